What follows belongs to an exercise in optimizing a design on an open flow for small area, a short achievable clock period and few clock cycles per item; a production flow would make more cautious choices. Where RTL was checked, it was by simulation tests only, not by an equivalence proof against the original. Order is by start time. A run may have started before the one above it ended, and the first run may already hold edits. Some runs may be left out. An edit can pass the tests and still lose a function that they never use. Function not checked in runs 2, 7, 10, 12, 13 and 15 to 24: the RTL went through the layout flow alone. Power is estimated from default activity; no workload was simulated.

==> flow/design.v <==
module lzw_enc (
    input  wire       clk,
    input  wire       rst,
    input  wire       in_valid,
    output wire       in_ready,
    input  wire [7:0] in_data,
    input  wire       in_last,
    input  wire       in_fc,
    output wire       out_valid,
    input  wire       out_ready,
    output wire [7:0] out_data,
    output wire       out_last
);
    localparam MAXC    = 384;           
    localparam NBUILT  = MAXC - 258;    
    localparam S_RUN   = 2'd0;          
    localparam S_END   = 2'd1;          
    localparam S_FLUSH = 2'd2;          
    reg [1:0]  state;
    reg [8:0]  next;        
    reg [8:0]  w;           
    reg        w_ok;        
    reg        fc;          
    reg        pending;     
    reg [8:0]  dict_prefix [0:NBUILT-1];
    reg [7:0]  dict_byte   [0:NBUILT-1];
    reg [39:0] pbuf;
    reg [5:0]  pcnt;
    reg        flush;
    wire [NBUILT-1:0] match;
    genvar g;
    generate
        for (g = 0; g < NBUILT; g = g + 1) begin : g_search
            assign match[g] = (next > g + 258) && (dict_prefix[g] == w) &&
                              (dict_byte[g] == in_data);
        end
    endgenerate
    wire [6:0] hit_idx;
    generate
        for (g = 0; g < 7; g = g + 1) begin : g_idx
            wire [NBUILT-1:0] sel;
            genvar j;
            for (j = 0; j < NBUILT; j = j + 1) begin : g_bit
                if (((j >> g) & 1) != 0) begin : g_on
                    assign sel[j] = match[j];
                end else begin : g_off
                    assign sel[j] = 1'b0;
                end
            end
            assign hit_idx[g] = |sel;
        end
    endgenerate
    wire       hit      = |match;
    wire [8:0] hit_code = {2'd0, hit_idx} + 9'd258;
    assign in_ready  = (state == S_RUN) && (pcnt < 6'd8);
    wire   take_in   = in_valid && in_ready;
    assign out_valid = (pcnt >= 6'd8) || (flush && pcnt != 6'd0);
    assign out_data  = pbuf[7:0];
    assign out_last  = flush && (pcnt <= 6'd8);
    wire   take_out  = out_valid && out_ready;
    wire [8:0] new_idx = next - 9'd258;
    reg [26:0] push_bits;
    reg [5:0]  push_n;
    always @(*) begin
        push_bits = 27'd0;
        push_n    = 6'd0;
        if (take_in && w_ok && !hit) begin
            if (pending) begin
                push_bits = {9'd0, 9'd256, w};
                push_n    = 6'd18;
            end else begin
                push_bits = {18'd0, w};
                push_n    = 6'd9;
            end
        end else if (state == S_END && !flush && pcnt < 6'd8) begin
            if (pending) begin
                push_bits = {9'd257, 9'd256, w};
                push_n    = 6'd27;
            end else begin
                push_bits = {9'd0, 9'd257, w};
                push_n    = 6'd18;
            end
        end
    end
    always @(posedge clk) begin
        if (rst) begin
            state   <= S_RUN;
            next    <= 9'd258;
            w       <= 9'd0;
            w_ok    <= 1'b0;
            fc      <= 1'b0;
            pending <= 1'b0;
            pbuf    <= 40'd0;
            pcnt    <= 6'd0;
            flush   <= 1'b0;
        end else begin
            if (push_n != 6'd0) begin
                pbuf <= pbuf | ({13'd0, push_bits} << pcnt);
                pcnt <= pcnt + push_n;
            end else if (take_out) begin
                pbuf <= pbuf >> 8;
                pcnt <= (pcnt >= 6'd8) ? pcnt - 6'd8 : 6'd0;
            end
            case (state)
            S_RUN: begin
                if (take_in) begin
                    if (!w_ok) begin
                        w    <= {1'b0, in_data};
                        w_ok <= 1'b1;
                        fc   <= in_fc;
                    end else if (hit) begin
                        w <= hit_code;
                    end else begin
                        if (pending) begin
                            next    <= 9'd258;
                            pending <= 1'b0;
                        end else if (next < MAXC) begin
                            dict_prefix[new_idx[6:0]] <= w;
                            dict_byte[new_idx[6:0]]   <= in_data;
                            next <= next + 9'd1;
                            if (next == MAXC - 1 && fc)
                                pending <= 1'b1;
                        end
                        w <= {1'b0, in_data};
                    end
                    if (in_last)
                        state <= S_END;
                end
            end
            S_END: begin
                if (!flush && pcnt < 6'd8) begin
                    flush <= 1'b1;
                    state <= S_FLUSH;
                end
            end
            S_FLUSH: begin
                if (take_out && out_last) begin
                    state   <= S_RUN;
                    next    <= 9'd258;
                    w_ok    <= 1'b0;
                    pending <= 1'b0;
                    flush   <= 1'b0;
                end
            end
            default: state <= S_RUN;
            endcase
        end
    end
endmodule
==> flow/run.sh <==
#!/bin/bash
# synth_recipe.tcl (not shown) runs the flow's synth.tcl, then flattens the netlist and writes it again
# the make line also repeats each setting of config.mk as NAME=value (left out here)
make -C /OpenROAD-flow-scripts/flow DESIGN_CONFIG=/design/flow/config.mk WORK_HOME=/design/flow/orfs CLKGATE_MAP_FILE= SYNTH_SCRIPT=/design/flow/synth_recipe.tcl finish
==> flow/config.mk <==
export PLATFORM = sky130hd
export DESIGN_NAME = lzw_enc
export DESIGN_NICKNAME = lzw_enc
export VERILOG_FILES = /design/flow/design.v
export SDC_FILE = /design/flow/constraint.sdc
export NUM_CORES = 4
export LEC_CHECK = 0
export CAP_MARGIN = 20
export CORE_MARGIN = 2
export CORE_UTILIZATION = 40
export SLEW_MARGIN = 20
==> flow/constraint.sdc <==
create_clock -name core_clock -period 10.0 [get_ports {clk}]
set_input_delay 2.0000 -clock core_clock [delete_from_list [all_inputs] [get_ports {clk}]]
set_output_delay 2.0000 -clock core_clock [all_outputs]
set_load 0.01 [all_outputs]
==> impl_metrics.json, run 1 <==
{
  "maxCapViolations": 0,
  "coreArea_um2": 243000,
  "period_share_pct": 78.3,
  "h-tree-depth": 4,
  "timing.setup.tns_ns": 0,
  "wl_per_cell_um": 28.5,
  "die_w_um": 498,
  "netlist_instances": 6561,
  "rr_startpoint": "next[2]$_SDFFE_PP0P_",
  "io_buffer_count": 24,
  "hold_viol": 0,
  "outcome": "finished clean",
  "post-route-min-period_ns": 7.83,
  "fin_skew_ns": 0.0828,
  "holdBufCountCts": 0,
  "clkSinkCount": 2212,
  "hp-start": "pbuf[33]$_SDFFE_PP0P_",
  "overflow": 0,
  "ys_top_cells_by_area": "edfxtp_1 66%, xnor2_1 13%, xor2_1 6.5%",
  "r2r_slack_ns": 2.17,
  "total_power_mw": 20.7,
  "viasPerCell": 5.51,
  "max_freq_mhz": 128,
  "synth_top_area_share_pct": 66.0,
  "grt_use_total_pct": 23.0,
  "initial_core_util_pct": 40.1,
  "routed_wl_um": 290000,
  "die_area_um2": 248000,
  "yosys.cell_types.count": 91,
  "power_density_nw_per_um2": 188,
  "rsz0062_at_grt": "no",
  "numCtsBuffers": 227,
  "final_cell_mix": "2142 x edfxtp_1, 1428 x xnor2_1, 719 x xor2_1, 350 x nand4_1, 297 x buf_4",
  "crit_type": "reg2reg",
  "hold_ws_ns": 0.468,
  "startpoint": "next[2]$_SDFFE_PP0P_",
  "p_leak_nw": 34.8,
  "antenna_left": 0,
  "cp-start-kind": "flip-flop",
  "setup_viol": 0,
  "cts_tree": "built",
  "async_flop_share_pct": 0,
  "maxSlewViolCount": 0,
  "cp.required_ns": 10.53,
  "grt_max_degree": 94,
  "dpl.hpwl_um": 186000,
  "cts.path.max_buffers": 3,
  "yosys_warnings": 1,
  "critPathMaxFanout": 21,
  "gp_congestion": 1.01,
  "postCtsSetupBuffers": 0,
  "fp-row-count": 181,
  "ys_seq_area_share_pct": 67.4,
  "final_common_cell": "edfxtp_1",
  "synth_edf_count": 2142,
  "hold_class": "reg2reg",
  "clkLatencyLatePin_ns": 0.90,
  "hold_depth": 2,
  "rr_worst_depth": 15,
  "avgSynthCellArea_um2": 14.9,
  "cts_resized": 0,
  "vias": 56200,
  "drt_pass1_iterations": 6,
  "maxSlewHeadroom_pct": 13.0,
  "cts-root-buf": "clkbuf_16",
  "holdPathEnd": "pbuf[33]$_SDFFE_PP0P_",
  "clk_pin_slew_ns": 0.07,
  "area_growth_pct": 13.0,
  "antenna_found_initial": 12,
  "dieHeight_um": 498,
  "initialDrtViolationCount": 5976,
  "num_io_pins": 25,
  "cp_data_arrival_time_ns": 8.36,
  "r2r-end": "dict_prefix[70][6]$_DFFE_PP_",
  "drc_errors": 0,
  "worst_pin_slew_ns": 1.30,
  "ir_worst_vdd_uv": 159,
  "synth_nets": 6585,
  "grt_pass1_vias": 53700,
  "synth_top_flop_cell": "edfxtp_1",
  "drive_gt1_share_pct": 10.9,
  "synth_top_cell_by_area": "edfxtp_1",
  "cp-end-kind": "flip-flop",
  "ys_ff_latch": 2212,
  "grt_first_pass_wirelength_um": 413000,
  "synthesis.area_um2": 97500,
  "nets": 6813
}
[worst max-delay path: stages, from the launching register on]
cell,delay [ns]
dfxtp_1,1.00
buf_4,0.44
nand2_1,0.18
nor3b_1,1.08
a2111oi_0,0.27
nand3_1,0.37
o2111ai_1,0.17
nor4_1,0.68
nand3_1,0.39
nor4_4,0.29
buf_4,0.31
nand3_1,0.43
or3_2,0.73
buf_4,0.25
nor2_1,0.49
buf_4,0.38
[cells by family after synthesis]
kind of cell / Yosys count / share of synthesized area, %
multiplexers: 16 / 0.171
AO/OA/AOI/OAI: 372 / 2.73
buffers and inverters: 393 / 2.20
flip-flops: 2212 / 67.4
XOR/XNOR: 2147 / 19.3
AND/OR/NAND/NOR: 1411 / 8.04
adder cells (fa/ha/maj): 10 / 0.136
[registers in the layout, summed over array words and instances (netlist names)]
register	flops
fc	1
pbuf	40
flush	1
dict_prefix	1134
w_ok	1
pending	1
w	9
state	2
pcnt	6
dict_byte	1008
next	9
[cell usage after synthesis (21+ instances only)]
library cell and n:
nand2_1 135, nor2_1 237, a31oi_1 24, xnor2_1 1428, nand3_1 160, and3_1 22, o21ai_0 63, nand4_1 350
edfxtp_1 2142, a211oi_1 28, or3_1 22, o211ai_1 31, dfxtp_1 70, nor4_1 183, buf_4 93, clkbuf_1 68
nor3_1 155, inv_1 21, a21oi_1 65, o2111ai_1 21, buf_2 188, xor2_1 719
[through the flow]
stage	cells	worst slack (ns)	area (µm²)	utilization [%]
CTS	10200	2.54	110000	45.3
finish	10200	2.17	110000	45.3
detailed placement	9760	1.86	103000	42.4
global placement	9760	1.89	103000	42.4
floorplan	6561	3.75	97500	-
global route	10200	2.25	110000	45.3
[metal layers]
metal  vias to the layer above  GRT usage, %  wire [µm]
met5                         -             0         27
met4                         4          7.14      10000
met3                       480          4.32      21600
met2                      2142          34.9     130000
met1                     29000          33.2     129000
li1                      24600             -          -
[cell type report]
cell class              count  area, µm²
clock inverters           117       1020
repair buffers            368       3440
well taps                3202       4010
flip-flops and latches   2212      65800
inverters                  24       90.1
fillers                 21300     133000
multi-input cells        3956      29700
clock buffers             297       6060
diodes                     10       25.0
[worst max-delay path by stage]
stage,endpoint,cells after the start
2_1_floorplan,dict_byte[115][0]$_DFFE_PP_,17
3_3_place_gp,dict_prefix[70][7]$_DFFE_PP_,17
3_5_place_dp,dict_prefix[70][7]$_DFFE_PP_,17
4_1_cts,dict_byte[99][2]$_DFFE_PP_,13
5_1_grt,dict_byte[99][5]$_DFFE_PP_,14
6_report,dict_prefix[70][6]$_DFFE_PP_,15
[report_power, final]
group | internal [mW] | total (mW) | switching, mW
sequential | 10.4 | 10.5 | 0.138
combinational | 0.766 | 2.13 | 1.37
clock | 4.50 | 8.12 | 3.62
Testbench counts, summed over its fixed seeds: cycles 143,056, items 85,491.
==> run 2: changes to the inputs <==
==> flow/design.v (replaced) <==
module lzw_enc (
    input  wire       clk,
    input  wire       rst,
    input  wire       in_valid,
    output wire       in_ready,
    input  wire [7:0] in_data,
    input  wire       in_last,
    input  wire       in_fc,
    output wire       out_valid,
    input  wire       out_ready,
    output wire [7:0] out_data,
    output wire       out_last
);
    localparam PB = 56;    
    localparam TH = 22;    
    reg        kv, kl, kf;      
    reg  [7:0] kd;
    reg        sv, sl, sf;      
    reg  [7:0] sd;
    assign in_ready = ~sv;
    wire take_in = in_valid & ~sv;
    reg  [8:0] w;       
    reg        wv;      
    reg        tl;      
    reg        fc;      
    reg        pend;    
    reg  [7:0] nx;      
    reg  [8:0] dp [2:127];
    reg  [7:0] db [2:127];
    reg        ev;      
    reg  [8:0] ec;      
    reg        eclr;    
    reg        etl;     
    reg  [PB-1:0]   pb;
    reg  [5:0]      pc;
    reg  [PB/8-1:0] lb;      
    reg             ov;
    assign out_valid = ov;
    assign out_data  = pb[7:0];
    assign out_last  = lb[0];
    wire [5:0] e_room = !ev ? 6'd0 :
                        (eclr & etl) ? 6'd34 :
                        etl ? 6'd25 :
                        eclr ? 6'd18 : 6'd9;
    wire stall = ({1'b0, pc} + {1'b0, e_room}) > TH;
    wire go    = kv & ~stall;       
    wire tgo   = tl & ~stall;       
    wire [127:0] m;
    assign m[1:0] = 2'b00;
    genvar g;
    generate
        for (g = 2; g < 128; g = g + 1) begin : g_ent
            assign m[g] = (nx > g) && (dp[g] == w) && (db[g] == kd);
            always @(posedge clk)
                if (nx == g) begin
                    dp[g] <= w;
                    db[g] <= kd;
                end
        end
    endgenerate
    wire hit = |m;
    wire [6:0] hj;
    generate
        for (g = 0; g < 7; g = g + 1) begin : g_enc
            wire [127:0] sel;
            genvar j;
            for (j = 0; j < 128; j = j + 1) begin : g_b
                if (((j >> g) & 1) != 0) begin : g_on
                    assign sel[j] = m[j];
                end else begin : g_off
                    assign sel[j] = 1'b0;
                end
            end
            assign hj[g] = |sel;
        end
    endgenerate
    wire miss = go & wv & ~hit;
    wire [26:0] ebits = {(eclr & etl) ? 9'd257 : 9'd0,
                         eclr ? 9'd256 : (etl ? 9'd257 : 9'd0),
                         ec};
    wire [5:0]  e_n   = !ev ? 6'd0 :
                        (eclr & etl) ? 6'd27 :
                        (eclr | etl) ? 6'd18 : 6'd9;
    wire [PB-1:0] merged = pb | ({{(PB-27){1'b0}}, ebits} << pc);
    wire [6:0]  pc_s  = {1'b0, pc} + {1'b0, e_n};
    wire [6:0]  pc_r  = (ev & etl) ? ((pc_s + 7'd7) & 7'h78) : pc_s;
    wire [2:0]  lastb = pc_r[5:3] - 3'd1;
    wire [PB/8-1:0] lb_m = lb | ((ev & etl) ? ({{(PB/8-1){1'b0}}, 1'b1} << lastb) : {PB/8{1'b0}});
    wire pop = ov & out_ready;
    wire [6:0]  pc_n  = pop ? pc_r - 7'd8 : pc_r;
    always @(posedge clk) begin
        if (rst) begin
            kv   <= 1'b0;
            sv   <= 1'b0;
            wv   <= 1'b0;
            tl   <= 1'b0;
            pend <= 1'b0;
            nx   <= 8'd2;
            ev   <= 1'b0;
            ec   <= 9'd0;
            eclr <= 1'b0;
            etl  <= 1'b0;
            pb   <= {PB{1'b0}};
            pc   <= 6'd0;
            lb   <= {PB/8{1'b0}};
            ov   <= 1'b0;
        end else begin
            if (go || !kv) begin
                if (sv) begin
                    kd <= sd; kl <= sl; kf <= sf;
                    sv <= 1'b0;
                end else begin
                    kd <= in_data; kl <= in_last; kf <= in_fc;
                    kv <= take_in;
                end
            end else if (take_in) begin
                sd <= in_data; sl <= in_last; sf <= in_fc;
                sv <= 1'b1;
            end
            if (go) begin
                if (!wv) begin
                    w    <= {1'b0, kd};
                    fc   <= kf;
                    nx   <= 8'd2;
                    pend <= 1'b0;
                end else if (hit) begin
                    w <= {1'b1, 1'b0, hj};
                end else begin
                    w <= {1'b0, kd};
                    if (pend) begin
                        nx   <= 8'd2;
                        pend <= 1'b0;
                    end else if (!nx[7]) begin
                        nx <= nx + 8'd1;
                        if (nx == 8'd127 && fc)
                            pend <= 1'b1;
                    end
                end
                wv <= ~kl;
            end
            if (go && kl)
                tl <= 1'b1;
            else if (tgo)
                tl <= 1'b0;
            ev   <= miss | tgo;
            ec   <= (miss | tgo) ? w : 9'd0;
            eclr <= (miss | tgo) & pend;
            etl  <= tgo;
            pb <= pop ? (merged >> 8) : merged;
            lb <= pop ? (lb_m >> 1) : lb_m;
            pc <= pc_n[5:0];
            ov <= (pc_n >= 7'd8);
        end
    end
endmodule
==> impl_metrics.json, run 2 <==
{
  "outcome": "finished clean",
  "avgSynthCellArea_um2": 15.0,
  "io_buffer_count": 24,
  "period_share_pct": 62.2,
  "gp_congestion": 0.891,
  "path_buf_inv": 1,
  "setup_viol": 0,
  "yosys-top-cells-count": "2172 x edfxtp_1, 1262 x xnor2_1, 891 x xor2_1",
  "cp_data_arrival_time_ns": 7.01,
  "routed_wl_um": 256000,
  "timing.setup.tns_ns": 0,
  "overflow": 0,
  "power_density_nw_per_um2": 186,
  "clk_pin_slew_ns": 0.07,
  "post-route-min-period_ns": 6.22,
  "final_common_cell": "edfxtp_1",
  "wl_per_cell_um": 24.9,
  "max_freq_mhz": 161,
  "clkLatencyLatePin_ns": 0.89,
  "fin_skew_ns": 0.0960,
  "maxSlewHeadroom_pct": 17.0,
  "h-tree-depth": 4,
  "synth_top_flop_cell": "edfxtp_1",
  "cts_resized": 0,
  "vias": 54700,
  "hold_class": "reg2reg",
  "dpl.hpwl_um": 152000,
  "nets": 6811,
  "rsz0062_at_grt": "no",
  "ys_top_cells_by_area": "edfxtp_1 66%, xnor2_1 11%, xor2_1 7.9%",
  "crit_path_max_incr_delay_ns": 0.90,
  "drt_pass1_iterations": 8,
  "cts.path.max_buffers": 3,
  "drc_errors": 0,
  "maxCapViolations": 0,
  "num_io_pins": 25,
  "setup_ws_ns": 3.78,
  "grt_use_total_pct": 20.1,
  "hold_ws_ns": 0.460,
  "synth_top_cell_by_area": "edfxtp_1",
  "coreArea_um2": 246000,
  "p_leak_nw": 34.8,
  "r2r-end": "pend$_SDFFE_PP0P_",
  "largest_reg_flops": 1134,
  "slowest_stage": "nor2b_1",
  "path_delay_family": "simple AND/OR/NAND/NOR gates",
  "yosys_warnings": 3,
  "rr_startpoint": "nx[1]$_SDFFE_PP1P_",
  "clkSinkCount": 2267,
  "antenna_left": 0,
  "place_ws_ns": 3.83,
  "area_growth_pct": 12.4,
  "cts_tree": "built",
  "hp-start": "lb[6]$_SDFF_PP0_",
  "initial_core_util_pct": 40.3,
  "numCtsBuffers": 231,
  "synth_most_common_cell": "edfxtp_1",
  "final_cell_mix": "2172 x edfxtp_1, 1262 x xnor2_1, 891 x xor2_1, 327 x nand4_1, 259 x nor2_1",
  "synth_nets": 6645,
  "maxSlewViolCount": 0,
  "viasPerCell": 5.32,
  "cts-root-buf": "clkbuf_16",
  "grt_first_pass_wirelength_um": 375000,
  "antenna_found_initial": 8,
  "drive_gt1_share_pct": 9.54,
  "total_power_mw": 20.7,
  "postCtsSetupBuffers": 0,
  "die_area_um2": 252000,
  "holdPathEnd": "lb[6]$_SDFF_PP0_",
  "grt_max_degree": 103,
  "worst_pin_slew_ns": 1.24,
  "ir_worst_vdd_uv": 195,
  "cp.required_ns": 10.79,
  "rr_worst_depth": 12,
  "async_flop_share_pct": 0,
  "holdBufCountCts": 0,
  "hold_depth": 2,
  "critPathMaxFanout": 21,
  "cp-start-kind": "flip-flop",
  "synth_top_area_share_pct": 65.8,
  "synthesis.area_um2": 99200,
  "yosys.cell_types.count": 93,
  "cp-end-kind": "flip-flop",
  "grt_pass1_vias": 53600,
  "ys_seq_area_share_pct": 67.7,
  "path_cells": "inv_1 > ha_1 > nand2b_1 > nor2b_1 > nor2_1 > o2111ai_1 > o41ai_1 > a2111oi_0 > nand4_1 > o41a_1 > nor3_1 > mux2i_1",
  "hold_viol": 0,
  "die_w_um": 502,
  "synth_edf_count": 2172,
  "initialDrtViolationCount": 5164,
  "netlist_instances": 6607,
  "fp-row-count": 182,
  "ys_ff_latch": 2267,
  "crit_type": "reg2reg",
  "dieHeight_um": 502,
  "r2r_slack_ns": 3.78
}
[run 2: worst min-delay path, delay by kind of cell, from the launching register on]
kind               cells  cell delay, ns
AOI/OAI and AO/OA      1            0.05
and+or+nand+nor        1            0.07
DFF                    1            0.31
[run 2: through the flow]
stage                     instance area (µm²)  utilization, %  instances
after global routing                   112000            45.3      10300
after global placement                 104000            42.2       9851
after CTS                              111000            45.3      10300
after floorplan                         99200               -       6607
final                                  112000            45.3      10300
after detailed placement               104000            42.2       9852
[run 2: metal layers]
layer  part of all wire [%]  GRT usage, %
met2                     47          32.6
met3                    5.8          3.08
met1                     44          27.5
met5                      0             0
met4                    3.2          6.51
[run 2: cells by family after synthesis]
family,Yosys count,share of synthesized area (%)
flip-flops,2267,67.7
AO/OA/AOI/OAI,383,2.69
multiplexers,34,0.380
buffers and inverters,385,2.36
XOR/XNOR,2154,19.0
adder cells (fa/ha/maj),24,0.318
AND/OR/NAND/NOR,1360,7.53
[run 2: worst max path at each step]
stage	from	end	slack (ns)	cells past startpoint
6_report	nx[1]$_SDFFE_PP1P_	pend$_SDFFE_PP0P_	3.78	12
5_1_grt	nx[1]$_SDFFE_PP1P_	pend$_SDFFE_PP0P_	3.64	12
4_1_cts	nx[1]$_SDFFE_PP1P_	ec[8]$_SDFF_PP0_	3.81	12
3_3_place_gp	nx[5]$_SDFFE_PP0P_	ec[2]$_SDFF_PP0_	3.86	11
2_1_floorplan	nx[1]$_SDFFE_PP1P_	w[2]$_DFFE_PP_	4.64	15
3_5_place_dp	nx[1]$_SDFFE_PP1P_	ec[8]$_SDFF_PP0_	3.83	12
[run 2: cell type report]
type / instances / area [µm²]
antenna: 1 / 2.50
clock buffer: 277 / 5970
clock inverter: 154 / 1670
fill: 21400 / 135000
inverter: 32 / 120
multi-input combinational: 3955 / 29800
sequential: 2267 / 67100
tap: 3312 / 4140
timing repair buffer: 286 / 2620
[run 2: power by group]
| part | total [mW] | switching [mW] | internal [mW] | leakage, nW |
|---|---|---|---|---|
| Combinational | 1.49 | 0.996 | 0.497 | 10.7 |
| Clock | 8.66 | 3.73 | 4.93 | 3.70 |
| Sequential | 10.5 | 0.0450 | 10.5 | 20.3 |
==> run 3: changes to the inputs <==
--- a/flow/design.v
+++ b/flow/design.v
@@ -11,8 +11,7 @@
     output wire [7:0] out_data,
     output wire       out_last
 );
-    localparam PB = 56;    
-    localparam TH = 22;    
+    localparam PB = 48;    
     reg        kv, kl, kf;      
     reg  [7:0] kd;
     reg        sv, sl, sf;      
@@ -42,17 +41,33 @@
                         (eclr & etl) ? 6'd34 :
                         etl ? 6'd25 :
                         eclr ? 6'd18 : 6'd9;
-    wire stall = ({1'b0, pc} + {1'b0, e_room}) > TH;
-    wire go    = kv & ~stall;       
-    wire tgo   = tl & ~stall;       
+    wire [6:0] fill = {1'b0, pc} + {1'b0, e_room};
+    wire stall_s = fill > (pend ? PB - 18 : PB - 9);
+    wire stall_t = fill > PB - 34;
+    wire tgo   = tl & ~stall_t;                     
+    wire go    = kv & (tl ? ~stall_t : ~stall_s);   
+    wire [15:0] grp_gt, grp_eq;
+    wire [7:0]  pos_gt, pos_eq;
+    genvar g;
+    generate
+        for (g = 0; g < 16; g = g + 1) begin : g_grp
+            assign grp_gt[g] = nx[7] | (nx[6:3] > g);
+            assign grp_eq[g] = ~nx[7] & (nx[6:3] == g);
+        end
+        for (g = 0; g < 8; g = g + 1) begin : g_pos
+            assign pos_gt[g] = nx[2:0] > g;
+            assign pos_eq[g] = nx[2:0] == g;
+        end
+    endgenerate
     wire [127:0] m;
     assign m[1:0] = 2'b00;
-    genvar g;
     generate
         for (g = 2; g < 128; g = g + 1) begin : g_ent
-            assign m[g] = (nx > g) && (dp[g] == w) && (db[g] == kd);
+            wire vld = grp_gt[g >> 3] | (grp_eq[g >> 3] & pos_gt[g & 7]);
+            wire wen = grp_eq[g >> 3] & pos_eq[g & 7];
+            assign m[g] = vld && (dp[g] == w) && (db[g] == kd);
             always @(posedge clk)
-                if (nx == g) begin
+                if (wen) begin
                     dp[g] <= w;
                     db[g] <= kd;
                 end
==> flow/flow/run.sh (new file) <==
#!/bin/bash
# The standard layout (standard.sh), with repair_timing aiming for a larger setup margin.
set -euo pipefail
sed 's/SETUP_SLACK_MARGIN=[0-9.]*/SETUP_SLACK_MARGIN=7/' standard.sh > standard_margin.sh
bash standard_margin.sh > standard.log 2>&1
==> flow/standard.sh (new file) <==
#!/bin/bash
# synth_recipe.tcl (not shown) runs the flow's synth.tcl, then flattens the netlist and writes it again
# the make line also repeats each setting of config.mk as NAME=value (left out here)
make -C /OpenROAD-flow-scripts/flow DESIGN_CONFIG=/design/flow/config.mk WORK_HOME=/design/flow/orfs CLKGATE_MAP_FILE= SYNTH_SCRIPT=/design/flow/synth_recipe.tcl "${@:-finish}"
--- a/flow/config.mk
+++ b/flow/config.mk
@@ -5,7 +5,9 @@
 export SDC_FILE = /design/flow/constraint.sdc
 export NUM_CORES = 4
 export LEC_CHECK = 0
+export ABC_CLOCK_PERIOD_IN_PS = 3000
 export CAP_MARGIN = 20
 export CORE_MARGIN = 2
-export CORE_UTILIZATION = 40
+export CORE_UTILIZATION = 50
+export SETUP_SLACK_MARGIN = 5
 export SLEW_MARGIN = 20
removed: flow/run.sh
==> impl_metrics.json, run 3 <==
{
  "outcome": "finished clean",
  "drive_gt1_share_pct": 18.8,
  "synth_most_common_cell": "edfxtp_1",
  "slowest_stage": "or4_4",
  "coreArea_um2": 199000,
  "antenna_found_initial": 23,
  "path_delay_family": "simple AND/OR/NAND/NOR gates",
  "ys_ff_latch": 2258,
  "dieHeight_um": 451,
  "numCtsBuffers": 234,
  "final_common_cell": "edfxtp_1",
  "hold_class": "reg2reg",
  "gp_congestion": 1.02,
  "crit_path_max_incr_delay_ns": 0.55,
  "dpl.hpwl_um": 171000,
  "synth_nets": 6877,
  "die_area_um2": 204000,
  "yosys_warnings": 3,
  "io_buffer_count": 24,
  "path_buf_inv": 4,
  "critPathMaxFanout": 11,
  "wl_per_cell_um": 37.5,
  "drt_pass1_iterations": 6,
  "path_cells": "buf_6 > buf_16 > buf_16 > xor2_1 > nor4_1 > nand2_1 > nor3_1 > or4_4 > nor4_4 > nand4_1 > nor4_4 > buf_6 > nor2_4 > mux2_4",
  "area_growth_pct": 21.7,
  "synth_top_cell_by_area": "edfxtp_1",
  "setup_viol": 0,
  "utilization_pct": 61.1,
  "cp-start-kind": "flip-flop",
  "maxSlewHeadroom_pct": 13.7,
  "ys_seq_area_share_pct": 66.9,
  "yosys-top-cells-count": "2172 x edfxtp_1, 1087 x xnor2_1, 1068 x xor2_1",
  "synth_edf_count": 2172,
  "async_flop_share_pct": 0,
  "crit_type": "reg2reg",
  "cp-end-kind": "flip-flop",
  "ys_top_cells_by_area": "edfxtp_1 65%, xnor2_1 9.5%, xor2_1 9.3%",
  "grt_pass1_vias": 61200,
  "power_density_nw_per_um2": 173,
  "die_w_um": 451,
  "grt_use_total_pct": 37.1,
  "initialDrtViolationCount": 9649,
  "drc_errors": 0,
  "hold_viol": 0,
  "synth_top_flop_cell": "edfxtp_1",
  "antenna_left": 0,
  "maxSlewViolCount": 0,
  "maxCapViolations": 0,
  "routed_wl_um": 386000,
  "nets": 7482,
  "r2r_slack_ns": 5.92,
  "yosys.cell_types.count": 86,
  "post-route-min-period_ns": 4.08,
  "cp.required_ns": 10.67,
  "cp_data_arrival_time_ns": 4.75,
  "fin_skew_ns": 0.0651,
  "dp_cells": 9439,
  "h-tree-depth": 4,
  "clkSinkCount": 2258,
  "netlist_instances": 6834,
  "largest_reg_flops": 1134,
  "cts.path.max_buffers": 3,
  "num_io_pins": 25,
  "timing.setup.tns_ns": 0,
  "cts-root-buf": "clkbuf_16",
  "synth_top_area_share_pct": 65.1,
  "worst_pin_slew_ns": 1.28,
  "overflow": 0,
  "grt_first_pass_wirelength_um": 519000,
  "vias": 65900,
  "p_leak_nw": 40.4,
  "rsz0062_at_grt": "yes",
  "clkLatencyLatePin_ns": 0.92,
  "ir_worst_vdd_uv": 176,
  "max_freq_mhz": 245,
  "final_cell_mix": "2172 x edfxtp_1, 1079 x xnor2_1, 1058 x xor2_1, 411 x buf_4, 294 x nor2_1",
  "fp-row-count": 164,
  "viasPerCell": 6.40,
  "avgSynthCellArea_um2": 14.7,
  "grt_max_degree": 69,
  "cts_tree": "built",
  "initial_core_util_pct": 50.2,
  "clk_pin_slew_ns": 0.06,
  "synthesis.area_um2": 100000,
  "fill_cells": 15000,
  "period_share_pct": 40.8,
  "layout.cells.non_filler": 10300
}
-- run 3: final cells by class --
cell class                      count  area, µm²  share of cell area (%)
Sequential cell                  2258      67000                    55.0
Multi-Input combinational cell   4199      33600                    27.6
Timing Repair Buffer              718      10600                    8.67
Clock buffer                      304       6180                    5.08
Tap cell                         2656       3320                    2.73
Clock inverter                    128       1070                   0.878
Inverter                           28        115                  0.0945
Antenna cell                        7       17.5                  0.0144
-- run 3: logic make-up after synthesis --
family          count (synthesis)  synth area share, %
simple gates                 1602                 8.76
mux                            34                0.439
buf+inv                       377                 2.15
compound gates                378                 2.54
xor+xnor                     2156                 18.9
flops                        2258                 66.9
fa+ha+maj                      29                0.377
-- run 3: power by group --
group | leakage [nW] | switching [mW] | internal, mW | total (mW)
Sequential | 20.3 | 0.0433 | 10.5 | 10.5
Combinational | 16.7 | 1.39 | 0.831 | 2.22
Clock | 3.52 | 3.78 | 4.64 | 8.41
Total | 40.4 | 5.21 | 15.9 | 21.1
-- run 3: repair_timing --
item | 4_1_cts | 5_1_grt
setup buffers | 222 | 68
setup endpoints to repair | 378 | 129
endpoints found under the hold margin | 0 | 0
hold buffers | 0 | 0
pin swaps | 78 | 35
cloned | 122 | 8
gates resized for setup | 628 | 124
-- run 3: worst reg2reg max path: stages (launching register included) --
cell and delay (ns):
edfxtp_1 0.40, buf_6 0.16, buf_16 0.17, buf_16 0.18, xor2_1 0.27, nor4_1 0.06
nand2_1 0.17, nor3_1 0.19, or4_4 0.56, nor4_4 0.45, nand4_1 0.39, nor4_4 0.27
buf_6 0.18, nor2_4 0.06, mux2_4 0.31
-- run 3: routing by layer --
| metal | global-route usage [%] | vias to the layer above | wire length [µm] |
|---|---|---|---|
| met4 | 20.8 | 22 | 25900 |
| met1 | 50.4 | 33900 | 146000 |
| met3 | 8.56 | 1068 | 44200 |
| met2 | 55.3 | 4416 | 169000 |
| li1 | - | 26500 | - |
| met5 | 0 | - | 183 |
-- run 3: worst paths after layout --
check / start / endpoint / cells after the start
worst max-delay path: w[3]$_DFFE_PP_ / w[3]$_DFFE_PP_ / 14
worst min-delay path: pb[47]$_SDFF_PP0_ / pb[47]$_SDFF_PP0_ / 2
worst max register to register: w[3]$_DFFE_PP_ / w[3]$_DFFE_PP_ / 14
worst min register to register: pb[47]$_SDFF_PP0_ / pb[47]$_SDFF_PP0_ / 2
-- run 3: stage by stage --
stage / hold slack [ns] / total power [mW] / cell area (µm²) / setup slack (ns)
after floorplan: 0.400 / 11.7 / 101000 / 5.21
after global placement: 0.439 / 12.1 / 105000 / 4.41
after detailed placement: 0.454 / 12.1 / 105000 / 4.49
after CTS: 0.470 / 21.0 / 121000 / 6.13
after global routing: 0.520 / 21.6 / 122000 / 5.94
final: 0.470 / 21.1 / 122000 / 5.92
Testbench counts for the RTL of run 3, summed over its fixed seeds: cycles 87,734, items 85,491.
==> run 4: changes to the inputs <==
==> flow/flow/run.sh (replaced) <==
#!/bin/bash
# The standard layout (standard.sh), with repair_timing aiming for a larger setup margin.
set -euo pipefail
sed 's/SETUP_SLACK_MARGIN=[0-9.]*/SETUP_SLACK_MARGIN=8/' standard.sh > standard_margin.sh
bash standard_margin.sh > standard.log 2>&1
==> impl_metrics.json, run 4 <==
{
  "maxSlewHeadroom_pct": 16.9,
  "period_share_pct": 40.2,
  "coreArea_um2": 199000,
  "rr_worst_depth": 13,
  "grt_pass1_vias": 61600,
  "hp-start": "pb[44]$_SDFF_PP0_",
  "outcome": "finished clean",
  "cp-start-kind": "flip-flop",
  "dpl.hpwl_um": 170000,
  "netlist_instances": 6834,
  "clkLatencyLatePin_ns": 0.92,
  "use_met1_pct": 48.0,
  "r2r_slack_ns": 5.98,
  "rsz0062_at_grt": "yes",
  "fill_cells": 14000,
  "cp-end-kind": "flip-flop",
  "max_freq_mhz": 249,
  "synthesis.area_um2": 100000,
  "timing.setup.tns_ns": 0,
  "maxCapViolations": 0,
  "met2_usage_pct": 53.2,
  "num_io_pins": 25,
  "drive_gt1_share_pct": 26.5,
  "crit_type": "reg2reg",
  "yosys.cell_types.count": 86,
  "synth_edf_count": 2172,
  "cp_data_arrival_time_ns": 4.82,
  "busiest_layer": "met2",
  "fp-row-count": 164,
  "die_area_um2": 204000,
  "power_density_nw_per_um2": 168,
  "p_leak_nw": 42.9,
  "hold_class": "reg2reg",
  "utilization_pct": 64.6,
  "final_cell_mix": "2172 x edfxtp_1, 1080 x xnor2_1, 1051 x xor2_1, 473 x buf_4, 281 x nand4_1",
  "vias": 66700,
  "ir_worst_vdd_uv": 189,
  "total_power_mw": 21.6,
  "drt_pass1_iterations": 6,
  "io_buffer_count": 24,
  "largest_reg_flops": 1134,
  "r2r-end": "nx[1]$_SDFFE_PP1P_",
  "grt_first_pass_wirelength_um": 503000,
  "cts.path.max_buffers": 3,
  "ys_top_cells_by_area": "edfxtp_1 65%, xnor2_1 9.5%, xor2_1 9.3%",
  "hold_viol": 0,
  "cp.required_ns": 10.80,
  "routed_wl_um": 379000,
  "initial_core_util_pct": 50.2,
  "dieHeight_um": 451,
  "clk_pin_slew_ns": 0.07,
  "critPathMaxFanout": 22,
  "die_w_um": 451,
  "cts_tree": "built",
  "yosys_warnings": 3,
  "grt_max_degree": 52,
  "clkSinkCount": 2258,
  "h-tree-depth": 4,
  "fin_skew_ns": 0.0588,
  "gp_congestion": 1.01,
  "holdBufCountCts": 0,
  "setup_viol": 0,
  "holdPathEnd": "pb[44]$_SDFF_PP0_",
  "yosys-top-cells-count": "2172 x edfxtp_1, 1087 x xnor2_1, 1068 x xor2_1",
  "ys_ff_latch": 2258,
  "area_growth_pct": 28.8,
  "final_common_cell": "edfxtp_1",
  "drc_errors": 0,
  "rr_startpoint": "nx[5]$_SDFFE_PP0P_",
  "finalInstanceArea_um2": 129000,
  "antenna_left": 0,
  "antenna_found_initial": 16,
  "cts-root-buf": "clkbuf_16",
  "grt_use_total_pct": 35.6,
  "viasPerCell": 6.31,
  "synth_top_cell_by_area": "edfxtp_1",
  "grtUsageMet3_pct": 9.54,
  "hold_depth": 2,
  "numCtsBuffers": 232,
  "synth_top_area_share_pct": 65.1,
  "synth_top_flop_cell": "edfxtp_1",
  "post-route-min-period_ns": 4.02,
  "synth_most_common_cell": "edfxtp_1",
  "initialDrtViolationCount": 9136,
  "maxSlewViolCount": 0,
  "wl_per_cell_um": 35.9,
  "async_flop_share_pct": 0,
  "ys_seq_area_share_pct": 66.9,
  "synth_nets": 6877,
  "nets": 7746,
  "place_area_um2": 105000,
  "worst_pin_slew_ns": 1.24,
  "avgSynthCellArea_um2": 14.7,
  "overflow": 0
}
[run 4: cell count changes in the layout (fill, tap and decap cells not counted), sizes merged, moves of 5 or more]
cell	delta
inv	-7
and2	+5
clkbuf	+7
diode	+6
dlygate4sd2	+10
buf	+256
clkdlybuf4s50	-11
clkinvlp	+11
bufinv	+9
bufbuf	-14
[run 4: report_power, final]
group | internal, mW | switching (mW) | leakage (nW)
logic | 0.986 | 1.52 | 19.1
registers | 10.5 | 0.0553 | 20.3
clock network | 4.82 | 3.77 | 3.59
total | 16.3 | 5.35 | 42.9
[run 4: per-layer routing]
layer	part of all wire (%)	up-vias
met1	38	34100
met2	44	4465
met4	6.5	10
met5	0.018	-
met3	12	1116
li1	-	27100
[run 4: how the worst max path moves through the flow]
stage                             from                  to  slack (ns)  cells after the start
floorplan               w[0]$_DFFE_PP_      w[3]$_DFFE_PP_        5.21                     12
global placement       kd[4]$_DFFE_PP_    ec[8]$_SDFF_PP0_        4.40                     13
detailed placement     kd[4]$_DFFE_PP_    ec[8]$_SDFF_PP0_        4.38                     13
CTS                 nx[5]$_SDFFE_PP0P_      w[3]$_DFFE_PP_        6.21                     12
global route        nx[1]$_SDFFE_PP1P_      w[3]$_DFFE_PP_        6.03                     13
finish              nx[5]$_SDFFE_PP0P_  nx[1]$_SDFFE_PP1P_        5.98                     13
[run 4: layout make-up]
class	instances	area, µm²	share of cell area, %
diodes	13	32.5	0.0252
clock buffers	293	6080	4.71
well taps	2656	3320	2.58
clock inverters	137	1360	1.06
inverters	28	135	0.105
multi-input cells	4206	36400	28.2
repair buffers	977	14600	11.3
flip-flops and latches	2258	67000	52.0
[run 4: critical path: stages (launching register included)]
cell and delay, ns:
dfxtp_2 0.40, buf_12 0.21, nand3b_1 0.44, o31ai_2 0.75, nor4b_1 0.49, o2bb2a_4 0.23
nor4b_4 0.13, buf_4 0.19, nand4_1 0.11, nor4_2 0.06, a41oi_2 0.42, buf_4 0.21
o21bai_4 0.07, o32a_1 0.18
[run 4: cells by family (layout without fill, tap and decap cells)]
| logic type | count (synthesis) | count (layout) | synth area share [%] |
|---|---|---|---|
| buffers and inverters | 377 | 1435 | 2.15 |
| flip-flops | 2258 | 2258 | 66.9 |
| AND/OR/NAND/NOR | 1602 | 1609 | 8.76 |
| other | 0 | 13 | 0 |
| adder cells (fa/ha/maj) | 29 | 29 | 0.377 |
| multiplexers | 34 | 34 | 0.439 |
| XOR/XNOR | 2156 | 2156 | 18.9 |
| AO/OA/AOI/OAI | 378 | 378 | 2.54 |
[run 4: per-stage QoR]
stage               std cells  setup WS, ns  hold WS (ns)
floorplan                6834          5.21         0.400
global placement         9323          4.40         0.449
detailed placement       9325          4.38         0.458
CTS                     10300          6.21         0.475
global route            10600          6.03         0.483
finish                  10600          5.98         0.466
[run 4: timing repair]
| action | in CTS | in global routing |
|---|---|---|
| gates resized for setup | 815 | 369 |
| setup buffers | 430 | 228 |
| setup endpoints to repair | 2433 | 1593 |
| pin swaps | 280 | 159 |
| gates cloned | 112 | 30 |
| hold endpoints to repair | 0 | 0 |
==> run 5: changes to the inputs <==
==> flow/flow/run.sh (replaced) <==
#!/bin/bash
# The standard layout (standard.sh), with repair_timing aiming for a larger setup margin.
set -euo pipefail
sed 's/SETUP_SLACK_MARGIN=[0-9.]*/SETUP_SLACK_MARGIN=7/' standard.sh > standard_margin.sh
bash standard_margin.sh > standard.log 2>&1
--- a/flow/config.mk
+++ b/flow/config.mk
@@ -11,3 +11,4 @@
 export CORE_UTILIZATION = 50
 export SETUP_SLACK_MARGIN = 5
 export SLEW_MARGIN = 20
+export TNS_END_PERCENT = 10
==> impl_metrics.json, run 5 <==
{
  "outcome": "finished clean",
  "fill_cells": 15300,
  "synth_nets": 6877,
  "cts.path.max_buffers": 3,
  "largest_reg_flops": 1134,
  "synth_adder_area_share_pct": 0.377,
  "cp_data_arrival_time_ns": 4.77,
  "slowest_stage": "o21ai_0",
  "power_density_nw_per_um2": 177,
  "r2r-end": "w[1]$_DFFE_PP_",
  "viasPerCell": 6.22,
  "numCtsBuffers": 231,
  "fin_skew_ns": 0.0586,
  "path_depth": 12,
  "clkSinkCount": 2258,
  "ys_ff_latch": 2258,
  "cp.required_ns": 10.64,
  "grt_use_total_pct": 33.6,
  "netlist_instances": 6834,
  "synthMuxAreaShare_pct": 0.439,
  "wl_per_cell_um": 34.8,
  "fp-row-count": 164,
  "drc_errors": 0,
  "coreArea_um2": 199000,
  "ys_top_cells_by_area": "edfxtp_1 65%, xnor2_1 9.5%, xor2_1 9.3%",
  "synthesis.area_um2": 100000,
  "maxSlewViolCount": 0,
  "grt_max_degree": 84,
  "synth_most_common_cell": "edfxtp_1",
  "synth-compound-area-share_pct": 2.54,
  "rsz0062_at_grt": "yes",
  "clk_pin_slew_ns": 0.06,
  "startpoint": "nx[4]$_SDFFE_PP0P_",
  "holdBufCountCts": 0,
  "ys_seq_area_share_pct": 66.9,
  "path_buf_inv": 2,
  "yosys.area_share.xor_xnor_pct": 18.9,
  "p_leak_nw": 38.7,
  "grt_pass1_vias": 59100,
  "yosys.cell_types.count": 86,
  "gp_congestion": 1.01,
  "total_power_mw": 21.0,
  "cts_tree": "built",
  "post-route-min-period_ns": 4.13,
  "io_buffer_count": 24,
  "num_io_pins": 25,
  "setup_ws_ns": 5.87,
  "dpl.hpwl_um": 172000,
  "ir_worst_vdd_uv": 166,
  "cp-start-kind": "flip-flop",
  "async_flop_share_pct": 0,
  "overflow": 0,
  "die_area_um2": 204000,
  "rr_worst_depth": 12,
  "clkLatencyLatePin_ns": 0.92,
  "dp_cells": 9456,
  "worst_pin_slew_ns": 1.13,
  "synth_top_area_share_pct": 65.1,
  "initial_core_util_pct": 50.2,
  "nets": 7310,
  "drive_gt1_share_pct": 15.6,
  "avgSynthCellArea_um2": 14.7,
  "synth_edf_count": 2172,
  "cp-end-kind": "flip-flop",
  "antenna_left": 0,
  "cts-root-buf": "clkbuf_16",
  "layout.cells.non_filler": 10100,
  "critPathMaxFanout": 29,
  "yosys-top-cells-count": "2172 x edfxtp_1, 1087 x xnor2_1, 1068 x xor2_1",
  "die_w_um": 451,
  "crit_type": "reg2reg",
  "vias": 63000,
  "hold_viol": 0,
  "synthSimpleGateAreaFrac_pct": 8.76,
  "synth_top_flop_cell": "edfxtp_1",
  "rr_startpoint": "nx[4]$_SDFFE_PP0P_",
  "synth_top_cell_by_area": "edfxtp_1",
  "maxSlewHeadroom_pct": 23.9,
  "setup_viol": 0,
  "final_cell_mix": "2172 x edfxtp_1, 1082 x xnor2_1, 1063 x xor2_1, 322 x buf_4, 315 x nor2_1",
  "grt_first_pass_wirelength_um": 478000,
  "maxCapViolations": 0,
  "synth_comb_area_leader": "XOR/XNOR gates",
  "crit_top_cell": "nand4_1",
  "path_cells": "buf_4 > nor2b_1 > nand2_2 > o21ai_0 > nand4_1 > nand4_1 > nor3_1 > and4_1 > nand4_1 > buf_4 > nand2_2 > mux2_2",
  "area_growth_pct": 18.3,
  "period_share_pct": 41.3,
  "path_delay_family": "simple AND/OR/NAND/NOR gates",
  "final_common_cell": "edfxtp_1",
  "crit_end": "w[1]$_DFFE_PP_",
  "max_freq_mhz": 242,
  "routed_wl_um": 352000,
  "dieHeight_um": 451,
  "hold_class": "reg2reg",
  "initialDrtViolationCount": 8774,
  "place_ws_ns": 4.47,
  "timing.setup.tns_ns": 0,
  "h-tree-depth": 4,
  "antenna_found_initial": 30,
  "drt_pass1_iterations": 6,
  "r2r_slack_ns": 5.87,
  "crit_path_max_incr_delay_ns": 0.69,
  "yosys_warnings": 3
}
run 5: cell counts after synthesis:
Identical to the previous run, type by type.
run 5: logic make-up after synthesis:
| logic type | after synthesis |
|---|---|
| xor gates and xnor gates | 2156 |
| buffers and inverters | 377 |
| and+or+nand+nor | 1602 |
| AOI/OAI and AO/OA | 378 |
| adders and majority gates | 29 |
| DFF | 2258 |
| muxes | 34 |
run 5: worst min path at each step:
stage | from | end | slack (ns) | cells after the start
CTS | pb[45]$_SDFF_PP0_ | pb[45]$_SDFF_PP0_ | 0.46 | 2
detailed placement | pb[45]$_SDFF_PP0_ | pb[45]$_SDFF_PP0_ | 0.45 | 2
global placement | pb[46]$_SDFF_PP0_ | pb[46]$_SDFF_PP0_ | 0.44 | 2
global route | pb[45]$_SDFF_PP0_ | pb[45]$_SDFF_PP0_ | 0.50 | 2
finish | pb[45]$_SDFF_PP0_ | pb[45]$_SDFF_PP0_ | 0.47 | 2
floorplan | kf$_DFFE_PP_ | fc$_DFFE_PP_ | 0.40 | 0
run 5: what timing repair did:
| action | CTS | global route |
|---|---|---|
| pin swaps | 41 | 32 |
| endpoints found under the setup margin | 348 | 139 |
| cloned | 78 | 11 |
| gates resized for setup | 478 | 86 |
| setup buffers | 97 | 48 |
run 5: layer usage:
layer	global-route usage [%]	share of wire, %	vias to the layer above
li1	-	-	26100
met1	47.4	40	32400
met2	50.5	44	3700
met3	7.69	11	790
met4	13.7	4.9	18
met5	0	0.032	-
run 5: worst reg2reg max path: stages (launching register included):
cell and delay, ns:
dfxtp_1 0.32, buf_4 0.36, nor2b_1 0.61, nand2_2 0.41, o21ai_0 0.69, nand4_1 0.28
nand4_1 0.22, nor3_1 0.07, and4_1 0.21, nand4_1 0.10, buf_4 0.17, nand2_2 0.12
mux2_2 0.30
run 5: where the power goes:
group          internal (mW)  leakage [nW]  total (mW)  switching, mW
combinational          0.686          14.9        1.94           1.25
clock                   4.82          3.61        8.57           3.75
sequential              10.4          20.3        10.5         0.0462
total                   16.0          38.7        21.0           5.05
run 5: final cells by class:
type                       instances  area (µm²)  share of cell area [%]
inverter                          28         113                  0.0950
tap                             2656        3320                    2.80
clock buffer                     278        5980                    5.05
antenna                            9        22.5                  0.0190
multi-input combinational       4199       32900                    27.8
timing repair buffer             549        7670                    6.48
sequential                      2258       67000                    56.5
clock inverter                   152        1460                    1.24
run 5: metrics by stage:
step / util (%) / hold slack, ns / cell area (µm²)
2_1_floorplan: - / 0.400 / 101000
3_3_place_gp: 52.4 / 0.440 / 104000
3_5_place_dp: 52.4 / 0.448 / 104000
4_1_cts: 58.9 / 0.462 / 117000
5_1_grt: 59.4 / 0.501 / 118000
6_report: 59.4 / 0.469 / 118000
==> run 6: changes to the inputs <==
==> flow/flow/run.sh (replaced) <==
#!/bin/bash
# The standard layout (standard.sh), with repair_timing aiming for a larger setup margin.
set -euo pipefail
sed 's/SETUP_SLACK_MARGIN=[0-9.]*/SETUP_SLACK_MARGIN=8/' standard.sh > standard_margin.sh
bash standard_margin.sh > standard.log 2>&1
--- a/flow/config.mk
+++ b/flow/config.mk
@@ -9,6 +9,9 @@
 export CAP_MARGIN = 20
 export CORE_MARGIN = 2
 export CORE_UTILIZATION = 50
+export CTS_BUF_LIST = sky130_fd_sc_hd__clkbuf_16
+export CTS_CLUSTER_DIAMETER = 60
+export CTS_CLUSTER_SIZE = 30
 export SETUP_SLACK_MARGIN = 5
 export SLEW_MARGIN = 20
-export TNS_END_PERCENT = 10
+export TNS_END_PERCENT = 5
==> impl_metrics.json, run 6 <==
{
  "routed_wl_um": 362000,
  "viasPerCell": 6.30,
  "hold_depth": 2,
  "setup_ws_ns": 5.98,
  "outcome": "finished clean",
  "antenna_found_initial": 24,
  "hold_viol": 0,
  "synth_top_cell_by_area": "edfxtp_1",
  "nets": 7486,
  "place_area_um2": 105000,
  "seqPwrFrac_pct": 51.9,
  "yosys_warnings": 3,
  "slowest_stage": "or4_4",
  "drc_errors": 0,
  "path_cells": "buf_4 > nor2_2 > nor2_1 > o2111ai_1 > nor2_2 > nor3_4 > nand4_1 > or4_4 > nor4_4 > buf_6 > a31oi_4 > buf_8 > nor3b_4",
  "utilization_pct": 61.1,
  "ir_worst_vdd_uv": 184,
  "cp-end-kind": "flip-flop",
  "comb_power_share_pct": 11.4,
  "synth_edf_count": 2172,
  "area_growth_pct": 21.8,
  "p_sw_mw": 5.29,
  "synth_nets": 6877,
  "worst_pin_slew_ns": 1.25,
  "cp_data_arrival_time_ns": 4.80,
  "post-route-min-period_ns": 4.02,
  "multiInputGateArea_um2": 34500,
  "period_share_pct": 40.2,
  "rsz0062_at_grt": "yes",
  "maxCapViolations": 0,
  "grt_use_total_pct": 34.7,
  "maxSlewViolCount": 0,
  "fp-row-count": 164,
  "largest_reg_flops": 1134,
  "ys_ff_latch": 2258,
  "clk_pin_slew_ns": 0.08,
  "hold_class": "reg2reg",
  "ys_top_cells_by_area": "edfxtp_1 65%, xnor2_1 9.5%, xor2_1 9.3%",
  "rr_worst_depth": 13,
  "die_w_um": 451,
  "avgSynthCellArea_um2": 14.7,
  "dp_cells": 9445,
  "vias": 64600,
  "gp_congestion": 0.999,
  "layout.cells.non_filler": 10300,
  "p_leak_nw": 40.3,
  "die_area_um2": 204000,
  "crit_type": "reg2reg",
  "finalInstanceArea_um2": 122000,
  "initialDrtViolationCount": 9730,
  "maxSlewHeadroom_pct": 16.0,
  "async_flop_share_pct": 0,
  "final_common_cell": "edfxtp_1",
  "timing.setup.tns_ns": 0,
  "total_power_mw": 20.2,
  "register_area_um2": 67000,
  "antenna_left": 0,
  "clkLatencyLatePin_ns": 0.87,
  "switching_share_pct": 26.2,
  "yosys.cell_types.count": 86,
  "synthesis.area_um2": 100000,
  "grt_pass1_vias": 59600,
  "power_density_nw_per_um2": 166,
  "crit_top_cell": "nor2_2",
  "r2r_slack_ns": 5.98,
  "synth_top_area_share_pct": 65.1,
  "cp.required_ns": 10.78,
  "h-tree-depth": 4,
  "netlist_instances": 6834,
  "cts-root-buf": "clkbuf_16",
  "fill_cells": 14800,
  "overflow": 0,
  "crit_path_max_incr_delay_ns": 0.57,
  "place_ws_ns": 4.69,
  "cp-start-kind": "flip-flop",
  "max_freq_mhz": 249,
  "io_buffer_count": 24,
  "rr_startpoint": "nx[1]$_SDFFE_PP1P_",
  "cts.path.max_buffers": 3,
  "hp-start": "pb[44]$_SDFF_PP0_",
  "final_cell_mix": "2172 x edfxtp_1, 1079 x xnor2_1, 1054 x xor2_1, 445 x buf_4, 281 x nand4_1",
  "dpl.hpwl_um": 167000,
  "synth_most_common_cell": "edfxtp_1",
  "grt_max_degree": 62,
  "synth_top_flop_cell": "edfxtp_1",
  "dieHeight_um": 451,
  "cellInternalPower_mw": 14.9,
  "numCtsBuffers": 167,
  "fin_skew_ns": 0.0415,
  "setup_viol": 0,
  "cts_tree": "built",
  "initial_core_util_pct": 50.2,
  "drive_gt1_share_pct": 21.6,
  "coreArea_um2": 199000,
  "holdPathEnd": "pb[44]$_SDFF_PP0_",
  "num_io_pins": 25,
  "drt_pass1_iterations": 6,
  "yosys-top-cells-count": "2172 x edfxtp_1, 1087 x xnor2_1, 1068 x xor2_1",
  "path_buf_inv": 3,
  "ys_seq_area_share_pct": 66.9,
  "clkSinkCount": 2258,
  "critPathMaxFanout": 11,
  "r2r-end": "ec[8]$_SDFF_PP0_",
  "hold_ws_ns": 0.485,
  "power_frac_clock_pct": 36.6,
  "path_delay_family": "simple AND/OR/NAND/NOR gates",
  "wl_per_cell_um": 35.3,
  "grt_first_pass_wirelength_um": 492000
}
-- run 6: cell count changes in the layout (fill, tap and decap cells not counted), moves of 30 or more --
cell and change:
buf_16 +30, clkbuf_16 -57, inv_6 +30, clkinv_1 -70, buf_6 +52, nor2_1 -44
clkbuf_1 -46, nor4_1 -36, buf_4 +123
-- run 6: cell type report --
class                   count  area share (%)
diodes                     11          0.0226
clock buffers             171            3.51
clock inverters           141            1.34
inverters                  28           0.108
multi-input cells        4202            28.3
flip-flops and latches   2258            55.0
well taps                2656            2.73
repair buffers            786            9.07
-- run 6: worst max path at each step --
stage / startpoint / to / slack, ns / cells after the start
4_1_cts: etl$_SDFF_PP0_ / pend$_SDFFE_PP0P_ / 6.15 / 19
6_report: nx[1]$_SDFFE_PP1P_ / ec[8]$_SDFF_PP0_ / 5.98 / 13
2_1_floorplan: w[0]$_DFFE_PP_ / w[3]$_DFFE_PP_ / 5.21 / 12
3_3_place_gp: nx[5]$_SDFFE_PP0P_ / ec[8]$_SDFF_PP0_ / 4.50 / 12
5_1_grt: w[2]$_DFFE_PP_ / ec[8]$_SDFF_PP0_ / 6.01 / 15
3_5_place_dp: w[4]$_DFFE_PP_ / ec[8]$_SDFF_PP0_ / 4.69 / 13
-- run 6: repair_timing --
action,4_1_cts,5_1_grt
gates resized for setup,703,248
setup buffers,242,119
endpoints found under the setup margin,2536,2267
hold buffers,0,0
gates cloned,106,17
pin swaps,92,90
-- run 6: logic make-up after synthesis --
kind of cell | synth area share, %
xor gates and xnor gates | 18.9
buffers and inverters | 2.15
DFF | 66.9
muxes | 0.439
AOI/OAI and AO/OA | 2.54
adders and majority gates | 0.377
and+or+nand+nor | 8.76
-- run 6: tightest hold or removal path, stage by stage, from the launching register on --
cell and delay [ns]:
dfxtp_1 0.31, nor2_1 0.05, nor2_1 0.09
-- run 6: power by group through the flow --
stage	Clock, mW	Combinational (mW)	Sequential, mW
3_3_place_gp	0	1.49	10.7
3_5_place_dp	0	1.51	10.7
2_1_floorplan	0	1.06	10.8
6_report	7.39	2.31	10.5
4_1_cts	7.46	2.11	10.5
5_1_grt	7.78	2.38	10.5
-- run 6: layer usage --
metal | global-route usage, % | wire [µm] | part of all wire, %
met1 | 48.0 | 140000 | 39
met2 | 51.8 | 160000 | 44
met3 | 8.18 | 41700 | 12
met4 | 16.6 | 20500 | 5.7
met5 | 0 | 106 | 0.029
==> run 7: changes to the inputs <==
--- a/flow/design.v
+++ b/flow/design.v
@@ -59,21 +59,27 @@
             assign pos_eq[g] = nx[2:0] == g;
         end
     endgenerate
+    reg  [127:2] vr;        
+    reg          jc;        
+    reg          rep;       
+    reg  [6:0]   rc;        
     wire [127:0] m;
     assign m[1:0] = 2'b00;
     generate
         for (g = 2; g < 128; g = g + 1) begin : g_ent
-            wire vld = grp_gt[g >> 3] | (grp_eq[g >> 3] & pos_gt[g & 7]);
             wire wen = grp_eq[g >> 3] & pos_eq[g & 7];
-            assign m[g] = vld && (dp[g] == w) && (db[g] == kd);
-            always @(posedge clk)
+            assign m[g] = vr[g] && !jc && (dp[g] == w) && (db[g] == kd);
+            always @(posedge clk) begin
+                vr[g] <= grp_gt[g >> 3] | (grp_eq[g >> 3] & pos_gt[g & 7]);
                 if (wen) begin
                     dp[g] <= w;
                     db[g] <= kd;
                 end
+            end
         end
     endgenerate
-    wire hit = |m;
+    wire mb  = rep && (w[7:0] == kd);
+    wire hit = (|m) | mb;
     wire [6:0] hj;
     generate
         for (g = 0; g < 7; g = g + 1) begin : g_enc
@@ -86,10 +92,11 @@
                     assign sel[j] = 1'b0;
                 end
             end
-            assign hj[g] = |sel;
+            assign hj[g] = (|sel) | (mb & rc[g]);
         end
     endgenerate
     wire miss = go & wv & ~hit;
+    wire adv  = miss & ~pend & ~nx[7];       
     wire [26:0] ebits = {(eclr & etl) ? 9'd257 : 9'd0,
                          eclr ? 9'd256 : (etl ? 9'd257 : 9'd0),
                          ec};
@@ -111,6 +118,8 @@
             tl   <= 1'b0;
             pend <= 1'b0;
             nx   <= 8'd2;
+            jc   <= 1'b1;
+            rep  <= 1'b0;
             ev   <= 1'b0;
             ec   <= 9'd0;
             eclr <= 1'b0;
@@ -157,6 +166,11 @@
                 tl <= 1'b1;
             else if (tgo)
                 tl <= 1'b0;
+            jc <= go & (~wv | (miss & pend));
+            if (go) begin
+                rep <= adv & (w == {1'b0, kd});
+                rc  <= nx[6:0];
+            end
             ev   <= miss | tgo;
             ec   <= (miss | tgo) ? w : 9'd0;
             eclr <= (miss | tgo) & pend;
==> flow/flow/run.sh (replaced) <==
#!/bin/bash
# The standard layout (standard.sh), with repair_timing aiming for a larger setup margin.
set -euo pipefail
sed 's/SETUP_SLACK_MARGIN=[0-9.]*/SETUP_SLACK_MARGIN=7/' standard.sh > standard_margin.sh
bash standard_margin.sh > standard.log 2>&1
--- a/flow/config.mk
+++ b/flow/config.mk
@@ -14,4 +14,4 @@
 export CTS_CLUSTER_SIZE = 30
 export SETUP_SLACK_MARGIN = 5
 export SLEW_MARGIN = 20
-export TNS_END_PERCENT = 5
+export TNS_END_PERCENT = 10
==> impl_metrics.json, run 7 <==
{
  "outcome": "finished clean",
  "fp-row-count": 165,
  "final_common_cell": "edfxtp_1",
  "drive_gt1_share_pct": 18.6,
  "grt_use_total_pct": 30.7,
  "cp_data_arrival_time_ns": 4.66,
  "synthesis.area_um2": 102000,
  "p_leak_nw": 40.9,
  "cts.path.max_buffers": 3,
  "maxSlewViolCount": 0,
  "synth_top_flop_cell": "edfxtp_1",
  "routed_wl_um": 344000,
  "io_buffer_count": 24,
  "synth_top_cell_by_area": "edfxtp_1",
  "synth_nets": 6739,
  "crit_top_cell": "or4_1",
  "setup_viol": 0,
  "ys_top_cells_by_area": "edfxtp_1 64%, xor2_1 11%, xnor2_1 7.7%",
  "post-route-min-period_ns": 4.01,
  "period_share_pct": 40.1,
  "dp_cells": 9346,
  "hold_class": "reg2reg",
  "timing.setup.tns_ns": 0,
  "h-tree-depth": 4,
  "setup_ws_ns": 5.99,
  "slowest_stage": "or4b_4",
  "cp-end-kind": "flip-flop",
  "maxCapViolations": 0,
  "clkLatencyLatePin_ns": 0.88,
  "ys_seq_area_share_pct": 68.3,
  "worst_pin_slew_ns": 1.25,
  "ys_ff_latch": 2393,
  "yosys_warnings": 3,
  "fin_skew_ns": 0.0631,
  "synth_edf_count": 2179,
  "synth_most_common_cell": "edfxtp_1",
  "place_ws_ns": 4.17,
  "initial_core_util_pct": 50.4,
  "hold_viol": 0,
  "die_area_um2": 208000,
  "critPathMaxFanout": 8,
  "dieHeight_um": 456,
  "coreArea_um2": 203000,
  "crit_type": "reg2reg",
  "antenna_found_initial": 31,
  "maxSlewHeadroom_pct": 15.6,
  "finalInstanceArea_um2": 122000,
  "cp-start-kind": "flip-flop",
  "synth_top_area_share_pct": 64.1,
  "gp_congestion": 0.902,
  "crit_path_max_incr_delay_ns": 0.60,
  "num_io_pins": 25,
  "path_cells": "buf_6 > buf_12 > buf_16 > xor2_1 > nor4_1 > nand3_1 > nor2_4 > or4b_4 > nor3_2 > or3b_4 > or4_1 > or4_1 > mux2_4",
  "initialDrtViolationCount": 9103,
  "die_w_um": 456,
  "grt_pass1_vias": 57200,
  "drc_errors": 0,
  "cts-root-buf": "clkbuf_16",
  "cp.required_ns": 10.64,
  "place_area_um2": 106000,
  "overflow": 0,
  "largest_reg_flops": 1134,
  "drt_pass1_iterations": 7,
  "final_cell_mix": "2179 x edfxtp_1, 1248 x xor2_1, 895 x xnor2_1, 519 x buf_4, 305 x nor4_1",
  "yosys-top-cells-count": "2179 x edfxtp_1, 1262 x xor2_1, 900 x xnor2_1",
  "grt_max_degree": 73,
  "max_freq_mhz": 249,
  "clkSinkCount": 2393,
  "layout.cells.non_filler": 10200,
  "power_density_nw_per_um2": 167,
  "numCtsBuffers": 163,
  "wl_per_cell_um": 33.7,
  "ir_worst_vdd_uv": 190,
  "avgSynthCellArea_um2": 15.2,
  "grt_first_pass_wirelength_um": 452000,
  "async_flop_share_pct": 0,
  "rsz0062_at_grt": "yes",
  "vias": 62700,
  "nets": 7404,
  "fill_cells": 15100,
  "cts_tree": "built",
  "area_growth_pct": 19.3,
  "yosys.cell_types.count": 76,
  "dpl.hpwl_um": 152000,
  "clk_pin_slew_ns": 0.09,
  "viasPerCell": 6.15,
  "antenna_left": 0,
  "netlist_instances": 6696
}
## run 7: cell types whose count changed in the layout (fill, tap and decap cells not counted), moves of 54 or more
cell,delta
xor2_1,+194
xnor2_1,-184
dfxtp_1,+134
nor4_1,+91
nand3_1,-88
nand4b_1,+77
buf_4,+74
nor3_1,-67
o21ai_0,+54
## run 7: logic make-up after synthesis
logic type      count (synthesis)  synth area share, %
simple gates                 1333                 7.49
flops                        2393                 68.3
fa+ha+maj                      30                0.380
compound gates                363                 2.23
xor+xnor                     2163                 18.6
mux                            31                0.368
buf+inv                       383                 2.64
## run 7: power by group
part | switching (mW) | leakage, nW | internal [mW]
clock network | 4.01 | 2.82 | 3.38
registers | 0.0355 | 21.4 | 10.9
logic | 1.22 | 16.7 | 0.794
total | 5.27 | 40.9 | 15.1
## run 7: path summary, 6_finish.rpt
check | startpoint | slack, ns | cells past startpoint | end
worst max register to register | kd[2]$_DFFE_PP_ | 5.99 | 13 | w[4]$_DFFE_PP_
worst min-delay path | lb[5]$_SDFF_PP0_ | 0.46 | 2 | lb[5]$_SDFF_PP0_
worst min register to register | lb[5]$_SDFF_PP0_ | 0.46 | 2 | lb[5]$_SDFF_PP0_
worst max-delay path | kd[2]$_DFFE_PP_ | 5.99 | 13 | w[4]$_DFFE_PP_
## run 7: metal layers
layer | part of all wire, % | GRT usage, %
met4 | 4.0 | 9.65
met2 | 45 | 46.9
met3 | 11 | 5.66
met5 | 0.024 | 0
met1 | 41 | 44.5
## run 7: per-stage QoR
stage	util [%]	power, mW	hold WS [ns]
final	60.1	20.4	0.459
after global routing	60.1	20.9	0.480
after CTS	58.2	20.2	0.462
after detailed placement	52.3	12.5	0.443
after global placement	52.2	12.5	0.441
after floorplan	-	12.2	0.400
## run 7: worst max-delay path: cells and delay by family, from the launching register on
kind	cells	cell delay, ns
AND/OR/NAND/NOR	8	2.38
XOR/XNOR	1	0.16
buffers and inverters	3	0.51
flip-flops	1	0.45
multiplexers	1	0.27
## run 7: layout make-up
| class | count | area, µm² | share of cell area (%) |
|---|---|---|---|
| Multi-Input combinational cell | 3921 | 31300 | 25.7 |
| Sequential cell | 2393 | 69700 | 57.3 |
| Clock buffer | 165 | 4130 | 3.39 |
| Timing Repair inverter | 1 | 5.00 | 0.00411 |
| Tap cell | 2672 | 3340 | 2.75 |
| Inverter | 32 | 133 | 0.109 |
| Clock inverter | 141 | 1680 | 1.38 |
| Timing Repair Buffer | 849 | 11300 | 9.32 |
| Antenna cell | 13 | 32.5 | 0.0267 |
## run 7: timing repair
item | 4_1_cts | 5_1_grt
hold buffers | 0 | 0
endpoints found under the setup margin | 794 | 1078
pin swaps | 67 | 40
setup buffers | 160 | 239
gates cloned | 82 | 41
gates resized for setup | 468 | 201
==> run 8: changes to the inputs <==
--- a/flow/design.v
+++ b/flow/design.v
@@ -59,27 +59,21 @@
             assign pos_eq[g] = nx[2:0] == g;
         end
     endgenerate
-    reg  [127:2] vr;        
-    reg          jc;        
-    reg          rep;       
-    reg  [6:0]   rc;        
     wire [127:0] m;
     assign m[1:0] = 2'b00;
     generate
         for (g = 2; g < 128; g = g + 1) begin : g_ent
+            wire vld = grp_gt[g >> 3] | (grp_eq[g >> 3] & pos_gt[g & 7]);
             wire wen = grp_eq[g >> 3] & pos_eq[g & 7];
-            assign m[g] = vr[g] && !jc && (dp[g] == w) && (db[g] == kd);
-            always @(posedge clk) begin
-                vr[g] <= grp_gt[g >> 3] | (grp_eq[g >> 3] & pos_gt[g & 7]);
+            assign m[g] = vld && (dp[g] == w) && (db[g] == kd);
+            always @(posedge clk)
                 if (wen) begin
                     dp[g] <= w;
                     db[g] <= kd;
                 end
-            end
         end
     endgenerate
-    wire mb  = rep && (w[7:0] == kd);
-    wire hit = (|m) | mb;
+    wire hit = |m;
     wire [6:0] hj;
     generate
         for (g = 0; g < 7; g = g + 1) begin : g_enc
@@ -92,11 +86,10 @@
                     assign sel[j] = 1'b0;
                 end
             end
-            assign hj[g] = (|sel) | (mb & rc[g]);
+            assign hj[g] = |sel;
         end
     endgenerate
     wire miss = go & wv & ~hit;
-    wire adv  = miss & ~pend & ~nx[7];       
     wire [26:0] ebits = {(eclr & etl) ? 9'd257 : 9'd0,
                          eclr ? 9'd256 : (etl ? 9'd257 : 9'd0),
                          ec};
@@ -118,8 +111,6 @@
             tl   <= 1'b0;
             pend <= 1'b0;
             nx   <= 8'd2;
-            jc   <= 1'b1;
-            rep  <= 1'b0;
             ev   <= 1'b0;
             ec   <= 9'd0;
             eclr <= 1'b0;
@@ -166,11 +157,6 @@
                 tl <= 1'b1;
             else if (tgo)
                 tl <= 1'b0;
-            jc <= go & (~wv | (miss & pend));
-            if (go) begin
-                rep <= adv & (w == {1'b0, kd});
-                rc  <= nx[6:0];
-            end
             ev   <= miss | tgo;
             ec   <= (miss | tgo) ? w : 9'd0;
             eclr <= (miss | tgo) & pend;
==> impl_metrics.json, run 8 <==
{
  "outcome": "finished clean",
  "wl_per_cell_um": 35.7,
  "synth_edf_count": 2172,
  "clk_pin_slew_ns": 0.08,
  "path_cells": "bufbuf_16 > and3b_2 > nand2_4 > buf_4 > nor2_1 > o211ai_1 > buf_4 > nand2_1 > a211o_1 > nor2_1 > nor4bb_4 > nand3_1 > mux2_2",
  "num_io_pins": 25,
  "cts-root-buf": "clkbuf_16",
  "max_freq_mhz": 252,
  "async_flop_share_pct": 0,
  "cp-end-kind": "flip-flop",
  "area_growth_pct": 19.6,
  "initial_core_util_pct": 50.2,
  "p_sw_mw": 5.17,
  "cts_tree": "built",
  "avgSynthCellArea_um2": 14.7,
  "period_share_pct": 39.8,
  "antenna_found_initial": 33,
  "drive_gt1_share_pct": 18.4,
  "maxCapViolations": 0,
  "antenna_left": 0,
  "clkLatencyLatePin_ns": 0.88,
  "utilization_pct": 60.0,
  "critPathMaxFanout": 7,
  "worst_pin_slew_ns": 1.13,
  "synth_top_area_share_pct": 65.1,
  "cts.path.max_buffers": 3,
  "grt_use_total_pct": 34.2,
  "hold_viol": 0,
  "crit_type": "reg2reg",
  "yosys-top-cells-count": "2172 x edfxtp_1, 1087 x xnor2_1, 1068 x xor2_1",
  "hp-start": "pb[45]$_SDFF_PP0_",
  "holdPathEnd": "pb[45]$_SDFF_PP0_",
  "routed_wl_um": 363000,
  "hold_class": "reg2reg",
  "r2r-end": "w[1]$_DFFE_PP_",
  "setup_viol": 0,
  "viasPerCell": 6.30,
  "synth_most_common_cell": "edfxtp_1",
  "cp-start-kind": "flip-flop",
  "cp_data_arrival_time_ns": 4.59,
  "ir_worst_vdd_uv": 171,
  "rr_startpoint": "nx[4]$_SDFFE_PP0P_",
  "hold_depth": 2,
  "drc_errors": 0,
  "rr_worst_depth": 13,
  "yosys_warnings": 3,
  "rsz0062_at_grt": "yes",
  "drt_pass1_iterations": 6,
  "largest_reg_flops": 1134,
  "cp.required_ns": 10.61,
  "numCtsBuffers": 160,
  "comb_power_share_pct": 10.5,
  "coreArea_um2": 199000,
  "path_buf_inv": 3,
  "nets": 7410,
  "clkSinkCount": 2258,
  "post-route-min-period_ns": 3.98,
  "ys_seq_area_share_pct": 66.9,
  "p_leak_nw": 39.4,
  "grt_pass1_vias": 59000,
  "hold_ws_ns": 0.462,
  "power_frac_clock_pct": 36.7,
  "final_common_cell": "edfxtp_1",
  "slowest_stage": "o211ai_1",
  "grt_first_pass_wirelength_um": 486000,
  "maxSlewViolCount": 0,
  "switching_share_pct": 26.0,
  "yosys.cell_types.count": 86,
  "overflow": 0,
  "synth_top_cell_by_area": "edfxtp_1",
  "fp-row-count": 164,
  "path_delay_family": "simple AND/OR/NAND/NOR gates",
  "crit_path_max_incr_delay_ns": 0.45,
  "synth_nets": 6877,
  "timing.setup.tns_ns": 0,
  "die_w_um": 451,
  "dieHeight_um": 451,
  "ys_top_cells_by_area": "edfxtp_1 65%, xnor2_1 9.5%, xor2_1 9.3%",
  "fin_skew_ns": 0.0474,
  "io_buffer_count": 24,
  "dpl.hpwl_um": 172000,
  "initialDrtViolationCount": 9429,
  "die_area_um2": 204000,
  "seqPwrFrac_pct": 52.7,
  "vias": 64100,
  "startpoint": "nx[4]$_SDFFE_PP0P_",
  "synth_top_flop_cell": "edfxtp_1",
  "cellInternalPower_mw": 14.7,
  "h-tree-depth": 4,
  "holdBufCountCts": 0,
  "gp_congestion": 1.01,
  "maxSlewHeadroom_pct": 24.4,
  "netlist_instances": 6834,
  "ys_ff_latch": 2258,
  "grt_max_degree": 75,
  "power_density_nw_per_um2": 166,
  "synthesis.area_um2": 100000,
  "final_cell_mix": "2172 x edfxtp_1, 1079 x xnor2_1, 1059 x xor2_1, 429 x buf_4, 307 x nor2_1",
  "r2r_slack_ns": 6.02
}
## run 8: changes by cell type in the layout (fill, tap and decap cells not counted), moves of 48 or more
cell and change:
nor2_1 +49, xnor2_1 +184, buf_4 -90, xor2_1 -189
dfxtp_1 -122, nand4b_1 -77, o21ai_0 -48, nor4_1 -68
nor3_1 +67, nand3_1 +86
## run 8: power by group through the flow
stage                     clock (mW)  sequential, mW  combinational (mW)
final                           7.30            10.5                2.09
after global routing            7.69            10.5                2.17
after CTS                       7.36            10.5                1.90
after detailed placement           0            10.7                1.42
after global placement             0            10.7                1.41
after floorplan                    0            10.8               0.936
## run 8: logic make-up (layout without fill, tap and decap cells)
logic type | count (synthesis) | in the layout | share of synthesized area, %
other cells | 0 | 2 | 0
mux | 34 | 34 | 0.439
compound gates | 378 | 378 | 2.54
simple gates | 1602 | 1602 | 8.76
xor+xnor | 2156 | 2156 | 18.9
buf+inv | 377 | 1050 | 2.15
flops | 2258 | 2258 | 66.9
fa+ha+maj | 29 | 29 | 0.377
## run 8: area by class of cell
cell class                 instances  area [µm²]
fill                           15100       79700
sequential                      2258       67000
multi-input combinational       4199       33400
timing repair buffer             720       10100
clock buffer                     164        4100
tap                             2656        3320
clock inverter                   138        1710
inverter                          28         108
antenna                            2        5.00
## run 8: worst max-delay path by stage
stage | to | slack [ns] | cells after the start
after floorplan | w[3]$_DFFE_PP_ | 5.21 | 12
after global placement | ec[8]$_SDFF_PP0_ | 4.45 | 13
after detailed placement | w[3]$_DFFE_PP_ | 4.47 | 12
after CTS | in_ready | 6.06 | 2
after global routing | pend$_SDFFE_PP0P_ | 5.87 | 17
final | w[1]$_DFFE_PP_ | 6.02 | 13
## run 8: repair_timing
item                                    4_1_cts  5_1_grt
gates cloned                                 95       24
setup buffers                               157      129
pin swaps                                    76       54
gates resized for setup                     608      109
endpoints found under the setup margin      348      149
endpoints found under the hold margin         0        0
## run 8: per-layer routing
metal  global-route usage, %  up-vias  routed length [µm]  share of wire [%]
met5                       0        -                 217              0.060
met4                    15.0       28               20000                5.5
li1                        -    26300                   -                  -
met2                    51.4     4015              159000                 44
met3                    7.98      913               42400                 12
met1                    47.8    32800              141000                 39
## run 8: tightest hold or removal path, cell delays in order, from the launching register on
cell	delay, ns
dfxtp_1	0.31
a211oi_1	0.05
nor2_1	0.07
## run 8: metrics by stage
| step | instance area, µm² | instances | total power [mW] | setup slack [ns] |
|---|---|---|---|---|
| finish | 120000 | 10200 | 19.9 | 6.02 |
| global route | 120000 | 10200 | 20.3 | 5.87 |
| CTS | 118000 | 10000 | 19.7 | 6.06 |
| detailed placement | 104000 | 9456 | 12.1 | 4.47 |
| global placement | 104000 | 9453 | 12.1 | 4.45 |
| floorplan | 101000 | 6834 | 11.7 | 5.21 |
Testbench counts for the RTL of run 8, summed over its fixed seeds: cycles 87,734, items 85,491.
==> run 9: changes to the inputs <==
==> flow/flow/run.sh (replaced) <==
#!/bin/bash
# The standard layout (standard.sh), with repair_timing aiming for a larger setup margin.
set -euo pipefail
sed 's/SETUP_SLACK_MARGIN=[0-9.]*/SETUP_SLACK_MARGIN=6.5/' standard.sh > standard_margin.sh
bash standard_margin.sh > standard.log 2>&1
==> impl_metrics.json, run 9 <==
{
  "synth_top_cell_by_area": "edfxtp_1",
  "ir_worst_vdd_uv": 176,
  "fin_skew_ns": 0.0345,
  "cp.required_ns": 10.62,
  "drt_pass1_iterations": 6,
  "synth_top_flop_cell": "edfxtp_1",
  "wl_per_cell_um": 34.8,
  "setup_viol": 0,
  "ys_top_cells_by_area": "edfxtp_1 65%, xnor2_1 9.5%, xor2_1 9.3%",
  "cp-end-kind": "flip-flop",
  "max_freq_mhz": 241,
  "fp-row-count": 164,
  "maxCapViolations": 0,
  "initial_core_util_pct": 50.2,
  "largest_reg_flops": 1134,
  "outcome": "finished clean",
  "dpl.hpwl_um": 175000,
  "rr_startpoint": "w[2]$_DFFE_PP_",
  "async_flop_share_pct": 0,
  "h-tree-depth": 4,
  "slowest_stage": "nand4_1",
  "avgSynthCellArea_um2": 14.7,
  "netlist_instances": 6834,
  "vias": 62500,
  "final_common_cell": "edfxtp_1",
  "ys_seq_area_share_pct": 66.9,
  "io_buffer_count": 24,
  "critPathMaxFanout": 25,
  "timing.setup.tns_ns": 0,
  "use_met1_pct": 47.0,
  "crit_path_max_incr_delay_ns": 0.59,
  "dieHeight_um": 451,
  "cts_tree": "built",
  "drc_errors": 0,
  "crit_type": "reg2reg",
  "cp_data_arrival_time_ns": 4.77,
  "busiest_layer": "met2",
  "r2r_slack_ns": 5.85,
  "grt_first_pass_wirelength_um": 480000,
  "rsz0062_at_grt": "yes",
  "setup_ws_ns": 5.85,
  "cts-root-buf": "clkbuf_16",
  "hold_depth": 2,
  "r2r-end": "w[4]$_DFFE_PP_",
  "area_growth_pct": 17.2,
  "synth_edf_count": 2172,
  "synth_top_area_share_pct": 65.1,
  "place_ws_ns": 4.74,
  "rr_worst_depth": 13,
  "grt_use_total_pct": 33.9,
  "clkLatencyLatePin_ns": 0.87,
  "grt_pass1_vias": 58500,
  "path_cells": "buf_4 > buf_4 > bufbuf_16 > xor2_1 > nor3_1 > nand4_1 > nand4bb_1 > nor4_2 > nand2_2 > nor4_4 > buf_12 > nor2_2 > mux2_2",
  "worst_pin_slew_ns": 1.16,
  "maxSlewViolCount": 0,
  "hold_class": "reg2reg",
  "yosys-top-cells-count": "2172 x edfxtp_1, 1087 x xnor2_1, 1068 x xor2_1",
  "yosys.cell_types.count": 86,
  "die_area_um2": 204000,
  "maxSlewHeadroom_pct": 22.6,
  "num_io_pins": 25,
  "cp-start-kind": "flip-flop",
  "yosys_warnings": 3,
  "synth_nets": 6877,
  "nets": 7335,
  "p_leak_nw": 38.3,
  "synthesis.area_um2": 100000,
  "clk_pin_slew_ns": 0.08,
  "power_density_nw_per_um2": 167,
  "post-route-min-period_ns": 4.15,
  "crit_top_cell": "buf_4",
  "hold_viol": 0,
  "grt_max_degree": 56,
  "final_cell_mix": "2172 x edfxtp_1, 1079 x xnor2_1, 1061 x xor2_1, 388 x buf_4, 315 x nor2_1",
  "crit_end": "w[4]$_DFFE_PP_",
  "period_share_pct": 41.5,
  "overflow": 0,
  "clkSinkCount": 2258,
  "synth_most_common_cell": "edfxtp_1",
  "antenna_found_initial": 14,
  "fill_cells": 15400,
  "startpoint": "w[2]$_DFFE_PP_",
  "die_w_um": 451,
  "dp_cells": 9483,
  "viasPerCell": 6.19,
  "coreArea_um2": 199000,
  "antenna_left": 0,
  "ys_ff_latch": 2258,
  "routed_wl_um": 351000,
  "grtUsageMet3_pct": 7.84,
  "drive_gt1_share_pct": 16.2,
  "numCtsBuffers": 161,
  "gp_congestion": 1.02,
  "layout.cells.non_filler": 10100,
  "met2_usage_pct": 50.8,
  "initialDrtViolationCount": 8397,
  "cts.path.max_buffers": 3
}
[run 9: how the worst min path moves through the flow]
| stage | start | to | slack (ns) |
|---|---|---|---|
| after detailed placement | pb[45]$_SDFF_PP0_ | pb[45]$_SDFF_PP0_ | 0.45 |
| final | pb[44]$_SDFF_PP0_ | pb[44]$_SDFF_PP0_ | 0.47 |
| after global placement | lb[5]$_SDFF_PP0_ | lb[5]$_SDFF_PP0_ | 0.44 |
| after floorplan | kf$_DFFE_PP_ | fc$_DFFE_PP_ | 0.40 |
| after CTS | pb[45]$_SDFF_PP0_ | pb[45]$_SDFF_PP0_ | 0.47 |
| after global routing | kf$_DFFE_PP_ | fc$_DFFE_PP_ | 0.49 |
[run 9: critical path: cells and delay by family (launching register included)]
kind / cells / cell delay (ns)
AND/OR/NAND/NOR: 7 / 1.96
multiplexers: 1 / 0.35
XOR/XNOR: 1 / 0.20
flip-flops: 1 / 0.52
buffers and inverters: 4 / 0.86
[run 9: per-layer routing]
metal | part of all wire [%] | up-vias
met5 | 0.012 | -
met4 | 5.6 | 8
met3 | 9.9 | 755
met2 | 44 | 3328
met1 | 40 | 32300
li1 | - | 26100
[run 9: what timing repair did]
action | CTS | global route
setup buffers | 156 | 55
endpoints found under the hold margin | 0 | 0
pin swaps | 52 | 39
gates cloned | 84 | 6
resized for setup | 422 | 88
endpoints found under the setup margin | 131 | 109
hold buffers | 0 | 0
[run 9: final cells by class]
cell class,count,area [µm²],share of cell area [%]
clock buffers,163,4080,3.47
inverters,28,110,0.0938
clock inverters,138,1510,1.28
repair buffers,644,8710,7.42
multi-input cells,4199,32700,27.8
diodes,7,17.5,0.0149
well taps,2656,3320,2.83
flip-flops and latches,2258,67000,57.1
[run 9: cells by family (layout without fill, tap and decap cells)]
group	after synthesis	count (layout)	share of synthesized area (%)
simple gates	1602	1602	8.76
fa+ha+maj	29	29	0.377
other cells	0	7	0
xor+xnor	2156	2156	18.9
compound gates	378	378	2.54
mux	34	34	0.439
flops	2258	2258	66.9
buf+inv	377	973	2.15
[run 9: stage by stage]
step / instance area, µm² / utilization [%] / power [mW] / hold slack [ns]
4_1_cts: 116000 / 58.3 / 19.5 / 0.468
2_1_floorplan: 101000 / - / 11.7 / 0.400
3_5_place_dp: 105000 / 52.5 / 12.1 / 0.452
6_report: 117000 / 58.9 / 19.5 / 0.475
3_3_place_gp: 105000 / 52.5 / 12.1 / 0.439
5_1_grt: 117000 / 58.8 / 20.0 / 0.488
[run 9: power by group]
group	switching [mW]	total (mW)	internal, mW
clock	3.69	7.08	3.39
combinational	1.26	1.99	0.723
sequential	0.0453	10.5	10.4
==> run 10: changes to the inputs <==
--- a/flow/design.v
+++ b/flow/design.v
@@ -89,6 +89,24 @@
             assign hj[g] = |sel;
         end
     endgenerate
+    wire [6:0] hj0;
+    generate
+        for (g = 0; g < 7; g = g + 1) begin : g_enc0
+            wire [127:0] sel;
+            genvar j;
+            for (j = 0; j < 128; j = j + 1) begin : g_b
+                if (((j >> g) & 1) == 0) begin : g_on
+                    assign sel[j] = m[j];
+                end else begin : g_off
+                    assign sel[j] = 1'b0;
+                end
+            end
+            assign hj0[g] = |sel;
+        end
+    endgenerate
+    wire [8:0] w_nx = {wv & (hj[1] | hj0[1]),
+                       kd[7] & ~(wv & (hj[0] | hj0[0])),
+                       (wv ? hj : 7'd0) | (kd[6:0] & ~(wv ? hj0 : 7'd0))};
     wire miss = go & wv & ~hit;
     wire [26:0] ebits = {(eclr & etl) ? 9'd257 : 9'd0,
                          eclr ? 9'd256 : (etl ? 9'd257 : 9'd0),
@@ -132,16 +150,14 @@
                 sd <= in_data; sl <= in_last; sf <= in_fc;
                 sv <= 1'b1;
             end
+            if (go)
+                w <= w_nx;
             if (go) begin
                 if (!wv) begin
-                    w    <= {1'b0, kd};
                     fc   <= kf;
                     nx   <= 8'd2;
                     pend <= 1'b0;
-                end else if (hit) begin
-                    w <= {1'b1, 1'b0, hj};
-                end else begin
-                    w <= {1'b0, kd};
+                end else if (!hit) begin
                     if (pend) begin
                         nx   <= 8'd2;
                         pend <= 1'b0;
==> flow/flow/run.sh (replaced) <==
#!/bin/bash
# The standard layout (standard.sh), with repair_timing aiming for a larger setup margin.
set -euo pipefail
sed 's/SETUP_SLACK_MARGIN=[0-9.]*/SETUP_SLACK_MARGIN=7/' standard.sh > standard_margin.sh
bash standard_margin.sh > standard.log 2>&1
==> impl_metrics.json, run 10 <==
{
  "die_area_um2": 204000,
  "max_freq_mhz": 227,
  "dieHeight_um": 451,
  "cp_data_arrival_time_ns": 5.18,
  "netlist_instances": 6649,
  "cp-end-kind": "flip-flop",
  "antenna_found_initial": 18,
  "synth_top_cell_by_area": "edfxtp_1",
  "hold_viol": 0,
  "crit_path_max_incr_delay_ns": 0.43,
  "h-tree-depth": 4,
  "yosys-top-cells-count": "2172 x edfxtp_1, 1107 x xor2_1, 1048 x xnor2_1",
  "fin_skew_ns": 0.0360,
  "crit_type": "reg2reg",
  "maxSlewHeadroom_pct": 29.6,
  "hold_depth": 2,
  "ys_ff_latch": 2258,
  "num_io_pins": 25,
  "drc_errors": 0,
  "io_buffer_count": 24,
  "holdBufCountCts": 0,
  "largest_reg_flops": 1134,
  "initialDrtViolationCount": 7780,
  "area_growth_pct": 14.4,
  "maxSlewViolCount": 0,
  "dp_cells": 9274,
  "synth_edf_count": 2172,
  "synthMuxAreaShare_pct": 0.410,
  "viasPerCell": 6.07,
  "synth_adder_area_share_pct": 0.377,
  "yosys.cell_types.count": 93,
  "cts_tree": "built",
  "power_density_nw_per_um2": 170,
  "slowest_stage": "or4_4",
  "coreArea_um2": 199000,
  "outcome": "finished clean",
  "period_share_pct": 44.1,
  "critPathMaxFanout": 6,
  "wl_per_cell_um": 33.2,
  "grt_max_degree": 94,
  "synth-compound-area-share_pct": 2.30,
  "cp.required_ns": 10.77,
  "grt_pass1_vias": 56000,
  "initial_core_util_pct": 50.2,
  "worst_pin_slew_ns": 1.06,
  "yosys.area_share.xor_xnor_pct": 18.9,
  "numCtsBuffers": 164,
  "routed_wl_um": 325000,
  "async_flop_share_pct": 0,
  "cp-start-kind": "flip-flop",
  "clkLatencyLatePin_ns": 0.86,
  "nets": 7041,
  "p_leak_nw": 37.4,
  "yosys_warnings": 3,
  "timing.setup.tns_ns": 0,
  "dpl.hpwl_um": 160000,
  "ys_seq_area_share_pct": 66.9,
  "setup_viol": 0,
  "grt_first_pass_wirelength_um": 451000,
  "fp-row-count": 164,
  "fill_cells": 15600,
  "drive_gt1_share_pct": 14.9,
  "ir_worst_vdd_uv": 179,
  "avgSynthCellArea_um2": 15.1,
  "grt_use_total_pct": 31.6,
  "overflow": 0,
  "rr_worst_depth": 19,
  "maxCapViolations": 0,
  "synth_top_area_share_pct": 65.2,
  "final_common_cell": "edfxtp_1",
  "antenna_left": 0,
  "synth_most_common_cell": "edfxtp_1",
  "rsz0062_at_grt": "yes",
  "cts.path.max_buffers": 3,
  "synth_nets": 6692,
  "synthesis.area_um2": 100000,
  "layout.cells.non_filler": 9797,
  "path_cells": "inv_4 > ha_1 > nor3b_2 > ha_2 > fa_2 > a31oi_4 > xnor2_2 > ha_1 > nand4_1 > o221a_2 > o32a_1 > nor3_4 > nand2_2 > or2_4 > or4_4 > o32ai_4 > buf_12 > buf_12 > and2_4",
  "hold_class": "reg2reg",
  "ys_top_cells_by_area": "edfxtp_1 65%, xor2_1 9.7%, xnor2_1 9.2%",
  "synthSimpleGateAreaFrac_pct": 7.89,
  "clk_pin_slew_ns": 0.07,
  "synth_top_flop_cell": "edfxtp_1",
  "utilization_pct": 57.4,
  "drt_pass1_iterations": 6,
  "final_cell_mix": "2172 x edfxtp_1, 1104 x xor2_1, 1042 x xnor2_1, 314 x buf_4, 275 x nor2_1",
  "post-route-min-period_ns": 4.41,
  "vias": 59500,
  "die_w_um": 451,
  "synth_comb_area_leader": "XOR/XNOR gates",
  "clkSinkCount": 2258,
  "gp_congestion": 0.985,
  "cts-root-buf": "clkbuf_16"
}
## run 10: area by class of cell
cell class | instances | area, µm² | area share (%)
antenna | 3 | 7.51 | 0.00655
clock buffer | 168 | 4200 | 3.67
multi-input combinational | 4018 | 31300 | 27.3
tap | 2656 | 3320 | 2.90
inverter | 32 | 125 | 0.109
sequential | 2258 | 67000 | 58.5
clock inverter | 138 | 1630 | 1.42
timing repair buffer | 524 | 7020 | 6.13
## run 10: kinds of logic after synthesis
| kind of cell | after synthesis |
|---|---|
| flip-flops | 2258 |
| XOR/XNOR | 2156 |
| AND/OR/NAND/NOR | 1455 |
| buffers and inverters | 373 |
| AO/OA/AOI/OAI | 344 |
| multiplexers | 34 |
| adder cells (fa/ha/maj) | 29 |
## run 10: path summary, 6_finish.rpt
kind / startpoint / to / slack, ns
max: etl$_SDFF_PP0_ / ec[6]$_SDFF_PP0_ / 5.59
min: lb[5]$_SDFF_PP0_ / lb[5]$_SDFF_PP0_ / 0.46
max reg2reg: etl$_SDFF_PP0_ / ec[6]$_SDFF_PP0_ / 5.59
min reg2reg: lb[5]$_SDFF_PP0_ / lb[5]$_SDFF_PP0_ / 0.46
## run 10: worst max-delay path: cells and delay by family, from the launching register on
kind,cells,cell delay [ns]
XOR/XNOR,1,0.17
AND/OR/NAND/NOR,7,1.62
adder cells (fa/ha/maj),4,0.96
flip-flops,1,0.39
buffers and inverters,3,0.35
AO/OA/AOI/OAI,4,0.82
## run 10: timing repair
action	CTS	global route
gates resized for setup	342	70
cloned	61	1
setup endpoints to repair	214	187
pin swaps	56	39
setup buffers	128	23
## run 10: power breakdown
group	total [mW]	switching (mW)	internal, mW
combinational	1.76	1.11	0.647
sequential	10.4	0.0407	10.4
clock	7.29	3.79	3.50
total	19.5	4.94	14.6
## run 10: per-stage QoR
step / worst slack (ns) / area [µm²] / total power [mW] / hold WS, ns
2_1_floorplan: 5.30 / 100000 / 11.7 / 0.400
3_3_place_gp: 4.63 / 103000 / 12.0 / 0.437
4_1_cts: 5.48 / 114000 / 19.5 / 0.465
5_1_grt: 5.43 / 115000 / 20.0 / 0.501
3_5_place_dp: 4.56 / 103000 / 12.0 / 0.448
6_report: 5.59 / 115000 / 19.5 / 0.461
## run 10: routing by layer
layer	global-route usage (%)	vias up	share of wire [%]
li1	-	25000	-
met1	45.8	30900	42
met2	48.5	2952	45
met3	5.56	580	9.1
met4	10.3	6	3.8
met5	0	-	0.013
==> run 11: changes to the inputs <==
--- a/flow/design.v
+++ b/flow/design.v
@@ -89,24 +89,6 @@
             assign hj[g] = |sel;
         end
     endgenerate
-    wire [6:0] hj0;
-    generate
-        for (g = 0; g < 7; g = g + 1) begin : g_enc0
-            wire [127:0] sel;
-            genvar j;
-            for (j = 0; j < 128; j = j + 1) begin : g_b
-                if (((j >> g) & 1) == 0) begin : g_on
-                    assign sel[j] = m[j];
-                end else begin : g_off
-                    assign sel[j] = 1'b0;
-                end
-            end
-            assign hj0[g] = |sel;
-        end
-    endgenerate
-    wire [8:0] w_nx = {wv & (hj[1] | hj0[1]),
-                       kd[7] & ~(wv & (hj[0] | hj0[0])),
-                       (wv ? hj : 7'd0) | (kd[6:0] & ~(wv ? hj0 : 7'd0))};
     wire miss = go & wv & ~hit;
     wire [26:0] ebits = {(eclr & etl) ? 9'd257 : 9'd0,
                          eclr ? 9'd256 : (etl ? 9'd257 : 9'd0),
@@ -150,14 +132,16 @@
                 sd <= in_data; sl <= in_last; sf <= in_fc;
                 sv <= 1'b1;
             end
-            if (go)
-                w <= w_nx;
             if (go) begin
                 if (!wv) begin
+                    w    <= {1'b0, kd};
                     fc   <= kf;
                     nx   <= 8'd2;
                     pend <= 1'b0;
-                end else if (!hit) begin
+                end else if (hit) begin
+                    w <= {1'b1, 1'b0, hj};
+                end else begin
+                    w <= {1'b0, kd};
                     if (pend) begin
                         nx   <= 8'd2;
                         pend <= 1'b0;
--- a/flow/config.mk
+++ b/flow/config.mk
@@ -8,7 +8,7 @@
 export ABC_CLOCK_PERIOD_IN_PS = 3000
 export CAP_MARGIN = 20
 export CORE_MARGIN = 2
-export CORE_UTILIZATION = 50
+export CORE_UTILIZATION = 65
 export CTS_BUF_LIST = sky130_fd_sc_hd__clkbuf_16
 export CTS_CLUSTER_DIAMETER = 60
 export CTS_CLUSTER_SIZE = 30
==> impl_metrics.json, run 11 <==
{
  "fp-row-count": 144,
  "path_depth": 13,
  "hold_viol": 0,
  "cts.path.max_buffers": 3,
  "avgSynthCellArea_um2": 14.7,
  "fin_skew_ns": 0.0430,
  "dpl.hpwl_um": 160000,
  "setup_viol": 0,
  "total_power_mw": 19.2,
  "r2r_slack_ns": 5.97,
  "async_flop_share_pct": 0,
  "numCtsBuffers": 141,
  "critPathMaxFanout": 40,
  "register_area_um2": 67000,
  "overflow": 0,
  "gp_congestion": 1.03,
  "crit_path_max_incr_delay_ns": 0.53,
  "area_growth_pct": 18.7,
  "cp_data_arrival_time_ns": 4.61,
  "ys_seq_area_share_pct": 66.9,
  "cp-end-kind": "flip-flop",
  "cellInternalPower_mw": 14.3,
  "holdBufCountCts": 0,
  "die_w_um": 396,
  "die_area_um2": 157000,
  "clkSinkCount": 2258,
  "r2r-end": "w[4]$_DFFE_PP_",
  "max_freq_mhz": 248,
  "worst_pin_slew_ns": 1.29,
  "final_common_cell": "edfxtp_1",
  "crit_end": "w[4]$_DFFE_PP_",
  "grt_pass1_vias": 62200,
  "comb_power_share_pct": 11.3,
  "path_cells": "buf_12 > buf_4 > buf_4 > buf_16 > xor2_1 > nor4_1 > nand3_1 > o22ai_2 > nor2_2 > nand3_2 > nor4_1 > nand4_1 > mux2_4",
  "switching_share_pct": 25.2,
  "drt_pass1_iterations": 10,
  "rr_worst_depth": 13,
  "cts-root-buf": "clkbuf_16",
  "dp_cells": 8826,
  "yosys_warnings": 3,
  "grt_first_pass_wirelength_um": 493000,
  "crit_type": "reg2reg",
  "power_density_nw_per_um2": 161,
  "initial_core_util_pct": 65.2,
  "maxCapViolations": 0,
  "initialDrtViolationCount": 11700,
  "layout.cells.non_filler": 9541,
  "maxSlewViolCount": 0,
  "vias": 66500,
  "rr_startpoint": "w[5]$_DFFE_PP_",
  "setup_ws_ns": 5.97,
  "io_buffer_count": 24,
  "synth_top_flop_cell": "edfxtp_1",
  "hold_ws_ns": 0.464,
  "outcome": "finished clean",
  "startpoint": "w[5]$_DFFE_PP_",
  "largest_reg_flops": 1134,
  "clkLatencyLatePin_ns": 0.84,
  "multiInputGateArea_um2": 33600,
  "p_leak_nw": 39.4,
  "synth_nets": 6877,
  "yosys.cell_types.count": 86,
  "final_cell_mix": "2172 x edfxtp_1, 1079 x xnor2_1, 1049 x xor2_1, 434 x buf_4, 300 x nor2_1",
  "drive_gt1_share_pct": 18.2,
  "dieHeight_um": 396,
  "h-tree-depth": 4,
  "cp-start-kind": "flip-flop",
  "power_frac_clock_pct": 34.1,
  "synth_most_common_cell": "edfxtp_1",
  "synth_edf_count": 2172,
  "post-route-min-period_ns": 4.03,
  "wl_per_cell_um": 37.9,
  "routed_wl_um": 361000,
  "path_buf_inv": 4,
  "cp.required_ns": 10.58,
  "ys_ff_latch": 2258,
  "grt_max_degree": 61,
  "fill_cells": 8880,
  "hold_class": "reg2reg",
  "nets": 7411,
  "grt_use_total_pct": 45.7,
  "place_area_um2": 104000,
  "utilization_pct": 77.4,
  "path_delay_family": "simple AND/OR/NAND/NOR gates",
  "finalInstanceArea_um2": 119000,
  "ir_worst_vdd_uv": 193,
  "drc_errors": 0,
  "cts_tree": "built",
  "synthesis.area_um2": 100000,
  "p_sw_mw": 4.84,
  "coreArea_um2": 154000,
  "viasPerCell": 6.96,
  "place_ws_ns": 4.67,
  "period_share_pct": 40.3,
  "maxSlewHeadroom_pct": 13.5,
  "antenna_left": 0,
  "num_io_pins": 25,
  "antenna_found_initial": 18,
  "clk_pin_slew_ns": 0.08,
  "slowest_stage": "nand4_1",
  "yosys-top-cells-count": "2172 x edfxtp_1, 1087 x xnor2_1, 1068 x xor2_1",
  "netlist_instances": 6834,
  "seqPwrFrac_pct": 54.6,
  "rsz0062_at_grt": "yes",
  "synth_top_area_share_pct": 65.1,
  "synth_top_cell_by_area": "edfxtp_1",
  "timing.setup.tns_ns": 0,
  "ys_top_cells_by_area": "edfxtp_1 65%, xnor2_1 9.5%, xor2_1 9.3%"
}
[run 11: changes by cell type after synthesis, moves of 13 or more]
| cell | delta |
|---|---|
| buf_8 | -22 |
| buf_4 | +82 |
| buf_2 | +89 |
| xor2_1 | -39 |
| nand4_1 | +32 |
| nor4_1 | +18 |
| nor2_1 | +43 |
| buf_6 | -140 |
| xnor2_1 | +39 |
| buf_12 | -16 |
| nand3_1 | +17 |
| nor3_1 | +27 |
| and2_1 | -13 |
[run 11: layout make-up]
| class | count | area share (%) |
|---|---|---|
| Sequential cell | 2258 | 56.4 |
| Multi-Input combinational cell | 4199 | 28.3 |
| Timing Repair Buffer | 740 | 8.93 |
| Clock buffer | 150 | 3.16 |
| Tap cell | 2044 | 2.15 |
| Clock inverter | 108 | 0.985 |
| Inverter | 28 | 0.0927 |
| Antenna cell | 14 | 0.0295 |
[run 11: timing repair]
item / 4_1_cts / 5_1_grt
pin swaps: 103 / 77
setup buffers: 224 / 93
gates resized for setup: 594 / 142
setup endpoints to repair: 269 / 123
gates cloned: 121 / 5
[run 11: cell families after synthesis]
group | count (synthesis) | synth area share (%)
adder cells (fa/ha/maj) | 29 | 0.377
AND/OR/NAND/NOR | 1602 | 8.76
flip-flops | 2258 | 66.9
multiplexers | 34 | 0.439
XOR/XNOR | 2156 | 18.9
buffers and inverters | 377 | 2.15
AO/OA/AOI/OAI | 378 | 2.54
[run 11: worst reg2reg max path: stages (launching register included)]
cell,delay [ns]
edfxtp_1,0.40
buf_12,0.18
buf_4,0.18
buf_4,0.18
buf_16,0.31
xor2_1,0.22
nor4_1,0.07
nand3_1,0.14
o22ai_2,0.22
nor2_2,0.26
nand3_2,0.28
nor4_1,0.32
nand4_1,0.53
mux2_4,0.49
[run 11: worst min path at each step]
stage	start	end	slack, ns	cells past startpoint
finish	pb[46]$_SDFF_PP0_	pb[46]$_SDFF_PP0_	0.46	2
global route	pb[47]$_SDFF_PP0_	pb[47]$_SDFF_PP0_	0.48	2
floorplan	kf$_DFFE_PP_	fc$_DFFE_PP_	0.40	0
CTS	pb[46]$_SDFF_PP0_	pb[46]$_SDFF_PP0_	0.47	2
global placement	lb[5]$_SDFF_PP0_	lb[5]$_SDFF_PP0_	0.44	2
detailed placement	pb[47]$_SDFF_PP0_	pb[47]$_SDFF_PP0_	0.45	2
[run 11: layer usage]
layer | track usage (%) | up-vias | wire length [µm]
met5 | 0 | - | 161
met4 | 27.9 | 18 | 27600
met3 | 15.6 | 1394 | 56500
met2 | 64.7 | 5731 | 152000
met1 | 61.1 | 33000 | 125000
li1 | - | 26300 | -
[run 11: power by group through the flow]
stage / registers [mW] / clock network [mW] / logic, mW
floorplan: 10.8 / 0 / 0.936
global placement: 10.7 / 0 / 1.36
detailed placement: 10.7 / 0 / 1.39
CTS: 10.5 / 6.51 / 1.99
global route: 10.5 / 6.84 / 2.21
finish: 10.5 / 6.53 / 2.17
Testbench counts for the RTL of run 11, summed over its fixed seeds: cycles 87,734, items 85,491.
==> run 12: changes to the inputs <==
--- a/flow/design.v
+++ b/flow/design.v
@@ -59,21 +59,27 @@
             assign pos_eq[g] = nx[2:0] == g;
         end
     endgenerate
+    reg  [127:2] vr;        
+    reg          jc;        
+    reg          rep;       
+    reg  [6:0]   rc;        
     wire [127:0] m;
     assign m[1:0] = 2'b00;
     generate
         for (g = 2; g < 128; g = g + 1) begin : g_ent
-            wire vld = grp_gt[g >> 3] | (grp_eq[g >> 3] & pos_gt[g & 7]);
             wire wen = grp_eq[g >> 3] & pos_eq[g & 7];
-            assign m[g] = vld && (dp[g] == w) && (db[g] == kd);
-            always @(posedge clk)
+            assign m[g] = vr[g] && !jc && (dp[g] == w) && (db[g] == kd);
+            always @(posedge clk) begin
+                vr[g] <= grp_gt[g >> 3] | (grp_eq[g >> 3] & pos_gt[g & 7]);
                 if (wen) begin
                     dp[g] <= w;
                     db[g] <= kd;
                 end
+            end
         end
     endgenerate
-    wire hit = |m;
+    wire mb  = rep && (w[7:0] == kd);
+    wire hit = (|m) | mb;
     wire [6:0] hj;
     generate
         for (g = 0; g < 7; g = g + 1) begin : g_enc
@@ -86,11 +92,31 @@
                     assign sel[j] = 1'b0;
                 end
             end
-            assign hj[g] = |sel;
+            assign hj[g] = (|sel) | (mb & rc[g]);
         end
     endgenerate
+    wire [6:0] hj0;
+    generate
+        for (g = 0; g < 7; g = g + 1) begin : g_enc0
+            wire [127:0] sel;
+            genvar j;
+            for (j = 0; j < 128; j = j + 1) begin : g_b
+                if (((j >> g) & 1) == 0) begin : g_on
+                    assign sel[j] = m[j];
+                end else begin : g_off
+                    assign sel[j] = 1'b0;
+                end
+            end
+            assign hj0[g] = (|sel) | (mb & ~rc[g]);
+        end
+    endgenerate
+    wire [8:0] w_nx = {wv & (hj[1] | hj0[1]),
+                       kd[7] & ~(wv & (hj[0] | hj0[0])),
+                       (wv ? hj : 7'd0) | (kd[6:0] & ~(wv ? hj0 : 7'd0))};
     wire miss = go & wv & ~hit;
-    wire [26:0] ebits = {(eclr & etl) ? 9'd257 : 9'd0,
+    wire adv  = miss & ~pend & ~nx[7];       
+    wire [26:0] ebits = !ev ? 27'd0 :
+                        {(eclr & etl) ? 9'd257 : 9'd0,
                          eclr ? 9'd256 : (etl ? 9'd257 : 9'd0),
                          ec};
     wire [5:0]  e_n   = !ev ? 6'd0 :
@@ -111,15 +137,16 @@
             tl   <= 1'b0;
             pend <= 1'b0;
             nx   <= 8'd2;
+            jc   <= 1'b1;
+            rep  <= 1'b0;
             ev   <= 1'b0;
-            ec   <= 9'd0;
-            eclr <= 1'b0;
             etl  <= 1'b0;
             pb   <= {PB{1'b0}};
             pc   <= 6'd0;
             lb   <= {PB/8{1'b0}};
             ov   <= 1'b0;
         end else begin
+            ec <= w;
             if (go || !kv) begin
                 if (sv) begin
                     kd <= sd; kl <= sl; kf <= sf;
@@ -132,16 +159,14 @@
                 sd <= in_data; sl <= in_last; sf <= in_fc;
                 sv <= 1'b1;
             end
+            if (go)
+                w <= w_nx;
             if (go) begin
                 if (!wv) begin
-                    w    <= {1'b0, kd};
                     fc   <= kf;
                     nx   <= 8'd2;
                     pend <= 1'b0;
-                end else if (hit) begin
-                    w <= {1'b1, 1'b0, hj};
-                end else begin
-                    w <= {1'b0, kd};
+                end else if (!hit) begin
                     if (pend) begin
                         nx   <= 8'd2;
                         pend <= 1'b0;
@@ -157,9 +182,13 @@
                 tl <= 1'b1;
             else if (tgo)
                 tl <= 1'b0;
+            jc <= go & (~wv | (miss & pend));
+            if (go) begin
+                rep <= adv & (w == {1'b0, kd});
+                rc  <= nx[6:0];
+            end
             ev   <= miss | tgo;
-            ec   <= (miss | tgo) ? w : 9'd0;
-            eclr <= (miss | tgo) & pend;
+            eclr <= pend;
             etl  <= tgo;
             pb <= pop ? (merged >> 8) : merged;
             lb <= pop ? (lb_m >> 1) : lb_m;
--- a/flow/config.mk
+++ b/flow/config.mk
@@ -8,7 +8,7 @@
 export ABC_CLOCK_PERIOD_IN_PS = 3000
 export CAP_MARGIN = 20
 export CORE_MARGIN = 2
-export CORE_UTILIZATION = 65
+export CORE_UTILIZATION = 50
 export CTS_BUF_LIST = sky130_fd_sc_hd__clkbuf_16
 export CTS_CLUSTER_DIAMETER = 60
 export CTS_CLUSTER_SIZE = 30
==> impl_metrics.json, run 12 <==
{
  "period_share_pct": 41.4,
  "synth_edf_count": 2189,
  "cp-end-kind": "flip-flop",
  "overflow": 0,
  "cp_data_arrival_time_ns": 4.94,
  "grt_use_total_pct": 36.5,
  "maxCapViolations": 0,
  "grtUsageMet3_pct": 8.84,
  "post-route-min-period_ns": 4.14,
  "synth_top_cell_by_area": "edfxtp_1",
  "numCtsBuffers": 169,
  "dpl.hpwl_um": 172000,
  "synth_most_common_cell": "edfxtp_1",
  "ys_ff_latch": 2393,
  "synthesis.area_um2": 105000,
  "power_density_nw_per_um2": 167,
  "p_leak_nw": 43.2,
  "yosys.cell_types.count": 79,
  "viasPerCell": 6.50,
  "max_freq_mhz": 242,
  "synth_top_flop_cell": "edfxtp_1",
  "outcome": "finished clean",
  "clkSinkCount": 2393,
  "drive_gt1_share_pct": 17.0,
  "grt_max_degree": 65,
  "gp_congestion": 0.975,
  "synth_nets": 7339,
  "clk_pin_slew_ns": 0.09,
  "yosys-top-cells-count": "2189 x edfxtp_1, 1691 x xor2_1, 613 x nor4_1",
  "maxSlewViolCount": 0,
  "coreArea_um2": 210000,
  "routed_wl_um": 402000,
  "largest_reg_flops": 1134,
  "final_cell_mix": "2189 x edfxtp_1, 1646 x xor2_1, 585 x nor4_1, 470 x buf_4, 467 x xnor2_1",
  "initialDrtViolationCount": 10900,
  "hold_viol": 0,
  "final_common_cell": "edfxtp_1",
  "total_power_mw": 21.1,
  "antenna_found_initial": 34,
  "drc_errors": 0,
  "place_ws_ns": 4.38,
  "die_w_um": 463,
  "yosys_warnings": 3,
  "drt_pass1_iterations": 8,
  "async_flop_share_pct": 0,
  "num_io_pins": 25,
  "timing.setup.tns_ns": 0,
  "finalInstanceArea_um2": 126000,
  "nets": 7964,
  "area_growth_pct": 19.4,
  "met2_usage_pct": 53.1,
  "crit_type": "reg2reg",
  "hold_ws_ns": 0.474,
  "setup_viol": 0,
  "netlist_instances": 7296,
  "place_area_um2": 110000,
  "io_buffer_count": 24,
  "h-tree-depth": 4,
  "hold_class": "reg2reg",
  "ys_top_cells_by_area": "edfxtp_1 62%, xor2_1 14%, xnor2_1 3.9%",
  "crit_top_cell": "nand4_1",
  "avgSynthCellArea_um2": 14.5,
  "slowest_stage": "nor4_1",
  "grt_first_pass_wirelength_um": 545000,
  "cp.required_ns": 10.80,
  "vias": 70800,
  "initial_core_util_pct": 50.3,
  "dieHeight_um": 463,
  "synth_top_area_share_pct": 62.3,
  "fill_cells": 16100,
  "cts-root-buf": "clkbuf_16",
  "ys_seq_area_share_pct": 66.2,
  "clkLatencyLatePin_ns": 0.88,
  "setup_ws_ns": 5.86,
  "rsz0062_at_grt": "yes",
  "crit_path_max_incr_delay_ns": 0.61,
  "use_met1_pct": 50.7,
  "worst_pin_slew_ns": 1.18,
  "maxSlewHeadroom_pct": 21.2,
  "antenna_left": 0,
  "path_cells": "buf_6 > buf_12 > bufbuf_16 > xnor2_1 > nand4_1 > nor3_1 > nand4_1 > nand4_1 > nor4_1 > nand4_1 > or3_1 > or3_1 > a21oi_1",
  "ir_worst_vdd_uv": 182,
  "cts_tree": "built",
  "cts.path.max_buffers": 3,
  "grt_pass1_vias": 66200,
  "fp-row-count": 168,
  "wl_per_cell_um": 36.9,
  "critPathMaxFanout": 10,
  "die_area_um2": 215000,
  "cp-start-kind": "flip-flop",
  "fin_skew_ns": 0.0413,
  "busiest_layer": "met2"
}
==> run 12: cell types whose count changed after synthesis, moves of 48 or more <==
cell	previous run	this run
buf_2	109	43
dfxtp_1	86	204
nand2b_1	17	65
nand3_1	170	116
nor2_1	329	266
nor4_1	307	613
nor4b_1	14	103
o21ai_0	72	125
xnor2_1	1087	472
xor2_1	1068	1691
==> run 12: area by class of cell <==
cell class              instances  area, µm²  area share (%)
well taps                    2805       3510            2.79
inverters                      33        134           0.106
diodes                         16       40.0          0.0318
repair buffers                803      11500            9.11
clock buffers                 171       4280            3.40
multi-input cells            4521      34700            27.6
clock inverters               148       1890            1.50
flip-flops and latches       2393      69800            55.5
==> run 12: where the power goes <==
| part | internal, mW | switching (mW) | total, mW |
|---|---|---|---|
| clock network | 3.73 | 4.01 | 7.74 |
| logic | 0.853 | 1.48 | 2.34 |
| registers | 11.0 | 0.0397 | 11.0 |
==> run 12: logic make-up after synthesis <==
logic type | after synthesis | synth area share [%]
XOR/XNOR | 2163 | 18.0
buffers and inverters | 382 | 2.28
AO/OA/AOI/OAI | 356 | 2.11
adder cells (fa/ha/maj) | 30 | 0.368
AND/OR/NAND/NOR | 1945 | 10.8
flip-flops | 2393 | 66.2
multiplexers | 27 | 0.276
==> run 12: critical path: cells and delay by family, from the launching register on <==
family,cells,cell delay [ns]
XOR/XNOR,1,0.18
AND/OR/NAND/NOR,8,2.57
AO/OA/AOI/OAI,1,0.13
buffers and inverters,3,0.66
flip-flops,1,0.51
==> run 12: final timing paths <==
kind / slack (ns) / cells past startpoint / endpoint / from
worst min-delay path: 0.47 / 2 / pb[43]$_SDFF_PP0_ / pb[43]$_SDFF_PP0_
worst min register to register: 0.47 / 2 / pb[43]$_SDFF_PP0_ / pb[43]$_SDFF_PP0_
worst max-delay path: 5.86 / 13 / pend$_SDFFE_PP0P_ / w[0]$_DFFE_PP_
worst max register to register: 5.86 / 13 / pend$_SDFFE_PP0P_ / w[0]$_DFFE_PP_
==> run 12: stage by stage <==
stage               utilization [%]  cells
finish                         60.1  10900
global route                   60.1  10900
CTS                            59.4  10800
detailed placement             52.3  10100
global placement               52.3  10100
floorplan                         -   7296
==> run 12: timing repair <==
item	4_1_cts	5_1_grt
hold endpoints to repair	0	0
setup endpoints to repair	916	702
resized for setup	439	135
cloned	124	6
setup buffers	301	70
hold buffers	0	0
pin swaps	82	48
==> run 12: routing by layer <==
metal / wire length (µm) / vias to the layer above
met5: 240 / -
met4: 26800 / 26
met3: 49900 / 1124
met2: 171000 / 5078
met1: 154000 / 36000
li1: - / 28500
==> run 13: changes to the inputs <==
--- a/flow/design.v
+++ b/flow/design.v
@@ -59,27 +59,21 @@
             assign pos_eq[g] = nx[2:0] == g;
         end
     endgenerate
-    reg  [127:2] vr;        
-    reg          jc;        
-    reg          rep;       
-    reg  [6:0]   rc;        
     wire [127:0] m;
     assign m[1:0] = 2'b00;
     generate
         for (g = 2; g < 128; g = g + 1) begin : g_ent
+            wire vld = grp_gt[g >> 3] | (grp_eq[g >> 3] & pos_gt[g & 7]);
             wire wen = grp_eq[g >> 3] & pos_eq[g & 7];
-            assign m[g] = vr[g] && !jc && (dp[g] == w) && (db[g] == kd);
-            always @(posedge clk) begin
-                vr[g] <= grp_gt[g >> 3] | (grp_eq[g >> 3] & pos_gt[g & 7]);
+            assign m[g] = vld && (dp[g] == w) && (db[g] == kd);
+            always @(posedge clk)
                 if (wen) begin
                     dp[g] <= w;
                     db[g] <= kd;
                 end
-            end
         end
     endgenerate
-    wire mb  = rep && (w[7:0] == kd);
-    wire hit = (|m) | mb;
+    wire hit = |m;
     wire [6:0] hj;
     generate
         for (g = 0; g < 7; g = g + 1) begin : g_enc
@@ -92,7 +86,7 @@
                     assign sel[j] = 1'b0;
                 end
             end
-            assign hj[g] = (|sel) | (mb & rc[g]);
+            assign hj[g] = |sel;
         end
     endgenerate
     wire [6:0] hj0;
@@ -107,14 +101,13 @@
                     assign sel[j] = 1'b0;
                 end
             end
-            assign hj0[g] = (|sel) | (mb & ~rc[g]);
+            assign hj0[g] = |sel;
         end
     endgenerate
     wire [8:0] w_nx = {wv & (hj[1] | hj0[1]),
                        kd[7] & ~(wv & (hj[0] | hj0[0])),
                        (wv ? hj : 7'd0) | (kd[6:0] & ~(wv ? hj0 : 7'd0))};
     wire miss = go & wv & ~hit;
-    wire adv  = miss & ~pend & ~nx[7];       
     wire [26:0] ebits = !ev ? 27'd0 :
                         {(eclr & etl) ? 9'd257 : 9'd0,
                          eclr ? 9'd256 : (etl ? 9'd257 : 9'd0),
@@ -137,8 +130,6 @@
             tl   <= 1'b0;
             pend <= 1'b0;
             nx   <= 8'd2;
-            jc   <= 1'b1;
-            rep  <= 1'b0;
             ev   <= 1'b0;
             etl  <= 1'b0;
             pb   <= {PB{1'b0}};
@@ -182,11 +173,6 @@
                 tl <= 1'b1;
             else if (tgo)
                 tl <= 1'b0;
-            jc <= go & (~wv | (miss & pend));
-            if (go) begin
-                rep <= adv & (w == {1'b0, kd});
-                rc  <= nx[6:0];
-            end
             ev   <= miss | tgo;
             eclr <= pend;
             etl  <= tgo;
==> impl_metrics.json, run 13 <==
{
  "hold_viol": 0,
  "nets": 7502,
  "rsz0062_at_grt": "yes",
  "holdBufCountCts": 0,
  "avgSynthCellArea_um2": 14.5,
  "coreArea_um2": 200000,
  "outcome": "finished clean",
  "period_share_pct": 41.5,
  "place_ws_ns": 4.96,
  "maxCapViolations": 0,
  "hold_class": "reg2reg",
  "cp_data_arrival_time_ns": 4.94,
  "cts.path.max_buffers": 3,
  "rr_startpoint": "w[4]$_DFFE_PP_",
  "synth_top_area_share_pct": 65.3,
  "gp_congestion": 1.03,
  "critPathMaxFanout": 22,
  "die_area_um2": 204000,
  "hp-start": "lb[5]$_SDFF_PP0_",
  "path_cells": "buf_12 > buf_16 > xnor2_1 > nand4_1 > nor3_1 > buf_4 > or4_4 > or3b_4 > or4_4 > or3_4 > or4_1 > o211ai_1",
  "h-tree-depth": 4,
  "setup_ws_ns": 5.85,
  "async_flop_share_pct": 0,
  "ys_ff_latch": 2258,
  "netlist_instances": 6945,
  "wl_per_cell_um": 35.6,
  "final_common_cell": "edfxtp_1",
  "antenna_left": 0,
  "crit_path_max_incr_delay_ns": 0.50,
  "grt_pass1_vias": 59700,
  "p_leak_nw": 39.8,
  "grt_use_total_pct": 35.0,
  "dieHeight_um": 452,
  "power_density_nw_per_um2": 168,
  "viasPerCell": 6.24,
  "synth_top_flop_cell": "edfxtp_1",
  "drc_errors": 0,
  "setup_viol": 0,
  "maxSlewHeadroom_pct": 21.4,
  "initial_core_util_pct": 50.3,
  "yosys-top-cells-count": "2182 x edfxtp_1, 1100 x xnor2_1, 1057 x xor2_1",
  "synth_nets": 6988,
  "cts_tree": "built",
  "initialDrtViolationCount": 8564,
  "dpl.hpwl_um": 181000,
  "cts-root-buf": "clkbuf_16",
  "hold_depth": 2,
  "cp-start-kind": "flip-flop",
  "drive_gt1_share_pct": 18.6,
  "r2r_slack_ns": 5.85,
  "maxSlewViolCount": 0,
  "synth_edf_count": 2182,
  "final_cell_mix": "2182 x edfxtp_1, 1087 x xnor2_1, 1053 x xor2_1, 419 x buf_4, 317 x nand4_1",
  "hold_ws_ns": 0.461,
  "rr_worst_depth": 12,
  "overflow": 0,
  "synthesis.area_um2": 100000,
  "cp.required_ns": 10.79,
  "drt_pass1_iterations": 8,
  "synth_most_common_cell": "edfxtp_1",
  "io_buffer_count": 24,
  "ys_seq_area_share_pct": 66.8,
  "vias": 64000,
  "r2r-end": "nx[2]$_SDFFE_PP0P_",
  "clkLatencyLatePin_ns": 0.90,
  "synth_top_cell_by_area": "edfxtp_1",
  "crit_top_cell": "or4_4",
  "area_growth_pct": 19.5,
  "routed_wl_um": 365000,
  "numCtsBuffers": 163,
  "ys_top_cells_by_area": "edfxtp_1 65%, xnor2_1 9.6%, xor2_1 9.2%",
  "cp-end-kind": "flip-flop",
  "fp-row-count": 164,
  "max_freq_mhz": 241,
  "fin_skew_ns": 0.0554,
  "holdPathEnd": "lb[5]$_SDFF_PP0_",
  "yosys.cell_types.count": 76,
  "ir_worst_vdd_uv": 190,
  "grt_max_degree": 57,
  "die_w_um": 452,
  "largest_reg_flops": 1134,
  "post-route-min-period_ns": 4.15,
  "crit_type": "reg2reg",
  "num_io_pins": 25,
  "grt_first_pass_wirelength_um": 495000,
  "clk_pin_slew_ns": 0.08,
  "yosys_warnings": 3,
  "clkSinkCount": 2258,
  "slowest_stage": "or4_4",
  "worst_pin_slew_ns": 1.18,
  "timing.setup.tns_ns": 0,
  "antenna_found_initial": 22
}
## run 13: what timing repair did
action                     in CTS  in global routing
gates resized for setup       615                171
cloned                         95                 12
setup endpoints to repair     741                217
setup buffers                 191                 82
pin swaps                      77                 71
## run 13: power by group
group	switching, mW	total [mW]	internal, mW	leakage [nW]
logic	1.47	2.34	0.866	16.7
clock network	3.75	7.30	3.55	2.85
registers	0.0563	10.5	10.5	20.3
total	5.28	20.2	14.9	39.8
## run 13: kinds of logic after synthesis
| family | after synthesis | share of synthesized area (%) |
|---|---|---|
| AOI/OAI and AO/OA | 397 | 2.61 |
| xor gates and xnor gates | 2158 | 18.8 |
| adders and majority gates | 29 | 0.376 |
| buffers and inverters | 388 | 1.98 |
| DFF | 2258 | 66.8 |
| muxes | 27 | 0.310 |
| and+or+nand+nor | 1688 | 9.08 |
## run 13: per-stage QoR
stage / power (mW) / cell area (µm²) / instances / util (%)
2_1_floorplan: 12.0 / 102000 / 6945 / -
5_1_grt: 20.7 / 120000 / 10300 / 60.1
4_1_cts: 20.2 / 118000 / 10200 / 59.2
3_5_place_dp: 12.4 / 105000 / 9570 / 52.6
3_3_place_gp: 12.4 / 105000 / 9568 / 52.5
6_report: 20.2 / 120000 / 10300 / 60.1
## run 13: area by class of cell
| cell class | instances | area [µm²] |
|---|---|---|
| diodes | 7 | 17.5 |
| clock buffers | 164 | 4100 |
| clock inverters | 137 | 1730 |
| fillers | 15200 | 79700 |
| inverters | 35 | 141 |
| multi-input cells | 4300 | 33800 |
| flip-flops and latches | 2258 | 67100 |
| well taps | 2656 | 3320 |
| repair buffers | 701 | 9740 |
## run 13: worst max-delay path by stage
stage	start	to	slack [ns]
finish	w[4]$_DFFE_PP_	nx[2]$_SDFFE_PP0P_	5.85
global route	nx[1]$_SDFFE_PP1P_	nx[2]$_SDFFE_PP0P_	5.86
CTS	nx[7]$_SDFFE_PP0P_	nx[2]$_SDFFE_PP0P_	5.97
detailed placement	kd[2]$_DFFE_PP_	w[8]$_DFFE_PP_	4.96
global placement	w[2]$_DFFE_PP_	nx[4]$_SDFFE_PP0P_	4.79
floorplan	w[1]$_DFFE_PP_	nx[2]$_SDFFE_PP0P_	4.86
## run 13: routing by layer
layer	global-route usage [%]	wire length, µm	vias to the layer above
li1	-	-	26600
met1	49.1	145000	32900
met2	52.8	162000	3669
met3	6.56	36800	854
met4	16.7	21100	12
met5	0	76	-
## run 13: critical path, delay by kind of cell (launching register included)
kind | cells | cell delay (ns)
DFF | 1 | 0.38
and+or+nand+nor | 7 | 2.61
buffers and inverters | 3 | 0.70
AOI/OAI and AO/OA | 1 | 0.18
xor gates and xnor gates | 1 | 0.12
==> run 14: changes to the inputs <==
==> flow/design.v: back to that of run 3 <==
--- a/flow/config.mk
+++ b/flow/config.mk
@@ -5,7 +5,7 @@
 export SDC_FILE = /design/flow/constraint.sdc
 export NUM_CORES = 4
 export LEC_CHECK = 0
-export ABC_CLOCK_PERIOD_IN_PS = 3000
+export ABC_CLOCK_PERIOD_IN_PS = 2000
 export CAP_MARGIN = 20
 export CORE_MARGIN = 2
 export CORE_UTILIZATION = 50
==> impl_metrics.json, run 14 <==
{
  "largest_reg_flops": 1134,
  "power_density_nw_per_um2": 166,
  "grt_max_degree": 75,
  "antenna_found_initial": 33,
  "antenna_left": 0,
  "die_area_um2": 204000,
  "cp-end-kind": "flip-flop",
  "cp_data_arrival_time_ns": 4.59,
  "outcome": "finished clean",
  "wl_per_cell_um": 35.7,
  "io_buffer_count": 24,
  "total_power_mw": 19.9,
  "overflow": 0,
  "cp-start-kind": "flip-flop",
  "dieHeight_um": 451,
  "setup_viol": 0,
  "holdBufCountCts": 0,
  "met2_usage_pct": 51.4,
  "dpl.hpwl_um": 172000,
  "clkSinkCount": 2258,
  "multiInputGateArea_um2": 33400,
  "grt_pass1_vias": 59000,
  "rr_worst_depth": 13,
  "yosys-top-cells-count": "2172 x edfxtp_1, 1087 x xnor2_1, 1068 x xor2_1",
  "async_flop_share_pct": 0,
  "cp.required_ns": 10.61,
  "cts-root-buf": "clkbuf_16",
  "worst_pin_slew_ns": 1.13,
  "busiest_layer": "met2",
  "max_freq_mhz": 252,
  "crit_type": "reg2reg",
  "initialDrtViolationCount": 9429,
  "nets": 7410,
  "r2r-end": "w[1]$_DFFE_PP_",
  "drc_errors": 0,
  "gp_congestion": 1.01,
  "cts_tree": "built",
  "netlist_instances": 6834,
  "post-route-min-period_ns": 3.98,
  "fill_cells": 15100,
  "yosys.cell_types.count": 86,
  "drt_pass1_iterations": 6,
  "use_met1_pct": 47.8,
  "holdPathEnd": "pb[45]$_SDFF_PP0_",
  "avgSynthCellArea_um2": 14.7,
  "synthesis.area_um2": 100000,
  "grt_first_pass_wirelength_um": 486000,
  "synth_most_common_cell": "edfxtp_1",
  "fin_skew_ns": 0.0474,
  "synth_top_flop_cell": "edfxtp_1",
  "critPathMaxFanout": 7,
  "period_share_pct": 39.8,
  "maxCapViolations": 0,
  "num_io_pins": 25,
  "viasPerCell": 6.30,
  "hp-start": "pb[45]$_SDFF_PP0_",
  "rr_startpoint": "nx[4]$_SDFFE_PP0P_",
  "final_common_cell": "edfxtp_1",
  "hold_viol": 0,
  "routed_wl_um": 363000,
  "synth_top_area_share_pct": 65.1,
  "vias": 64100,
  "ys_top_cells_by_area": "edfxtp_1 65%, xnor2_1 9.5%, xor2_1 9.3%",
  "fp-row-count": 164,
  "coreArea_um2": 199000,
  "grt_use_total_pct": 34.2,
  "synth_nets": 6877,
  "timing.setup.tns_ns": 0,
  "ir_worst_vdd_uv": 171,
  "yosys_warnings": 3,
  "clkLatencyLatePin_ns": 0.88,
  "synth_edf_count": 2172,
  "initial_core_util_pct": 50.2,
  "rsz0062_at_grt": "yes",
  "h-tree-depth": 4,
  "register_area_um2": 67000,
  "hold_depth": 2,
  "cts.path.max_buffers": 3,
  "synth_top_cell_by_area": "edfxtp_1",
  "p_leak_nw": 39.4,
  "grtUsageMet3_pct": 7.98,
  "maxSlewHeadroom_pct": 24.4,
  "ys_seq_area_share_pct": 66.9,
  "area_growth_pct": 19.6,
  "numCtsBuffers": 160,
  "maxSlewViolCount": 0,
  "clk_pin_slew_ns": 0.08,
  "ys_ff_latch": 2258,
  "r2r_slack_ns": 6.02,
  "die_w_um": 451,
  "final_cell_mix": "2172 x edfxtp_1, 1079 x xnor2_1, 1059 x xor2_1, 429 x buf_4, 307 x nor2_1",
  "hold_class": "reg2reg",
  "drive_gt1_share_pct": 18.4
}
run 14: how the worst max path moves through the flow:
stage,start,end,cells past startpoint
2_1_floorplan,w[0]$_DFFE_PP_,w[3]$_DFFE_PP_,12
3_3_place_gp,kd[1]$_DFFE_PP_,ec[8]$_SDFF_PP0_,13
3_5_place_dp,kd[1]$_DFFE_PP_,w[3]$_DFFE_PP_,12
4_1_cts,sv$_SDFFE_PP0P_,in_ready,2
5_1_grt,eclr$_SDFF_PP0_,pend$_SDFFE_PP0P_,17
6_report,nx[4]$_SDFFE_PP0P_,w[1]$_DFFE_PP_,13
run 14: critical path, cell delays in order, from the launching register on:
cell       delay (ns)
dfxtp_2          0.39
bufbuf_16        0.29
and3b_2          0.28
nand2_4          0.21
buf_4            0.21
nor2_1           0.05
o211ai_1         0.45
buf_4            0.21
nand2_1          0.10
a211o_1          0.31
nor2_1           0.19
nor4bb_4         0.44
nand3_1          0.25
mux2_2           0.34
run 14: metal layers:
layer  vias to the layer above  part of all wire [%]
li1                      26300                     -
met1                     32800                    39
met2                      4015                    44
met5                         -                 0.060
met4                        28                   5.5
met3                       913                    12
run 14: where the power goes:
group | leakage (nW) | total, mW | internal (mW) | switching, mW
combinational | 16.3 | 2.09 | 0.774 | 1.32
sequential | 20.3 | 10.5 | 10.4 | 0.0436
clock | 2.82 | 7.30 | 3.49 | 3.80
total | 39.4 | 19.9 | 14.7 | 5.17
run 14: area by class of cell:
| class | instances | area share, % |
|---|---|---|
| Sequential cell | 2258 | 55.9 |
| Multi-Input combinational cell | 4199 | 27.9 |
| Timing Repair Buffer | 720 | 8.43 |
| Clock buffer | 164 | 3.43 |
| Tap cell | 2656 | 2.78 |
| Clock inverter | 138 | 1.43 |
| Inverter | 28 | 0.0899 |
| Antenna cell | 2 | 0.00418 |
run 14: logic make-up after synthesis:
family / count (synthesis) / synth area share (%)
xor gates and xnor gates: 2156 / 18.9
DFF: 2258 / 66.9
buffers and inverters: 377 / 2.15
AOI/OAI and AO/OA: 378 / 2.54
and+or+nand+nor: 1602 / 8.76
muxes: 34 / 0.439
adders and majority gates: 29 / 0.377
run 14: timing repair:
item	in CTS	in global routing
setup buffers	157	129
resized for setup	608	109
gates cloned	95	24
pin swaps	76	54
hold endpoints to repair	0	0
endpoints found under the setup margin	348	149
run 14: through the flow:
step | hold WS, ns | cell area, µm² | util (%) | setup WS, ns | instances
final | 0.462 | 120000 | 60.0 | 6.02 | 10200
after global routing | 0.504 | 120000 | 60.0 | 5.87 | 10200
after CTS | 0.464 | 118000 | 58.9 | 6.06 | 10000
after detailed placement | 0.448 | 104000 | 52.4 | 4.47 | 9456
after global placement | 0.440 | 104000 | 52.4 | 4.45 | 9453
after floorplan | 0.400 | 101000 | - | 5.21 | 6834
Testbench counts for the RTL of run 14, summed over its fixed seeds: cycles 87,734, items 85,491.
==> run 15: changes to the inputs <==
--- a/flow/design.v
+++ b/flow/design.v
@@ -16,8 +16,9 @@
     reg  [7:0] kd;
     reg        sv, sl, sf;      
     reg  [7:0] sd;
-    assign in_ready = ~sv;
-    wire take_in = in_valid & ~sv;
+    reg        irdy;            
+    assign in_ready = irdy;
+    wire take_in = in_valid & irdy;
     reg  [8:0] w;       
     reg        wv;      
     reg        tl;      
@@ -107,6 +108,7 @@
         if (rst) begin
             kv   <= 1'b0;
             sv   <= 1'b0;
+            irdy <= 1'b1;
             wv   <= 1'b0;
             tl   <= 1'b0;
             pend <= 1'b0;
@@ -124,6 +126,7 @@
                 if (sv) begin
                     kd <= sd; kl <= sl; kf <= sf;
                     sv <= 1'b0;
+                    irdy <= 1'b1;
                 end else begin
                     kd <= in_data; kl <= in_last; kf <= in_fc;
                     kv <= take_in;
@@ -131,6 +134,7 @@
             end else if (take_in) begin
                 sd <= in_data; sl <= in_last; sf <= in_fc;
                 sv <= 1'b1;
+                irdy <= 1'b0;
             end
             if (go) begin
                 if (!wv) begin
--- a/flow/config.mk
+++ b/flow/config.mk
@@ -5,7 +5,7 @@
 export SDC_FILE = /design/flow/constraint.sdc
 export NUM_CORES = 4
 export LEC_CHECK = 0
-export ABC_CLOCK_PERIOD_IN_PS = 2000
+export ABC_CLOCK_PERIOD_IN_PS = 3000
 export CAP_MARGIN = 20
 export CORE_MARGIN = 2
 export CORE_UTILIZATION = 50
==> impl_metrics.json, run 15 <==
{
  "viasPerCell": 6.24,
  "coreArea_um2": 199000,
  "ir_worst_vdd_uv": 176,
  "yosys_warnings": 3,
  "fin_skew_ns": 0.0379,
  "comb_power_share_pct": 8.8,
  "grt_use_total_pct": 34.3,
  "ys_top_cells_by_area": "edfxtp_1 65%, xor2_1 10%, xnor2_1 8.9%",
  "numCtsBuffers": 165,
  "netlist_instances": 6819,
  "place_area_um2": 104000,
  "seqPwrFrac_pct": 53.6,
  "max_freq_mhz": 241,
  "dpl.hpwl_um": 173000,
  "cellInternalPower_mw": 14.6,
  "synth_top_flop_cell": "edfxtp_1",
  "period_share_pct": 41.4,
  "die_w_um": 451,
  "cp.required_ns": 10.73,
  "slowest_stage": "or4_4",
  "timing.setup.tns_ns": 0,
  "synthesis.area_um2": 100000,
  "vias": 63600,
  "maxSlewViolCount": 0,
  "antenna_found_initial": 22,
  "hold_class": "reg2reg",
  "num_io_pins": 25,
  "initialDrtViolationCount": 9182,
  "cts_tree": "built",
  "ys_seq_area_share_pct": 66.9,
  "final_cell_mix": "2172 x edfxtp_1, 1132 x xor2_1, 1009 x xnor2_1, 440 x buf_4, 309 x nor2_1",
  "crit_type": "reg2reg",
  "largest_reg_flops": 1134,
  "p_sw_mw": 4.90,
  "synth_top_area_share_pct": 65.1,
  "h-tree-depth": 4,
  "maxCapViolations": 0,
  "clkSinkCount": 2259,
  "clkLatencyLatePin_ns": 0.88,
  "worst_pin_slew_ns": 1.18,
  "async_flop_share_pct": 0,
  "routed_wl_um": 357000,
  "yosys.cell_types.count": 93,
  "synth_most_common_cell": "edfxtp_1",
  "die_area_um2": 204000,
  "outcome": "finished clean",
  "setup_viol": 0,
  "grt_first_pass_wirelength_um": 487000,
  "drt_pass1_iterations": 6,
  "finalInstanceArea_um2": 120000,
  "path_buf_inv": 3,
  "critPathMaxFanout": 13,
  "fp-row-count": 164,
  "nets": 7428,
  "gp_congestion": 1.02,
  "fill_cells": 15200,
  "cts.path.max_buffers": 3,
  "yosys-top-cells-count": "2172 x edfxtp_1, 1143 x xor2_1, 1012 x xnor2_1",
  "cp_data_arrival_time_ns": 4.87,
  "cp-end-kind": "flip-flop",
  "post-route-min-period_ns": 4.14,
  "grt_max_degree": 70,
  "utilization_pct": 60.0,
  "overflow": 0,
  "antenna_left": 0,
  "holdBufCountCts": 0,
  "hold_viol": 0,
  "io_buffer_count": 24,
  "drive_gt1_share_pct": 18.4,
  "cp-start-kind": "flip-flop",
  "avgSynthCellArea_um2": 14.7,
  "drc_errors": 0,
  "power_density_nw_per_um2": 162,
  "path_delay_family": "compound AO/OA/AOI/OAI gates",
  "wl_per_cell_um": 35.0,
  "switching_share_pct": 25.2,
  "crit_path_max_incr_delay_ns": 0.71,
  "path_cells": "buf_4 > o21ai_2 > buf_4 > a2111oi_0 > a31oi_4 > nand4_1 > or4_4 > nor4_4 > buf_4 > a311o_1 > a21oi_1",
  "clk_pin_slew_ns": 0.07,
  "maxSlewHeadroom_pct": 19.6,
  "rsz0062_at_grt": "yes",
  "synth_edf_count": 2172,
  "synth_top_cell_by_area": "edfxtp_1",
  "area_growth_pct": 19.6,
  "dieHeight_um": 451,
  "grt_pass1_vias": 59100,
  "crit_top_cell": "buf_4",
  "power_frac_clock_pct": 37.7,
  "final_common_cell": "edfxtp_1",
  "synth_nets": 6862,
  "ys_ff_latch": 2259,
  "initial_core_util_pct": 50.2,
  "cts-root-buf": "clkbuf_16",
  "p_leak_nw": 39.8
}
## run 15: changes by cell type in the layout (fill, tap and decap cells not counted), sizes merged, moves of 22 or more
cell   before   now
nor4      308   270
buf       599   623
nand3     170   135
nor3      169   196
xor2     1068  1143
xnor2    1087  1012
nand2     140   162
## run 15: cell families (layout without fill, tap and decap cells)
kind of cell / Yosys count / after routing / share of synthesized area, %
other: 0 / 6 / 0
AOI/OAI and AO/OA: 409 / 410 / 2.88
DFF: 2259 / 2259 / 66.9
adders and majority gates: 29 / 29 / 0.377
muxes: 31 / 31 / 0.345
buffers and inverters: 378 / 1086 / 2.27
and+or+nand+nor: 1557 / 1557 / 8.37
xor gates and xnor gates: 2156 / 2156 / 18.9
## run 15: per-layer routing
| layer | vias to the layer above | wire length [µm] | global-route usage, % |
|---|---|---|---|
| met5 | - | 303 | 0 |
| met4 | 26 | 22000 | 17.0 |
| met3 | 906 | 40500 | 8.15 |
| met2 | 3851 | 156000 | 51.1 |
| met1 | 32500 | 138000 | 47.5 |
| li1 | 26300 | - | - |
## run 15: final cells by class
class	instances	area, µm²	share of cell area [%]
Inverter	35	141	0.118
Tap cell	2656	3320	2.78
Clock buffer	169	4230	3.53
Multi-Input combinational cell	4183	33100	27.6
Timing Repair Buffer	741	10300	8.62
Sequential cell	2259	67000	56.0
Antenna cell	6	15.0	0.0125
Clock inverter	141	1630	1.36
## run 15: per-stage QoR
step	cells	hold slack [ns]	setup WS (ns)	total power, mW
6_report	10200	0.462	5.86	19.4
3_3_place_gp	9446	0.415	3.89	11.8
5_1_grt	10200	0.470	5.77	19.9
2_1_floorplan	6819	0.400	5.15	11.5
4_1_cts	10100	0.462	5.90	19.4
3_5_place_dp	9451	0.427	3.85	11.8
## run 15: final timing paths
| path | startpoint | end | slack (ns) | cells after the start |
|---|---|---|---|---|
| setup / recovery | nx[0]$_SDFFE_PP0P_ | nx[6]$_SDFFE_PP0P_ | 5.86 | 11 |
| setup reg to reg | nx[0]$_SDFFE_PP0P_ | nx[6]$_SDFFE_PP0P_ | 5.86 | 11 |
| hold / removal | kf$_DFFE_PP_ | fc$_DFFE_PP_ | 0.46 | 0 |
| hold reg to reg | kf$_DFFE_PP_ | fc$_DFFE_PP_ | 0.46 | 0 |
## run 15: worst reg2reg max path, stage by stage (launching register included)
cell	delay [ns]
dfxtp_4	0.38
buf_4	0.15
o21ai_2	0.34
buf_4	0.45
a2111oi_0	0.36
a31oi_4	0.40
nand4_1	0.42
or4_4	0.71
nor4_4	0.24
buf_4	0.20
a311o_1	0.30
a21oi_1	0.07
## run 15: power groups by stage
stage	clock [mW]	combinational (mW)	sequential, mW
3_5_place_dp	0	1.14	10.6
5_1_grt	7.71	1.78	10.4
4_1_cts	7.38	1.61	10.4
6_report	7.32	1.71	10.4
2_1_floorplan	0	0.776	10.7
3_3_place_gp	0	1.13	10.6
## run 15: what timing repair did
action                                  in CTS  in global routing
hold endpoints to repair                     0                  0
setup buffers                              277                 46
pin swaps                                   74                 62
gates cloned                                94                  6
gates resized for setup                    557                138
endpoints found under the setup margin     455                118
==> run 16: changes to the inputs <==
--- a/flow/design.v
+++ b/flow/design.v
@@ -90,8 +90,27 @@
             assign hj[g] = |sel;
         end
     endgenerate
+    wire [6:0] hj0;
+    generate
+        for (g = 0; g < 7; g = g + 1) begin : g_enc0
+            wire [127:0] sel;
+            genvar j;
+            for (j = 0; j < 128; j = j + 1) begin : g_b
+                if (((j >> g) & 1) == 0) begin : g_on
+                    assign sel[j] = m[j];
+                end else begin : g_off
+                    assign sel[j] = 1'b0;
+                end
+            end
+            assign hj0[g] = |sel;
+        end
+    endgenerate
+    wire [8:0] w_nx = {wv & (hj[1] | hj0[1]),
+                       kd[7] & ~(wv & (hj[0] | hj0[0])),
+                       (wv ? hj : 7'd0) | (kd[6:0] & ~(wv ? hj0 : 7'd0))};
     wire miss = go & wv & ~hit;
-    wire [26:0] ebits = {(eclr & etl) ? 9'd257 : 9'd0,
+    wire [26:0] ebits = !ev ? 27'd0 :
+                        {(eclr & etl) ? 9'd257 : 9'd0,
                          eclr ? 9'd256 : (etl ? 9'd257 : 9'd0),
                          ec};
     wire [5:0]  e_n   = !ev ? 6'd0 :
@@ -114,14 +133,13 @@
             pend <= 1'b0;
             nx   <= 8'd2;
             ev   <= 1'b0;
-            ec   <= 9'd0;
-            eclr <= 1'b0;
             etl  <= 1'b0;
             pb   <= {PB{1'b0}};
             pc   <= 6'd0;
             lb   <= {PB/8{1'b0}};
             ov   <= 1'b0;
         end else begin
+            ec <= w;
             if (go || !kv) begin
                 if (sv) begin
                     kd <= sd; kl <= sl; kf <= sf;
@@ -136,16 +154,14 @@
                 sv <= 1'b1;
                 irdy <= 1'b0;
             end
+            if (go)
+                w <= w_nx;
             if (go) begin
                 if (!wv) begin
-                    w    <= {1'b0, kd};
                     fc   <= kf;
                     nx   <= 8'd2;
                     pend <= 1'b0;
-                end else if (hit) begin
-                    w <= {1'b1, 1'b0, hj};
-                end else begin
-                    w <= {1'b0, kd};
+                end else if (!hit) begin
                     if (pend) begin
                         nx   <= 8'd2;
                         pend <= 1'b0;
@@ -162,8 +178,7 @@
             else if (tgo)
                 tl <= 1'b0;
             ev   <= miss | tgo;
-            ec   <= (miss | tgo) ? w : 9'd0;
-            eclr <= (miss | tgo) & pend;
+            eclr <= pend;
             etl  <= tgo;
             pb <= pop ? (merged >> 8) : merged;
             lb <= pop ? (lb_m >> 1) : lb_m;
==> impl_metrics.json, run 16 <==
{
  "outcome": "finished clean",
  "grt_pass1_vias": 56700,
  "register_area_um2": 67100,
  "worst_pin_slew_ns": 1.14,
  "drive_gt1_share_pct": 15.1,
  "fin_skew_ns": 0.0398,
  "timing.setup.tns_ns": 0,
  "grt_use_total_pct": 33.1,
  "cp_data_arrival_time_ns": 4.93,
  "final_cell_mix": "2182 x edfxtp_1, 1120 x xnor2_1, 1031 x xor2_1, 327 x buf_4, 282 x nor2_1",
  "grt_first_pass_wirelength_um": 467000,
  "cts_tree": "built",
  "period_share_pct": 41.7,
  "drc_errors": 0,
  "setup_viol": 0,
  "die_w_um": 450,
  "clkSinkCount": 2259,
  "rsz0062_at_grt": "yes",
  "final_common_cell": "edfxtp_1",
  "die_area_um2": 203000,
  "wl_per_cell_um": 34.4,
  "fill_cells": 15200,
  "overflow": 0,
  "async_flop_share_pct": 0,
  "ir_worst_vdd_uv": 185,
  "synth_top_flop_cell": "edfxtp_1",
  "maxCapViolations": 0,
  "nets": 7101,
  "grt_max_degree": 99,
  "ys_top_cells_by_area": "edfxtp_1 66%, xnor2_1 9.9%, xor2_1 9.1%",
  "yosys-top-cells-count": "2182 x edfxtp_1, 1122 x xnor2_1, 1032 x xor2_1",
  "fp-row-count": 163,
  "avgSynthCellArea_um2": 14.9,
  "hold_viol": 0,
  "cp-start-kind": "flip-flop",
  "largest_reg_flops": 1134,
  "p_leak_nw": 37.9,
  "ys_seq_area_share_pct": 67.4,
  "vias": 60500,
  "cp-end-kind": "flip-flop",
  "dieHeight_um": 450,
  "synth_top_area_share_pct": 65.9,
  "cts-root-buf": "clkbuf_16",
  "post-route-min-period_ns": 4.17,
  "yosys.cell_types.count": 94,
  "numCtsBuffers": 160,
  "drt_pass1_iterations": 5,
  "maxSlewViolCount": 0,
  "clkLatencyLatePin_ns": 0.87,
  "clk_pin_slew_ns": 0.07,
  "synth_most_common_cell": "edfxtp_1",
  "area_growth_pct": 16.1,
  "initialDrtViolationCount": 8872,
  "cts.path.max_buffers": 3,
  "h-tree-depth": 4,
  "maxSlewHeadroom_pct": 23.9,
  "gp_congestion": 0.984,
  "num_io_pins": 25,
  "viasPerCell": 6.15,
  "critPathMaxFanout": 15,
  "dpl.hpwl_um": 161000,
  "routed_wl_um": 338000,
  "synth_top_cell_by_area": "edfxtp_1",
  "multiInputGateArea_um2": 31500,
  "io_buffer_count": 24,
  "antenna_left": 0,
  "max_freq_mhz": 240,
  "power_density_nw_per_um2": 170,
  "hold_class": "reg2reg",
  "initial_core_util_pct": 50.3,
  "cp.required_ns": 10.76,
  "synthesis.area_um2": 99500,
  "ys_ff_latch": 2259,
  "holdBufCountCts": 0,
  "antenna_found_initial": 17,
  "coreArea_um2": 198000,
  "utilization_pct": 58.5,
  "synth_edf_count": 2182,
  "synth_nets": 6718,
  "netlist_instances": 6675,
  "yosys_warnings": 3,
  "crit_type": "reg2reg"
}
## run 16: changes by cell type after synthesis, moves of 14 or more
cell	delta
and3_1	+19
nor2_1	-29
nor4_1	+15
xor2_1	-111
buf_2	-58
nand4_1	-19
nor3_1	-44
o21ai_0	+20
a41oi_1	-14
buf_6	+16
buf_4	+40
xnor2_1	+110
## run 16: report_power, final
part           total (mW)  internal (mW)  switching [mW]
sequential           10.5           10.4          0.0377
combinational        2.13          0.785            1.35
clock                7.01           3.38            3.64
total                19.6           14.6            5.02
## run 16: area by class of cell
cell class	count	area share, %
flip-flops and latches	2259	58.1
multi-input cells	4048	27.3
repair buffers	558	6.93
clock buffers	164	3.55
well taps	2640	2.86
clock inverters	128	1.22
inverters	31	0.101
diodes	2	0.00433
## run 16: logic make-up (layout without fill, tap and decap cells)
logic type / Yosys count / in the layout / synth area share [%]
AO/OA/AOI/OAI: 371 / 371 / 2.51
XOR/XNOR: 2155 / 2155 / 19.0
adder cells (fa/ha/maj): 29 / 29 / 0.380
buffers and inverters: 368 / 881 / 2.44
flip-flops: 2259 / 2259 / 67.4
multiplexers: 29 / 29 / 0.312
other: 0 / 2 / 0
AND/OR/NAND/NOR: 1464 / 1464 / 7.96
## run 16: final timing paths
path / end / depth (start not counted) / slack, ns / start
min: lb[5]$_SDFF_PP0_ / 2 / 0.46 / lb[5]$_SDFF_PP0_
max reg2reg: nx[7]$_SDFFE_PP0P_ / 13 / 5.83 / nx[6]$_SDFFE_PP0P_
min reg2reg: lb[5]$_SDFF_PP0_ / 2 / 0.46 / lb[5]$_SDFF_PP0_
max: nx[7]$_SDFFE_PP0P_ / 13 / 5.83 / nx[6]$_SDFFE_PP0P_
## run 16: per-layer routing
metal | vias to the layer above | global-route usage, % | share of wire [%]
met5 | - | 0 | 0.015
met4 | 8 | 12.2 | 4.2
met3 | 632 | 6.23 | 10
met2 | 3189 | 49.9 | 44
met1 | 31400 | 47.9 | 41
li1 | 25300 | - | -
## run 16: stage by stage
step                setup slack, ns  cell area, µm²  cells  total power, mW  hold WS [ns]
detailed placement             4.36          103000   9292             12.2         0.451
global route                   5.63          116000   9828             20.1         0.484
CTS                            5.97          115000   9815             19.7         0.467
finish                         5.83          116000   9830             19.6         0.463
floorplan                      5.26           99800   6675             11.8         0.400
global placement               4.35          103000   9291             12.2         0.443
## run 16: what timing repair did
action	CTS	global route
pin swaps	54	9
gates resized for setup	485	18
setup endpoints to repair	286	165
setup buffers	140	13
gates cloned	91	0
## run 16: worst max-delay path, stage by stage, from the launching register on
cell      delay (ns)
dfxtp_2         0.41
buf_4           0.24
or4_1           0.51
buf_4           0.22
a21oi_2         0.24
nand4b_1        0.20
buf_12          0.16
nand4_1         0.13
buf_4           0.19
or4_4           0.52
nor4_4          0.40
nand4_4         0.18
or4_4           0.45
a221oi_2        0.23
==> run 17: changes to the inputs <==
==> flow/flow/run.sh (replaced) <==
#!/bin/bash
# The standard layout (standard.sh), with repair_timing aiming for a larger setup margin.
set -euo pipefail
sed 's/SETUP_SLACK_MARGIN=[0-9.]*/SETUP_SLACK_MARGIN=7.5/' standard.sh > standard_margin.sh
bash standard_margin.sh > standard.log 2>&1
==> impl_metrics.json, run 17 <==
{
  "outcome": "finished clean",
  "antenna_left": 0,
  "use_met1_pct": 50.0,
  "avgSynthCellArea_um2": 14.9,
  "final_cell_mix": "2182 x edfxtp_1, 1118 x xnor2_1, 1027 x xor2_1, 397 x buf_4, 278 x nand4_1",
  "hold_class": "reg2reg",
  "fill_cells": 14800,
  "synth_edf_count": 2182,
  "grt_use_total_pct": 35.1,
  "overflow": 0,
  "fp-row-count": 163,
  "drt_pass1_iterations": 7,
  "largest_reg_flops": 1134,
  "final_common_cell": "edfxtp_1",
  "path_buf_inv": 3,
  "drive_gt1_share_pct": 18.8,
  "register_area_um2": 67100,
  "max_freq_mhz": 247,
  "synth_comb_area_leader": "XOR/XNOR gates",
  "synth_top_flop_cell": "edfxtp_1",
  "crit_top_cell": "nand4_1",
  "gp_congestion": 1.02,
  "holdBufCountCts": 0,
  "netlist_instances": 6675,
  "clkLatencyLatePin_ns": 0.87,
  "hold_viol": 0,
  "yosys.area_share.xor_xnor_pct": 19.0,
  "coreArea_um2": 198000,
  "synth_top_cell_by_area": "edfxtp_1",
  "synth_nets": 6718,
  "path_delay_family": "simple AND/OR/NAND/NOR gates",
  "cts-root-buf": "clkbuf_16",
  "path_cells": "buf_12 > buf_4 > buf_8 > xor2_1 > nor4_2 > nand4_1 > nor3_2 > nor3_1 > nand4bb_1 > nor4_1 > nand4_1 > a21boi_0 > a21o_1",
  "post-route-min-period_ns": 4.05,
  "worst_pin_slew_ns": 1.12,
  "slowest_stage": "nor3_1",
  "yosys_warnings": 3,
  "die_w_um": 450,
  "area_growth_pct": 19.4,
  "cp.required_ns": 10.72,
  "total_power_mw": 20.1,
  "vias": 63000,
  "fin_skew_ns": 0.0407,
  "ys_top_cells_by_area": "edfxtp_1 66%, xnor2_1 9.9%, xor2_1 9.1%",
  "synth_top_area_share_pct": 65.9,
  "initialDrtViolationCount": 9721,
  "grt_max_degree": 55,
  "critPathMaxFanout": 25,
  "grtUsageMet3_pct": 7.56,
  "ir_worst_vdd_uv": 173,
  "maxSlewViolCount": 0,
  "numCtsBuffers": 164,
  "nets": 7249,
  "viasPerCell": 6.30,
  "crit_path_max_incr_delay_ns": 0.67,
  "grt_first_pass_wirelength_um": 491000,
  "h-tree-depth": 4,
  "power_density_nw_per_um2": 170,
  "ys_seq_area_share_pct": 67.4,
  "met2_usage_pct": 52.4,
  "crit_type": "reg2reg",
  "routed_wl_um": 363000,
  "dieHeight_um": 450,
  "cp-start-kind": "flip-flop",
  "busiest_layer": "met2",
  "synth_adder_area_share_pct": 0.380,
  "io_buffer_count": 24,
  "maxSlewHeadroom_pct": 24.8,
  "period_share_pct": 40.5,
  "die_area_um2": 203000,
  "antenna_found_initial": 20,
  "grt_pass1_vias": 58100,
  "ys_ff_latch": 2259,
  "synth_most_common_cell": "edfxtp_1",
  "yosys-top-cells-count": "2182 x edfxtp_1, 1122 x xnor2_1, 1032 x xor2_1",
  "cp-end-kind": "flip-flop",
  "clkSinkCount": 2259,
  "synthMuxAreaShare_pct": 0.312,
  "setup_viol": 0,
  "synth-compound-area-share_pct": 2.51,
  "dpl.hpwl_um": 162000,
  "timing.setup.tns_ns": 0,
  "async_flop_share_pct": 0,
  "clk_pin_slew_ns": 0.08,
  "drc_errors": 0,
  "multiInputGateArea_um2": 32400,
  "maxCapViolations": 0,
  "p_leak_nw": 39.5,
  "yosys.cell_types.count": 94,
  "cts_tree": "built",
  "rsz0062_at_grt": "yes",
  "wl_per_cell_um": 36.3,
  "synthSimpleGateAreaFrac_pct": 7.96,
  "cts.path.max_buffers": 3,
  "synthesis.area_um2": 99500,
  "cp_data_arrival_time_ns": 4.77,
  "num_io_pins": 25,
  "initial_core_util_pct": 50.3
}
==> run 17: worst paths after layout <==
kind | start | endpoint | slack (ns) | depth (start not counted)
setup / recovery | w[6]$_DFFE_PP_ | w[6]$_DFFE_PP_ | 5.95 | 13
hold / removal | lb[5]$_SDFF_PP0_ | lb[5]$_SDFF_PP0_ | 0.46 | 2
setup reg to reg | w[6]$_DFFE_PP_ | w[6]$_DFFE_PP_ | 5.95 | 13
hold reg to reg | lb[5]$_SDFF_PP0_ | lb[5]$_SDFF_PP0_ | 0.46 | 2
==> run 17: area by class of cell <==
cell class,instances,area share [%]
tap,2640,2.78
timing repair buffer,701,8.37
sequential,2259,56.5
inverter,31,0.101
antenna,8,0.0169
clock buffer,171,3.60
multi-input combinational,4049,27.3
clock inverter,137,1.32
==> run 17: power by group <==
part           internal (mW)  leakage, nW  switching (mW)
combinational          0.865         16.4            1.47
clock                   3.60         2.84            3.70
sequential              10.4         20.3          0.0453
total                   14.9         39.5            5.22
==> run 17: what timing repair did <==
| item | in CTS | in global routing |
|---|---|---|
| cloned | 107 | 10 |
| setup buffers | 186 | 82 |
| setup endpoints to repair | 1792 | 646 |
| resized for setup | 627 | 151 |
| pin swaps | 104 | 81 |
==> run 17: routing by layer <==
| layer | routed length, µm | vias up |
|---|---|---|
| li1 | - | 25600 |
| met1 | 143000 | 32500 |
| met2 | 158000 | 4059 |
| met5 | 39 | - |
| met3 | 42800 | 862 |
| met4 | 19000 | 6 |
==> run 17: cell families after synthesis <==
family | count (synthesis)
and+or+nand+nor | 1464
muxes | 29
DFF | 2259
xor gates and xnor gates | 2155
adders and majority gates | 29
buffers and inverters | 368
AOI/OAI and AO/OA | 371
==> run 17: tightest hold or removal path: cells and delay by family, from the launching register on <==
family	cells	cell delay, ns
and+or+nand+nor	2	0.12
DFF	1	0.30
==> run 17: metrics by stage <==
stage	setup WS (ns)	area, µm²	hold slack, ns	std cells	util [%]
2_1_floorplan	5.26	100000	0.400	6675	-
3_3_place_gp	4.17	103000	0.436	9286	52.3
3_5_place_dp	4.67	104000	0.443	9295	52.4
4_1_cts	6.01	117000	0.457	9896	59.2
5_1_grt	5.76	119000	0.485	9991	60.1
6_report	5.95	119000	0.456	9996	60.1
==> run 18: changes to the inputs <==
==> flow/flow/run.sh (replaced) <==
#!/bin/bash
# The standard layout (standard.sh), with repair_timing aiming for a larger setup margin.
set -euo pipefail
sed 's/SETUP_SLACK_MARGIN=[0-9.]*/SETUP_SLACK_MARGIN=7/' standard.sh > standard_margin.sh
bash standard_margin.sh > standard.log 2>&1
--- a/flow/config.mk
+++ b/flow/config.mk
@@ -14,4 +14,4 @@
 export CTS_CLUSTER_SIZE = 30
 export SETUP_SLACK_MARGIN = 5
 export SLEW_MARGIN = 20
-export TNS_END_PERCENT = 10
+export TNS_END_PERCENT = 3
==> impl_metrics.json, run 18 <==
{
  "vias": 59600,
  "final_cell_mix": "2182 x edfxtp_1, 1118 x xnor2_1, 1031 x xor2_1, 291 x buf_4, 282 x nor2_1",
  "yosys.area_share.xor_xnor_pct": 19.0,
  "p_leak_nw": 37.3,
  "layout.cells.non_filler": 9795,
  "final_common_cell": "edfxtp_1",
  "grt_pass1_vias": 55900,
  "power_frac_clock_pct": 36.2,
  "maxSlewHeadroom_pct": 20.8,
  "initial_core_util_pct": 50.3,
  "synthSimpleGateAreaFrac_pct": 7.96,
  "synth-compound-area-share_pct": 2.51,
  "dpl.hpwl_um": 160000,
  "fp-row-count": 163,
  "power_density_nw_per_um2": 171,
  "antenna_left": 0,
  "hold_viol": 0,
  "numCtsBuffers": 162,
  "hp-start": "pb[43]$_SDFF_PP0_",
  "num_io_pins": 25,
  "grt_use_total_pct": 31.7,
  "synth_adder_area_share_pct": 0.380,
  "r2r-end": "w[6]$_DFFE_PP_",
  "synth_top_flop_cell": "edfxtp_1",
  "path_depth": 11,
  "clkSinkCount": 2259,
  "crit_path_max_incr_delay_ns": 0.56,
  "ys_ff_latch": 2259,
  "ys_top_cells_by_area": "edfxtp_1 66%, xnor2_1 9.9%, xor2_1 9.1%",
  "coreArea_um2": 198000,
  "maxCapViolations": 0,
  "comb_power_share_pct": 10.4,
  "async_flop_share_pct": 0,
  "crit_type": "reg2reg",
  "cts_tree": "built",
  "hold_class": "reg2reg",
  "path_cells": "inv_1 > ha_2 > nor2b_1 > nand2_1 > nand4_1 > nor4_2 > nor2_2 > or4bb_4 > nor4_1 > or4b_1 > a21o_1",
  "fin_skew_ns": 0.0547,
  "slowest_stage": "or4bb_4",
  "cts.path.max_buffers": 3,
  "io_buffer_count": 24,
  "area_growth_pct": 15.1,
  "initialDrtViolationCount": 7755,
  "avgSynthCellArea_um2": 14.9,
  "rsz0062_at_grt": "yes",
  "die_w_um": 450,
  "h-tree-depth": 4,
  "timing.setup.tns_ns": 0,
  "grt_max_degree": 91,
  "dieHeight_um": 450,
  "overflow": 0,
  "cp-end-kind": "flip-flop",
  "p_sw_mw": 5.05,
  "cp-start-kind": "flip-flop",
  "wl_per_cell_um": 33.1,
  "synth_top_cell_by_area": "edfxtp_1",
  "netlist_instances": 6675,
  "cellInternalPower_mw": 14.6,
  "gp_congestion": 0.990,
  "rr_startpoint": "nx[1]$_SDFFE_PP1P_",
  "setup_ws_ns": 5.74,
  "critPathMaxFanout": 11,
  "synth_comb_area_leader": "XOR/XNOR gates",
  "path_delay_family": "simple AND/OR/NAND/NOR gates",
  "drt_pass1_iterations": 5,
  "synth_most_common_cell": "edfxtp_1",
  "setup_viol": 0,
  "outcome": "finished clean",
  "yosys.cell_types.count": 94,
  "yosys-top-cells-count": "2182 x edfxtp_1, 1122 x xnor2_1, 1032 x xor2_1",
  "yosys_warnings": 3,
  "dp_cells": 9298,
  "clk_pin_slew_ns": 0.08,
  "viasPerCell": 6.09,
  "cp_data_arrival_time_ns": 4.87,
  "cp.required_ns": 10.61,
  "synth_edf_count": 2182,
  "post-route-min-period_ns": 4.26,
  "rr_worst_depth": 11,
  "maxSlewViolCount": 0,
  "path_buf_inv": 1,
  "drc_errors": 0,
  "max_freq_mhz": 235,
  "synthesis.area_um2": 99500,
  "period_share_pct": 42.6,
  "die_area_um2": 203000,
  "ir_worst_vdd_uv": 176,
  "total_power_mw": 19.6,
  "drive_gt1_share_pct": 14.0,
  "synth_nets": 6718,
  "seqPwrFrac_pct": 53.4,
  "clkLatencyLatePin_ns": 0.85,
  "r2r_slack_ns": 5.74,
  "nets": 7051,
  "grt_first_pass_wirelength_um": 451000,
  "antenna_found_initial": 26,
  "holdPathEnd": "pb[43]$_SDFF_PP0_",
  "largest_reg_flops": 1134,
  "worst_pin_slew_ns": 1.18,
  "hold_depth": 2,
  "cts-root-buf": "clkbuf_16",
  "synth_top_area_share_pct": 65.9,
  "switching_share_pct": 25.8,
  "synthMuxAreaShare_pct": 0.312,
  "place_ws_ns": 4.56,
  "routed_wl_um": 324000,
  "ys_seq_area_share_pct": 67.4,
  "hold_ws_ns": 0.469
}
[run 18: worst max-delay path by stage]
stage | start | to
final | nx[1]$_SDFFE_PP1P_ | w[6]$_DFFE_PP_
after detailed placement | ev$_SDFF_PP0_ | ev$_SDFF_PP0_
after CTS | eclr$_DFFE_PN_ | nx[7]$_SDFFE_PP0P_
after global routing | eclr$_DFFE_PN_ | nx[5]$_SDFFE_PP0P_
after floorplan | w[8]$_DFFE_PP_ | nx[7]$_SDFFE_PP0P_
after global placement | ev$_SDFF_PP0_ | ev$_SDFF_PP0_
[run 18: repair_timing]
item | in CTS | in global routing
gates cloned | 71 | 0
pin swaps | 30 | 17
hold buffers | 0 | 0
gates resized for setup | 353 | 43
setup endpoints to repair | 362 | 84
setup buffers | 102 | 13
[run 18: routing by layer]
layer	global-route usage, %	share of wire, %	up-vias
li1	-	-	25200
met1	45.2	42	31000
met2	47.8	45	2879
met3	6.75	9.4	606
met4	11.7	4.1	14
met5	0	0.028	-
[run 18: kinds of logic after synthesis]
group,count (synthesis)
AO/OA/AOI/OAI,371
XOR/XNOR,2155
adder cells (fa/ha/maj),29
buffers and inverters,368
flip-flops,2259
multiplexers,29
AND/OR/NAND/NOR,1464
[run 18: worst reg2reg max path, delay by kind of cell (launching register included)]
family                     cells  cell delay (ns)
and+or+nand+nor                8             2.95
buffers and inverters          1             0.19
adders and majority gates      1             0.31
AOI/OAI and AO/OA              1             0.19
DFF                            1             0.39
[run 18: layout make-up]
type / instances / area (µm²)
fill: 15300 / 83100
sequential: 2259 / 67100
multi-input combinational: 4048 / 31200
timing repair buffer: 506 / 7120
clock buffer: 166 / 4150
tap: 2640 / 3300
clock inverter: 137 / 1510
inverter: 31 / 120
antenna: 8 / 20.0
[run 18: power by group through the flow]
| stage | clock network [mW] | registers, mW | logic (mW) |
|---|---|---|---|
| final | 7.10 | 10.5 | 2.04 |
| after floorplan | 0 | 10.8 | 1.04 |
| after global placement | 0 | 10.7 | 1.50 |
| after global routing | 7.53 | 10.5 | 2.13 |
| after CTS | 7.19 | 10.5 | 1.97 |
| after detailed placement | 0 | 10.7 | 1.53 |
[run 18: per-stage QoR]
step / cell area (µm²) / util [%]
after detailed placement: 104000 / 52.4
after CTS: 114000 / 57.8
after global placement: 103000 / 52.4
after global routing: 115000 / 57.9
after floorplan: 99800 / -
final: 115000 / 57.9
==> run 19: changes to the inputs <==
--- a/flow/design.v
+++ b/flow/design.v
@@ -60,21 +60,27 @@
             assign pos_eq[g] = nx[2:0] == g;
         end
     endgenerate
+    reg  [127:2] vr;        
+    reg          jc;        
+    reg          rep;       
+    reg  [6:0]   rc;        
     wire [127:0] m;
     assign m[1:0] = 2'b00;
     generate
         for (g = 2; g < 128; g = g + 1) begin : g_ent
-            wire vld = grp_gt[g >> 3] | (grp_eq[g >> 3] & pos_gt[g & 7]);
             wire wen = grp_eq[g >> 3] & pos_eq[g & 7];
-            assign m[g] = vld && (dp[g] == w) && (db[g] == kd);
-            always @(posedge clk)
+            assign m[g] = vr[g] && !jc && (dp[g] == w) && (db[g] == kd);
+            always @(posedge clk) begin
+                vr[g] <= grp_gt[g >> 3] | (grp_eq[g >> 3] & pos_gt[g & 7]);
                 if (wen) begin
                     dp[g] <= w;
                     db[g] <= kd;
                 end
-        end
-    endgenerate
-    wire hit = |m;
+            end
+        end
+    endgenerate
+    wire mb  = rep && (w[7:0] == kd);
+    wire hit = (|m) | mb;
     wire [6:0] hj;
     generate
         for (g = 0; g < 7; g = g + 1) begin : g_enc
@@ -87,7 +93,7 @@
                     assign sel[j] = 1'b0;
                 end
             end
-            assign hj[g] = |sel;
+            assign hj[g] = (|sel) | (mb & rc[g]);
         end
     endgenerate
     wire [6:0] hj0;
@@ -102,13 +108,14 @@
                     assign sel[j] = 1'b0;
                 end
             end
-            assign hj0[g] = |sel;
+            assign hj0[g] = (|sel) | (mb & ~rc[g]);
         end
     endgenerate
     wire [8:0] w_nx = {wv & (hj[1] | hj0[1]),
                        kd[7] & ~(wv & (hj[0] | hj0[0])),
                        (wv ? hj : 7'd0) | (kd[6:0] & ~(wv ? hj0 : 7'd0))};
     wire miss = go & wv & ~hit;
+    wire adv  = miss & ~pend & ~nx[7];       
     wire [26:0] ebits = !ev ? 27'd0 :
                         {(eclr & etl) ? 9'd257 : 9'd0,
                          eclr ? 9'd256 : (etl ? 9'd257 : 9'd0),
@@ -132,6 +139,8 @@
             tl   <= 1'b0;
             pend <= 1'b0;
             nx   <= 8'd2;
+            jc   <= 1'b1;
+            rep  <= 1'b0;
             ev   <= 1'b0;
             etl  <= 1'b0;
             pb   <= {PB{1'b0}};
@@ -177,6 +186,11 @@
                 tl <= 1'b1;
             else if (tgo)
                 tl <= 1'b0;
+            jc <= go & (~wv | (miss & pend));
+            if (go) begin
+                rep <= adv & (w == {1'b0, kd});
+                rc  <= nx[6:0];
+            end
             ev   <= miss | tgo;
             eclr <= pend;
             etl  <= tgo;
--- a/flow/config.mk
+++ b/flow/config.mk
@@ -14,4 +14,4 @@
 export CTS_CLUSTER_SIZE = 30
 export SETUP_SLACK_MARGIN = 5
 export SLEW_MARGIN = 20
-export TNS_END_PERCENT = 3
+export TNS_END_PERCENT = 10
==> impl_metrics.json, run 19 <==
{
  "antenna_found_initial": 25,
  "power_frac_clock_pct": 36.1,
  "clkLatencyLatePin_ns": 0.88,
  "dieHeight_um": 457,
  "maxSlewViolCount": 0,
  "drc_errors": 0,
  "synth_top_flop_cell": "edfxtp_1",
  "hold_depth": 2,
  "outcome": "finished clean",
  "total_power_mw": 20.5,
  "nets": 7438,
  "cp-end-kind": "flip-flop",
  "drt_pass1_iterations": 7,
  "cp.required_ns": 10.81,
  "synth_top_cell_by_area": "edfxtp_1",
  "synthesis.area_um2": 103000,
  "yosys_warnings": 3,
  "post-route-min-period_ns": 4.02,
  "setup_viol": 0,
  "utilization_pct": 59.8,
  "vias": 64600,
  "numCtsBuffers": 163,
  "fin_skew_ns": 0.0419,
  "largest_reg_flops": 1134,
  "area_growth_pct": 19.1,
  "die_w_um": 457,
  "place_ws_ns": 5.00,
  "ys_top_cells_by_area": "edfxtp_1 64%, xnor2_1 12%, xor2_1 6.8%",
  "avgSynthCellArea_um2": 15.1,
  "maxCapViolations": 0,
  "ir_worst_vdd_uv": 184,
  "rr_worst_depth": 15,
  "cts_tree": "built",
  "wl_per_cell_um": 37.0,
  "dpl.hpwl_um": 148000,
  "crit_type": "reg2reg",
  "num_io_pins": 25,
  "crit_path_max_incr_delay_ns": 0.47,
  "grt_first_pass_wirelength_um": 509000,
  "synth_top_area_share_pct": 64.0,
  "final_cell_mix": "2189 x edfxtp_1, 1357 x xnor2_1, 793 x xor2_1, 481 x buf_4, 366 x nand4_1",
  "overflow": 0,
  "gp_congestion": 0.947,
  "coreArea_um2": 204000,
  "switching_share_pct": 25.6,
  "synth_most_common_cell": "edfxtp_1",
  "netlist_instances": 6788,
  "finalInstanceArea_um2": 122000,
  "cp_data_arrival_time_ns": 4.83,
  "antenna_left": 0,
  "power_density_nw_per_um2": 167,
  "routed_wl_um": 379000,
  "h-tree-depth": 4,
  "io_buffer_count": 24,
  "ys_ff_latch": 2394,
  "period_share_pct": 40.2,
  "timing.setup.tns_ns": 0,
  "p_leak_nw": 40.6,
  "grt_use_total_pct": 35.6,
  "final_common_cell": "edfxtp_1",
  "cellInternalPower_mw": 15.2,
  "die_area_um2": 209000,
  "fp-row-count": 166,
  "async_flop_share_pct": 0,
  "cts-root-buf": "clkbuf_16",
  "initial_core_util_pct": 50.2,
  "viasPerCell": 6.31,
  "worst_pin_slew_ns": 1.22,
  "seqPwrFrac_pct": 53.7,
  "yosys-top-cells-count": "2189 x edfxtp_1, 1364 x xnor2_1, 800 x xor2_1",
  "rsz0062_at_grt": "yes",
  "place_area_um2": 107000,
  "synth_nets": 6831,
  "initialDrtViolationCount": 10000,
  "cts.path.max_buffers": 3,
  "grt_max_degree": 59,
  "comb_power_share_pct": 10.2,
  "fill_cells": 15600,
  "ys_seq_area_share_pct": 68.0,
  "cp-start-kind": "flip-flop",
  "crit_top_cell": "buf_4",
  "slowest_stage": "edfxtp_1",
  "yosys.cell_types.count": 76,
  "path_cells": "buf_12 > buf_4 > bufbuf_16 > xnor2_1 > nand4_1 > nor4_1 > buf_4 > nor2_1 > nand3_1 > nor4_4 > and4_4 > and2_4 > nand4_1 > buf_4 > o22ai_2",
  "hold_class": "reg2reg",
  "holdBufCountCts": 0,
  "clk_pin_slew_ns": 0.09,
  "critPathMaxFanout": 23,
  "synth_edf_count": 2189,
  "drive_gt1_share_pct": 18.0,
  "hold_viol": 0,
  "clkSinkCount": 2394,
  "setup_ws_ns": 5.98,
  "max_freq_mhz": 249,
  "maxSlewHeadroom_pct": 18.6,
  "grt_pass1_vias": 59800,
  "p_sw_mw": 5.25
}
[run 19: cell types whose count changed in the layout (fill, tap and decap cells not counted), moves of 27 or more]
cell | previous run | this run
nor4b_1 | 6 | 33
bufbuf_16 | 69 | 99
nor3_1 | 136 | 53
nand4b_1 | 10 | 94
o21ai_0 | 76 | 122
nand4_1 | 278 | 366
nand3_1 | 110 | 41
nand2_1 | 153 | 112
nor2_1 | 282 | 248
xnor2_1 | 1118 | 1357
xor2_1 | 1031 | 793
buf_4 | 291 | 481
dfxtp_1 | 69 | 188
buf_16 | 43 | 83
[run 19: worst max-delay path, delay by kind of cell, from the launching register on]
family | cells | cell delay (ns)
simple gates | 8 | 1.99
buf+inv | 5 | 1.14
flops | 1 | 0.47
xor+xnor | 1 | 0.17
compound gates | 1 | 0.12
[run 19: timing repair]
action	in CTS	in global routing
gates resized for setup	392	169
setup buffers	218	107
gates cloned	132	8
endpoints found under the setup margin	1266	1134
pin swaps	79	64
[run 19: layout make-up]
type                            count  area [µm²]  share of cell area (%)
Tap cell                         2688        3360                    2.75
Inverter                           42         161                   0.132
Multi-Input combinational cell   3999       31700                    26.0
Clock inverter                    142        1690                    1.38
Timing Repair Buffer              795       11300                    9.24
Sequential cell                  2394       69900                    57.1
Antenna cell                        9        22.5                  0.0184
Clock buffer                      165        4130                    3.38
[run 19: final timing paths]
kind	startpoint	to	slack, ns
hold reg to reg	pb[43]$_SDFF_PP0_	pb[43]$_SDFF_PP0_	0.47
hold / removal	pb[43]$_SDFF_PP0_	pb[43]$_SDFF_PP0_	0.47
setup / recovery	kd[1]$_DFFE_PP_	nx[2]$_SDFFE_PP0P_	5.98
setup reg to reg	kd[1]$_DFFE_PP_	nx[2]$_SDFFE_PP0P_	5.98
[run 19: per-stage QoR]
stage,instances,hold slack (ns)
finish,10200,0.471
global route,10200,0.491
CTS,10100,0.472
detailed placement,9453,0.454
global placement,9450,0.436
floorplan,6788,0.400
[run 19: power groups by stage]
stage               sequential, mW  clock, mW  combinational (mW)
finish                        11.0       7.40                2.08
global route                  11.0       7.81                2.14
CTS                           11.0       7.45                1.96
detailed placement            11.2          0                1.29
global placement              11.2          0                1.28
floorplan                     11.3          0               0.893
[run 19: cells by family after synthesis]
group	Yosys count	share of synthesized area (%)
AO/OA/AOI/OAI	347	2.12
XOR/XNOR	2165	18.5
adder cells (fa/ha/maj)	29	0.368
buffers and inverters	395	2.69
flip-flops	2394	68.0
multiplexers	25	0.263
AND/OR/NAND/NOR	1433	8.05
[run 19: layer usage]
metal	track usage, %	vias to the layer above	share of wire, %
met5	0	-	0.019
met2	54.3	4085	45
met1	49.6	33500	38
met3	7.23	805	11
met4	15.2	4	5.4
li1	-	26200	-
==> run 20: changes to the inputs <==
==> flow/design.v: back to that of run 16 <==
--- a/flow/config.mk
+++ b/flow/config.mk
@@ -8,7 +8,7 @@
 export ABC_CLOCK_PERIOD_IN_PS = 3000
 export CAP_MARGIN = 20
 export CORE_MARGIN = 2
-export CORE_UTILIZATION = 50
+export CORE_UTILIZATION = 60
 export CTS_BUF_LIST = sky130_fd_sc_hd__clkbuf_16
 export CTS_CLUSTER_DIAMETER = 60
 export CTS_CLUSTER_SIZE = 30
==> impl_metrics.json, run 20 <==
{
  "path_delay_family": "simple AND/OR/NAND/NOR gates",
  "hp-start": "lb[5]$_SDFF_PP0_",
  "synth_edf_count": 2182,
  "cp-start-kind": "flip-flop",
  "grt_first_pass_wirelength_um": 455000,
  "yosys_warnings": 3,
  "ys_ff_latch": 2259,
  "ir_worst_vdd_uv": 166,
  "netlist_instances": 6675,
  "viasPerCell": 6.53,
  "ys_top_cells_by_area": "edfxtp_1 66%, xnor2_1 9.9%, xor2_1 9.1%",
  "yosys-top-cells-count": "2182 x edfxtp_1, 1122 x xnor2_1, 1032 x xor2_1",
  "p_leak_nw": 37.1,
  "drc_errors": 0,
  "antenna_found_initial": 22,
  "cp-end-kind": "flip-flop",
  "cp_data_arrival_time_ns": 4.92,
  "drt_pass1_iterations": 7,
  "numCtsBuffers": 152,
  "clk_pin_slew_ns": 0.08,
  "grt_use_total_pct": 38.9,
  "die_w_um": 411,
  "cts-root-buf": "clkbuf_16",
  "gp_congestion": 1.02,
  "synthesis.area_um2": 99500,
  "crit_type": "reg2reg",
  "h-tree-depth": 4,
  "coreArea_um2": 165000,
  "rsz0062_at_grt": "yes",
  "vias": 60800,
  "synth_top_cell_by_area": "edfxtp_1",
  "fp-row-count": 149,
  "path_buf_inv": 1,
  "initial_core_util_pct": 60.4,
  "clkSinkCount": 2259,
  "largest_reg_flops": 1134,
  "timing.setup.tns_ns": 0,
  "synth_top_flop_cell": "edfxtp_1",
  "path_cells": "buf_4 > nand3_1 > o21ai_1 > nand4_1 > or4_1 > and4_1 > nor3b_1 > and3_1 > nand4_1 > a21boi_0 > a21o_1",
  "grt_max_degree": 85,
  "dpl.hpwl_um": 155000,
  "hold_viol": 0,
  "synth_top_area_share_pct": 65.9,
  "rr_startpoint": "nx[4]$_SDFFE_PP0P_",
  "fill_cells": 11200,
  "wl_per_cell_um": 35.4,
  "cts.path.max_buffers": 3,
  "maxSlewViolCount": 0,
  "num_io_pins": 25,
  "nets": 7034,
  "die_area_um2": 169000,
  "period_share_pct": 43.3,
  "maxCapViolations": 0,
  "drive_gt1_share_pct": 13.2,
  "worst_pin_slew_ns": 1.22,
  "fin_skew_ns": 0.0384,
  "antenna_left": 0,
  "crit_path_max_incr_delay_ns": 0.80,
  "overflow": 0,
  "dieHeight_um": 411,
  "io_buffer_count": 24,
  "grt_pass1_vias": 57000,
  "area_growth_pct": 14.0,
  "critPathMaxFanout": 26,
  "power_density_nw_per_um2": 171,
  "startpoint": "nx[4]$_SDFFE_PP0P_",
  "synth_nets": 6718,
  "final_common_cell": "edfxtp_1",
  "cp.required_ns": 10.58,
  "initialDrtViolationCount": 8953,
  "async_flop_share_pct": 0,
  "slowest_stage": "or4_1",
  "maxSlewHeadroom_pct": 18.2,
  "crit_top_cell": "nand4_1",
  "setup_ws_ns": 5.67,
  "post-route-min-period_ns": 4.33,
  "cts_tree": "built",
  "clkLatencyLatePin_ns": 0.83,
  "holdBufCountCts": 0,
  "avgSynthCellArea_um2": 14.9,
  "routed_wl_um": 329000,
  "hold_class": "reg2reg",
  "yosys.cell_types.count": 94,
  "synth_most_common_cell": "edfxtp_1",
  "final_cell_mix": "2182 x edfxtp_1, 1120 x xnor2_1, 1031 x xor2_1, 283 x nor2_1, 280 x buf_4",
  "setup_viol": 0,
  "max_freq_mhz": 231,
  "outcome": "finished clean",
  "ys_seq_area_share_pct": 67.4,
  "place_ws_ns": 4.23
}
## run 20: cell type report
class	instances	area (µm²)	share of cell area, %
diodes	9	22.5	0.0199
clock buffers	154	3850	3.40
clock inverters	124	1410	1.24
inverters	31	116	0.103
multi-input cells	4048	30900	27.3
flip-flops and latches	2259	67100	59.2
well taps	2189	2740	2.42
repair buffers	499	7250	6.39
## run 20: power breakdown
group          leakage [nW]  internal (mW)  switching, mW  total [mW]
Combinational          14.3          0.761           1.32        2.08
Sequential             20.3           10.4         0.0395        10.5
Clock                  2.57           3.19           3.59        6.78
## run 20: cell families (layout without fill, tap and decap cells)
| group | count (synthesis) | count (layout) | synth area share, % |
|---|---|---|---|
| AND/OR/NAND/NOR | 1464 | 1464 | 7.96 |
| other | 0 | 9 | 0 |
| buffers and inverters | 368 | 808 | 2.44 |
| AO/OA/AOI/OAI | 371 | 371 | 2.51 |
| XOR/XNOR | 2155 | 2155 | 19.0 |
| flip-flops | 2259 | 2259 | 67.4 |
| multiplexers | 29 | 29 | 0.312 |
| adder cells (fa/ha/maj) | 29 | 29 | 0.380 |
## run 20: worst reg2reg max path, stage by stage, from the launching register on
cell and delay, ns:
dfxtp_1 0.32, buf_4 0.30, nand3_1 0.58, o21ai_1 0.77, nand4_1 0.18, or4_1 0.80, and4_1 0.35, nor3b_1 0.20
and3_1 0.21, nand4_1 0.09, a21boi_0 0.09, a21o_1 0.20
## run 20: per-stage QoR
stage,instances,power (mW),hold WS [ns],area (µm²),util [%]
after global routing,9305,19.8,0.503,113000,68.8
final,9313,19.3,0.458,113000,68.8
after CTS,9293,19.3,0.468,113000,68.7
after floorplan,6675,11.8,0.400,99800,-
after detailed placement,8833,12.2,0.450,103000,62.4
after global placement,8829,12.2,0.442,103000,62.4
## run 20: repair_timing
item | CTS | global route
endpoints found under the setup margin | 231 | 116
pin swaps | 23 | 19
gates cloned | 84 | 1
setup buffers | 98 | 9
resized for setup | 331 | 24
## run 20: final timing paths
check	end	slack, ns	cells after the start
max	w[6]$_DFFE_PP_	5.67	11
min	lb[5]$_SDFF_PP0_	0.46	2
max reg2reg	w[6]$_DFFE_PP_	5.67	11
min reg2reg	lb[5]$_SDFF_PP0_	0.46	2
## run 20: routing by layer
metal  routed length (µm)  global-route usage, %  vias up
li1                     -                      -    25100
met1               125000                   53.6    30900
met2               146000                   58.1     3933
met3                39000                   9.85      898
met4                19200                   19.2       26
met5                  328                      0        -
==> run 21: changes to the inputs <==
--- a/flow/config.mk
+++ b/flow/config.mk
@@ -8,10 +8,10 @@
 export ABC_CLOCK_PERIOD_IN_PS = 3000
 export CAP_MARGIN = 20
 export CORE_MARGIN = 2
-export CORE_UTILIZATION = 60
-export CTS_BUF_LIST = sky130_fd_sc_hd__clkbuf_16
-export CTS_CLUSTER_DIAMETER = 60
-export CTS_CLUSTER_SIZE = 30
+export CORE_UTILIZATION = 50
+export CTS_BUF_LIST = sky130_fd_sc_hd__clkbuf_8
+export CTS_CLUSTER_DIAMETER = 40
+export CTS_CLUSTER_SIZE = 15
 export SETUP_SLACK_MARGIN = 5
 export SLEW_MARGIN = 20
 export TNS_END_PERCENT = 10
==> impl_metrics.json, run 21 <==
{
  "netlist_instances": 6675,
  "synth_top_flop_cell": "edfxtp_1",
  "slowest_stage": "or4b_1",
  "hold_depth": 2,
  "p_leak_nw": 39.8,
  "area_growth_pct": 19.7,
  "wl_per_cell_um": 34.7,
  "power_density_nw_per_um2": 180,
  "synth_top_area_share_pct": 65.9,
  "viasPerCell": 6.12,
  "maxSlewViolCount": 0,
  "holdPathEnd": "pb[45]$_SDFF_PP0_",
  "avgSynthCellArea_um2": 14.9,
  "rr_worst_depth": 14,
  "holdBufCountCts": 0,
  "drive_gt1_share_pct": 19.5,
  "fp-row-count": 163,
  "hold_viol": 0,
  "crit_type": "reg2reg",
  "synthMuxAreaShare_pct": 0.312,
  "grt_max_degree": 79,
  "clkLatencyLatePin_ns": 1.12,
  "crit_top_cell": "buf_4",
  "path_cells": "ha_2 > ha_2 > nor2_1 > buf_4 > o2111ai_1 > nor4_1 > buf_4 > nor4_2 > nand4_1 > nor4_4 > buf_4 > nand4_4 > or4b_1 > a21oi_2",
  "ys_top_cells_by_area": "edfxtp_1 66%, xnor2_1 9.9%, xor2_1 9.1%",
  "ys_ff_latch": 2259,
  "post-route-min-period_ns": 4.19,
  "synthesis.area_um2": 99500,
  "cp-start-kind": "flip-flop",
  "cts-root-buf": "clkbuf_8",
  "rr_startpoint": "nx[0]$_SDFFE_PP0P_",
  "largest_reg_flops": 1134,
  "numCtsBuffers": 352,
  "synth_nets": 6718,
  "clkSinkCount": 2259,
  "routed_wl_um": 355000,
  "antenna_left": 0,
  "worst_pin_slew_ns": 1.15,
  "hold_ws_ns": 0.462,
  "async_flop_share_pct": 0,
  "drt_pass1_iterations": 6,
  "final_common_cell": "edfxtp_1",
  "crit_path_max_incr_delay_ns": 0.53,
  "h-tree-depth": 5,
  "grt_pass1_vias": 59300,
  "critPathMaxFanout": 11,
  "ys_seq_area_share_pct": 67.4,
  "final_cell_mix": "2182 x edfxtp_1, 1120 x xnor2_1, 1029 x xor2_1, 359 x clkbuf_8, 350 x buf_4",
  "vias": 62600,
  "dieHeight_um": 450,
  "grt_first_pass_wirelength_um": 482000,
  "outcome": "finished clean",
  "maxSlewHeadroom_pct": 23.4,
  "fin_skew_ns": 0.0831,
  "overflow": 0,
  "antenna_found_initial": 18,
  "utilization_pct": 60.3,
  "hold_class": "reg2reg",
  "max_freq_mhz": 239,
  "cts_tree": "built",
  "cp.required_ns": 11.02,
  "die_w_um": 450,
  "synth_comb_area_leader": "XOR/XNOR gates",
  "cp-end-kind": "flip-flop",
  "period_share_pct": 41.9,
  "coreArea_um2": 198000,
  "hp-start": "pb[45]$_SDFF_PP0_",
  "dpl.hpwl_um": 161000,
  "r2r-end": "nx[6]$_SDFFE_PP0P_",
  "clk_pin_slew_ns": 0.07,
  "synthSimpleGateAreaFrac_pct": 7.96,
  "synth_top_cell_by_area": "edfxtp_1",
  "initialDrtViolationCount": 8857,
  "ir_worst_vdd_uv": 155,
  "yosys_warnings": 3,
  "yosys.cell_types.count": 94,
  "setup_viol": 0,
  "drc_errors": 0,
  "synth_adder_area_share_pct": 0.380,
  "timing.setup.tns_ns": 0,
  "yosys.area_share.xor_xnor_pct": 19.0,
  "rsz0062_at_grt": "yes",
  "maxCapViolations": 0,
  "synth_most_common_cell": "edfxtp_1",
  "initial_core_util_pct": 50.3,
  "r2r_slack_ns": 5.81,
  "io_buffer_count": 24,
  "yosys-top-cells-count": "2182 x edfxtp_1, 1122 x xnor2_1, 1032 x xor2_1",
  "nets": 7354,
  "total_power_mw": 21.4,
  "num_io_pins": 25,
  "cts.path.max_buffers": 4,
  "gp_congestion": 0.984,
  "synth_edf_count": 2182,
  "die_area_um2": 203000,
  "synth-compound-area-share_pct": 2.51,
  "grt_use_total_pct": 34.2,
  "cp_data_arrival_time_ns": 5.21
}
## run 21: metal layers
metal / global-route usage (%) / share of wire, %
met1: 48.1 / 40
met2: 51.8 / 45
met3: 8.01 / 11
met4: 13.0 / 4.3
met5: 0 / 0.020
## run 21: final cells by class
cell class | count | area [µm²]
multi-input combinational | 4048 | 31800
clock inverter | 269 | 2810
sequential | 2259 | 67100
inverter | 31 | 116
timing repair buffer | 619 | 9010
antenna | 5 | 12.5
clock buffer | 359 | 4940
tap | 2640 | 3300
fill | 14900 | 78500
## run 21: kinds of logic (layout without fill, tap and decap cells)
logic type / Yosys count / count (layout)
AO/OA/AOI/OAI: 371 / 371
XOR/XNOR: 2155 / 2155
adder cells (fa/ha/maj): 29 / 29
buffers and inverters: 368 / 1278
flip-flops: 2259 / 2259
multiplexers: 29 / 29
other: 0 / 5
AND/OR/NAND/NOR: 1464 / 1464
## run 21: worst max path at each step
stage                            start                  to  slack (ns)  cells past startpoint
floorplan               w[8]$_DFFE_PP_  nx[7]$_SDFFE_PP0P_        5.26                     13
global placement         ev$_SDFF_PP0_       ev$_SDFF_PP0_        4.35                     17
detailed placement       ev$_SDFF_PP0_       ev$_SDFF_PP0_        4.36                     17
CTS                     eclr$_DFFE_PN_  nx[7]$_SDFFE_PP0P_        5.99                     18
global route            eclr$_DFFE_PN_  nx[7]$_SDFFE_PP0P_        5.70                     18
finish              nx[0]$_SDFFE_PP0P_  nx[6]$_SDFFE_PP0P_        5.81                     14
## run 21: power breakdown
part	total [mW]	switching [mW]	internal, mW
Combinational	2.24	1.41	0.825
Sequential	10.5	0.0366	10.4
Clock	8.71	4.17	4.54
Total	21.4	5.62	15.8
## run 21: per-stage QoR
stage                     worst slack, ns  area (µm²)  instances
after global placement               4.35      103000       9291
final                                5.81      119000      10200
after CTS                            5.99      118000      10200
after global routing                 5.70      119000      10200
after floorplan                      5.26       99800       6675
after detailed placement             4.36      103000       9292
## run 21: worst max-delay path, delay by kind of cell, from the launching register on
family,cells,cell delay [ns]
buf+inv,3,0.58
fa+ha+maj,2,0.58
simple gates,7,2.04
compound gates,2,0.38
flops,1,0.51
## run 21: what timing repair did
| action | in CTS | in global routing |
|---|---|---|
| setup buffers | 165 | 32 |
| cloned | 97 | 10 |
| gates resized for setup | 538 | 49 |
| endpoints found under the setup margin | 283 | 150 |
| hold endpoints to repair | 0 | 0 |
| pin swaps | 79 | 17 |
==> run 22: changes to the inputs <==
--- a/flow/config.mk
+++ b/flow/config.mk
@@ -9,9 +9,9 @@
 export CAP_MARGIN = 20
 export CORE_MARGIN = 2
 export CORE_UTILIZATION = 50
-export CTS_BUF_LIST = sky130_fd_sc_hd__clkbuf_8
-export CTS_CLUSTER_DIAMETER = 40
-export CTS_CLUSTER_SIZE = 15
+export CTS_BUF_LIST = sky130_fd_sc_hd__clkbuf_16
+export CTS_CLUSTER_DIAMETER = 70
+export CTS_CLUSTER_SIZE = 40
 export SETUP_SLACK_MARGIN = 5
 export SLEW_MARGIN = 20
 export TNS_END_PERCENT = 10
==> impl_metrics.json, run 22 <==
{
  "clkSinkCount": 2259,
  "slowest_stage": "edfxtp_1",
  "crit_path_max_incr_delay_ns": 0.50,
  "max_freq_mhz": 240,
  "yosys.area_share.xor_xnor_pct": 19.0,
  "hold_ws_ns": 0.465,
  "startpoint": "w[3]$_DFFE_PP_",
  "area_growth_pct": 16.1,
  "hold_class": "reg2reg",
  "setup_viol": 0,
  "clk_pin_slew_ns": 0.09,
  "fp-row-count": 163,
  "io_buffer_count": 24,
  "cellInternalPower_mw": 14.3,
  "period_share_pct": 41.7,
  "power_frac_clock_pct": 34.0,
  "synthMuxAreaShare_pct": 0.312,
  "avgSynthCellArea_um2": 14.9,
  "fill_cells": 15200,
  "seqPwrFrac_pct": 54.6,
  "timing.setup.tns_ns": 0,
  "r2r_slack_ns": 5.83,
  "drt_pass1_iterations": 6,
  "maxSlewHeadroom_pct": 23.6,
  "antenna_found_initial": 19,
  "overflow": 0,
  "coreArea_um2": 198000,
  "viasPerCell": 6.21,
  "synth_most_common_cell": "edfxtp_1",
  "switching_share_pct": 25.6,
  "initialDrtViolationCount": 8859,
  "synthesis.area_um2": 99500,
  "hp-start": "pb[45]$_SDFF_PP0_",
  "synth-compound-area-share_pct": 2.51,
  "maxCapViolations": 0,
  "worst_pin_slew_ns": 1.14,
  "async_flop_share_pct": 0,
  "grt_first_pass_wirelength_um": 476000,
  "comb_power_share_pct": 11.4,
  "ys_seq_area_share_pct": 67.4,
  "yosys.cell_types.count": 94,
  "p_sw_mw": 4.92,
  "netlist_instances": 6675,
  "p_leak_nw": 37.9,
  "antenna_left": 0,
  "register_area_um2": 67100,
  "holdBufCountCts": 0,
  "grt_use_total_pct": 33.8,
  "initial_core_util_pct": 50.3,
  "multiInputGateArea_um2": 31600,
  "synth_nets": 6718,
  "synth_edf_count": 2182,
  "die_area_um2": 203000,
  "ys_top_cells_by_area": "edfxtp_1 66%, xnor2_1 9.9%, xor2_1 9.1%",
  "ys_ff_latch": 2259,
  "synth_top_area_share_pct": 65.9,
  "dpl.hpwl_um": 161000,
  "critPathMaxFanout": 32,
  "power_density_nw_per_um2": 166,
  "yosys_warnings": 3,
  "ir_worst_vdd_uv": 172,
  "routed_wl_um": 346000,
  "drc_errors": 0,
  "maxSlewViolCount": 0,
  "cts.path.max_buffers": 3,
  "synthSimpleGateAreaFrac_pct": 7.96,
  "crit_type": "reg2reg",
  "cp.required_ns": 10.74,
  "path_delay_family": "simple AND/OR/NAND/NOR gates",
  "final_cell_mix": "2182 x edfxtp_1, 1119 x xnor2_1, 1030 x xor2_1, 326 x buf_4, 281 x nor2_1",
  "cts_tree": "built",
  "clkLatencyLatePin_ns": 0.84,
  "cp_data_arrival_time_ns": 4.91,
  "largest_reg_flops": 1134,
  "synth_adder_area_share_pct": 0.380,
  "cts-root-buf": "clkbuf_16",
  "nets": 7094,
  "post-route-min-period_ns": 4.17,
  "synth_comb_area_leader": "XOR/XNOR gates",
  "grt_pass1_vias": 57000,
  "rr_startpoint": "w[3]$_DFFE_PP_",
  "dieHeight_um": 450,
  "path_buf_inv": 4,
  "wl_per_cell_um": 35.2,
  "die_w_um": 450,
  "cp-start-kind": "flip-flop",
  "grt_max_degree": 79,
  "fin_skew_ns": 0.0354,
  "cp-end-kind": "flip-flop",
  "synth_top_flop_cell": "edfxtp_1",
  "hold_viol": 0,
  "numCtsBuffers": 136,
  "outcome": "finished clean",
  "final_common_cell": "edfxtp_1",
  "h-tree-depth": 4,
  "drive_gt1_share_pct": 14.9,
  "num_io_pins": 25,
  "path_cells": "buf_12 > buf_8 > xor2_1 > nor4_1 > nand4_1 > nor3_2 > buf_4 > nor4_4 > nand4_1 > nor4_4 > buf_4 > nand4_4 > or4_4 > a221oi_2",
  "synth_top_cell_by_area": "edfxtp_1",
  "gp_congestion": 0.984,
  "yosys-top-cells-count": "2182 x edfxtp_1, 1122 x xnor2_1, 1032 x xor2_1",
  "rsz0062_at_grt": "yes",
  "vias": 60900
}
==> run 22: final cells by class <==
| cell class | instances | area share [%] |
|---|---|---|
| flip-flops and latches | 2259 | 58.1 |
| diodes | 6 | 0.0130 |
| repair buffers | 575 | 7.32 |
| well taps | 2640 | 2.86 |
| clock inverters | 110 | 1.15 |
| clock buffers | 142 | 3.08 |
| multi-input cells | 4048 | 27.4 |
| inverters | 31 | 0.101 |
==> run 22: what timing repair did <==
item	in CTS	in global routing
resized for setup	524	3
gates cloned	99	0
setup buffers	161	1
endpoints found under the setup margin	306	160
pin swaps	85	5
==> run 22: routing by layer <==
| layer | vias to the layer above | global-route usage [%] | routed length, µm | share of wire [%] |
|---|---|---|---|---|
| met5 | - | 0 | 81 | 0.023 |
| met4 | 12 | 12.7 | 14700 | 4.2 |
| met3 | 614 | 6.92 | 35600 | 10 |
| met2 | 3316 | 51.1 | 154000 | 45 |
| met1 | 31800 | 48.3 | 141000 | 41 |
| li1 | 25200 | - | - | - |
==> run 22: cell families (layout without fill, tap and decap cells) <==
family | after synthesis | after routing
compound gates | 371 | 371
xor+xnor | 2155 | 2155
fa+ha+maj | 29 | 29
buf+inv | 368 | 858
flops | 2259 | 2259
mux | 29 | 29
other cells | 0 | 6
simple gates | 1464 | 1464
==> run 22: through the flow <==
step	power (mW)	utilization, %	instances	instance area, µm²	setup WS [ns]
6_report	19.2	58.4	9811	115000	5.83
3_5_place_dp	12.2	52.4	9292	103000	4.36
2_1_floorplan	11.8	-	6675	99800	5.26
5_1_grt	19.7	58.4	9805	115000	5.66
4_1_cts	19.2	58.4	9804	115000	5.97
3_3_place_gp	12.2	52.3	9291	103000	4.35
==> run 22: path summary, 6_finish.rpt <==
kind / cells after the start / end
min: 2 / pb[45]$_SDFF_PP0_
min reg2reg: 2 / pb[45]$_SDFF_PP0_
max: 14 / nx[7]$_SDFFE_PP0P_
max reg2reg: 14 / nx[7]$_SDFFE_PP0P_
==> run 22: power by group through the flow <==
stage	Sequential [mW]	Combinational (mW)	Clock [mW]
6_report	10.5	2.19	6.53
5_1_grt	10.5	2.27	6.92
4_1_cts	10.5	2.16	6.60
3_5_place_dp	10.7	1.54	0
3_3_place_gp	10.7	1.52	0
2_1_floorplan	10.8	1.04	0
==> run 22: worst min-delay path: stages (launching register included) <==
cell and delay [ns]:
dfxtp_1 0.31, a211oi_1 0.05, nor2_1 0.07
==> run 23: changes to the inputs <==
--- a/flow/design.v
+++ b/flow/design.v
@@ -14,8 +14,10 @@
     localparam PB = 48;    
     reg        kv, kl, kf;      
     reg  [7:0] kd;
-    reg        sv, sl, sf;      
-    reg  [7:0] sd;
+    reg        f0v, f0l, f0f;   
+    reg  [7:0] f0d;
+    reg        f1v, f1l, f1f;   
+    reg  [7:0] f1d;
     reg        irdy;            
     assign in_ready = irdy;
     wire take_in = in_valid & irdy;
@@ -47,6 +49,8 @@
     wire stall_t = fill > PB - 34;
     wire tgo   = tl & ~stall_t;                     
     wire go    = kv & (tl ? ~stall_t : ~stall_s);   
+    wire load_k = (go | ~kv) & f0v;                 
+    wire [7:0] kn = load_k ? f0d : kd;              
     wire [15:0] grp_gt, grp_eq;
     wire [7:0]  pos_gt, pos_eq;
     genvar g;
@@ -60,21 +64,28 @@
             assign pos_eq[g] = nx[2:0] == g;
         end
     endgenerate
+    reg  [127:2] c;
+    reg          jc;
+    reg          rep;
+    reg  [6:0]   rc;
     wire [127:0] m;
     assign m[1:0] = 2'b00;
     generate
         for (g = 2; g < 128; g = g + 1) begin : g_ent
             wire vld = grp_gt[g >> 3] | (grp_eq[g >> 3] & pos_gt[g & 7]);
             wire wen = grp_eq[g >> 3] & pos_eq[g & 7];
-            assign m[g] = vld && (dp[g] == w) && (db[g] == kd);
-            always @(posedge clk)
+            assign m[g] = c[g] && !jc && (dp[g] == w);
+            always @(posedge clk) begin
+                c[g] <= vld && (db[g] == kn);
                 if (wen) begin
                     dp[g] <= w;
                     db[g] <= kd;
                 end
-        end
-    endgenerate
-    wire hit = |m;
+            end
+        end
+    endgenerate
+    wire mb  = rep && (w[7:0] == kd);
+    wire hit = (|m) | mb;
     wire [6:0] hj;
     generate
         for (g = 0; g < 7; g = g + 1) begin : g_enc
@@ -87,7 +98,7 @@
                     assign sel[j] = 1'b0;
                 end
             end
-            assign hj[g] = |sel;
+            assign hj[g] = (|sel) | (mb & rc[g]);
         end
     endgenerate
     wire [6:0] hj0;
@@ -102,13 +113,14 @@
                     assign sel[j] = 1'b0;
                 end
             end
-            assign hj0[g] = |sel;
+            assign hj0[g] = (|sel) | (mb & ~rc[g]);
         end
     endgenerate
     wire [8:0] w_nx = {wv & (hj[1] | hj0[1]),
                        kd[7] & ~(wv & (hj[0] | hj0[0])),
                        (wv ? hj : 7'd0) | (kd[6:0] & ~(wv ? hj0 : 7'd0))};
     wire miss = go & wv & ~hit;
+    wire adv  = miss & ~pend & ~nx[7];       
     wire [26:0] ebits = !ev ? 27'd0 :
                         {(eclr & etl) ? 9'd257 : 9'd0,
                          eclr ? 9'd256 : (etl ? 9'd257 : 9'd0),
@@ -126,8 +138,11 @@
     always @(posedge clk) begin
         if (rst) begin
             kv   <= 1'b0;
-            sv   <= 1'b0;
+            f0v  <= 1'b0;
+            f1v  <= 1'b0;
             irdy <= 1'b1;
+            jc   <= 1'b1;
+            rep  <= 1'b0;
             wv   <= 1'b0;
             tl   <= 1'b0;
             pend <= 1'b0;
@@ -140,19 +155,31 @@
             ov   <= 1'b0;
         end else begin
             ec <= w;
-            if (go || !kv) begin
-                if (sv) begin
-                    kd <= sd; kl <= sl; kf <= sf;
-                    sv <= 1'b0;
+            if (load_k) begin
+                kd <= f0d; kl <= f0l; kf <= f0f;
+                kv <= 1'b1;
+            end else if (go) begin
+                kv <= 1'b0;
+            end
+            if (load_k || !f0v) begin
+                if (f1v) begin
+                    f0d <= f1d; f0l <= f1l; f0f <= f1f;
+                    f0v  <= 1'b1;
+                    f1v  <= 1'b0;
                     irdy <= 1'b1;
                 end else begin
-                    kd <= in_data; kl <= in_last; kf <= in_fc;
-                    kv <= take_in;
+                    f0d <= in_data; f0l <= in_last; f0f <= in_fc;
+                    f0v <= take_in;
                 end
             end else if (take_in) begin
-                sd <= in_data; sl <= in_last; sf <= in_fc;
-                sv <= 1'b1;
+                f1d <= in_data; f1l <= in_last; f1f <= in_fc;
+                f1v  <= 1'b1;
                 irdy <= 1'b0;
+            end
+            jc <= go & (~wv | (miss & pend));
+            if (go) begin
+                rep <= adv & (w == {1'b0, kd});
+                rc  <= nx[6:0];
             end
             if (go)
                 w <= w_nx;
--- a/flow/config.mk
+++ b/flow/config.mk
@@ -10,8 +10,8 @@
 export CORE_MARGIN = 2
 export CORE_UTILIZATION = 50
 export CTS_BUF_LIST = sky130_fd_sc_hd__clkbuf_16
-export CTS_CLUSTER_DIAMETER = 70
-export CTS_CLUSTER_SIZE = 40
+export CTS_CLUSTER_DIAMETER = 60
+export CTS_CLUSTER_SIZE = 30
 export SETUP_SLACK_MARGIN = 5
 export SLEW_MARGIN = 20
 export TNS_END_PERCENT = 10
==> impl_metrics.json, run 23 <==
{
  "numCtsBuffers": 166,
  "area_growth_pct": 15.1,
  "rsz0062_at_grt": "yes",
  "cts_tree": "built",
  "synth_nets": 7282,
  "dieHeight_um": 463,
  "power_frac_clock_pct": 35.5,
  "antenna_left": 0,
  "clkLatencyLatePin_ns": 0.87,
  "p_sw_mw": 5.83,
  "final_common_cell": "edfxtp_1",
  "synth_edf_count": 2199,
  "nets": 7625,
  "grt_use_total_pct": 31.1,
  "maxCapViolations": 0,
  "drive_gt1_share_pct": 13.8,
  "total_power_mw": 21.4,
  "vias": 64400,
  "hold_ws_ns": 0.452,
  "netlist_instances": 7236,
  "fin_skew_ns": 0.0519,
  "hold_class": "reg2reg",
  "rr_worst_depth": 20,
  "holdBufCountCts": 0,
  "utilization_pct": 57.8,
  "wl_per_cell_um": 33.0,
  "maxSlewViolCount": 0,
  "initial_core_util_pct": 50.2,
  "yosys_warnings": 3,
  "slowest_stage": "edfxtp_1",
  "switching_share_pct": 27.3,
  "clkSinkCount": 2405,
  "num_io_pins": 25,
  "path_cells": "ha_4 > nor3b_4 > ha_1 > or3_1 > nand2_1 > ha_1 > nor4bb_1 > and3_1 > o221ai_2 > nand3_2 > o21ai_4 > buf_12 > buf_12 > buf_16 > mux2i_4 > buf_12 > bufbuf_16 > xor2_1 > nand3_1 > nor4_2",
  "cp.required_ns": 10.78,
  "power_density_nw_per_um2": 177,
  "overflow": 0,
  "synth_most_common_cell": "edfxtp_1",
  "clk_pin_slew_ns": 0.09,
  "crit_type": "reg2reg",
  "comb_power_share_pct": 12.5,
  "cellInternalPower_mw": 15.6,
  "topRoutingLayerUsed": "met5",
  "coreArea_um2": 209000,
  "maxSlewHeadroom_pct": 11.4,
  "hold_viol": 0,
  "initialDrtViolationCount": 8725,
  "drc_errors": 0,
  "cts.path.max_buffers": 3,
  "dp_cells": 9991,
  "m1WireLength_um": 139000,
  "p_leak_nw": 39.7,
  "grt_first_pass_wirelength_um": 472000,
  "synthesis.area_um2": 105000,
  "r2r_slack_ns": 5.21,
  "io_buffer_count": 24,
  "synth_top_cell_by_area": "edfxtp_1",
  "antenna_found_initial": 19,
  "cp-start-kind": "flip-flop",
  "synth_top_flop_cell": "edfxtp_1",
  "yosys-top-cells-count": "2199 x edfxtp_1, 1302 x xor2_1, 905 x xnor2_1",
  "dpl.hpwl_um": 181000,
  "routed_wl_um": 348000,
  "drt_pass1_iterations": 8,
  "grt_pass1_vias": 60100,
  "crit_path_max_incr_delay_ns": 0.49,
  "ir_worst_vdd_uv": 195,
  "fp-row-count": 168,
  "cp_data_arrival_time_ns": 5.56,
  "outcome": "finished clean",
  "post-route-min-period_ns": 4.79,
  "avgSynthCellArea_um2": 14.5,
  "layout.cells.non_filler": 10500,
  "ys_seq_area_share_pct": 66.7,
  "largest_reg_flops": 1134,
  "gp_congestion": 0.948,
  "period_share_pct": 47.9,
  "ys_ff_latch": 2405,
  "die_w_um": 463,
  "wl_met3_um": 36200,
  "yosys.cell_types.count": 87,
  "timing.setup.tns_ns": 0,
  "crit_top_cell": "buf_12",
  "max_freq_mhz": 209,
  "grt_max_degree": 112,
  "seqPwrFrac_pct": 51.9,
  "ys_top_cells_by_area": "edfxtp_1 63%, xor2_1 11%, xnor2_1 7.5%",
  "async_flop_share_pct": 0,
  "cp-end-kind": "flip-flop",
  "final_cell_mix": "2199 x edfxtp_1, 1300 x xor2_1, 894 x xnor2_1, 304 x buf_4, 275 x nor2_1",
  "wl_met2_um": 154000,
  "setup_viol": 0,
  "cts-root-buf": "clkbuf_16",
  "viasPerCell": 6.11,
  "critPathMaxFanout": 7,
  "fill_cells": 16400,
  "hold_depth": 0,
  "synth_top_area_share_pct": 62.8,
  "worst_pin_slew_ns": 1.32,
  "h-tree-depth": 4,
  "die_area_um2": 214000
}
[run 23: changes by cell type after synthesis, moves of 74 or more]
cell	before	now
nor3b_1	8	82
nand3_1	123	237
xor2_1	1032	1302
xnor2_1	1122	905
dfxtp_1	77	206
a21oi_1	72	149
[run 23: power groups by stage]
stage | Clock (mW) | Sequential (mW) | Combinational [mW]
6_report | 7.60 | 11.1 | 2.68
3_5_place_dp | 0 | 11.3 | 1.85
4_1_cts | 7.69 | 11.1 | 2.55
3_3_place_gp | 0 | 11.3 | 1.84
5_1_grt | 8.04 | 11.1 | 2.75
2_1_floorplan | 0 | 11.4 | 1.14
[run 23: cell families (layout without fill, tap and decap cells)]
kind of cell             count (synthesis)  count (layout)  synth area share (%)
flip-flops                            2405            2405                  66.7
XOR/XNOR                              2207            2207                  18.4
AND/OR/NAND/NOR                       1585            1585                  8.29
AO/OA/AOI/OAI                          516             516                  3.21
buffers and inverters                  444             933                  2.44
multiplexers                            47              47                 0.542
adder cells (fa/ha/maj)                 32              32                 0.395
other                                    0              12                     0
[run 23: per-stage QoR]
stage,setup slack (ns),area [µm²]
2_1_floorplan,5.65,106000
3_3_place_gp,3.56,109000
3_5_place_dp,3.65,109000
4_1_cts,5.32,120000
5_1_grt,4.88,121000
6_report,5.21,121000
[run 23: worst paths after layout]
kind | from | to
worst max register to register | eclr$_DFFE_PN_ | c[76]$_DFF_P_
worst min register to register | f0f$_DFFE_PP_ | kf$_DFFE_PP_
worst min-delay path | f0f$_DFFE_PP_ | kf$_DFFE_PP_
worst max-delay path | eclr$_DFFE_PN_ | c[76]$_DFF_P_
[run 23: what timing repair did]
| item | in CTS | in global routing |
|---|---|---|
| endpoints found under the hold margin | 0 | 0 |
| resized for setup | 212 | 165 |
| cloned | 72 | 13 |
| setup buffers | 114 | 26 |
| endpoints found under the setup margin | 799 | 1175 |
| pin swaps | 90 | 16 |
[run 23: cell type report]
class | instances | area [µm²] | area share [%]
Sequential cell | 2405 | 70200 | 58.0
Timing Repair Buffer | 555 | 7480 | 6.18
Clock inverter | 147 | 1850 | 1.53
Multi-Input combinational cell | 4387 | 33500 | 27.7
Antenna cell | 12 | 30.0 | 0.0248
Inverter | 60 | 268 | 0.221
Clock buffer | 167 | 4180 | 3.45
Tap cell | 2805 | 3510 | 2.90
Timing Repair inverter | 4 | 51.3 | 0.0424
[run 23: routing by layer]
layer	vias to the layer above	GRT usage [%]
met1	32900	43.6
met4	4	13.7
met3	794	6.52
met2	3534	46.8
met5	-	0
li1	27200	-
[run 23: critical path: cells and delay by family (launching register included)]
| kind | cells | cell delay, ns |
|---|---|---|
| flip-flops | 1 | 0.49 |
| XOR/XNOR | 1 | 0.16 |
| buffers and inverters | 5 | 0.99 |
| AO/OA/AOI/OAI | 2 | 0.43 |
| AND/OR/NAND/NOR | 8 | 1.52 |
| adder cells (fa/ha/maj) | 3 | 0.78 |
| multiplexers | 1 | 0.31 |
==> run 24: changes to the inputs <==
--- a/flow/design.v
+++ b/flow/design.v
@@ -40,13 +40,7 @@
     assign out_valid = ov;
     assign out_data  = pb[7:0];
     assign out_last  = lb[0];
-    wire [5:0] e_room = !ev ? 6'd0 :
-                        (eclr & etl) ? 6'd34 :
-                        etl ? 6'd25 :
-                        eclr ? 6'd18 : 6'd9;
-    wire [6:0] fill = {1'b0, pc} + {1'b0, e_room};
-    wire stall_s = fill > (pend ? PB - 18 : PB - 9);
-    wire stall_t = fill > PB - 34;
+    reg  stall_s, stall_t;
     wire tgo   = tl & ~stall_t;                     
     wire go    = kv & (tl ? ~stall_t : ~stall_s);   
     wire load_k = (go | ~kv) & f0v;                 
@@ -120,6 +114,11 @@
                        kd[7] & ~(wv & (hj[0] | hj0[0])),
                        (wv ? hj : 7'd0) | (kd[6:0] & ~(wv ? hj0 : 7'd0))};
     wire miss = go & wv & ~hit;
+    wire [5:0] room_e = tgo ? (pend ? 6'd34 : 6'd25) : (pend ? 6'd18 : 6'd9);
+    wire [5:0] room_h = tgo ? room_e : 6'd0;
+    wire [5:0] room_m = (tgo | (go & wv)) ? room_e : 6'd0;
+    wire       pend_h = (go & ~wv) ? 1'b0 : pend;
+    wire       pend_m = ~pend & (nx == 8'd127) & fc;
     wire adv  = miss & ~pend & ~nx[7];       
     wire [26:0] ebits = !ev ? 27'd0 :
                         {(eclr & etl) ? 9'd257 : 9'd0,
@@ -135,6 +134,12 @@
     wire [PB/8-1:0] lb_m = lb | ((ev & etl) ? ({{(PB/8-1){1'b0}}, 1'b1} << lastb) : {PB/8{1'b0}});
     wire pop = ov & out_ready;
     wire [6:0]  pc_n  = pop ? pc_r - 7'd8 : pc_r;
+    wire [6:0]  fill_h = pc_n + {1'b0, room_h};
+    wire [6:0]  fill_m = pc_n + {1'b0, room_m};
+    wire stall_s_h = fill_h > (pend_h ? PB - 18 : PB - 9);
+    wire stall_s_m = fill_m > (pend_m ? PB - 18 : PB - 9);
+    wire stall_t_h = fill_h > PB - 34;
+    wire stall_t_m = fill_m > PB - 34;
     always @(posedge clk) begin
         if (rst) begin
             kv   <= 1'b0;
@@ -143,6 +148,8 @@
             irdy <= 1'b1;
             jc   <= 1'b1;
             rep  <= 1'b0;
+            stall_s <= 1'b0;
+            stall_t <= 1'b0;
             wv   <= 1'b0;
             tl   <= 1'b0;
             pend <= 1'b0;
@@ -211,6 +218,8 @@
             lb <= pop ? (lb_m >> 1) : lb_m;
             pc <= pc_n[5:0];
             ov <= (pc_n >= 7'd8);
+            stall_s <= miss ? stall_s_m : stall_s_h;
+            stall_t <= miss ? stall_t_m : stall_t_h;
         end
     end
 endmodule
==> impl_metrics.json, run 24 <==
{
  "outcome": "finished clean",
  "grt_first_pass_wirelength_um": 503000,
  "path_cells": "inv_2 > ha_4 > nor2b_4 > and2_4 > fa_2 > and2_4 > maj3_2 > xnor2_4 > xor2_2 > ha_4 > a221oi_4 > inv_2 > ha_4 > a21oi_2 > o21ai_1 > xor2_1 > ha_1 > nor2b_2 > o22ai_2 > a221oi_2",
  "worst_pin_slew_ns": 1.20,
  "hold_class": "reg2reg",
  "place_ws_ns": 4.51,
  "coreArea_um2": 205000,
  "synth_top_area_share_pct": 63.9,
  "overflow": 0,
  "power_frac_clock_pct": 35.5,
  "cellInternalPower_mw": 15.6,
  "grt_pass1_vias": 60100,
  "gp_congestion": 0.952,
  "cts.path.max_buffers": 3,
  "antenna_found_initial": 21,
  "ys_ff_latch": 2407,
  "h-tree-depth": 4,
  "synth_edf_count": 2199,
  "die_area_um2": 210000,
  "synth_top_flop_cell": "edfxtp_1",
  "synth_top_cell_by_area": "edfxtp_1",
  "nets": 7490,
  "setup_viol": 0,
  "hold_viol": 0,
  "wl_per_cell_um": 36.1,
  "cp.required_ns": 10.78,
  "power_density_nw_per_um2": 175,
  "hold_ws_ns": 0.436,
  "ys_seq_area_share_pct": 67.9,
  "final_cell_mix": "2199 x edfxtp_1, 1503 x xnor2_1, 646 x xor2_1, 367 x buf_4, 330 x nor4_1",
  "initialDrtViolationCount": 9119,
  "routed_wl_um": 372000,
  "crit_top_cell": "ha_4",
  "critPathMaxFanout": 3,
  "drive_gt1_share_pct": 16.7,
  "num_io_pins": 25,
  "dieHeight_um": 459,
  "yosys-top-cells-count": "2199 x edfxtp_1, 1512 x xnor2_1, 658 x xor2_1",
  "drt_pass1_iterations": 8,
  "crit_type": "reg2reg",
  "maxCapViolations": 0,
  "drc_errors": 0,
  "max_freq_mhz": 225,
  "clkSinkCount": 2407,
  "vias": 64300,
  "fin_skew_ns": 0.0458,
  "largest_reg_flops": 1134,
  "cts-root-buf": "clkbuf_16",
  "cp-end-kind": "flip-flop",
  "ir_worst_vdd_uv": 191,
  "yosys_warnings": 3,
  "antenna_left": 0,
  "netlist_instances": 6982,
  "slowest_stage": "edfxtp_1",
  "io_buffer_count": 24,
  "synth_nets": 7031,
  "maxSlewViolCount": 0,
  "initial_core_util_pct": 50.4,
  "viasPerCell": 6.25,
  "die_w_um": 459,
  "p_sw_mw": 5.71,
  "crit_path_max_incr_delay_ns": 0.39,
  "numCtsBuffers": 165,
  "fill_cells": 15500,
  "p_leak_nw": 39.3,
  "area_growth_pct": 17.5,
  "synth_most_common_cell": "edfxtp_1",
  "period_share_pct": 44.5,
  "seqPwrFrac_pct": 52.0,
  "cp_data_arrival_time_ns": 5.23,
  "timing.setup.tns_ns": 0,
  "clk_pin_slew_ns": 0.09,
  "maxSlewHeadroom_pct": 19.7,
  "final_common_cell": "edfxtp_1",
  "yosys.cell_types.count": 79,
  "comb_power_share_pct": 12.4,
  "ys_top_cells_by_area": "edfxtp_1 64%, xnor2_1 13%, xor2_1 5.6%",
  "avgSynthCellArea_um2": 14.8,
  "setup_ws_ns": 5.55,
  "fp-row-count": 166,
  "rsz0062_at_grt": "yes",
  "multiInputGateArea_um2": 32700,
  "cp-start-kind": "flip-flop",
  "register_area_um2": 70200,
  "clkLatencyLatePin_ns": 0.89,
  "synthesis.area_um2": 103000,
  "cts_tree": "built",
  "switching_share_pct": 26.8,
  "async_flop_share_pct": 0,
  "grt_use_total_pct": 34.9,
  "grt_max_degree": 116,
  "dpl.hpwl_um": 168000,
  "post-route-min-period_ns": 4.45
}
-- run 24: cell families (layout without fill, tap and decap cells) --
group | count (synthesis) | count (layout) | synth area share [%]
fa+ha+maj | 36 | 36 | 0.455
mux | 39 | 39 | 0.444
compound gates | 371 | 371 | 2.30
buf+inv | 382 | 985 | 2.12
simple gates | 1576 | 1576 | 8.39
other cells | 0 | 14 | 0
xor+xnor | 2171 | 2171 | 18.4
flops | 2407 | 2407 | 67.9
-- run 24: final cells by class --
| type | instances | area share, % |
|---|---|---|
| flip-flops and latches | 2407 | 57.8 |
| multi-input cells | 4193 | 26.9 |
| repair buffers | 635 | 7.28 |
| clock buffers | 172 | 3.54 |
| well taps | 2688 | 2.77 |
| clock inverters | 139 | 1.38 |
| inverters | 36 | 0.231 |
| diodes | 14 | 0.0288 |
| repair inverters | 3 | 0.0216 |
-- run 24: worst max-delay path: cells and delay by family (launching register included) --
| kind | cells | cell delay (ns) |
|---|---|---|
| DFF | 1 | 0.39 |
| AOI/OAI and AO/OA | 5 | 0.84 |
| adders and majority gates | 6 | 1.81 |
| buffers and inverters | 2 | 0.18 |
| and+or+nand+nor | 4 | 0.49 |
| xor gates and xnor gates | 3 | 0.64 |
-- run 24: final timing paths --
check | start | to | slack [ns] | depth (start not counted)
worst max register to register | eclr$_DFFE_PN_ | stall_s$_SDFF_PP0_ | 5.55 | 20
worst min-delay path | f0f$_DFFE_PP_ | kf$_DFFE_PP_ | 0.44 | 0
worst max-delay path | eclr$_DFFE_PN_ | stall_s$_SDFF_PP0_ | 5.55 | 20
worst min register to register | f0f$_DFFE_PP_ | kf$_DFFE_PP_ | 0.44 | 0
-- run 24: metal layers --
layer  up-vias  global-route usage (%)  routed length (µm)  share of wire (%)
met2      3718                    53.8              167000                 45
met5         -                       0                 106              0.029
met1     33300                    48.1              146000                 39
met4        16                    14.6               18400                4.9
li1      26500                       -                   -                  -
met3       772                    7.36               40200                 11
-- run 24: power by group through the flow --
stage               sequential (mW)  clock (mW)  combinational (mW)
floorplan                      11.4           0                1.24
global placement               11.3           0                1.98
detailed placement             11.3           0                2.00
CTS                            11.1        7.64                2.53
global route                   11.1        7.99                2.75
finish                         11.1        7.57                2.65
-- run 24: stage by stage --
step | power (mW) | utilization, % | cell area [µm²] | instances
4_1_cts | 21.3 | 58.5 | 120000 | 10200
5_1_grt | 21.8 | 59.2 | 121000 | 10300
3_5_place_dp | 13.3 | 52.5 | 108000 | 9628
3_3_place_gp | 13.3 | 52.5 | 108000 | 9628
6_report | 21.3 | 59.3 | 121000 | 10300
2_1_floorplan | 12.6 | - | 104000 | 6982
-- run 24: timing repair --
action,in CTS,in global routing
pin swaps,59,78
setup buffers,187,56
hold buffers,0,0
gates cloned,87,4
endpoints found under the setup margin,523,642
gates resized for setup,401,241
==> run 25: changes to the inputs <==
--- a/flow/design.v
+++ b/flow/design.v
@@ -41,6 +41,10 @@
     assign out_data  = pb[7:0];
     assign out_last  = lb[0];
     reg  stall_s, stall_t;
+    wire [5:0] e_room = !ev ? 6'd0 :
+                        (eclr & etl) ? 6'd34 :
+                        etl ? 6'd25 :
+                        eclr ? 6'd18 : 6'd9;
     wire tgo   = tl & ~stall_t;                     
     wire go    = kv & (tl ? ~stall_t : ~stall_s);   
     wire load_k = (go | ~kv) & f0v;                 
@@ -134,12 +138,14 @@
     wire [PB/8-1:0] lb_m = lb | ((ev & etl) ? ({{(PB/8-1){1'b0}}, 1'b1} << lastb) : {PB/8{1'b0}});
     wire pop = ov & out_ready;
     wire [6:0]  pc_n  = pop ? pc_r - 7'd8 : pc_r;
-    wire [6:0]  fill_h = pc_n + {1'b0, room_h};
-    wire [6:0]  fill_m = pc_n + {1'b0, room_m};
-    wire stall_s_h = fill_h > (pend_h ? PB - 18 : PB - 9);
-    wire stall_s_m = fill_m > (pend_m ? PB - 18 : PB - 9);
-    wire stall_t_h = fill_h > PB - 34;
-    wire stall_t_m = fill_m > PB - 34;
+    wire [7:0]  base   = {2'b0, pc} + {2'b0, e_room};
+    wire [7:0]  fill_h = base + {2'b0, room_h};
+    wire [7:0]  fill_m = base + {2'b0, room_m};
+    wire [7:0]  pop8   = pop ? 8'd8 : 8'd0;
+    wire stall_s_h = fill_h > (pend_h ? PB - 18 : PB - 9) + pop8;
+    wire stall_s_m = fill_m > (pend_m ? PB - 18 : PB - 9) + pop8;
+    wire stall_t_h = fill_h > PB - 34 + pop8;
+    wire stall_t_m = fill_m > PB - 34 + pop8;
     always @(posedge clk) begin
         if (rst) begin
             kv   <= 1'b0;
==> impl_metrics.json, run 25 <==
{
  "outcome": "finished clean",
  "ys_top_cells_by_area": "edfxtp_1 63%, xnor2_1 11%, xor2_1 6.9%",
  "grtUsageMet3_pct": 6.30,
  "async_flop_share_pct": 0,
  "drive_gt1_share_pct": 16.9,
  "drc_errors": 0,
  "hold_class": "reg2reg",
  "die_w_um": 460,
  "rsz0062_at_grt": "yes",
  "gp_congestion": 0.929,
  "die_area_um2": 212000,
  "nets": 7535,
  "busiest_layer": "met2",
  "cp-end-kind": "flip-flop",
  "fp-row-count": 167,
  "final_cell_mix": "2199 x edfxtp_1, 1348 x xnor2_1, 804 x xor2_1, 394 x buf_4, 315 x nor4_1",
  "overflow": 0,
  "holdBufCountCts": 0,
  "post-route-min-period_ns": 3.84,
  "ys_seq_area_share_pct": 67.4,
  "clk_pin_slew_ns": 0.08,
  "hp-start": "f0f$_DFFE_PP_",
  "setup_ws_ns": 6.16,
  "fin_skew_ns": 0.0303,
  "clkLatencyLatePin_ns": 0.86,
  "grt_pass1_vias": 60300,
  "yosys_warnings": 3,
  "antenna_found_initial": 24,
  "max_freq_mhz": 261,
  "critPathMaxFanout": 21,
  "cp_data_arrival_time_ns": 4.53,
  "cts_tree": "built",
  "initial_core_util_pct": 50.3,
  "clkSinkCount": 2407,
  "viasPerCell": 6.17,
  "use_met1_pct": 45.9,
  "io_buffer_count": 24,
  "yosys-top-cells-count": "2199 x edfxtp_1, 1356 x xnor2_1, 817 x xor2_1",
  "vias": 64300,
  "cts.path.max_buffers": 3,
  "drt_pass1_iterations": 9,
  "synth_top_flop_cell": "edfxtp_1",
  "period_share_pct": 38.4,
  "synth_edf_count": 2199,
  "crit_type": "reg2reg",
  "maxSlewHeadroom_pct": 21.9,
  "routed_wl_um": 361000,
  "p_leak_nw": 39.8,
  "met2_usage_pct": 52.1,
  "startpoint": "nx[7]$_SDFFE_PP0P_",
  "cts-root-buf": "clkbuf_16",
  "synth_top_area_share_pct": 63.4,
  "h-tree-depth": 4,
  "num_io_pins": 25,
  "setup_viol": 0,
  "wl_per_cell_um": 34.6,
  "avgSynthCellArea_um2": 14.9,
  "ys_ff_latch": 2407,
  "cp-start-kind": "flip-flop",
  "place_area_um2": 108000,
  "antenna_left": 0,
  "maxCapViolations": 0,
  "power_density_nw_per_um2": 170,
  "dieHeight_um": 460,
  "place_ws_ns": 5.11,
  "synthesis.area_um2": 104000,
  "final_common_cell": "edfxtp_1",
  "coreArea_um2": 207000,
  "maxSlewViolCount": 0,
  "rr_startpoint": "nx[7]$_SDFFE_PP0P_",
  "dpl.hpwl_um": 166000,
  "worst_pin_slew_ns": 1.17,
  "cp.required_ns": 10.70,
  "timing.setup.tns_ns": 0,
  "finalInstanceArea_um2": 122000,
  "largest_reg_flops": 1134,
  "hold_viol": 0,
  "ir_worst_vdd_uv": 195,
  "area_growth_pct": 17.2,
  "synth_top_cell_by_area": "edfxtp_1",
  "grt_use_total_pct": 33.6,
  "synth_nets": 7062,
  "grt_max_degree": 104,
  "netlist_instances": 6995,
  "synth_most_common_cell": "edfxtp_1",
  "initialDrtViolationCount": 9146,
  "numCtsBuffers": 168,
  "yosys.cell_types.count": 88,
  "grt_first_pass_wirelength_um": 490000
}
## run 25: final cells by class
cell class	count	area, µm²
Sequential cell	2407	70200
Timing Repair Buffer	650	8940
Antenna cell	21	52.6
Clock buffer	173	4330
Timing Repair inverter	1	8.76
Clock inverter	142	1670
Inverter	52	303
Fill cell	15900	85100
Tap cell	2788	3490
Multi-Input combinational cell	4188	32900
## run 25: through the flow
stage                     cells  utilization, %  hold WS [ns]  power (mW)
final                     10400            58.9         0.435        20.8
after floorplan            6995               -         0.400        12.3
after global routing      10400            58.9         0.448        21.3
after global placement     9750            52.2         0.413        12.9
after detailed placement   9750            52.2         0.421        12.9
after CTS                 10300            58.3         0.439        20.7
## run 25: kinds of logic (layout without fill, tap and decap cells)
kind of cell               Yosys count  after routing  synth area share [%]
xor gates and xnor gates          2174           2175                  18.3
AOI/OAI and AO/OA                  386            386                  2.39
muxes                               34             34                 0.410
other                                0             21                     0
and+or+nand+nor                   1538           1538                  8.17
adders and majority gates           55             55                 0.685
DFF                               2407           2407                  67.4
buffers and inverters              401           1018                  2.61
## run 25: per-layer routing
metal	routed length, µm	vias up
li1	-	26600
met3	36500	859
met5	0	-
met4	20300	0
met1	141000	33000
met2	163000	3922
## run 25: path summary, 6_finish.rpt
path	endpoint	slack (ns)	cells after the start
max	stall_s$_SDFF_PP0_	6.16	15
min	kf$_DFFE_PP_	0.43	0
max reg2reg	stall_s$_SDFF_PP0_	6.16	15
min reg2reg	kf$_DFFE_PP_	0.43	0
## run 25: power by group
part	leakage, nW	switching [mW]	internal, mW	total, mW
Combinational	15.4	1.37	0.776	2.15
Sequential	21.5	0.0336	11.0	11.0
Clock	2.92	4.00	3.59	7.59
Total	39.8	5.40	15.4	20.8
## run 25: what timing repair did
action                                  CTS  global route
cloned                                   91             8
resized for setup                       505           150
endpoints found under the setup margin  770           708
pin swaps                               135            48
setup buffers                           177            60
## run 25: worst max-delay path, cell delays in order (launching register included)
cell and delay (ns):
dfxtp_1 0.34, buf_4 0.42, clkinv_1 0.49, and4_1 0.39, nand3_1 0.15, nor3_1 0.08, buf_4 0.21, ha_1 0.31
ha_1 0.31, nand3_1 0.09, o21bai_1 0.07, a21oi_1 0.14, a41oi_1 0.06, maj3_1 0.38, nor4_2 0.15, nor3_1 0.08
Testbench counts for the RTL of run 25, summed over its fixed seeds: cycles 87,750, items 85,491.
==> run 26: changes to the inputs <==
--- a/flow/design.v
+++ b/flow/design.v
@@ -141,11 +141,20 @@
     wire [7:0]  base   = {2'b0, pc} + {2'b0, e_room};
     wire [7:0]  fill_h = base + {2'b0, room_h};
     wire [7:0]  fill_m = base + {2'b0, room_m};
-    wire [7:0]  pop8   = pop ? 8'd8 : 8'd0;
-    wire stall_s_h = fill_h > (pend_h ? PB - 18 : PB - 9) + pop8;
-    wire stall_s_m = fill_m > (pend_m ? PB - 18 : PB - 9) + pop8;
-    wire stall_t_h = fill_h > PB - 34 + pop8;
-    wire stall_t_m = fill_m > PB - 34 + pop8;
+    wire s_h0 = fill_h > PB - 9,  s_h0p = fill_h > PB - 1;
+    wire s_h1 = fill_h > PB - 18, s_h1p = fill_h > PB - 10;
+    wire s_m0 = fill_m > PB - 9,  s_m0p = fill_m > PB - 1;
+    wire s_m1 = fill_m > PB - 18, s_m1p = fill_m > PB - 10;
+    wire t_h  = fill_h > PB - 34, t_hp  = fill_h > PB - 26;
+    wire t_m  = fill_m > PB - 34, t_mp  = fill_m > PB - 26;
+    wire s_hn = pend_h ? s_h1  : s_h0;
+    wire s_hp = pend_h ? s_h1p : s_h0p;
+    wire s_mn = pend_m ? s_m1  : s_m0;
+    wire s_mp = pend_m ? s_m1p : s_m0p;
+    wire stall_s_h = pop ? s_hp : s_hn;
+    wire stall_s_m = pop ? s_mp : s_mn;
+    wire stall_t_h = pop ? t_hp : t_h;
+    wire stall_t_m = pop ? t_mp : t_m;
     always @(posedge clk) begin
         if (rst) begin
             kv   <= 1'b0;
==> impl_metrics.json, run 26 <==
{
  "outcome": "finished clean",
  "async_flop_share_pct": 0,
  "p_leak_nw": 40.1,
  "largest_reg_flops": 1134,
  "yosys_warnings": 3,
  "dpl.hpwl_um": 176000,
  "routed_wl_um": 374000,
  "h-tree-depth": 4,
  "post-route-min-period_ns": 3.89,
  "nets": 7553,
  "coreArea_um2": 207000,
  "m1WireLength_um": 149000,
  "grt_first_pass_wirelength_um": 504000,
  "ys_top_cells_by_area": "edfxtp_1 64%, xnor2_1 12%, xor2_1 6.8%",
  "crit_path_max_incr_delay_ns": 0.62,
  "overflow": 0,
  "holdPathEnd": "kf$_DFFE_PP_",
  "rsz0062_at_grt": "yes",
  "area_growth_pct": 17.9,
  "hold_viol": 0,
  "max_freq_mhz": 257,
  "synth_top_cell_by_area": "edfxtp_1",
  "power_density_nw_per_um2": 171,
  "synth_most_common_cell": "edfxtp_1",
  "rr_startpoint": "w[3]$_DFFE_PP_",
  "viasPerCell": 6.28,
  "rr_worst_depth": 15,
  "final_common_cell": "edfxtp_1",
  "die_area_um2": 211000,
  "synthesis.area_um2": 104000,
  "wl_met3_um": 42700,
  "vias": 65000,
  "path_cells": "buf_6 > buf_16 > buf_4 > buf_12 > xor2_1 > nor4_1 > nand3_1 > nand2_1 > nor4_2 > nand3_1 > or4_4 > buf_8 > buf_6 > o31ai_4 > a21oi_1",
  "synth_edf_count": 2199,
  "maxCapViolations": 0,
  "crit_type": "reg2reg",
  "hp-start": "f0f$_DFFE_PP_",
  "slowest_stage": "or4_4",
  "clk_pin_slew_ns": 0.09,
  "fin_skew_ns": 0.0605,
  "dieHeight_um": 460,
  "grt_pass1_vias": 60100,
  "grt_use_total_pct": 34.8,
  "cp-end-kind": "flip-flop",
  "cts_tree": "built",
  "ir_worst_vdd_uv": 216,
  "drive_gt1_share_pct": 17.1,
  "numCtsBuffers": 166,
  "netlist_instances": 6990,
  "yosys-top-cells-count": "2199 x edfxtp_1, 1371 x xnor2_1, 804 x xor2_1",
  "synth_nets": 7044,
  "hold_depth": 0,
  "wl_per_cell_um": 36.2,
  "period_share_pct": 38.9,
  "drc_errors": 0,
  "maxSlewViolCount": 0,
  "antenna_found_initial": 30,
  "synth_top_area_share_pct": 63.6,
  "r2r-end": "nx[6]$_SDFFE_PP0P_",
  "ys_seq_area_share_pct": 67.6,
  "cts-root-buf": "clkbuf_16",
  "hold_class": "reg2reg",
  "critPathMaxFanout": 8,
  "synth_top_flop_cell": "edfxtp_1",
  "worst_pin_slew_ns": 1.31,
  "initial_core_util_pct": 50.2,
  "num_io_pins": 25,
  "io_buffer_count": 24,
  "utilization_pct": 59.2,
  "cp-start-kind": "flip-flop",
  "avgSynthCellArea_um2": 14.9,
  "startpoint": "w[3]$_DFFE_PP_",
  "ys_ff_latch": 2407,
  "holdBufCountCts": 0,
  "timing.setup.tns_ns": 0,
  "r2r_slack_ns": 6.11,
  "maxSlewHeadroom_pct": 12.5,
  "fp-row-count": 167,
  "final_cell_mix": "2199 x edfxtp_1, 1355 x xnor2_1, 781 x xor2_1, 411 x buf_4, 339 x nor4_1",
  "topRoutingLayerUsed": "met5",
  "gp_congestion": 0.947,
  "wl_met2_um": 166000,
  "cts.path.max_buffers": 3,
  "grt_max_degree": 90,
  "drt_pass1_iterations": 6,
  "setup_viol": 0,
  "antenna_left": 0,
  "clkLatencyLatePin_ns": 0.90,
  "clkSinkCount": 2407,
  "initialDrtViolationCount": 10100,
  "die_w_um": 460,
  "yosys.cell_types.count": 82,
  "cp_data_arrival_time_ns": 4.63,
  "cp.required_ns": 10.74
}
[run 26: cell count changes after synthesis, sizes merged, moves of 14 or more]
cell    before   now
o21ai      113    98
xnor2     1357  1371
nand3      238   220
buf        255   222
inv         49    32
clkbuf      94   129
nand2      144   127
nand2b       6    22
[run 26: area by class of cell]
class | instances | area [µm²]
Timing Repair Buffer | 689 | 9540
Sequential cell | 2407 | 70200
Tap cell | 2704 | 3380
Fill cell | 15800 | 84400
Timing Repair inverter | 1 | 8.76
Clock inverter | 142 | 1790
Clock buffer | 169 | 4230
Multi-Input combinational cell | 4196 | 33100
Inverter | 38 | 248
Antenna cell | 8 | 20.0
[run 26: cells by family (layout without fill, tap and decap cells)]
| kind of cell | after synthesis | after routing | synth area share (%) |
|---|---|---|---|
| DFF | 2407 | 2407 | 67.6 |
| xor gates and xnor gates | 2175 | 2175 | 18.3 |
| and+or+nand+nor | 1529 | 1531 | 8.14 |
| AOI/OAI and AO/OA | 414 | 414 | 2.60 |
| buffers and inverters | 389 | 1039 | 2.40 |
| adders and majority gates | 40 | 40 | 0.511 |
| muxes | 36 | 36 | 0.440 |
| other | 0 | 8 | 0 |
[run 26: what timing repair did]
| item | 4_1_cts | 5_1_grt |
|---|---|---|
| cloned | 96 | 10 |
| endpoints found under the hold margin | 0 | 0 |
| setup buffers | 159 | 112 |
| pin swaps | 44 | 105 |
| resized for setup | 363 | 247 |
| setup endpoints to repair | 629 | 756 |
[run 26: critical path: cells and delay by family, from the launching register on]
| kind | cells | cell delay, ns |
|---|---|---|
| flops | 1 | 0.44 |
| xor+xnor | 1 | 0.17 |
| buf+inv | 6 | 1.01 |
| simple gates | 6 | 1.79 |
| compound gates | 2 | 0.32 |
[run 26: worst max-delay path by stage]
stage	to	slack [ns]	cells past startpoint
floorplan	pend$_SDFFE_PP0P_	5.20	12
global placement	pend$_SDFFE_PP0P_	4.83	11
detailed placement	stall_s$_SDFF_PP0_	4.81	11
CTS	rep$_SDFFE_PP0N_	6.29	14
global route	nx[6]$_SDFFE_PP0P_	6.13	15
finish	nx[6]$_SDFFE_PP0P_	6.11	15
[run 26: stage by stage]
| stage | setup WS, ns | cell area [µm²] | hold slack, ns | std cells | power (mW) |
|---|---|---|---|---|---|
| 6_report | 6.11 | 123000 | 0.435 | 10400 | 20.9 |
| 5_1_grt | 6.13 | 122000 | 0.448 | 10300 | 21.4 |
| 4_1_cts | 6.29 | 120000 | 0.441 | 10200 | 20.8 |
| 3_5_place_dp | 4.81 | 108000 | 0.411 | 9658 | 13.0 |
| 3_3_place_gp | 4.83 | 108000 | 0.408 | 9658 | 13.0 |
| 2_1_floorplan | 5.20 | 104000 | 0.400 | 6990 | 12.4 |
[run 26: routing by layer]
layer / up-vias / track usage [%]
met5: - / 0
met4: 14 / 13.1
met3: 801 / 7.03
met2: 4089 / 52.9
met1: 33500 / 49.5
li1: 26600 / -
[run 26: power breakdown]
part           switching, mW  internal, mW  total [mW]  leakage, nW
combinational           1.46         0.779        2.24         15.7
sequential            0.0433          11.0        11.1         21.5
clock                   3.99          3.64        7.63         2.93
Testbench counts for the RTL of run 26, summed over its fixed seeds: cycles 87,750, items 85,491.
==> run 27: changes to the inputs <==
--- a/flow/config.mk
+++ b/flow/config.mk
@@ -10,8 +10,8 @@
 export CORE_MARGIN = 2
 export CORE_UTILIZATION = 50
 export CTS_BUF_LIST = sky130_fd_sc_hd__clkbuf_16
-export CTS_CLUSTER_DIAMETER = 60
-export CTS_CLUSTER_SIZE = 30
+export CTS_CLUSTER_DIAMETER = 70
+export CTS_CLUSTER_SIZE = 40
 export SETUP_SLACK_MARGIN = 5
 export SLEW_MARGIN = 20
 export TNS_END_PERCENT = 10
==> impl_metrics.json, run 27 <==
{
  "outcome": "finished clean",
  "dieHeight_um": 460,
  "vias": 64300,
  "clkSinkCount": 2407,
  "grt_pass1_vias": 59600,
  "area_growth_pct": 16.2,
  "post-route-min-period_ns": 3.93,
  "startpoint": "w[7]$_DFFE_PP_",
  "nets": 7492,
  "power_density_nw_per_um2": 167,
  "cp_data_arrival_time_ns": 4.66,
  "r2r_slack_ns": 6.07,
  "holdPathEnd": "kl$_DFFE_PP_",
  "numCtsBuffers": 138,
  "rr_startpoint": "w[7]$_DFFE_PP_",
  "final_common_cell": "edfxtp_1",
  "maxSlewHeadroom_pct": 19.4,
  "drc_errors": 0,
  "synth_most_common_cell": "edfxtp_1",
  "maxCapViolations": 0,
  "r2r-end": "rep$_SDFFE_PP0N_",
  "critPathMaxFanout": 12,
  "die_area_um2": 211000,
  "setup_viol": 0,
  "max_freq_mhz": 255,
  "grt_use_total_pct": 34.7,
  "ys_top_cells_by_area": "edfxtp_1 64%, xnor2_1 12%, xor2_1 6.8%",
  "cts-root-buf": "clkbuf_16",
  "yosys_warnings": 3,
  "ys_ff_latch": 2407,
  "drive_gt1_share_pct": 15.6,
  "synth_top_flop_cell": "edfxtp_1",
  "cp-end-kind": "flip-flop",
  "avgSynthCellArea_um2": 14.9,
  "p_leak_nw": 39.3,
  "final_cell_mix": "2199 x edfxtp_1, 1357 x xnor2_1, 790 x xor2_1, 395 x buf_4, 350 x nor4_1",
  "num_io_pins": 25,
  "antenna_left": 0,
  "hp-start": "f0l$_DFFE_PP_",
  "hold_viol": 0,
  "fin_skew_ns": 0.0506,
  "initial_core_util_pct": 50.2,
  "h-tree-depth": 4,
  "rsz0062_at_grt": "yes",
  "gp_congestion": 0.947,
  "synthesis.area_um2": 104000,
  "synth_top_area_share_pct": 63.6,
  "clkLatencyLatePin_ns": 0.86,
  "clk_pin_slew_ns": 0.09,
  "synth_edf_count": 2199,
  "viasPerCell": 6.26,
  "hold_class": "reg2reg",
  "cts.path.max_buffers": 3,
  "largest_reg_flops": 1134,
  "cts_tree": "built",
  "grt_max_degree": 90,
  "io_buffer_count": 24,
  "crit_type": "reg2reg",
  "cp.required_ns": 10.73,
  "ir_worst_vdd_uv": 201,
  "hold_ws_ns": 0.433,
  "maxSlewViolCount": 0,
  "overflow": 0,
  "grt_first_pass_wirelength_um": 503000,
  "fp-row-count": 167,
  "antenna_found_initial": 31,
  "synth_top_cell_by_area": "edfxtp_1",
  "yosys.cell_types.count": 82,
  "initialDrtViolationCount": 9488,
  "ys_seq_area_share_pct": 67.6,
  "die_w_um": 460,
  "cp-start-kind": "flip-flop",
  "rr_worst_depth": 14,
  "worst_pin_slew_ns": 1.20,
  "hold_depth": 0,
  "dpl.hpwl_um": 176000,
  "netlist_instances": 6990,
  "period_share_pct": 39.3,
  "coreArea_um2": 207000,
  "timing.setup.tns_ns": 0,
  "async_flop_share_pct": 0,
  "drt_pass1_iterations": 5,
  "routed_wl_um": 371000,
  "yosys-top-cells-count": "2199 x edfxtp_1, 1371 x xnor2_1, 804 x xor2_1",
  "synth_nets": 7044,
  "wl_per_cell_um": 36.1
}
## run 27: final cells by class
| type | count | area (µm²) |
|---|---|---|
| fillers | 15900 | 86100 |
| flip-flops and latches | 2407 | 70200 |
| multi-input cells | 4196 | 32800 |
| repair buffers | 656 | 9010 |
| clock buffers | 144 | 3600 |
| well taps | 2704 | 3380 |
| clock inverters | 112 | 1410 |
| inverters | 38 | 251 |
| diodes | 20 | 50.0 |
| repair inverters | 1 | 8.76 |
## run 27: kinds of logic (layout without fill, tap and decap cells)
| logic type | Yosys count | in the layout | synth area share, % |
|---|---|---|---|
| compound gates | 414 | 414 | 2.60 |
| xor+xnor | 2175 | 2175 | 18.3 |
| fa+ha+maj | 40 | 40 | 0.511 |
| buf+inv | 389 | 951 | 2.40 |
| flops | 2407 | 2407 | 67.6 |
| mux | 36 | 36 | 0.440 |
| other cells | 0 | 20 | 0 |
| simple gates | 1529 | 1531 | 8.14 |
## run 27: report_power, final
group,total [mW],switching [mW],internal [mW],leakage [nW]
registers,11.1,0.0424,11.0,21.5
logic,2.24,1.46,0.777,15.3
clock network,6.82,3.78,3.04,2.46
## run 27: metrics by stage
step / area (µm²) / setup slack [ns] / cells / power, mW / utilization, %
final: 121000 / 6.07 / 10300 / 20.1 / 58.4
after global routing: 121000 / 6.15 / 10300 / 20.6 / 58.3
after CTS: 119000 / 6.30 / 10200 / 20.0 / 57.6
after detailed placement: 108000 / 4.81 / 9658 / 13.0 / 52.2
after global placement: 108000 / 4.83 / 9658 / 13.0 / 52.2
after floorplan: 104000 / 5.20 / 6990 / 12.4 / -
## run 27: how the worst max path moves through the flow
stage | end | slack (ns) | cells after the start
floorplan | pend$_SDFFE_PP0P_ | 5.20 | 12
global placement | pend$_SDFFE_PP0P_ | 4.83 | 11
detailed placement | stall_s$_SDFF_PP0_ | 4.81 | 11
CTS | pend$_SDFFE_PP0P_ | 6.30 | 12
global route | pend$_SDFFE_PP0P_ | 6.15 | 12
finish | rep$_SDFFE_PP0N_ | 6.07 | 14
## run 27: what timing repair did
item	CTS	global route
pin swaps	27	51
cloned	96	6
gates resized for setup	376	171
setup buffers	176	66
endpoints found under the setup margin	630	709
hold buffers	0	0
## run 27: critical path, stage by stage, from the launching register on
cell       delay [ns]
edfxtp_1         0.35
buf_6            0.21
buf_4            0.29
bufbuf_16        0.40
xnor2_1          0.14
nand4_1          0.10
nor3_1           0.95
nand2b_1         0.31
nor3_4           0.08
nand2_1          0.18
or4_4            0.24
buf_6            0.12
nor3_4           0.03
buf_12           0.16
a32o_1           0.22
## run 27: per-layer routing
layer  GRT usage (%)  wire length [µm]  share of wire, %
met3            7.26             42100                11
met4            14.1             17700               4.8
met5               0                84             0.023
met1            49.2            147000                40
met2            52.3            164000                44
==> run 28: changes to the inputs <==
--- a/flow/config.mk
+++ b/flow/config.mk
@@ -10,8 +10,8 @@
 export CORE_MARGIN = 2
 export CORE_UTILIZATION = 50
 export CTS_BUF_LIST = sky130_fd_sc_hd__clkbuf_16
-export CTS_CLUSTER_DIAMETER = 70
-export CTS_CLUSTER_SIZE = 40
+export CTS_CLUSTER_DIAMETER = 60
+export CTS_CLUSTER_SIZE = 30
 export SETUP_SLACK_MARGIN = 5
 export SLEW_MARGIN = 20
-export TNS_END_PERCENT = 10
+export TNS_END_PERCENT = 100
==> impl_metrics.json, run 28 <==
{
  "rsz0062_at_grt": "yes",
  "layout.cells.non_filler": 10600,
  "hold_viol": 0,
  "synth_adder_area_share_pct": 0.511,
  "rr_worst_depth": 12,
  "io_buffer_count": 24,
  "synth_most_common_cell": "edfxtp_1",
  "holdBufCountCts": 0,
  "yosys-top-cells-count": "2199 x edfxtp_1, 1371 x xnor2_1, 804 x xor2_1",
  "fill_cells": 15300,
  "clkLatencyLatePin_ns": 0.88,
  "grt_first_pass_wirelength_um": 515000,
  "gp_congestion": 0.948,
  "viasPerCell": 6.28,
  "antenna_left": 0,
  "synth_edf_count": 2199,
  "overflow": 0,
  "synthSimpleGateAreaFrac_pct": 8.14,
  "drt_pass1_iterations": 6,
  "maxSlewHeadroom_pct": 14.4,
  "rr_startpoint": "w[2]$_DFFE_PP_",
  "clkSinkCount": 2407,
  "synth_nets": 7044,
  "wl_per_cell_um": 36.9,
  "num_io_pins": 25,
  "outcome": "finished clean",
  "grt_pass1_vias": 61100,
  "cp.required_ns": 10.80,
  "fin_skew_ns": 0.0527,
  "hold_depth": 0,
  "worst_pin_slew_ns": 1.28,
  "area_growth_pct": 21.9,
  "finalInstanceArea_um2": 127000,
  "r2r_slack_ns": 6.21,
  "maxSlewViolCount": 0,
  "place_area_um2": 108000,
  "ys_top_cells_by_area": "edfxtp_1 64%, xnor2_1 12%, xor2_1 6.8%",
  "grt_use_total_pct": 35.6,
  "drive_gt1_share_pct": 22.3,
  "synthesis.area_um2": 104000,
  "holdPathEnd": "kl$_DFFE_PP_",
  "power_density_nw_per_um2": 167,
  "synth-compound-area-share_pct": 2.60,
  "drc_errors": 0,
  "critPathMaxFanout": 6,
  "cts.path.max_buffers": 3,
  "setup_viol": 0,
  "initialDrtViolationCount": 10100,
  "period_share_pct": 37.9,
  "ys_ff_latch": 2407,
  "clk_pin_slew_ns": 0.08,
  "antenna_found_initial": 23,
  "numCtsBuffers": 168,
  "cp-start-kind": "flip-flop",
  "p_leak_nw": 41.8,
  "synth_top_flop_cell": "edfxtp_1",
  "hold_class": "reg2reg",
  "maxCapViolations": 0,
  "routed_wl_um": 390000,
  "vias": 66400,
  "netlist_instances": 6990,
  "die_area_um2": 211000,
  "coreArea_um2": 207000,
  "dieHeight_um": 460,
  "grt_max_degree": 66,
  "largest_reg_flops": 1134,
  "ys_seq_area_share_pct": 67.6,
  "yosys.cell_types.count": 82,
  "synthMuxAreaShare_pct": 0.440,
  "startpoint": "w[2]$_DFFE_PP_",
  "async_flop_share_pct": 0,
  "post-route-min-period_ns": 3.79,
  "synth_comb_area_leader": "XOR/XNOR gates",
  "hp-start": "f0l$_DFFE_PP_",
  "die_w_um": 460,
  "yosys_warnings": 3,
  "cts-root-buf": "clkbuf_16",
  "h-tree-depth": 4,
  "dp_cells": 9654,
  "synth_top_cell_by_area": "edfxtp_1",
  "dpl.hpwl_um": 177000,
  "yosys.area_share.xor_xnor_pct": 18.3,
  "initial_core_util_pct": 50.2,
  "cp_data_arrival_time_ns": 4.59,
  "r2r-end": "pend$_SDFFE_PP0P_",
  "final_common_cell": "edfxtp_1",
  "synth_top_area_share_pct": 63.6,
  "total_power_mw": 21.1,
  "fp-row-count": 167,
  "avgSynthCellArea_um2": 14.9,
  "ir_worst_vdd_uv": 186,
  "final_cell_mix": "2199 x edfxtp_1, 1327 x xnor2_1, 770 x xor2_1, 528 x buf_4, 271 x nor4_1",
  "cts_tree": "built",
  "timing.setup.tns_ns": 0,
  "nets": 7771,
  "cp-end-kind": "flip-flop",
  "crit_type": "reg2reg",
  "max_freq_mhz": 264
}
## run 28: cell counts after synthesis
Identical to the previous run, type by type.
## run 28: cells by family after synthesis
kind of cell,after synthesis
fa+ha+maj,40
simple gates,1529
xor+xnor,2175
buf+inv,389
flops,2407
mux,36
compound gates,414
## run 28: final cells by class
cell class	instances	area, µm²	share of cell area (%)
Multi-Input combinational cell	4195	34700	27.4
Sequential cell	2407	70200	55.5
Clock inverter	142	1600	1.27
Inverter	38	264	0.209
Tap cell	2704	3380	2.67
Timing Repair inverter	7	63.8	0.0504
Antenna cell	10	25.0	0.0198
Timing Repair Buffer	900	12000	9.45
Clock buffer	173	4330	3.42
## run 28: where the power goes
group / switching [mW] / internal [mW] / total, mW
clock: 4.01 / 3.55 / 7.56
sequential: 0.0455 / 11.0 / 11.1
combinational: 1.58 / 0.917 / 2.50
total: 5.63 / 15.5 / 21.1
## run 28: per-layer routing
metal / GRT usage, % / up-vias / routed length, µm
met3: 7.63 / 982 / 44600
met1: 49.4 / 34100 / 150000
li1: - / 27100 / -
met2: 54.1 / 4165 / 172000
met5: 0 / - / 42
met4: 15.6 / 8 / 23300
## run 28: critical path, stage by stage (launching register included)
cell and delay [ns]:
edfxtp_1 0.43, buf_12 0.18, buf_12 0.15, buf_16 0.15, buf_12 0.14, xnor2_2 0.13
nand4_1 0.18, o41ai_4 0.11, or3_4 0.42, or4_4 0.53, or4_4 0.64, or4_1 0.50
a31oi_1 0.14
## run 28: timing repair
| action | in CTS | in global routing |
|---|---|---|
| setup buffers | 254 | 223 |
| endpoints found under the setup margin | 1170 | 397 |
| resized for setup | 661 | 334 |
| cloned | 97 | 23 |
| pin swaps | 104 | 138 |
## run 28: worst max-delay path by stage
| stage | slack (ns) | depth (start not counted) | endpoint |
|---|---|---|---|
| 6_report | 6.21 | 12 | pend$_SDFFE_PP0P_ |
| 5_1_grt | 6.13 | 21 | ov$_SDFF_PP0_ |
| 4_1_cts | 6.23 | 10 | pend$_SDFFE_PP0P_ |
| 3_5_place_dp | 4.87 | 10 | nx[2]$_SDFFE_PP0P_ |
| 3_3_place_gp | 4.86 | 10 | nx[2]$_SDFFE_PP0P_ |
| 2_1_floorplan | 5.20 | 12 | pend$_SDFFE_PP0P_ |
## run 28: metrics by stage
stage	setup slack, ns	hold slack (ns)	utilization, %
after floorplan	5.20	0.400	-
after global routing	6.13	0.442	61.2
after detailed placement	4.87	0.417	52.3
after CTS	6.23	0.439	59.2
after global placement	4.86	0.415	52.3
final	6.21	0.434	61.2
==> run 29: changes to the inputs <==
--- a/flow/config.mk
+++ b/flow/config.mk
@@ -10,8 +10,8 @@
 export CORE_MARGIN = 2
 export CORE_UTILIZATION = 50
 export CTS_BUF_LIST = sky130_fd_sc_hd__clkbuf_16
-export CTS_CLUSTER_DIAMETER = 60
-export CTS_CLUSTER_SIZE = 30
+export CTS_CLUSTER_DIAMETER = 70
+export CTS_CLUSTER_SIZE = 40
 export SETUP_SLACK_MARGIN = 5
 export SLEW_MARGIN = 20
 export TNS_END_PERCENT = 100
==> impl_metrics.json, run 29 <==
{
  "outcome": "finished clean",
  "yosys_warnings": 3,
  "numCtsBuffers": 139,
  "synth_top_cell_by_area": "edfxtp_1",
  "maxSlewViolCount": 0,
  "clkSinkCount": 2407,
  "avgSynthCellArea_um2": 14.9,
  "ir_worst_vdd_uv": 186,
  "drive_gt1_share_pct": 18.0,
  "fin_skew_ns": 0.0523,
  "synth_edf_count": 2199,
  "grt_max_degree": 66,
  "cp-start-kind": "flip-flop",
  "coreArea_um2": 207000,
  "vias": 64800,
  "crit_path_max_incr_delay_ns": 0.65,
  "critPathMaxFanout": 12,
  "dp_cells": 9654,
  "ys_top_cells_by_area": "edfxtp_1 64%, xnor2_1 12%, xor2_1 6.8%",
  "layout.cells.non_filler": 10300,
  "yosys.cell_types.count": 82,
  "cellInternalPower_mw": 14.9,
  "cp.required_ns": 10.78,
  "netlist_instances": 6990,
  "h-tree-depth": 4,
  "synthesis.area_um2": 104000,
  "dpl.hpwl_um": 177000,
  "area_growth_pct": 17.7,
  "maxCapViolations": 0,
  "place_ws_ns": 4.87,
  "setup_ws_ns": 6.04,
  "post-route-min-period_ns": 3.96,
  "cp-end-kind": "flip-flop",
  "hold_viol": 0,
  "utilization_pct": 59.1,
  "overflow": 0,
  "synth_nets": 7044,
  "path_buf_inv": 4,
  "crit_type": "reg2reg",
  "maxSlewHeadroom_pct": 18.5,
  "total_power_mw": 20.2,
  "initial_core_util_pct": 50.2,
  "grt_use_total_pct": 34.9,
  "dieHeight_um": 460,
  "io_buffer_count": 24,
  "r2r_slack_ns": 6.04,
  "clkLatencyLatePin_ns": 0.87,
  "p_sw_mw": 5.32,
  "grt_first_pass_wirelength_um": 505000,
  "drt_pass1_iterations": 6,
  "ys_ff_latch": 2407,
  "nets": 7554,
  "seqPwrFrac_pct": 54.7,
  "routed_wl_um": 378000,
  "async_flop_share_pct": 0,
  "path_delay_family": "simple AND/OR/NAND/NOR gates",
  "synth_most_common_cell": "edfxtp_1",
  "final_common_cell": "edfxtp_1",
  "drc_errors": 0,
  "power_frac_clock_pct": 33.8,
  "num_io_pins": 25,
  "cts.path.max_buffers": 3,
  "cts_tree": "built",
  "wl_per_cell_um": 36.6,
  "crit_top_cell": "buf_4",
  "final_cell_mix": "2199 x edfxtp_1, 1332 x xnor2_1, 790 x xor2_1, 430 x buf_4, 307 x nor4_1",
  "path_cells": "buf_4 > buf_12 > buf_4 > bufbuf_16 > xnor2_1 > nand4_1 > nor3_1 > or3_4 > nor2_1 > nand2_1 > or4_4 > or4_1 > a31oi_1",
  "worst_pin_slew_ns": 1.22,
  "synth_top_flop_cell": "edfxtp_1",
  "largest_reg_flops": 1134,
  "antenna_found_initial": 20,
  "setup_viol": 0,
  "timing.setup.tns_ns": 0,
  "gp_congestion": 0.948,
  "die_area_um2": 211000,
  "slowest_stage": "or4_4",
  "antenna_left": 0,
  "fp-row-count": 167,
  "cp_data_arrival_time_ns": 4.74,
  "die_w_um": 460,
  "max_freq_mhz": 252,
  "period_share_pct": 39.6,
  "clk_pin_slew_ns": 0.11,
  "rsz0062_at_grt": "yes",
  "cts-root-buf": "clkbuf_16",
  "switching_share_pct": 26.3,
  "power_density_nw_per_um2": 166,
  "p_leak_nw": 39.9,
  "grt_pass1_vias": 60000,
  "synth_top_area_share_pct": 63.6,
  "ys_seq_area_share_pct": 67.6,
  "yosys-top-cells-count": "2199 x edfxtp_1, 1371 x xnor2_1, 804 x xor2_1",
  "viasPerCell": 6.27,
  "hold_class": "reg2reg",
  "initialDrtViolationCount": 9396,
  "comb_power_share_pct": 11.6
}
-- run 29: cell counts after synthesis --
Identical to the previous run, type by type.
-- run 29: cells by family (layout without fill, tap and decap cells) --
group | Yosys count | count (layout) | share of synthesized area [%]
mux | 36 | 36 | 0.440
fa+ha+maj | 40 | 40 | 0.511
xor+xnor | 2175 | 2175 | 18.3
other cells | 0 | 4 | 0
simple gates | 1529 | 1531 | 8.14
compound gates | 414 | 414 | 2.60
buf+inv | 389 | 1013 | 2.40
flops | 2407 | 2407 | 67.6
-- run 29: final cells by class --
cell class	count	area (µm²)
Antenna cell	4	10.0
Clock buffer	147	3680
Clock inverter	110	1370
Fill cell	15800	84600
Inverter	38	275
Multi-Input combinational cell	4196	33600
Sequential cell	2407	70200
Tap cell	2704	3380
Timing Repair Buffer	712	9590
Timing Repair inverter	6	57.6
-- run 29: per-stage QoR --
step                hold WS [ns]  instance area [µm²]
floorplan                  0.400               105000
CTS                        0.435               120000
global placement           0.415               108000
global route               0.437               122000
finish                     0.436               122000
detailed placement         0.417               108000
-- run 29: repair_timing --
action	4_1_cts	5_1_grt
pin swaps	40	77
resized for setup	504	225
gates cloned	88	13
setup buffers	167	141
hold buffers	0	0
endpoints found under the setup margin	1177	349
-- run 29: worst paths after layout --
check / startpoint / end / cells past startpoint
worst min register to register: f0l$_DFFE_PP_ / kl$_DFFE_PP_ / 0
worst max-delay path: w[1]$_DFFE_PP_ / pend$_SDFFE_PP0P_ / 13
worst max register to register: w[1]$_DFFE_PP_ / pend$_SDFFE_PP0P_ / 13
worst min-delay path: f0l$_DFFE_PP_ / kl$_DFFE_PP_ / 0
-- run 29: layer usage --
| layer | wire length (µm) | track usage, % | share of wire (%) |
|---|---|---|---|
| met4 | 19300 | 13.9 | 5.1 |
| met1 | 149000 | 49.2 | 39 |
| met5 | 68 | 0 | 0.018 |
| met3 | 42100 | 6.74 | 11 |
| met2 | 168000 | 53.5 | 44 |
-- run 29: power by group through the flow --
stage / clock, mW / combinational [mW] / sequential [mW]
2_1_floorplan: 0 / 1.11 / 11.4
3_3_place_gp: 0 / 1.74 / 11.3
3_5_place_dp: 0 / 1.75 / 11.3
4_1_cts: 6.89 / 2.14 / 11.1
5_1_grt: 7.22 / 2.40 / 11.1
6_report: 6.84 / 2.34 / 11.1
-- run 29: worst reg2reg max path, cell delays in order (launching register included) --
cell	delay, ns
edfxtp_1	0.44
buf_4	0.17
buf_12	0.17
buf_4	0.18
bufbuf_16	0.32
xnor2_1	0.15
nand4_1	0.11
nor3_1	0.18
or3_4	0.48
nor2_1	0.16
nand2_1	0.20
or4_4	0.65
or4_1	0.53
a31oi_1	0.14

static timing again, ports no longer ideal:
Ports are ideal in the flow. The routed layouts listed here were re-timed in OpenROAD.
Step 1 assumes that a clkbuf_16 drives the clock port and a buf_2 every other input.
Step 2 also shifts input and output timing later by t, the mid clock arrival at the registers, as if the neighbouring blocks saw the same clock.
a / b / c = ideal ports / drivers / drivers and shift; a / b = the first two.
run | shift t [ns] | slack for setup (ns) | worst register clock-pin slew, ns | cell pins on the clock port's net
run 1 | 0.949 | 2.167 / 2.167 / 1.480 | 0.07 / 0.07 | 1
run 2 | 0.949 | 3.781 / 3.781 / 3.781 | 0.07 / 0.07 | 1
run 3 | 0.991 | 5.917 / 5.917 / 5.917 | 0.07 / 0.07 | 1
run 4 | 0.987 | 5.977 / 5.977 / 5.977 | 0.07 / 0.07 | 1
run 5 | 0.991 | 5.870 / 5.870 / 5.870 | 0.07 / 0.07 | 1
run 6 | 0.947 | 5.977 / 5.977 / 5.977 | 0.10 / 0.10 | 1
run 7 | 0.952 | 5.985 / 5.985 / 5.985 | 0.11 / 0.11 | 1
run 8 | 0.943 | 6.025 / 6.025 / 5.934 | 0.10 / 0.10 | 1
run 9 | 0.944 | 5.847 / 5.847 / 5.847 | 0.10 / 0.10 | 1
run 10 | 0.924 | 5.590 / 5.590 / 5.590 | 0.10 / 0.10 | 1
run 11 | 0.911 | 5.968 / 5.968 / 5.968 | 0.10 / 0.10 | 1
run 12 | 0.966 | 5.860 / 5.860 / 5.792 | 0.10 / 0.10 | 1
run 13 | 0.961 | 5.850 / 5.850 / 5.850 | 0.11 / 0.11 | 1
run 14 | 0.943 | 6.025 / 6.025 / 5.934 | 0.10 / 0.10 | 1
run 15 | 0.951 | 5.856 / 5.856 / 5.856 | 0.10 / 0.10 | 1
run 16 | 0.948 | 5.826 / 5.826 / 5.826 | 0.10 / 0.10 | 1
run 17 | 0.936 | 5.947 / 5.947 / 5.918 | 0.10 / 0.10 | 1
run 18 | 0.926 | 5.740 / 5.740 / 5.740 | 0.10 / 0.10 | 1
run 19 | 0.956 | 5.983 / 5.983 / 5.951 | 0.10 / 0.10 | 1
run 20 | 0.907 | 5.666 / 5.666 / 5.666 | 0.10 / 0.10 | 1
run 21 | 1.176 | 5.814 / 5.814 / 5.814 | 0.09 / 0.09 | 1
run 22 | 0.922 | 5.832 / 5.832 / 5.832 | 0.11 / 0.11 | 1
run 23 | 0.944 | 5.213 / 5.213 / 5.213 | 0.10 / 0.10 | 1
run 24 | 0.962 | 5.551 / 5.551 / 4.805 | 0.10 / 0.10 | 1
run 25 | 0.947 | 6.165 / 6.165 / 5.362 | 0.10 / 0.10 | 1
run 26 | 0.950 | 6.111 / 6.111 / 5.750 | 0.10 / 0.10 | 1
run 27 | 0.928 | 6.073 / 6.073 / 5.690 | 0.11 / 0.11 | 1
run 28 | 0.945 | 6.208 / 6.208 / 5.622 | 0.10 / 0.10 | 1
run 29 | 0.938 | 6.037 / 6.037 / 5.620 | 0.11 / 0.11 | 1
After both steps setup and hold are still met in every run listed. For run 25, which loses most, drivers alone change the setup slack by 0.000 ns; drivers and shift together by -0.803 ns.
